Source: an optimization exercise on an open RTL-to-GDS flow (aim: small area, a short achievable clock period and few clock cycles per item). Production flows keep margins and buffers that such runs may drop. Only simulation tests tie the RTL to the original design; equivalence was not proved. Order is by start time. A run may have started before the one above it ended, and the first run may already hold edits. The series may have gaps, and a smaller design here may also do less where the tests do not look. The flow treats the clock pin as an ideal source, which a real chip does not have.

===== design/flow/design.v =====
module flit_rx_check (
  input  wire        clk,
  input  wire        rst,
  input  wire        in_valid,
  output wire        in_ready,
  input  wire [63:0] in_data,
  output wire        out_valid,
  input  wire        out_ready,
  output reg  [63:0] out_data,
  output wire        out_last,
  output reg         out_fec_fail,
  output reg         out_crc_fail
);
  localparam [63:0] CRC_POLY = 64'h42F0_E1EB_A9EA_3693;
  localparam [2:0] S_RECV   = 3'd0,
                   S_SOLVE1 = 3'd1,
                   S_SOLVE2 = 3'd2,
                   S_SOLVE3 = 3'd3,
                   S_SEND   = 3'd4;
  function automatic [7:0] gf_mul(input [7:0] a, input [7:0] b);
    reg [7:0] p, x;
    integer i;
    begin
      p = 8'h00;
      x = a;
      for (i = 0; i < 8; i = i + 1) begin
        if (b[i]) p = p ^ x;
        x = {x[6:0], 1'b0} ^ (x[7] ? 8'h1D : 8'h00);
      end
      gf_mul = p;
    end
  endfunction
  function automatic [7:0] gf_exp(input [7:0] k);
    case (k)
      8'd0: gf_exp = 8'h01;
      8'd1: gf_exp = 8'h02;
      8'd2: gf_exp = 8'h04;
      8'd3: gf_exp = 8'h08;
      8'd4: gf_exp = 8'h10;
      8'd5: gf_exp = 8'h20;
      8'd6: gf_exp = 8'h40;
      8'd7: gf_exp = 8'h80;
      8'd8: gf_exp = 8'h1d;
      8'd9: gf_exp = 8'h3a;
      8'd10: gf_exp = 8'h74;
      8'd11: gf_exp = 8'he8;
      8'd12: gf_exp = 8'hcd;
      8'd13: gf_exp = 8'h87;
      8'd14: gf_exp = 8'h13;
      8'd15: gf_exp = 8'h26;
      8'd16: gf_exp = 8'h4c;
      8'd17: gf_exp = 8'h98;
      8'd18: gf_exp = 8'h2d;
      8'd19: gf_exp = 8'h5a;
      8'd20: gf_exp = 8'hb4;
      8'd21: gf_exp = 8'h75;
      8'd22: gf_exp = 8'hea;
      8'd23: gf_exp = 8'hc9;
      8'd24: gf_exp = 8'h8f;
      8'd25: gf_exp = 8'h03;
      8'd26: gf_exp = 8'h06;
      8'd27: gf_exp = 8'h0c;
      8'd28: gf_exp = 8'h18;
      8'd29: gf_exp = 8'h30;
      8'd30: gf_exp = 8'h60;
      8'd31: gf_exp = 8'hc0;
      8'd32: gf_exp = 8'h9d;
      8'd33: gf_exp = 8'h27;
      8'd34: gf_exp = 8'h4e;
      8'd35: gf_exp = 8'h9c;
      8'd36: gf_exp = 8'h25;
      8'd37: gf_exp = 8'h4a;
      8'd38: gf_exp = 8'h94;
      8'd39: gf_exp = 8'h35;
      8'd40: gf_exp = 8'h6a;
      8'd41: gf_exp = 8'hd4;
      8'd42: gf_exp = 8'hb5;
      8'd43: gf_exp = 8'h77;
      8'd44: gf_exp = 8'hee;
      8'd45: gf_exp = 8'hc1;
      8'd46: gf_exp = 8'h9f;
      8'd47: gf_exp = 8'h23;
      8'd48: gf_exp = 8'h46;
      8'd49: gf_exp = 8'h8c;
      8'd50: gf_exp = 8'h05;
      8'd51: gf_exp = 8'h0a;
      8'd52: gf_exp = 8'h14;
      8'd53: gf_exp = 8'h28;
      8'd54: gf_exp = 8'h50;
      8'd55: gf_exp = 8'ha0;
      8'd56: gf_exp = 8'h5d;
      8'd57: gf_exp = 8'hba;
      8'd58: gf_exp = 8'h69;
      8'd59: gf_exp = 8'hd2;
      8'd60: gf_exp = 8'hb9;
      8'd61: gf_exp = 8'h6f;
      8'd62: gf_exp = 8'hde;
      8'd63: gf_exp = 8'ha1;
      8'd64: gf_exp = 8'h5f;
      8'd65: gf_exp = 8'hbe;
      8'd66: gf_exp = 8'h61;
      8'd67: gf_exp = 8'hc2;
      8'd68: gf_exp = 8'h99;
      8'd69: gf_exp = 8'h2f;
      8'd70: gf_exp = 8'h5e;
      8'd71: gf_exp = 8'hbc;
      8'd72: gf_exp = 8'h65;
      8'd73: gf_exp = 8'hca;
      8'd74: gf_exp = 8'h89;
      8'd75: gf_exp = 8'h0f;
      8'd76: gf_exp = 8'h1e;
      8'd77: gf_exp = 8'h3c;
      8'd78: gf_exp = 8'h78;
      8'd79: gf_exp = 8'hf0;
      8'd80: gf_exp = 8'hfd;
      8'd81: gf_exp = 8'he7;
      8'd82: gf_exp = 8'hd3;
      8'd83: gf_exp = 8'hbb;
      8'd84: gf_exp = 8'h6b;
      8'd85: gf_exp = 8'hd6;
      8'd86: gf_exp = 8'hb1;
      8'd87: gf_exp = 8'h7f;
      8'd88: gf_exp = 8'hfe;
      8'd89: gf_exp = 8'he1;
      8'd90: gf_exp = 8'hdf;
      8'd91: gf_exp = 8'ha3;
      8'd92: gf_exp = 8'h5b;
      8'd93: gf_exp = 8'hb6;
      8'd94: gf_exp = 8'h71;
      8'd95: gf_exp = 8'he2;
      8'd96: gf_exp = 8'hd9;
      8'd97: gf_exp = 8'haf;
      8'd98: gf_exp = 8'h43;
      8'd99: gf_exp = 8'h86;
      8'd100: gf_exp = 8'h11;
      8'd101: gf_exp = 8'h22;
      8'd102: gf_exp = 8'h44;
      8'd103: gf_exp = 8'h88;
      8'd104: gf_exp = 8'h0d;
      8'd105: gf_exp = 8'h1a;
      8'd106: gf_exp = 8'h34;
      8'd107: gf_exp = 8'h68;
      8'd108: gf_exp = 8'hd0;
      8'd109: gf_exp = 8'hbd;
      8'd110: gf_exp = 8'h67;
      8'd111: gf_exp = 8'hce;
      8'd112: gf_exp = 8'h81;
      8'd113: gf_exp = 8'h1f;
      8'd114: gf_exp = 8'h3e;
      8'd115: gf_exp = 8'h7c;
      8'd116: gf_exp = 8'hf8;
      8'd117: gf_exp = 8'hed;
      8'd118: gf_exp = 8'hc7;
      8'd119: gf_exp = 8'h93;
      8'd120: gf_exp = 8'h3b;
      8'd121: gf_exp = 8'h76;
      8'd122: gf_exp = 8'hec;
      8'd123: gf_exp = 8'hc5;
      8'd124: gf_exp = 8'h97;
      8'd125: gf_exp = 8'h33;
      8'd126: gf_exp = 8'h66;
      8'd127: gf_exp = 8'hcc;
      8'd128: gf_exp = 8'h85;
      8'd129: gf_exp = 8'h17;
      8'd130: gf_exp = 8'h2e;
      8'd131: gf_exp = 8'h5c;
      8'd132: gf_exp = 8'hb8;
      8'd133: gf_exp = 8'h6d;
      8'd134: gf_exp = 8'hda;
      8'd135: gf_exp = 8'ha9;
      8'd136: gf_exp = 8'h4f;
      8'd137: gf_exp = 8'h9e;
      8'd138: gf_exp = 8'h21;
      8'd139: gf_exp = 8'h42;
      8'd140: gf_exp = 8'h84;
      8'd141: gf_exp = 8'h15;
      8'd142: gf_exp = 8'h2a;
      8'd143: gf_exp = 8'h54;
      8'd144: gf_exp = 8'ha8;
      8'd145: gf_exp = 8'h4d;
      8'd146: gf_exp = 8'h9a;
      8'd147: gf_exp = 8'h29;
      8'd148: gf_exp = 8'h52;
      8'd149: gf_exp = 8'ha4;
      8'd150: gf_exp = 8'h55;
      8'd151: gf_exp = 8'haa;
      8'd152: gf_exp = 8'h49;
      8'd153: gf_exp = 8'h92;
      8'd154: gf_exp = 8'h39;
      8'd155: gf_exp = 8'h72;
      8'd156: gf_exp = 8'he4;
      8'd157: gf_exp = 8'hd5;
      8'd158: gf_exp = 8'hb7;
      8'd159: gf_exp = 8'h73;
      8'd160: gf_exp = 8'he6;
      8'd161: gf_exp = 8'hd1;
      8'd162: gf_exp = 8'hbf;
      8'd163: gf_exp = 8'h63;
      8'd164: gf_exp = 8'hc6;
      8'd165: gf_exp = 8'h91;
      8'd166: gf_exp = 8'h3f;
      8'd167: gf_exp = 8'h7e;
      8'd168: gf_exp = 8'hfc;
      8'd169: gf_exp = 8'he5;
      8'd170: gf_exp = 8'hd7;
      8'd171: gf_exp = 8'hb3;
      8'd172: gf_exp = 8'h7b;
      8'd173: gf_exp = 8'hf6;
      8'd174: gf_exp = 8'hf1;
      8'd175: gf_exp = 8'hff;
      8'd176: gf_exp = 8'he3;
      8'd177: gf_exp = 8'hdb;
      8'd178: gf_exp = 8'hab;
      8'd179: gf_exp = 8'h4b;
      8'd180: gf_exp = 8'h96;
      8'd181: gf_exp = 8'h31;
      8'd182: gf_exp = 8'h62;
      8'd183: gf_exp = 8'hc4;
      8'd184: gf_exp = 8'h95;
      8'd185: gf_exp = 8'h37;
      8'd186: gf_exp = 8'h6e;
      8'd187: gf_exp = 8'hdc;
      8'd188: gf_exp = 8'ha5;
      8'd189: gf_exp = 8'h57;
      8'd190: gf_exp = 8'hae;
      8'd191: gf_exp = 8'h41;
      8'd192: gf_exp = 8'h82;
      8'd193: gf_exp = 8'h19;
      8'd194: gf_exp = 8'h32;
      8'd195: gf_exp = 8'h64;
      8'd196: gf_exp = 8'hc8;
      8'd197: gf_exp = 8'h8d;
      8'd198: gf_exp = 8'h07;
      8'd199: gf_exp = 8'h0e;
      8'd200: gf_exp = 8'h1c;
      8'd201: gf_exp = 8'h38;
      8'd202: gf_exp = 8'h70;
      8'd203: gf_exp = 8'he0;
      8'd204: gf_exp = 8'hdd;
      8'd205: gf_exp = 8'ha7;
      8'd206: gf_exp = 8'h53;
      8'd207: gf_exp = 8'ha6;
      8'd208: gf_exp = 8'h51;
      8'd209: gf_exp = 8'ha2;
      8'd210: gf_exp = 8'h59;
      8'd211: gf_exp = 8'hb2;
      8'd212: gf_exp = 8'h79;
      8'd213: gf_exp = 8'hf2;
      8'd214: gf_exp = 8'hf9;
      8'd215: gf_exp = 8'hef;
      8'd216: gf_exp = 8'hc3;
      8'd217: gf_exp = 8'h9b;
      8'd218: gf_exp = 8'h2b;
      8'd219: gf_exp = 8'h56;
      8'd220: gf_exp = 8'hac;
      8'd221: gf_exp = 8'h45;
      8'd222: gf_exp = 8'h8a;
      8'd223: gf_exp = 8'h09;
      8'd224: gf_exp = 8'h12;
      8'd225: gf_exp = 8'h24;
      8'd226: gf_exp = 8'h48;
      8'd227: gf_exp = 8'h90;
      8'd228: gf_exp = 8'h3d;
      8'd229: gf_exp = 8'h7a;
      8'd230: gf_exp = 8'hf4;
      8'd231: gf_exp = 8'hf5;
      8'd232: gf_exp = 8'hf7;
      8'd233: gf_exp = 8'hf3;
      8'd234: gf_exp = 8'hfb;
      8'd235: gf_exp = 8'heb;
      8'd236: gf_exp = 8'hcb;
      8'd237: gf_exp = 8'h8b;
      8'd238: gf_exp = 8'h0b;
      8'd239: gf_exp = 8'h16;
      8'd240: gf_exp = 8'h2c;
      8'd241: gf_exp = 8'h58;
      8'd242: gf_exp = 8'hb0;
      8'd243: gf_exp = 8'h7d;
      8'd244: gf_exp = 8'hfa;
      8'd245: gf_exp = 8'he9;
      8'd246: gf_exp = 8'hcf;
      8'd247: gf_exp = 8'h83;
      8'd248: gf_exp = 8'h1b;
      8'd249: gf_exp = 8'h36;
      8'd250: gf_exp = 8'h6c;
      8'd251: gf_exp = 8'hd8;
      8'd252: gf_exp = 8'had;
      8'd253: gf_exp = 8'h47;
      8'd254: gf_exp = 8'h8e;
      8'd255: gf_exp = 8'h01;
      default: gf_exp = 8'h00;
    endcase
  endfunction
  function automatic [7:0] gf_inv(input [7:0] a);
    case (a)
      8'h00: gf_inv = 8'h00;
      8'h01: gf_inv = 8'h01;
      8'h02: gf_inv = 8'h8e;
      8'h03: gf_inv = 8'hf4;
      8'h04: gf_inv = 8'h47;
      8'h05: gf_inv = 8'ha7;
      8'h06: gf_inv = 8'h7a;
      8'h07: gf_inv = 8'hba;
      8'h08: gf_inv = 8'had;
      8'h09: gf_inv = 8'h9d;
      8'h0a: gf_inv = 8'hdd;
      8'h0b: gf_inv = 8'h98;
      8'h0c: gf_inv = 8'h3d;
      8'h0d: gf_inv = 8'haa;
      8'h0e: gf_inv = 8'h5d;
      8'h0f: gf_inv = 8'h96;
      8'h10: gf_inv = 8'hd8;
      8'h11: gf_inv = 8'h72;
      8'h12: gf_inv = 8'hc0;
      8'h13: gf_inv = 8'h58;
      8'h14: gf_inv = 8'he0;
      8'h15: gf_inv = 8'h3e;
      8'h16: gf_inv = 8'h4c;
      8'h17: gf_inv = 8'h66;
      8'h18: gf_inv = 8'h90;
      8'h19: gf_inv = 8'hde;
      8'h1a: gf_inv = 8'h55;
      8'h1b: gf_inv = 8'h80;
      8'h1c: gf_inv = 8'ha0;
      8'h1d: gf_inv = 8'h83;
      8'h1e: gf_inv = 8'h4b;
      8'h1f: gf_inv = 8'h2a;
      8'h20: gf_inv = 8'h6c;
      8'h21: gf_inv = 8'hed;
      8'h22: gf_inv = 8'h39;
      8'h23: gf_inv = 8'h51;
      8'h24: gf_inv = 8'h60;
      8'h25: gf_inv = 8'h56;
      8'h26: gf_inv = 8'h2c;
      8'h27: gf_inv = 8'h8a;
      8'h28: gf_inv = 8'h70;
      8'h29: gf_inv = 8'hd0;
      8'h2a: gf_inv = 8'h1f;
      8'h2b: gf_inv = 8'h4a;
      8'h2c: gf_inv = 8'h26;
      8'h2d: gf_inv = 8'h8b;
      8'h2e: gf_inv = 8'h33;
      8'h2f: gf_inv = 8'h6e;
      8'h30: gf_inv = 8'h48;
      8'h31: gf_inv = 8'h89;
      8'h32: gf_inv = 8'h6f;
      8'h33: gf_inv = 8'h2e;
      8'h34: gf_inv = 8'ha4;
      8'h35: gf_inv = 8'hc3;
      8'h36: gf_inv = 8'h40;
      8'h37: gf_inv = 8'h5e;
      8'h38: gf_inv = 8'h50;
      8'h39: gf_inv = 8'h22;
      8'h3a: gf_inv = 8'hcf;
      8'h3b: gf_inv = 8'ha9;
      8'h3c: gf_inv = 8'hab;
      8'h3d: gf_inv = 8'h0c;
      8'h3e: gf_inv = 8'h15;
      8'h3f: gf_inv = 8'he1;
      8'h40: gf_inv = 8'h36;
      8'h41: gf_inv = 8'h5f;
      8'h42: gf_inv = 8'hf8;
      8'h43: gf_inv = 8'hd5;
      8'h44: gf_inv = 8'h92;
      8'h45: gf_inv = 8'h4e;
      8'h46: gf_inv = 8'ha6;
      8'h47: gf_inv = 8'h04;
      8'h48: gf_inv = 8'h30;
      8'h49: gf_inv = 8'h88;
      8'h4a: gf_inv = 8'h2b;
      8'h4b: gf_inv = 8'h1e;
      8'h4c: gf_inv = 8'h16;
      8'h4d: gf_inv = 8'h67;
      8'h4e: gf_inv = 8'h45;
      8'h4f: gf_inv = 8'h93;
      8'h50: gf_inv = 8'h38;
      8'h51: gf_inv = 8'h23;
      8'h52: gf_inv = 8'h68;
      8'h53: gf_inv = 8'h8c;
      8'h54: gf_inv = 8'h81;
      8'h55: gf_inv = 8'h1a;
      8'h56: gf_inv = 8'h25;
      8'h57: gf_inv = 8'h61;
      8'h58: gf_inv = 8'h13;
      8'h59: gf_inv = 8'hc1;
      8'h5a: gf_inv = 8'hcb;
      8'h5b: gf_inv = 8'h63;
      8'h5c: gf_inv = 8'h97;
      8'h5d: gf_inv = 8'h0e;
      8'h5e: gf_inv = 8'h37;
      8'h5f: gf_inv = 8'h41;
      8'h60: gf_inv = 8'h24;
      8'h61: gf_inv = 8'h57;
      8'h62: gf_inv = 8'hca;
      8'h63: gf_inv = 8'h5b;
      8'h64: gf_inv = 8'hb9;
      8'h65: gf_inv = 8'hc4;
      8'h66: gf_inv = 8'h17;
      8'h67: gf_inv = 8'h4d;
      8'h68: gf_inv = 8'h52;
      8'h69: gf_inv = 8'h8d;
      8'h6a: gf_inv = 8'hef;
      8'h6b: gf_inv = 8'hb3;
      8'h6c: gf_inv = 8'h20;
      8'h6d: gf_inv = 8'hec;
      8'h6e: gf_inv = 8'h2f;
      8'h6f: gf_inv = 8'h32;
      8'h70: gf_inv = 8'h28;
      8'h71: gf_inv = 8'hd1;
      8'h72: gf_inv = 8'h11;
      8'h73: gf_inv = 8'hd9;
      8'h74: gf_inv = 8'he9;
      8'h75: gf_inv = 8'hfb;
      8'h76: gf_inv = 8'hda;
      8'h77: gf_inv = 8'h79;
      8'h78: gf_inv = 8'hdb;
      8'h79: gf_inv = 8'h77;
      8'h7a: gf_inv = 8'h06;
      8'h7b: gf_inv = 8'hbb;
      8'h7c: gf_inv = 8'h84;
      8'h7d: gf_inv = 8'hcd;
      8'h7e: gf_inv = 8'hfe;
      8'h7f: gf_inv = 8'hfc;
      8'h80: gf_inv = 8'h1b;
      8'h81: gf_inv = 8'h54;
      8'h82: gf_inv = 8'ha1;
      8'h83: gf_inv = 8'h1d;
      8'h84: gf_inv = 8'h7c;
      8'h85: gf_inv = 8'hcc;
      8'h86: gf_inv = 8'he4;
      8'h87: gf_inv = 8'hb0;
      8'h88: gf_inv = 8'h49;
      8'h89: gf_inv = 8'h31;
      8'h8a: gf_inv = 8'h27;
      8'h8b: gf_inv = 8'h2d;
      8'h8c: gf_inv = 8'h53;
      8'h8d: gf_inv = 8'h69;
      8'h8e: gf_inv = 8'h02;
      8'h8f: gf_inv = 8'hf5;
      8'h90: gf_inv = 8'h18;
      8'h91: gf_inv = 8'hdf;
      8'h92: gf_inv = 8'h44;
      8'h93: gf_inv = 8'h4f;
      8'h94: gf_inv = 8'h9b;
      8'h95: gf_inv = 8'hbc;
      8'h96: gf_inv = 8'h0f;
      8'h97: gf_inv = 8'h5c;
      8'h98: gf_inv = 8'h0b;
      8'h99: gf_inv = 8'hdc;
      8'h9a: gf_inv = 8'hbd;
      8'h9b: gf_inv = 8'h94;
      8'h9c: gf_inv = 8'hac;
      8'h9d: gf_inv = 8'h09;
      8'h9e: gf_inv = 8'hc7;
      8'h9f: gf_inv = 8'ha2;
      8'ha0: gf_inv = 8'h1c;
      8'ha1: gf_inv = 8'h82;
      8'ha2: gf_inv = 8'h9f;
      8'ha3: gf_inv = 8'hc6;
      8'ha4: gf_inv = 8'h34;
      8'ha5: gf_inv = 8'hc2;
      8'ha6: gf_inv = 8'h46;
      8'ha7: gf_inv = 8'h05;
      8'ha8: gf_inv = 8'hce;
      8'ha9: gf_inv = 8'h3b;
      8'haa: gf_inv = 8'h0d;
      8'hab: gf_inv = 8'h3c;
      8'hac: gf_inv = 8'h9c;
      8'had: gf_inv = 8'h08;
      8'hae: gf_inv = 8'hbe;
      8'haf: gf_inv = 8'hb7;
      8'hb0: gf_inv = 8'h87;
      8'hb1: gf_inv = 8'he5;
      8'hb2: gf_inv = 8'hee;
      8'hb3: gf_inv = 8'h6b;
      8'hb4: gf_inv = 8'heb;
      8'hb5: gf_inv = 8'hf2;
      8'hb6: gf_inv = 8'hbf;
      8'hb7: gf_inv = 8'haf;
      8'hb8: gf_inv = 8'hc5;
      8'hb9: gf_inv = 8'h64;
      8'hba: gf_inv = 8'h07;
      8'hbb: gf_inv = 8'h7b;
      8'hbc: gf_inv = 8'h95;
      8'hbd: gf_inv = 8'h9a;
      8'hbe: gf_inv = 8'hae;
      8'hbf: gf_inv = 8'hb6;
      8'hc0: gf_inv = 8'h12;
      8'hc1: gf_inv = 8'h59;
      8'hc2: gf_inv = 8'ha5;
      8'hc3: gf_inv = 8'h35;
      8'hc4: gf_inv = 8'h65;
      8'hc5: gf_inv = 8'hb8;
      8'hc6: gf_inv = 8'ha3;
      8'hc7: gf_inv = 8'h9e;
      8'hc8: gf_inv = 8'hd2;
      8'hc9: gf_inv = 8'hf7;
      8'hca: gf_inv = 8'h62;
      8'hcb: gf_inv = 8'h5a;
      8'hcc: gf_inv = 8'h85;
      8'hcd: gf_inv = 8'h7d;
      8'hce: gf_inv = 8'ha8;
      8'hcf: gf_inv = 8'h3a;
      8'hd0: gf_inv = 8'h29;
      8'hd1: gf_inv = 8'h71;
      8'hd2: gf_inv = 8'hc8;
      8'hd3: gf_inv = 8'hf6;
      8'hd4: gf_inv = 8'hf9;
      8'hd5: gf_inv = 8'h43;
      8'hd6: gf_inv = 8'hd7;
      8'hd7: gf_inv = 8'hd6;
      8'hd8: gf_inv = 8'h10;
      8'hd9: gf_inv = 8'h73;
      8'hda: gf_inv = 8'h76;
      8'hdb: gf_inv = 8'h78;
      8'hdc: gf_inv = 8'h99;
      8'hdd: gf_inv = 8'h0a;
      8'hde: gf_inv = 8'h19;
      8'hdf: gf_inv = 8'h91;
      8'he0: gf_inv = 8'h14;
      8'he1: gf_inv = 8'h3f;
      8'he2: gf_inv = 8'he6;
      8'he3: gf_inv = 8'hf0;
      8'he4: gf_inv = 8'h86;
      8'he5: gf_inv = 8'hb1;
      8'he6: gf_inv = 8'he2;
      8'he7: gf_inv = 8'hf1;
      8'he8: gf_inv = 8'hfa;
      8'he9: gf_inv = 8'h74;
      8'hea: gf_inv = 8'hf3;
      8'heb: gf_inv = 8'hb4;
      8'hec: gf_inv = 8'h6d;
      8'hed: gf_inv = 8'h21;
      8'hee: gf_inv = 8'hb2;
      8'hef: gf_inv = 8'h6a;
      8'hf0: gf_inv = 8'he3;
      8'hf1: gf_inv = 8'he7;
      8'hf2: gf_inv = 8'hb5;
      8'hf3: gf_inv = 8'hea;
      8'hf4: gf_inv = 8'h03;
      8'hf5: gf_inv = 8'h8f;
      8'hf6: gf_inv = 8'hd3;
      8'hf7: gf_inv = 8'hc9;
      8'hf8: gf_inv = 8'h42;
      8'hf9: gf_inv = 8'hd4;
      8'hfa: gf_inv = 8'he8;
      8'hfb: gf_inv = 8'h75;
      8'hfc: gf_inv = 8'h7f;
      8'hfd: gf_inv = 8'hff;
      8'hfe: gf_inv = 8'h7e;
      8'hff: gf_inv = 8'hfd;
      default: gf_inv = 8'h00;
    endcase
  endfunction
  function automatic [63:0] crc_byte(input [63:0] crc, input [7:0] b);
    reg [63:0] c;
    integer i;
    begin
      c = crc ^ {b, 56'd0};
      for (i = 0; i < 8; i = i + 1)
        c = c[63] ? ({c[62:0], 1'b0} ^ CRC_POLY) : {c[62:0], 1'b0};
      crc_byte = c;
    end
  endfunction
  reg  [2:0]  state;
  reg  [4:0]  beat;       
  reg  [1:0]  phase;      
  reg  [63:0] flit [0:31];    
  reg  [7:0]  syn [0:11];
  reg  [7:0]  det [0:2];    
  reg  [7:0]  num1 [0:2];   
  reg  [7:0]  num2 [0:2];   
  reg  [7:0]  lam1 [0:2];
  reg  [7:0]  lam2 [0:2];
  reg  [7:0]  om1 [0:2];     
  reg  [7:0]  lam1_inv [0:2];
  reg  [1:0]  need [0:2];    
  reg  [2:0]  bad;           
  reg  [1:0]  found [0:2];   
  reg  [63:0] crc;
  reg  [31:0] crc_final;    
  reg         crc_hi_ok;
  reg         crc_lo_ok;
  assign in_ready  = (state == S_RECV);
  assign out_valid = (state == S_SEND);
  assign out_last  = (state == S_SEND) && (beat == 5'd31);
  wire in_fire  = in_valid && in_ready;
  wire out_fire = out_valid && out_ready;
  reg [7:0] syn_next [0:11];
  reg [1:0] ph;
  reg [7:0] in_byte;
  integer   k, j, c;
  always @* begin
    for (c = 0; c < 12; c = c + 1)
      syn_next[c] = (beat == 5'd0) ? 8'h00 : syn[c];
    ph = phase;
    for (k = 0; k < 8; k = k + 1) begin
      in_byte = in_data[63 - 8*k -: 8];
      for (c = 0; c < 3; c = c + 1)
        if ({30'd0, ph} == c)
          for (j = 0; j < 4; j = j + 1)
            syn_next[4*c + j] = gf_mul(syn_next[4*c + j], gf_exp(j[7:0])) ^ in_byte;
      ph = (ph == 2'd2) ? 2'd0 : ph + 2'd1;
    end
  end
  reg [7:0]  pos;         
  reg [7:0]  deg;         
  reg [7:0]  x_loc;       
  reg [7:0]  x_inv;       
  reg [7:0]  lam_val;
  reg [7:0]  err;
  reg [7:0]  out_byte;
  reg [1:0]  found_next [0:2];
  reg [63:0] crc_next;
  reg [2:0]  fec_bad;
  reg [1:0]  ph_o;
  integer    ko, co;
  always @* begin
    for (co = 0; co < 3; co = co + 1)
      found_next[co] = (beat == 5'd0) ? 2'd0 : found[co];
    crc_next = (beat == 5'd0) ? 64'hFFFF_FFFF_FFFF_FFFF : crc;
    ph_o = phase;
    out_data = 64'd0;
    lam_val = 8'h00;
    err = 8'h00;
    fec_bad = 3'b000;
    for (ko = 0; ko < 8; ko = ko + 1) begin
      pos   = {beat, 3'd0} + ko[7:0];
      deg   = (8'd255 - pos) / 8'd3;
      x_loc = gf_exp(deg);
      x_inv = gf_exp((8'd255 - deg) % 8'd255);
      out_byte = flit[0][63 - 8*ko -: 8];
      lam_val = 8'h01 ^ gf_mul(lam1[ph_o], x_inv) ^ gf_mul(lam2[ph_o], gf_mul(x_inv, x_inv));
      if (need[ph_o] != 2'd0 && lam_val == 8'h00) begin
        err = gf_mul(gf_mul(syn[{ph_o, 2'b00}], x_loc) ^ om1[ph_o], lam1_inv[ph_o]);
        out_byte = out_byte ^ err;
        if (found_next[ph_o] != 2'd3)
          found_next[ph_o] = found_next[ph_o] + 2'd1;
      end
      out_data[63 - 8*ko -: 8] = out_byte;
      if (pos < 8'd236)
        crc_next = crc_byte(crc_next, out_byte);
      ph_o = (ph_o == 2'd2) ? 2'd0 : ph_o + 2'd1;
    end
    for (co = 0; co < 3; co = co + 1)
      fec_bad[co] = bad[co] || (found_next[co] != need[co]);
  end
  always @* begin
    out_fec_fail = 1'b0;
    out_crc_fail = 1'b0;
    if (out_last) begin
      out_fec_fail = |fec_bad;
      out_crc_fail = !(crc_hi_ok && crc_lo_ok);
    end
  end
  reg [7:0] s0, s1, s2, s3, x1, d_inv;
  integer   cs;
  always @(posedge clk) begin
    if (rst) begin
      state <= S_RECV;
      beat  <= 5'd0;
      phase <= 2'd0;
    end else begin
      case (state)
        S_RECV: if (in_fire) begin
          for (cs = 0; cs < 31; cs = cs + 1)
            flit[cs] <= flit[cs + 1];
          flit[31] <= in_data;
          for (cs = 0; cs < 12; cs = cs + 1)
            syn[cs] <= syn_next[cs];
          beat  <= beat + 5'd1;
          phase <= (phase == 2'd0) ? 2'd2 : phase - 2'd1;    
          if (beat == 5'd31) begin
            state <= S_SOLVE1;
            phase <= 2'd0;
          end
        end
        S_SOLVE1: begin
          for (cs = 0; cs < 3; cs = cs + 1) begin
            s0 = syn[4*cs];  s1 = syn[4*cs+1];  s2 = syn[4*cs+2];  s3 = syn[4*cs+3];
            det[cs]  <= gf_mul(s1, s1) ^ gf_mul(s0, s2);
            num1[cs] <= gf_mul(s0, s3) ^ gf_mul(s1, s2);
            num2[cs] <= gf_mul(s1, s3) ^ gf_mul(s2, s2);
          end
          state <= S_SOLVE2;
        end
        S_SOLVE2: begin
          for (cs = 0; cs < 3; cs = cs + 1) begin
            s0 = syn[4*cs];  s1 = syn[4*cs+1];  s2 = syn[4*cs+2];  s3 = syn[4*cs+3];
            bad[cs] <= 1'b0;
            if ((s0 | s1 | s2 | s3) == 8'h00) begin
              lam1[cs] <= 8'h00;
              lam2[cs] <= 8'h00;
              need[cs] <= 2'd0;
            end else if (det[cs] != 8'h00) begin
              d_inv = gf_inv(det[cs]);
              lam1[cs] <= gf_mul(num1[cs], d_inv);
              lam2[cs] <= gf_mul(num2[cs], d_inv);
              need[cs] <= 2'd2;
            end else begin
              x1 = gf_mul(s1, gf_inv(s0));
              lam1[cs] <= x1;
              lam2[cs] <= 8'h00;
              need[cs] <= 2'd1;
              if (s0 == 8'h00 || gf_mul(s1, x1) != s2 || gf_mul(s2, x1) != s3)
                bad[cs] <= 1'b1;
            end
          end
          state <= S_SOLVE3;
        end
        S_SOLVE3: begin
          for (cs = 0; cs < 3; cs = cs + 1) begin
            lam1_inv[cs] <= gf_inv(lam1[cs]);
            om1[cs]      <= syn[4*cs+1] ^ gf_mul(lam1[cs], syn[4*cs]);
          end
          state <= S_SEND;
        end
        S_SEND: if (out_fire) begin
          for (cs = 0; cs < 31; cs = cs + 1)
            flit[cs] <= flit[cs + 1];
          for (cs = 0; cs < 3; cs = cs + 1)
            found[cs] <= found_next[cs];
          crc <= crc_next;
          if (beat == 5'd29) begin
            crc_final <= ~crc_next[31:0];
            crc_hi_ok <= (~crc_next[63:32] == out_data[31:0]);
          end
          if (beat == 5'd30)
            crc_lo_ok <= (crc_final[31:0] == out_data[63:32]);
          beat  <= beat + 5'd1;
          phase <= (phase == 2'd0) ? 2'd2 : phase - 2'd1;
          if (beat == 5'd31) begin
            state <= S_RECV;
            phase <= 2'd0;
          end
        end
        default: state <= S_RECV;
      endcase
    end
  end
endmodule

===== design/flow/config.mk =====
export PLATFORM = sky130hd
export DESIGN_NAME = flit_rx_check
export DESIGN_NICKNAME = flit_rx_check
export VERILOG_FILES = /design/flow/design.v
export SDC_FILE = /design/flow/constraint.sdc
export NUM_CORES = 8
export LEC_CHECK = 0
export CAP_MARGIN = 20
export CORE_MARGIN = 2
export CORE_UTILIZATION = 30
export SLEW_MARGIN = 20

===== design/flow/constraint.sdc =====
create_clock -name core_clock -period 30.0 [get_ports {clk}]
set_input_delay 6.0000 -clock core_clock [delete_from_list [all_inputs] [get_ports {clk}]]
set_output_delay 6.0000 -clock core_clock [all_outputs]
set_load 0.01 [all_outputs]

===== design/flow/run.sh =====
#!/bin/bash
# synth_recipe.tcl (not shown) runs the flow's synth.tcl, then flattens the netlist and writes it again
# the make line also repeats each setting of config.mk as NAME=value (left out here)
make -C /OpenROAD-flow-scripts/flow DESIGN_CONFIG=/design/flow/config.mk WORK_HOME=/design/flow/orfs CLKGATE_MAP_FILE= SYNTH_SCRIPT=/design/flow/synth_recipe.tcl finish

==> out/results.ini, run 1 <==
[sta]
report.final.slew_viol_count = 0
timing.max_slew.rel_slack_pct = 8.98
finalCritPeriodShare_pct = 95.3
setup_viol_count_final = 0
fmax_mhz = 35.0
clock-skew-final_ns = 0.136
period_needed_ns = 28.59
fin_ws_ns = 1.41
hold_viol = 0
max_slew.worst_pin.slew_ns = 1.37

[critical_path]
rr_endpoint = crc_hi_ok
cp_num_buf_inv = 15
worst_reg2reg_path_startpoint = beat[3]
cpMaxStageDelayCell = sky130_fd_sc_hd__a41oi_4
critical_path.max_stage_delay_ns = 0.67
endpoint_kind = output port
crit_path_frequent_cell = sky130_fd_sc_hd__ha_1
worstRegToRegCells = 78
worst-path-max-fanout = 11
critical_path.top_delay_family = simple AND/OR/NAND/NOR gates
critPathLaunchType = flip-flop
timing.critical_path.arrival_ns = 22.59
timing.critical_path.required_ns = 24.00
timing.setup.critical_path_class = reg -> out
rrSetupSlack_ns = 3.59

[logic_synthesis]
synth-xor-area-share_pct = 26.1
synth_area_leaders = sky130_fd_sc_hd__edfxtp_1, sky130_fd_sc_hd__xnor2_1, sky130_fd_sc_hd__nand2_1
yosys_most_used_dff = sky130_fd_sc_hd__edfxtp_1
postSynthRegisterBits = 2483
synth_comb_area_leader = XOR/XNOR gates
synth_cell_types = 149
yosys_warnings = 14
synth_seq_area_share_pct = 29.4
number_of_enable_flip_flop_cells_after_synthesis = 2425
synth.area.mux_share_pct = 2.46
synth_area_per_cell_um2 = 8.25
synthesis.instances = 30500
synth-compound-area-share_pct = 18.6
synthesized_area_fraction_occupied_by_and_or_nand_nor_cells_pct = 16.0
postSynthNetCount = 31100
yosys.area.top_type = sky130_fd_sc_hd__edfxtp_1
synthAdderAreaFrac_pct = 2.61
mappedNetlistArea_um2 = 251000
synth-async-reset-ratio_pct = 0
synth_top_cell_area_share_pct = 29.0

[worst_hold_path]
min-delay-path-class = reg -> reg
hold_path_cells = 0
worst_hold_path.endpoint = flit[3][63]
hold_start = flit[4][63]

[outcome]
outcome = finished clean

[floorplanning]
initial_core_util_pct = 30.1
die_height_um = 919
die_area_um2 = 845000
io-pin-count = 137
core-area_um2 = 836000
die-width_um = 919
core.rowCount = 336

[cells_and_area]
final_layout_size_suffix_gt1_share_pct = 7.58
num-fill-cells = 87300
mostFrequentLayoutCell = sky130_fd_sc_hd__xnor2_1
syn2layout_area_growth_pct = 9.38
most-common-layout-cells = sky130_fd_sc_hd__xnor2_1, sky130_fd_sc_hd__nand2_1, sky130_fd_sc_hd__nor2_1
cell_count_final_fillers_out = 40900
postLayoutCellArea_um2 = 275000
design.final.nets = 30100

[clock_network]
cts.sinks = 2483
clkTransAtPathRegs_ns = 0.11
clk_latency_ns = 1.00
clk_path_buf_depth = 4
clk_root_buffer_cell = sky130_fd_sc_hd__clkbuf_16
cts_tree = done
tritoncts.num_buffers = 262
cts_hold_repair.buffers = 0
cts_max_level = 5

[detailed_routing]
vias = 233000
detailed_route_drc_error_count = 0
detail_route.wl_per_cell_um = 25.4
total_iterations_of_the_first_detailed_routing_run = 12
antenna_left = 0
avgViaCountPerCell = 5.70
first_iter_violations = 35300
drt-total-wl_um = 1040000

[grt]
global_route.overflow_total = 0
groute.usage.overall_pct = 23.1
grt_antenna_before_repair = 51
largest_net_degree_at_the_start_of_global_routing = 197
number_of_global_route_vias_before_repair = 214000
grt_first_pass_wirelength_um = 1500000

[placed_design]
place.detailed.instances = 40400
detailed_place.area_um2 = 266000
place.port_buffers = 136
gp_congestion = 1.01
final_hpwl_dp_um = 740000
place_worst_setup_slack_ns = 1.08

[flow_run]
maxCapViolCount = 0

## registers in the layout, indices dropped and copies added (netlist names), 32 cells and up, named ones only
register   cells
crc_final     32
syn           96
crc           64
flit        2048
## routing by layer
| metal | global-route usage (%) | vias to the layer above | part of all wire, % |
|---|---|---|---|
| met3 | 4.98 | 2924 | 11 |
| li1 | - | 104000 | - |
| met5 | 0 | - | 0.027 |
| met1 | 31.3 | 111000 | 40 |
| met2 | 35.1 | 14600 | 43 |
| met4 | 10.8 | 36 | 5.7 |
## Yosys cell counts (88+ instances only)
master,number
sky130_fd_sc_hd__nand2_1,4545
sky130_fd_sc_hd__inv_1,370
sky130_fd_sc_hd__a221oi_1,121
sky130_fd_sc_hd__edfxtp_1,2425
sky130_fd_sc_hd__xor2_1,1427
sky130_fd_sc_hd__o311ai_0,175
sky130_fd_sc_hd__a211oi_1,436
sky130_fd_sc_hd__o221ai_1,121
sky130_fd_sc_hd__a22oi_1,231
sky130_fd_sc_hd__nand2b_1,156
sky130_fd_sc_hd__nand3_1,492
sky130_fd_sc_hd__a21o_1,111
sky130_fd_sc_hd__a21oi_1,2177
sky130_fd_sc_hd__nor2b_1,158
sky130_fd_sc_hd__clkbuf_1,1769
sky130_fd_sc_hd__a311oi_1,116
sky130_fd_sc_hd__mux2i_1,393
sky130_fd_sc_hd__o21ai_1,151
sky130_fd_sc_hd__xnor2_1,5254
sky130_fd_sc_hd__buf_1,434
sky130_fd_sc_hd__ha_1,525
sky130_fd_sc_hd__xnor3_1,183
sky130_fd_sc_hd__and2_1,139
sky130_fd_sc_hd__o22ai_1,311
sky130_fd_sc_hd__o31ai_1,118
sky130_fd_sc_hd__o21ai_0,1895
sky130_fd_sc_hd__a31oi_1,309
sky130_fd_sc_hd__and3_1,88
sky130_fd_sc_hd__o211ai_1,416
sky130_fd_sc_hd__nor3_1,568
sky130_fd_sc_hd__buf_6,96
sky130_fd_sc_hd__nor2_1,2887
sky130_fd_sc_hd__o21a_1,115
sky130_fd_sc_hd__buf_2,98
## logic make-up (layout without fill, tap and decap cells)
| kind of cell | Yosys count | count (layout) |
|---|---|---|
| buffers and inverters | 2911 | 2153 |
| other | 0 | 24 |
| adders and majority gates | 525 | 525 |
| and+or+nand+nor | 9547 | 9547 |
| DFF | 2483 | 2483 |
| muxes | 528 | 528 |
| AOI/OAI and AO/OA | 7471 | 7472 |
| xor gates and xnor gates | 7004 | 7004 |
## layout make-up
class	count	area [um^2]	share of cell area, %
Clock buffer	318	6880	2.50
Sequential cell	2483	74000	26.9
Clock inverter	141	1360	0.495
Multi-Input combinational cell	25100	167000	60.7
Tap cell	11200	14000	5.08
Inverter	414	1570	0.572
Antenna cell	24	60.1	0.0219
Timing Repair Buffer	1280	10100	3.69
## worst register-to-register path, delay by kind of cell (launching register included)
kind | cells | cell delay, ns
AO/OA/AOI/OAI | 17 | 4.37
flip-flops | 1 | 0.42
buffers and inverters | 7 | 1.50
adder cells (fa/ha/maj) | 6 | 1.81
XOR/XNOR | 30 | 13.27
multiplexers | 1 | 0.42
AND/OR/NAND/NOR | 17 | 4.39
## stage by stage
step	hold slack (ns)	setup TNS, ns	util [%]
floorplan	0.400	-	-
finish	0.337	0	32.9
CTS	0.342	0	32.8
detailed placement	0.405	0	31.8
global placement	0.400	0	31.8
global route	0.354	-0.0550	32.9
## worst max-delay path by stage
stage                         from            to  slack (ns)  cells after the start
after floorplan           in_valid    flit[0][0]       -6.09                      3
after global placement     beat[3]  out_fec_fail        0.49                    102
after detailed placement   beat[3]  out_fec_fail        1.08                    102
after CTS                  beat[3]  out_fec_fail        0.09                    102
after global routing       beat[3]  out_fec_fail       -0.05                    101
final                      beat[3]  out_fec_fail        1.41                     98
## repair_timing
item                       4_1_cts  5_1_grt
resized for setup                2       72
setup buffers                    0       13
pin swaps                        0        9
setup endpoints to repair        1        2
cloned                           0        1
Testbench counts, summed over its fixed seeds: cycles 34,304, flits 512.
Power of run 1 is left out: the tool's default activity adds up to more than one toggle a clock period on the data nets, which glitch-free logic cannot reach.
==> inputs of run 2 (changes only) <==
==> design/flow/design.v (replaced) <==
module flit_rx_check (
  input  wire        clk,
  input  wire        rst,
  input  wire        in_valid,
  output wire        in_ready,
  input  wire [63:0] in_data,
  output wire        out_valid,
  input  wire        out_ready,
  output wire [63:0] out_data,
  output wire        out_last,
  output wire        out_fec_fail,
  output wire        out_crc_fail
);
  localparam integer L = 38;
  localparam [63:0] CRC_POLY = 64'h42F0E1EBA9EA3693;
  localparam [63:0] CRC_RES  = 64'hF9DCA2FF393C2D0A;
  function automatic [7:0] gf_mul(input [7:0] a, input [7:0] b);
    reg [7:0] p, x;
    integer i;
    begin
      p = 8'h00;
      x = a;
      for (i = 0; i < 8; i = i + 1) begin
        if (b[i]) p = p ^ x;
        x = {x[6:0], 1'b0} ^ (x[7] ? 8'h1D : 8'h00);
      end
      gf_mul = p;
    end
  endfunction
  function automatic [7:0] gf_sq(input [7:0] a);
    gf_sq = gf_mul(a, a);
  endfunction
  function automatic [3:0] gf16_mul(input [3:0] a, input [3:0] b);
    reg [3:0] p, x;
    integer i;
    begin
      p = 4'h0;
      x = a;
      for (i = 0; i < 4; i = i + 1) begin
        if (b[i]) p = p ^ x;
        x = {x[2:0], 1'b0} ^ (x[3] ? 4'h3 : 4'h0);
      end
      gf16_mul = p;
    end
  endfunction
  function automatic [3:0] gf16_inv(input [3:0] a);
    case (a)
      4'd0: gf16_inv = 4'd0;
      4'd1: gf16_inv = 4'd1;
      4'd2: gf16_inv = 4'd9;
      4'd3: gf16_inv = 4'd14;
      4'd4: gf16_inv = 4'd13;
      4'd5: gf16_inv = 4'd11;
      4'd6: gf16_inv = 4'd7;
      4'd7: gf16_inv = 4'd6;
      4'd8: gf16_inv = 4'd15;
      4'd9: gf16_inv = 4'd2;
      4'd10: gf16_inv = 4'd12;
      4'd11: gf16_inv = 4'd5;
      4'd12: gf16_inv = 4'd10;
      4'd13: gf16_inv = 4'd4;
      4'd14: gf16_inv = 4'd3;
      4'd15: gf16_inv = 4'd8;
      default: gf16_inv = 4'd0;
    endcase
  endfunction
  function automatic [7:0] gf_inv(input [7:0] a);
    reg [7:0] t, r;
    reg [3:0] a0, a1, n, ni;
    begin
      t[0] = a[0] ^ a[1] ^ a[2] ^ a[3] ^ a[6];
      t[1] = a[1] ^ a[2] ^ a[4] ^ a[6] ^ a[7];
      t[2] = a[4] ^ a[5];
      t[3] = a[3] ^ a[4] ^ a[6];
      t[4] = a[4] ^ a[7];
      t[5] = a[1] ^ a[3] ^ a[4];
      t[6] = a[2] ^ a[5] ^ a[6];
      t[7] = a[5];
      a0 = t[3:0];
      a1 = t[7:4];
      n  = gf16_mul(gf16_mul(a1, a1), 4'd8) ^ gf16_mul(a1, a0) ^ gf16_mul(a0, a0);
      ni = gf16_inv(n);
      t  = {gf16_mul(a1, ni), gf16_mul(a0 ^ a1, ni)};
      r[0] = t[0] ^ t[2] ^ t[5] ^ t[6];
      r[1] = t[1] ^ t[4] ^ t[6] ^ t[7];
      r[2] = t[1] ^ t[3] ^ t[4] ^ t[5];
      r[3] = t[1] ^ t[2] ^ t[4] ^ t[5] ^ t[6];
      r[4] = t[2] ^ t[7];
      r[5] = t[7];
      r[6] = t[1] ^ t[3] ^ t[4] ^ t[5] ^ t[6] ^ t[7];
      r[7] = t[2] ^ t[4] ^ t[7];
      gf_inv = r;
    end
  endfunction
  function automatic [63:0] crc64(input [63:0] crc, input [63:0] d);
    reg [63:0] c;
    integer i;
    begin
      c = crc ^ d;
      for (i = 0; i < 64; i = i + 1)
        c = c[63] ? ({c[62:0], 1'b0} ^ CRC_POLY) : {c[62:0], 1'b0};
      crc64 = c;
    end
  endfunction
  reg  [63:0] ring [0:L-1];
  reg  [5:0]  wdist;      
  reg  [5:0]  rdist;      
  reg  [5:0]  occ;        
  reg  [4:0]  wbeat;      
  reg  [4:0]  rbeat;      
  reg         in_rdy_q;
  reg         wr_q;       
  reg  [4:0]  wr_beat_q;  
  reg  [63:0] out_q;
  reg         ov_q, olast_q, ofec_q, ocrc_q;
  reg         chien_ok;   
  assign in_ready     = in_rdy_q;
  assign out_valid    = ov_q;
  assign out_data     = out_q;
  assign out_last     = olast_q;
  assign out_fec_fail = ofec_q;
  assign out_crc_fail = ocrc_q;
  wire wr = in_valid && in_rdy_q;
  wire rd = chien_ok && (rdist == 6'd0) && (occ != 6'd0) && (!ov_q || out_ready);
  wire [5:0] occ_n   = occ + {5'd0, wr} - {5'd0, rd};
  wire [5:0] wdist_n = wr ? 6'd0 : (wdist == 6'd0 ? 6'd37 : wdist - 6'd1);
  wire [5:0] rdist_n = rd ? 6'd0 : (rdist == 6'd0 ? 6'd37 : rdist - 6'd1);
  integer i;
  always @(posedge clk) begin
    for (i = 0; i < L - 1; i = i + 1)
      ring[i] <= ring[i + 1];
    ring[L-1] <= wr ? in_data : ring[0];
  end
  always @(posedge clk) begin
    if (rst) begin
      wdist    <= 6'd0;
      rdist    <= 6'd37;
      occ      <= 6'd0;
      wbeat    <= 0;
      rbeat    <= 0;
      in_rdy_q <= 1'b1;
      wr_q     <= 1'b0;
    end else begin
      wdist    <= wdist_n;
      rdist    <= rdist_n;
      occ      <= occ_n;
      if (wr) wbeat <= wbeat + 5'd1;
      if (rd) rbeat <= rbeat + 5'd1;
      in_rdy_q <= (wdist_n == 6'd0) && (occ_n != 6'd38);
      wr_q     <= wr;
    end
    wr_beat_q <= wbeat;
  end
  reg  [31:0] syn [0:2];
  wire [63:0] wb = ring[L-1];
  wire        sfirst = (wr_beat_q == 5'd0);
  wire        sdone  = wr_q && (wr_beat_q == 5'd31);
  reg  [31:0] su [0:2];    
  always @* begin
    su[0][7:0] = (sfirst ? 8'h00 : gf_mul(syn[0][7:0], 8'h01)) ^ wb[63:56] ^ wb[39:32] ^ wb[15:8];
    su[0][15:8] = (sfirst ? 8'h00 : gf_mul(syn[0][15:8], 8'h08)) ^ gf_mul(wb[63:56], 8'h04) ^ gf_mul(wb[39:32], 8'h02) ^ wb[15:8];
    su[0][23:16] = (sfirst ? 8'h00 : gf_mul(syn[0][23:16], 8'h40)) ^ gf_mul(wb[63:56], 8'h10) ^ gf_mul(wb[39:32], 8'h04) ^ wb[15:8];
    su[0][31:24] = (sfirst ? 8'h00 : gf_mul(syn[0][31:24], 8'h3A)) ^ gf_mul(wb[63:56], 8'h40) ^ gf_mul(wb[39:32], 8'h08) ^ wb[15:8];
    su[1][7:0] = (sfirst ? 8'h00 : gf_mul(syn[1][7:0], 8'h01)) ^ wb[55:48] ^ wb[31:24] ^ wb[7:0];
    su[1][15:8] = (sfirst ? 8'h00 : gf_mul(syn[1][15:8], 8'h08)) ^ gf_mul(wb[55:48], 8'h04) ^ gf_mul(wb[31:24], 8'h02) ^ wb[7:0];
    su[1][23:16] = (sfirst ? 8'h00 : gf_mul(syn[1][23:16], 8'h40)) ^ gf_mul(wb[55:48], 8'h10) ^ gf_mul(wb[31:24], 8'h04) ^ wb[7:0];
    su[1][31:24] = (sfirst ? 8'h00 : gf_mul(syn[1][31:24], 8'h3A)) ^ gf_mul(wb[55:48], 8'h40) ^ gf_mul(wb[31:24], 8'h08) ^ wb[7:0];
    su[2][7:0] = (sfirst ? 8'h00 : gf_mul(syn[2][7:0], 8'h01)) ^ wb[47:40] ^ wb[23:16];
    su[2][15:8] = (sfirst ? 8'h00 : gf_mul(syn[2][15:8], 8'h04)) ^ gf_mul(wb[47:40], 8'h02) ^ wb[23:16];
    su[2][23:16] = (sfirst ? 8'h00 : gf_mul(syn[2][23:16], 8'h10)) ^ gf_mul(wb[47:40], 8'h04) ^ wb[23:16];
    su[2][31:24] = (sfirst ? 8'h00 : gf_mul(syn[2][31:24], 8'h40)) ^ gf_mul(wb[47:40], 8'h08) ^ wb[23:16];
  end
  always @(posedge clk)
    if (wr_q) begin
      syn[0] <= su[2];
      syn[1] <= su[0];
      syn[2] <= su[1];
    end
  reg  [31:0] hold1, hold2;
  reg  [1:0]  sq;           
  always @(posedge clk) begin
    hold2 <= su[0];                          
    hold1 <= sdone ? su[2] : hold2;          
    if (rst) sq <= 2'd0;
    else sq <= sdone ? 2'd2 : (sq != 0 ? sq - 2'd1 : 2'd0);
  end
  wire [31:0] sa   = sdone ? su[1] : hold1;
  wire        sa_v = sdone || (sq != 0);
  wire [1:0]  sa_c = sdone ? 2'd0 : (sq == 2 ? 2'd1 : 2'd2);
  wire [7:0] s0 = sa[7:0], s1 = sa[15:8], s2 = sa[23:16], s3 = sa[31:24];
  wire [7:0] a_det  = gf_sq(s1) ^ gf_mul(s0, s2);
  wire [7:0] a_num1 = gf_mul(s0, s3) ^ gf_mul(s1, s2);
  wire [7:0] a_num2 = gf_mul(s1, s3) ^ gf_sq(s2);
  reg  [7:0] b_det, b_num1, b_num2, b_p, b_q, b_s0, b_s1;
  reg        b_zero, b_v;
  reg  [1:0] b_c;
  always @(posedge clk) begin
    b_det  <= a_det;
    b_num1 <= a_num1;
    b_num2 <= a_num2;
    b_p    <= gf_mul(s0, a_det);
    b_q    <= gf_mul(s1, a_det);
    b_s0   <= s0;
    b_s1   <= s1;
    b_zero <= (sa == 32'd0);
    b_c    <= sa_c;
    b_v    <= sa_v && !rst;
  end
  wire       two  = (b_det != 8'h00);
  wire       one  = !b_zero && !two;
  wire [7:0] r1   = gf_inv(b_num1);
  wire [7:0] e2   = gf_mul(b_p, r1);
  wire [7:0] f2   = gf_mul(b_q, r1) ^ b_s0;
  wire [7:0] lam0 = two ? b_det  : (one ? b_s0 : 8'h01);
  wire [7:0] lam1 = two ? b_num1 : (one ? b_s1 : 8'h00);
  wire [7:0] lam2 = two ? b_num2 : 8'h00;
  wire [7:0] ev   = two ? e2 : 8'h00;
  wire [7:0] fv   = two ? f2 : b_s0;
  wire [1:0] mode = two ? 2'd2 : (one ? ((b_s0 == 8'h00 || b_num1 != 8'h00) ? 2'd3 : 2'd1) : 2'd0);
  wire       c0   = (b_c == 2'd0);
  wire [7:0] ia = c0 ? gf_mul(lam1, 8'hD7) : gf_mul(lam1, 8'hB3);
  wire [7:0] ib = c0 ? gf_mul(lam2, 8'hD6) : gf_mul(lam2, 8'h7F);
  wire [7:0] ig = c0 ? gf_mul(ev, 8'hD6) : gf_mul(ev, 8'h6B);
  reg  [41:0] pend [0:2];
  reg  [2:0]  pend_v;
  wire        pend_full = &pend_v;
  always @(posedge clk) begin
    if (b_v) pend[b_c] <= {mode, fv, ig, ib, ia, lam0};
  end
  reg  [43:0] chs [0:2];
  wire [63:0] rb = ring[1];
  reg  [63:0] cb;           
  reg  [43:0] chu [0:2];    
  reg  [2:0]  okc;          
  reg  [7:0]  v, ev_l;
  reg  [2:0]  rt;
  always @* begin
    v = chs[0][7:0] ^ chs[0][15:8] ^ chs[0][23:16];
    rt[0] = (v == 8'h00);
    ev_l = chs[0][31:24] ^ chs[0][39:32];
    cb[63:56] = rb[63:56] ^ (rt[0] ? ev_l : 8'h00);
    v = chs[0][7:0] ^ gf_mul(chs[0][15:8], 8'h02) ^ gf_mul(chs[0][23:16], 8'h04);
    rt[1] = (v == 8'h00);
    ev_l = gf_mul(chs[0][31:24], 8'h8E) ^ chs[0][39:32];
    cb[39:32] = rb[39:32] ^ (rt[1] ? ev_l : 8'h00);
    v = chs[0][7:0] ^ gf_mul(chs[0][15:8], 8'h04) ^ gf_mul(chs[0][23:16], 8'h10);
    rt[2] = (v == 8'h00);
    ev_l = gf_mul(chs[0][31:24], 8'h47) ^ chs[0][39:32];
    cb[15:8] = rb[15:8] ^ (rt[2] ? ev_l : 8'h00);
    chu[0][7:0]   = chs[0][7:0];
    chu[0][15:8]  = gf_mul(chs[0][15:8], 8'h08);
    chu[0][23:16] = gf_mul(chs[0][23:16], 8'h40);
    chu[0][31:24] = gf_mul(chs[0][31:24], 8'hAD);
    chu[0][41:32] = chs[0][41:32];
    chu[0][42] = chs[0][42] | (|rt);
    chu[0][43] = chs[0][43] | (chs[0][42] & (|rt)) | (rt[0] & rt[1]) | (rt[0] & rt[2]) | (rt[1] & rt[2]);
    case (chs[0][41:40])
      2'd0: okc[0] = 1'b1;
      2'd1: okc[0] = chu[0][42];
      2'd2: okc[0] = chu[0][43];
      default: okc[0] = 1'b0;
    endcase
    v = chs[1][7:0] ^ chs[1][15:8] ^ chs[1][23:16];
    rt[0] = (v == 8'h00);
    ev_l = chs[1][31:24] ^ chs[1][39:32];
    cb[55:48] = rb[55:48] ^ (rt[0] ? ev_l : 8'h00);
    v = chs[1][7:0] ^ gf_mul(chs[1][15:8], 8'h02) ^ gf_mul(chs[1][23:16], 8'h04);
    rt[1] = (v == 8'h00);
    ev_l = gf_mul(chs[1][31:24], 8'h8E) ^ chs[1][39:32];
    cb[31:24] = rb[31:24] ^ (rt[1] ? ev_l : 8'h00);
    v = chs[1][7:0] ^ gf_mul(chs[1][15:8], 8'h04) ^ gf_mul(chs[1][23:16], 8'h10);
    rt[2] = (v == 8'h00);
    ev_l = gf_mul(chs[1][31:24], 8'h47) ^ chs[1][39:32];
    cb[7:0] = rb[7:0] ^ (rt[2] ? ev_l : 8'h00);
    chu[1][7:0]   = chs[1][7:0];
    chu[1][15:8]  = gf_mul(chs[1][15:8], 8'h08);
    chu[1][23:16] = gf_mul(chs[1][23:16], 8'h40);
    chu[1][31:24] = gf_mul(chs[1][31:24], 8'hAD);
    chu[1][41:32] = chs[1][41:32];
    chu[1][42] = chs[1][42] | (|rt);
    chu[1][43] = chs[1][43] | (chs[1][42] & (|rt)) | (rt[0] & rt[1]) | (rt[0] & rt[2]) | (rt[1] & rt[2]);
    case (chs[1][41:40])
      2'd0: okc[1] = 1'b1;
      2'd1: okc[1] = chu[1][42];
      2'd2: okc[1] = chu[1][43];
      default: okc[1] = 1'b0;
    endcase
    v = chs[2][7:0] ^ chs[2][15:8] ^ chs[2][23:16];
    rt[0] = (v == 8'h00);
    ev_l = chs[2][31:24] ^ chs[2][39:32];
    cb[47:40] = rb[47:40] ^ (rt[0] ? ev_l : 8'h00);
    v = chs[2][7:0] ^ gf_mul(chs[2][15:8], 8'h02) ^ gf_mul(chs[2][23:16], 8'h04);
    rt[1] = (v == 8'h00);
    ev_l = gf_mul(chs[2][31:24], 8'h8E) ^ chs[2][39:32];
    cb[23:16] = rb[23:16] ^ (rt[1] ? ev_l : 8'h00);
    rt[2] = 1'b0;
    chu[2][7:0]   = chs[2][7:0];
    chu[2][15:8]  = gf_mul(chs[2][15:8], 8'h04);
    chu[2][23:16] = gf_mul(chs[2][23:16], 8'h10);
    chu[2][31:24] = gf_mul(chs[2][31:24], 8'h47);
    chu[2][41:32] = chs[2][41:32];
    chu[2][42] = chs[2][42] | (|rt);
    chu[2][43] = chs[2][43] | (chs[2][42] & (|rt)) | (rt[0] & rt[1]) | (rt[0] & rt[2]) | (rt[1] & rt[2]);
    case (chs[2][41:40])
      2'd0: okc[2] = 1'b1;
      2'd1: okc[2] = chu[2][42];
      2'd2: okc[2] = chu[2][43];
      default: okc[2] = 1'b0;
    endcase
  end
  wire load = pend_full && (!chien_ok || (rd && rbeat == 5'd31));
  always @(posedge clk) begin
    if (rst) begin
      pend_v   <= 3'b000;
      chien_ok <= 1'b0;
    end else begin
      if (load) begin
        pend_v   <= 3'b000;
        chien_ok <= 1'b1;
      end else if (rd && rbeat == 5'd31) begin
        chien_ok <= 1'b0;
      end
      if (b_v) pend_v[b_c] <= 1'b1;
    end
    if (load) begin
      chs[0] <= {2'b00, pend[0]};
      chs[1] <= {2'b00, pend[1]};
      chs[2] <= {2'b00, pend[2]};
    end else if (rd) begin
      chs[0] <= chu[2];
      chs[1] <= chu[0];
      chs[2] <= chu[1];
    end
  end
  reg  [63:0] crc;
  wire [63:0] crc_d = (rbeat == 5'd30) ? {cb[63:32], 32'd0} : cb;
  always @(posedge clk)
    if (rd) crc <= crc64((rbeat == 5'd0) ? 64'hFFFF_FFFF_FFFF_FFFF : crc, crc_d);
  always @(posedge clk) begin
    if (rst)
      ov_q <= 1'b0;
    else if (rd)
      ov_q <= 1'b1;
    else if (out_ready)
      ov_q <= 1'b0;
    if (rd) begin
      out_q   <= cb;
      olast_q <= (rbeat == 5'd31);
      ofec_q  <= !(&okc);
      ocrc_q  <= (crc != CRC_RES);
    end
  end
endmodule
==> out/results.ini, run 2 <==
[detailed_routing]
total_iterations_of_the_first_detailed_routing_run = 7
vias = 59200
drt-total-wl_um = 304000
detail_route.wl_per_cell_um = 22.2
antenna_left = 0
detailed_route_drc_error_count = 0
avgViaCountPerCell = 4.33
first_iter_violations = 5135

[sta]
period_needed_ns = 10.97
timing.max_slew.rel_slack_pct = 26.8
finalCritPeriodShare_pct = 36.6
unrepaired_setup_endpoints_after_global_routing = no
hold_viol = 0
clock-skew-final_ns = 0.0806
report.final.slew_viol_count = 0
fmax_mhz = 91.1
timing.setup.tns_ns = 0
max_slew.worst_pin.slew_ns = 1.09
setup_viol_count_final = 0

[logic_synthesis]
mappedNetlistArea_um2 = 108000
synth_top_cell_area_share_pct = 48.4
synth_seq_area_share_pct = 61.7
synth-async-reset-ratio_pct = 0
yosys_warnings = 6
synthesis.instances = 8422
postSynthNetCount = 8521
number_of_enable_flip_flop_cells_after_synthesis = 479
synth_most_common_cell = sky130_fd_sc_hd__dfxtp_1
synth_area_per_cell_um2 = 12.8
postSynthRegisterBits = 3083
synth_cell_types = 88
yosys_most_used_dff = sky130_fd_sc_hd__dfxtp_1
commonest_cells_post_synth = sky130_fd_sc_hd__dfxtp_1, sky130_fd_sc_hd__xnor2_1, sky130_fd_sc_hd__nand2_1, sky130_fd_sc_hd__nor2_1, sky130_fd_sc_hd__xor2_1
yosys.area.top_type = sky130_fd_sc_hd__dfxtp_1
synth_area_leaders = sky130_fd_sc_hd__dfxtp_1, sky130_fd_sc_hd__xnor2_1, sky130_fd_sc_hd__edfxtp_1

[outcome]
outcome = finished clean

[clock_network]
clk_latency_ns = 0.88
clk_root_buffer_cell = sky130_fd_sc_hd__clkbuf_16
cts_tree = done
cts_max_level = 5
cts_hold_repair.buffers = 0
cts.sinks = 3083
tritoncts.num_buffers = 291
cts_repair_resize_count = 0
clkTransAtPathRegs_ns = 0.06
clk_path_buf_depth = 4
post-cts-setup-buffers = 0

[critical_path]
critPathLaunchType = flip-flop
rrSetupSlack_ns = 19.03
timing.critical_path.required_ns = 30.56
rr_endpoint = crc[32]
worstRegToRegCells = 24
endpoint_kind = flip-flop
worst_reg2reg_path_startpoint = rbeat[0]
worst-path-max-fanout = 70
timing.setup.critical_path_class = reg -> reg
timing.critical_path.arrival_ns = 11.53

[floorplanning]
die-width_um = 603
core.rowCount = 220
io-pin-count = 137
die_height_um = 603
initial_core_util_pct = 30.1
die_area_um2 = 364000
core-area_um2 = 358000

[worst_hold_path]
worst_hold_path.endpoint = ring[7][37]
hold_start = ring[8][37]
hold_path_cells = 0
min-delay-path-class = reg -> reg

[cells_and_area]
syn2layout_area_growth_pct = 16.0
registers.top_by_ff_count = ring
final_layout_size_suffix_gt1_share_pct = 9.31
largest_register_ff_count = 2432
mostFrequentLayoutCell = sky130_fd_sc_hd__dfxtp_1
most-common-layout-cells = sky130_fd_sc_hd__dfxtp_1, sky130_fd_sc_hd__xnor2_1, sky130_fd_sc_hd__nand2_1
cell_count_final_fillers_out = 13700
biggestRegsByFlops = ring (2432), chs (132), pend (126)
design.final.nets = 8781

[grt]
number_of_global_route_vias_before_repair = 58800
grt_first_pass_wirelength_um = 431000
largest_net_degree_at_the_start_of_global_routing = 86
grt_antenna_before_repair = 25
global_route.overflow_total = 0
groute.usage.overall_pct = 16.3

[flow_run]
maxCapViolCount = 0

[placed_design]
place.detailed.instances = 13200
place.port_buffers = 136
gp_congestion = 0.910
final_hpwl_dp_um = 227000

[run 2: changes by cell type after synthesis, moves of 913 or more]
cell | before | now
sky130_fd_sc_hd__a21oi_1 | 2177 | 160
sky130_fd_sc_hd__clkbuf_1 | 1769 | 235
sky130_fd_sc_hd__dfxtp_1 | 58 | 2604
sky130_fd_sc_hd__edfxtp_1 | 2425 | 479
sky130_fd_sc_hd__nand2_1 | 4545 | 809
sky130_fd_sc_hd__nor2_1 | 2887 | 592
sky130_fd_sc_hd__o21ai_0 | 1895 | 132
sky130_fd_sc_hd__xnor2_1 | 5254 | 1741
sky130_fd_sc_hd__xor2_1 | 1427 | 514
[run 2: kinds of logic after synthesis]
family | Yosys count | synth area share [%]
AND/OR/NAND/NOR | 1681 | 6.59
AO/OA/AOI/OAI | 504 | 2.85
XOR/XNOR | 2618 | 25.8
flip-flops | 3083 | 61.7
buffers and inverters | 378 | 1.41
adder cells (fa/ha/maj) | 37 | 0.423
multiplexers | 121 | 1.24
[run 2: cell type report]
type	count	area, um^2
diodes	8	20.0
clock buffers	399	8310
clock inverters	121	1460
fillers	34800	233000
inverters	71	267
multi-input cells	4961	40100
flip-flops and latches	3083	66500
well taps	4773	5970
repair buffers	274	2420
[run 2: worst max-delay path: stages, from the launching register on]
cell                      delay (ns)
sky130_fd_sc_hd__dfxtp_1        0.35
sky130_fd_sc_hd__inv_1          0.11
sky130_fd_sc_hd__ha_1           0.16
sky130_fd_sc_hd__nor4b_4        0.18
sky130_fd_sc_hd__buf_4          0.60
sky130_fd_sc_hd__nor2_1         0.20
sky130_fd_sc_hd__xnor2_2        0.30
sky130_fd_sc_hd__xnor3_1        0.58
sky130_fd_sc_hd__xnor3_2        0.53
sky130_fd_sc_hd__xnor2_2        0.46
sky130_fd_sc_hd__xnor3_1        0.68
sky130_fd_sc_hd__xnor3_2        0.49
sky130_fd_sc_hd__xnor3_1        0.74
sky130_fd_sc_hd__xnor3_2        0.62
sky130_fd_sc_hd__xnor3_1        0.47
sky130_fd_sc_hd__xor3_1         0.73
sky130_fd_sc_hd__xnor3_1        0.54
sky130_fd_sc_hd__xnor3_1        0.49
sky130_fd_sc_hd__xnor3_2        0.44
sky130_fd_sc_hd__xnor2_4        0.25
sky130_fd_sc_hd__xnor3_2        0.61
sky130_fd_sc_hd__xor2_4         0.49
sky130_fd_sc_hd__xnor2_4        0.23
sky130_fd_sc_hd__xor2_2         0.31
sky130_fd_sc_hd__xnor2_1        0.12
[run 2: worst max path at each step]
stage / endpoint / slack, ns / cells past startpoint / start
after floorplan: in_rdy_q / 17.96 / 11 / out_ready
final: crc[32] / 19.03 / 24 / rbeat[0]
after global placement: crc[45] / 19.01 / 21 / chs[1][23]
after detailed placement: crc[32] / 19.12 / 24 / rbeat[0]
after global routing: crc[32] / 18.60 / 24 / rbeat[0]
after CTS: crc[32] / 19.08 / 24 / rbeat[0]
[run 2: stage by stage]
stage	setup slack, ns	hold WS (ns)	utilization [%]	area, um^2
floorplan	17.96	0.310	-	108000
global placement	19.01	0.310	32.1	115000
detailed placement	19.12	0.312	32.1	115000
CTS	19.08	0.246	34.9	125000
global route	18.60	0.259	34.9	125000
finish	19.03	0.260	34.9	125000
[run 2: per-layer routing]
layer  vias to the layer above  GRT usage (%)  part of all wire [%]
met5                         -              0                     0
met4                         0           6.40                   4.2
met3                       432           2.12                   5.6
met2                      1912           27.5                    47
met1                     29100           21.3                    43
li1                      27800              -                     -
Testbench counts for the RTL of run 2, summed over its fixed seeds: cycles 16,688, flits 512.
Power of run 2 is left out for the same reason.
==> inputs of run 3 (changes only) <==
==> design/flow/design.v (replaced) <==
module flit_rx_check (
  input  wire        clk,
  input  wire        rst,
  input  wire        in_valid,
  output wire        in_ready,
  input  wire [63:0] in_data,
  output wire        out_valid,
  input  wire        out_ready,
  output wire [63:0] out_data,
  output wire        out_last,
  output wire        out_fec_fail,
  output wire        out_crc_fail
);
  localparam integer L = 37;
  localparam [63:0] CRC_CHK = 64'h2D062787539E5AD0;
  function automatic [3:0] gf16_mul(input [3:0] a, input [3:0] b);
    reg [3:0] p, x;
    integer i;
    begin
      p = 4'h0;
      x = a;
      for (i = 0; i < 4; i = i + 1) begin
        if (b[i]) p = p ^ x;
        x = {x[2:0], 1'b0} ^ (x[3] ? 4'h3 : 4'h0);
      end
      gf16_mul = p;
    end
  endfunction
  function automatic [3:0] gf16_inv(input [3:0] a);
    case (a)
      4'd0: gf16_inv = 4'd0;
      4'd1: gf16_inv = 4'd1;
      4'd2: gf16_inv = 4'd9;
      4'd3: gf16_inv = 4'd14;
      4'd4: gf16_inv = 4'd13;
      4'd5: gf16_inv = 4'd11;
      4'd6: gf16_inv = 4'd7;
      4'd7: gf16_inv = 4'd6;
      4'd8: gf16_inv = 4'd15;
      4'd9: gf16_inv = 4'd2;
      4'd10: gf16_inv = 4'd12;
      4'd11: gf16_inv = 4'd5;
      4'd12: gf16_inv = 4'd10;
      4'd13: gf16_inv = 4'd4;
      4'd14: gf16_inv = 4'd3;
      4'd15: gf16_inv = 4'd8;
      default: gf16_inv = 4'd0;
    endcase
  endfunction
  function automatic [7:0] tmul(input [7:0] a, input [7:0] b);
    reg [3:0] hh, ll, mm;
    begin
      hh = gf16_mul(a[7:4], b[7:4]);
      ll = gf16_mul(a[3:0], b[3:0]);
      mm = gf16_mul(a[7:4] ^ a[3:0], b[7:4] ^ b[3:0]);
      tmul = {mm ^ ll, ll ^ gf16_mul(hh, 4'd8)};
    end
  endfunction
  function automatic [7:0] tsq(input [7:0] a);
    reg [3:0] h, l;
    begin
      h = gf16_mul(a[7:4], a[7:4]);
      l = gf16_mul(a[3:0], a[3:0]);
      tsq = {h, l ^ gf16_mul(h, 4'd8)};
    end
  endfunction
  function automatic [7:0] lm_pt(input [7:0] x);
    begin
      lm_pt[0] = x[0] ^ x[1] ^ x[2] ^ x[3] ^ x[6];
      lm_pt[1] = x[1] ^ x[2] ^ x[4] ^ x[6] ^ x[7];
      lm_pt[2] = x[4] ^ x[5];
      lm_pt[3] = x[3] ^ x[4] ^ x[6];
      lm_pt[4] = x[4] ^ x[7];
      lm_pt[5] = x[1] ^ x[3] ^ x[4];
      lm_pt[6] = x[2] ^ x[5] ^ x[6];
      lm_pt[7] = x[5];
    end
  endfunction
  function automatic [7:0] lm_a85(input [7:0] x);
    begin
      lm_a85[0] = x[0] ^ x[1] ^ x[2] ^ x[5] ^ x[6] ^ x[7];
      lm_a85[1] = x[0] ^ x[2] ^ x[4];
      lm_a85[2] = x[0] ^ x[1] ^ x[4] ^ x[7];
      lm_a85[3] = x[1] ^ x[2] ^ x[3] ^ x[5];
      lm_a85[4] = x[0] ^ x[1] ^ x[3] ^ x[5] ^ x[6];
      lm_a85[5] = x[5] ^ x[6];
      lm_a85[6] = x[0] ^ x[1] ^ x[6];
      lm_a85[7] = x[0] ^ x[1] ^ x[3] ^ x[5] ^ x[7];
    end
  endfunction
  function automatic [7:0] lm_a84(input [7:0] x);
    begin
      lm_a84[0] = x[0] ^ x[1] ^ x[3] ^ x[5] ^ x[7];
      lm_a84[1] = x[0] ^ x[1] ^ x[2] ^ x[5] ^ x[6] ^ x[7];
      lm_a84[2] = x[1] ^ x[2] ^ x[3] ^ x[4] ^ x[5] ^ x[7];
      lm_a84[3] = x[3] ^ x[4] ^ x[5];
      lm_a84[4] = x[0] ^ x[2] ^ x[7];
      lm_a84[5] = x[0] ^ x[1] ^ x[3] ^ x[5] ^ x[6];
      lm_a84[6] = x[5] ^ x[6];
      lm_a84[7] = x[0] ^ x[1] ^ x[6];
    end
  endfunction
  function automatic [7:0] lm_b85(input [7:0] x);
    begin
      lm_b85[0] = x[1] ^ x[7];
      lm_b85[1] = x[0] ^ x[1] ^ x[2] ^ x[6] ^ x[7];
      lm_b85[2] = x[0] ^ x[3] ^ x[5] ^ x[7];
      lm_b85[3] = x[3] ^ x[4] ^ x[6];
      lm_b85[4] = x[0] ^ x[1] ^ x[2] ^ x[3] ^ x[5] ^ x[6] ^ x[7];
      lm_b85[5] = x[5] ^ x[6] ^ x[7];
      lm_b85[6] = x[0] ^ x[3] ^ x[4] ^ x[5] ^ x[7];
      lm_b85[7] = x[0] ^ x[1] ^ x[2] ^ x[3] ^ x[4] ^ x[5];
    end
  endfunction
  function automatic [7:0] lm_b84(input [7:0] x);
    begin
      lm_b84[0] = x[0] ^ x[3] ^ x[4] ^ x[5] ^ x[7];
      lm_b84[1] = x[0] ^ x[1] ^ x[2] ^ x[3] ^ x[4] ^ x[5];
      lm_b84[2] = x[0] ^ x[1] ^ x[3] ^ x[4] ^ x[5];
      lm_b84[3] = x[0] ^ x[6];
      lm_b84[4] = x[0] ^ x[1] ^ x[2] ^ x[3] ^ x[5];
      lm_b84[5] = x[0] ^ x[1] ^ x[2] ^ x[5] ^ x[6];
      lm_b84[6] = x[0] ^ x[1] ^ x[2] ^ x[3] ^ x[5] ^ x[6] ^ x[7];
      lm_b84[7] = x[5] ^ x[6] ^ x[7];
    end
  endfunction
  function automatic [7:0] lm_g85(input [7:0] x);
    begin
      lm_g85[0] = x[1] ^ x[7];
      lm_g85[1] = x[0] ^ x[1] ^ x[2] ^ x[6] ^ x[7];
      lm_g85[2] = x[0] ^ x[3] ^ x[5] ^ x[7];
      lm_g85[3] = x[3] ^ x[4] ^ x[6];
      lm_g85[4] = x[0] ^ x[1] ^ x[2] ^ x[3] ^ x[5] ^ x[6] ^ x[7];
      lm_g85[5] = x[5] ^ x[6] ^ x[7];
      lm_g85[6] = x[0] ^ x[3] ^ x[4] ^ x[5] ^ x[7];
      lm_g85[7] = x[0] ^ x[1] ^ x[2] ^ x[3] ^ x[4] ^ x[5];
    end
  endfunction
  function automatic [7:0] lm_g84(input [7:0] x);
    begin
      lm_g84[0] = x[0] ^ x[1] ^ x[2] ^ x[6] ^ x[7];
      lm_g84[1] = x[0] ^ x[1] ^ x[3] ^ x[5];
      lm_g84[2] = x[1] ^ x[3] ^ x[4] ^ x[6] ^ x[7];
      lm_g84[3] = x[0] ^ x[2] ^ x[3] ^ x[5] ^ x[6];
      lm_g84[4] = x[5] ^ x[6] ^ x[7];
      lm_g84[5] = x[0] ^ x[3] ^ x[4] ^ x[5] ^ x[7];
      lm_g84[6] = x[0] ^ x[1] ^ x[2] ^ x[3] ^ x[4] ^ x[5];
      lm_g84[7] = x[1] ^ x[7];
    end
  endfunction
  function automatic [7:0] lm_tp(input [7:0] x);
    begin
      lm_tp[0] = x[0] ^ x[2] ^ x[5] ^ x[6];
      lm_tp[1] = x[1] ^ x[4] ^ x[6] ^ x[7];
      lm_tp[2] = x[1] ^ x[3] ^ x[4] ^ x[5];
      lm_tp[3] = x[1] ^ x[2] ^ x[4] ^ x[5] ^ x[6];
      lm_tp[4] = x[2] ^ x[7];
      lm_tp[5] = x[7];
      lm_tp[6] = x[1] ^ x[3] ^ x[4] ^ x[5] ^ x[6] ^ x[7];
      lm_tp[7] = x[2] ^ x[4] ^ x[7];
    end
  endfunction
  reg  [63:0] ring [0:L-1];
  reg  [5:0]  wdist;      
  reg  [5:0]  rdist;      
  reg  [5:0]  occ;        
  reg  [4:0]  wbeat;      
  reg  [4:0]  rbeat;      
  reg         in_rdy_q;
  reg         rd_ok;      
  reg         wr_q;       
  reg  [4:0]  wr_beat_q;  
  reg         r_first, r_last;  
  reg  [63:0] out_q;
  reg         ov_q, olast_q, ofec_q, ocrc_q;
  reg         chien_ok;   
  wire        chien_ok_n;
  assign in_ready     = in_rdy_q;
  assign out_valid    = ov_q;
  assign out_data     = out_q;
  assign out_last     = olast_q;
  assign out_fec_fail = ofec_q;
  assign out_crc_fail = ocrc_q;
  wire wr = in_valid && in_rdy_q;
  wire rd = rd_ok && (!ov_q || out_ready);
  wire [5:0] occ_n   = occ + {5'd0, wr} - {5'd0, rd};
  wire [5:0] wdist_n = wr ? 6'd0 : (wdist == 6'd0 ? 6'd36 : wdist - 6'd1);
  wire [5:0] rdist_n = rd ? 6'd0 : (rdist == 6'd0 ? 6'd36 : rdist - 6'd1);
  integer i;
  always @(posedge clk) begin
    for (i = 0; i < L - 1; i = i + 1)
      ring[i] <= ring[i + 1];
    ring[L-1] <= wr ? in_data : ring[0];
  end
  always @(posedge clk) begin
    if (rst) begin
      wdist    <= 6'd0;
      rdist    <= 6'd36;
      occ      <= 6'd0;
      wbeat    <= 5'd0;
      rbeat    <= 5'd0;
      r_first  <= 1'b1;
      r_last   <= 1'b0;
      in_rdy_q <= 1'b1;
      rd_ok    <= 1'b0;
      wr_q     <= 1'b0;
    end else begin
      wdist    <= wdist_n;
      rdist    <= rdist_n;
      occ      <= occ_n;
      if (wr) wbeat <= wbeat + 5'd1;
      if (rd) begin
        rbeat   <= rbeat + 5'd1;
        r_first <= (rbeat == 5'd31);
        r_last  <= (rbeat == 5'd30);
      end
      in_rdy_q <= (wdist_n == 6'd0) && (occ_n != 6'd37);
      rd_ok    <= (rdist_n == 6'd0) && (occ_n != 6'd0) && chien_ok_n;
      wr_q     <= wr;
    end
    wr_beat_q <= wbeat;
  end
  reg  [31:0] syn [0:2];
  wire [63:0] wb = ring[L-1];
  wire        sfirst = (wr_beat_q == 5'd0);
  wire        sdone  = wr_q && (wr_beat_q == 5'd31);
  wire [31:0] sg0 = sfirst ? 32'd0 : syn[0];
  wire [31:0] sg1 = sfirst ? 32'd0 : syn[1];
  wire [31:0] sg2 = sfirst ? 32'd0 : syn[2];
  wire [31:0] su0, su1, su2;    
  wire sx160 = wb[31] ^ wb[54];
  wire sx161 = wb[39] ^ wb[62];
  wire sx162 = wb[30] ^ wb[52];
  wire sx163 = wb[38] ^ wb[60];
  wire sx164 = sg0[13] ^ sx161;
  wire sx165 = sg0[14] ^ wb[63];
  wire sx166 = sg0[18] ^ sx163;
  wire sx167 = sg0[19] ^ wb[61];
  wire sx168 = sg0[21] ^ wb[63];
  wire sx169 = sg0[24] ^ wb[59];
  wire sx170 = sg0[26] ^ wb[61];
  wire sx171 = sg0[28] ^ wb[63];
  wire sx172 = sg1[13] ^ sx160;
  wire sx173 = sg1[14] ^ wb[55];
  wire sx174 = sg1[18] ^ sx162;
  wire sx175 = sg1[19] ^ wb[53];
  wire sx176 = sg1[21] ^ wb[55];
  wire sx177 = sg1[24] ^ wb[51];
  wire sx178 = sg1[26] ^ wb[53];
  wire sx179 = sg1[28] ^ wb[55];
  wire sx180 = sg2[14] ^ wb[47];
  wire sx181 = sg2[20] ^ wb[46];
  wire sx182 = sg2[21] ^ wb[47];
  wire sx183 = sg2[26] ^ wb[45];
  wire sx184 = sg2[27] ^ wb[46];
  wire sx185 = sg2[28] ^ wb[47];
  wire sx186 = wb[29] ^ wb[50];
  wire sx187 = wb[37] ^ wb[58];
  wire sx188 = sg0[22] ^ sg0[23];
  wire sx189 = sg0[27] ^ sg0[31];
  wire sx190 = sg1[22] ^ sg1[23];
  wire sx191 = sg1[27] ^ sg1[31];
  wire sx192 = sg2[29] ^ sg2[30];
  wire sx193 = sg0[15] ^ sx164;
  wire sx194 = sg0[20] ^ wb[62];
  wire sx195 = sg0[20] ^ sx161;
  wire sx196 = sg0[22] ^ sx168;
  wire sx197 = sg0[25] ^ sg0[30];
  wire sx198 = sg0[27] ^ wb[62];
  wire sx199 = sg0[29] ^ sx169;
  wire sx200 = sg1[15] ^ sx172;
  wire sx201 = sg1[20] ^ wb[54];
  wire sx202 = sg1[20] ^ sx160;
  wire sx203 = sg1[22] ^ sx176;
  wire sx204 = sg1[25] ^ sg1[30];
  wire sx205 = sg1[27] ^ wb[54];
  wire sx206 = sg1[29] ^ sx177;
  wire sx207 = sg2[15] ^ sx180;
  wire sx208 = sg2[22] ^ sg2[23];
  wire sx209 = sg2[22] ^ sx181;
  wire sx210 = sg2[30] ^ sg2[31];
  wire sx211 = wb[14] ^ wb[60];
  wire sx212 = wb[25] ^ wb[31];
  wire sx213 = wb[30] ^ wb[54];
  wire sx214 = wb[33] ^ wb[39];
  wire sx215 = wb[38] ^ wb[62];
  wire sx216 = wb[52] ^ wb[6];
  wire sx217 = sx160 ^ sx191;
  wire sx218 = sx161 ^ sx189;
  wire sx219 = sx166 ^ sx167;
  wire sx220 = sx166 ^ sx188;
  wire sx221 = sx169 ^ sx170;
  wire sx222 = sx171 ^ sx187;
  wire sx223 = sx174 ^ sx175;
  wire sx224 = sx174 ^ sx190;
  wire sx225 = sx177 ^ sx178;
  wire sx226 = sx179 ^ sx186;
  wire sx227 = sx183 ^ sx184;
  wire sx228 = sx183 ^ sx210;
  assign su0[0] = sg0[0] ^ wb[32] ^ wb[56] ^ wb[8];
  assign su0[1] = sg0[1] ^ wb[33] ^ wb[57] ^ wb[9];
  assign su0[2] = sg0[2] ^ wb[10] ^ wb[34] ^ wb[58];
  assign su0[3] = sg0[3] ^ wb[11] ^ wb[35] ^ wb[59];
  assign su0[4] = sg0[4] ^ wb[12] ^ wb[36] ^ wb[60];
  assign su0[5] = sg0[5] ^ wb[13] ^ wb[37] ^ wb[61];
  assign su0[6] = sg0[6] ^ wb[14] ^ sx215;
  assign su0[7] = sg0[7] ^ wb[15] ^ wb[39] ^ wb[63];
  assign su0[8] = wb[8] ^ sx164;
  assign su0[9] = wb[32] ^ wb[9] ^ sx165;
  assign su0[10] = wb[10] ^ wb[33] ^ wb[56] ^ sx193;
  assign su0[11] = sg0[8] ^ wb[11] ^ wb[34] ^ wb[57] ^ sx164 ^ sx165;
  assign su0[12] = sg0[9] ^ wb[12] ^ wb[35] ^ wb[58] ^ sx165 ^ sx193;
  assign su0[13] = sg0[10] ^ sg0[15] ^ wb[13] ^ wb[36] ^ wb[59] ^ sx165;
  assign su0[14] = sg0[11] ^ sg0[15] ^ wb[37] ^ sx211;
  assign su0[15] = sg0[12] ^ wb[15] ^ wb[38] ^ wb[61];
  assign su0[16] = wb[8] ^ sx220;
  assign su0[17] = sg0[23] ^ wb[39] ^ wb[9] ^ sx167;
  assign su0[18] = wb[10] ^ wb[32] ^ sx194 ^ sx220;
  assign su0[19] = wb[11] ^ sx196 ^ sx214 ^ sx219;
  assign su0[20] = wb[12] ^ wb[34] ^ wb[56] ^ sx195 ^ sx219;
  assign su0[21] = wb[13] ^ wb[35] ^ wb[57] ^ sx167 ^ sx168 ^ sx195;
  assign su0[22] = sg0[16] ^ wb[14] ^ wb[36] ^ wb[58] ^ sx194 ^ sx196;
  assign su0[23] = sg0[17] ^ wb[15] ^ wb[37] ^ wb[59] ^ sx168 ^ sx188;
  assign su0[24] = sg0[29] ^ wb[8] ^ sx198 ^ sx222;
  assign su0[25] = sg0[30] ^ wb[38] ^ wb[9] ^ sx171 ^ sx199;
  assign su0[26] = wb[10] ^ wb[60] ^ sx197 ^ sx218 ^ sx222;
  assign su0[27] = wb[11] ^ wb[32] ^ sx187 ^ sx189 ^ sx215 ^ sx221;
  assign su0[28] = sg0[25] ^ wb[12] ^ sx163 ^ sx187 ^ sx199 ^ sx214;
  assign su0[29] = wb[13] ^ wb[34] ^ wb[39] ^ sx163 ^ sx197 ^ sx221;
  assign su0[30] = sg0[25] ^ wb[35] ^ wb[56] ^ sx170 ^ sx211 ^ sx218;
  assign su0[31] = wb[15] ^ wb[36] ^ wb[57] ^ sx170 ^ sx171 ^ sx198;
  assign su1[0] = sg1[0] ^ wb[0] ^ wb[24] ^ wb[48];
  assign su1[1] = sg1[1] ^ wb[1] ^ wb[25] ^ wb[49];
  assign su1[2] = sg1[2] ^ wb[26] ^ wb[2] ^ wb[50];
  assign su1[3] = sg1[3] ^ wb[27] ^ wb[3] ^ wb[51];
  assign su1[4] = sg1[4] ^ wb[28] ^ wb[4] ^ wb[52];
  assign su1[5] = sg1[5] ^ wb[29] ^ wb[53] ^ wb[5];
  assign su1[6] = sg1[6] ^ wb[6] ^ sx213;
  assign su1[7] = sg1[7] ^ wb[31] ^ wb[55] ^ wb[7];
  assign su1[8] = wb[0] ^ sx172;
  assign su1[9] = wb[1] ^ wb[24] ^ sx173;
  assign su1[10] = wb[25] ^ wb[2] ^ wb[48] ^ sx200;
  assign su1[11] = sg1[8] ^ wb[26] ^ wb[3] ^ wb[49] ^ sx172 ^ sx173;
  assign su1[12] = sg1[9] ^ wb[27] ^ wb[4] ^ wb[50] ^ sx173 ^ sx200;
  assign su1[13] = sg1[10] ^ sg1[15] ^ wb[28] ^ wb[51] ^ wb[5] ^ sx173;
  assign su1[14] = sg1[11] ^ sg1[15] ^ wb[29] ^ sx216;
  assign su1[15] = sg1[12] ^ wb[30] ^ wb[53] ^ wb[7];
  assign su1[16] = wb[0] ^ sx224;
  assign su1[17] = sg1[23] ^ wb[1] ^ wb[31] ^ sx175;
  assign su1[18] = wb[24] ^ wb[2] ^ sx201 ^ sx224;
  assign su1[19] = wb[3] ^ sx203 ^ sx212 ^ sx223;
  assign su1[20] = wb[26] ^ wb[48] ^ wb[4] ^ sx202 ^ sx223;
  assign su1[21] = wb[27] ^ wb[49] ^ wb[5] ^ sx175 ^ sx176 ^ sx202;
  assign su1[22] = sg1[16] ^ wb[28] ^ wb[50] ^ wb[6] ^ sx201 ^ sx203;
  assign su1[23] = sg1[17] ^ wb[29] ^ wb[51] ^ wb[7] ^ sx176 ^ sx190;
  assign su1[24] = sg1[29] ^ wb[0] ^ sx205 ^ sx226;
  assign su1[25] = sg1[30] ^ wb[1] ^ wb[30] ^ sx179 ^ sx206;
  assign su1[26] = wb[2] ^ wb[52] ^ sx204 ^ sx217 ^ sx226;
  assign su1[27] = wb[24] ^ wb[3] ^ sx186 ^ sx191 ^ sx213 ^ sx225;
  assign su1[28] = sg1[25] ^ wb[4] ^ sx162 ^ sx186 ^ sx206 ^ sx212;
  assign su1[29] = wb[26] ^ wb[31] ^ wb[5] ^ sx162 ^ sx204 ^ sx225;
  assign su1[30] = sg1[25] ^ wb[27] ^ wb[48] ^ sx178 ^ sx216 ^ sx217;
  assign su1[31] = wb[28] ^ wb[49] ^ wb[7] ^ sx178 ^ sx179 ^ sx205;
  assign su2[0] = sg2[0] ^ wb[16] ^ wb[40];
  assign su2[1] = sg2[1] ^ wb[17] ^ wb[41];
  assign su2[2] = sg2[2] ^ wb[18] ^ wb[42];
  assign su2[3] = sg2[3] ^ wb[19] ^ wb[43];
  assign su2[4] = sg2[4] ^ wb[20] ^ wb[44];
  assign su2[5] = sg2[5] ^ wb[21] ^ wb[45];
  assign su2[6] = sg2[6] ^ wb[22] ^ wb[46];
  assign su2[7] = sg2[7] ^ wb[23] ^ wb[47];
  assign su2[8] = wb[16] ^ sx180;
  assign su2[9] = sg2[15] ^ wb[17] ^ wb[40];
  assign su2[10] = sg2[8] ^ wb[18] ^ wb[41] ^ sx180;
  assign su2[11] = sg2[9] ^ wb[19] ^ wb[42] ^ sx207;
  assign su2[12] = sg2[10] ^ wb[20] ^ wb[43] ^ sx207;
  assign su2[13] = sg2[11] ^ sg2[15] ^ wb[21] ^ wb[44];
  assign su2[14] = sg2[12] ^ wb[22] ^ wb[45];
  assign su2[15] = sg2[13] ^ wb[23] ^ wb[46];
  assign su2[16] = wb[16] ^ sx181;
  assign su2[17] = wb[17] ^ sx182;
  assign su2[18] = wb[18] ^ wb[40] ^ sx209;
  assign su2[19] = sg2[23] ^ wb[19] ^ wb[41] ^ sx181 ^ sx182;
  assign su2[20] = sg2[16] ^ wb[20] ^ wb[42] ^ sx182 ^ sx209;
  assign su2[21] = sg2[17] ^ wb[21] ^ wb[43] ^ sx182 ^ sx208;
  assign su2[22] = sg2[18] ^ wb[22] ^ wb[44] ^ sx208;
  assign su2[23] = sg2[19] ^ sg2[23] ^ wb[23] ^ wb[45];
  assign su2[24] = wb[16] ^ sx228;
  assign su2[25] = sg2[31] ^ wb[17] ^ sx184;
  assign su2[26] = wb[18] ^ sx185 ^ sx228;
  assign su2[27] = wb[19] ^ wb[40] ^ sx192 ^ sx227;
  assign su2[28] = wb[20] ^ wb[41] ^ sx185 ^ sx227;
  assign su2[29] = sg2[29] ^ wb[21] ^ wb[42] ^ sx184 ^ sx185;
  assign su2[30] = sg2[24] ^ wb[22] ^ wb[43] ^ sx185 ^ sx192;
  assign su2[31] = sg2[25] ^ sg2[31] ^ wb[23] ^ wb[44] ^ sx192;
  always @(posedge clk)
    if (wr_q) begin
      syn[0] <= su2;
      syn[1] <= su0;
      syn[2] <= su1;
    end
  reg  [31:0] hold2;
  reg  [1:0]  sq;           
  always @(posedge clk) begin
    hold2 <= syn[1];
    if (rst) sq <= 2'd0;
    else sq <= sdone ? 2'd2 : (sq != 2'd0 ? sq - 2'd1 : 2'd0);
  end
  wire [31:0] sa   = sdone ? su1 : (sq == 2'd2 ? syn[0] : hold2);
  wire        sa_v = sdone || (sq != 2'd0);
  wire [1:0]  sa_c = sdone ? 2'd0 : (sq == 2'd2 ? 2'd1 : 2'd2);
  wire [7:0] s0 = lm_pt(sa[7:0]), s1 = lm_pt(sa[15:8]), s2 = lm_pt(sa[23:16]), s3 = lm_pt(sa[31:24]);
  wire [7:0] m02 = tmul(s0, s2);
  wire [7:0] m13 = tmul(s1, s3);
  wire [7:0] mx  = tmul(s0 ^ s1, s2 ^ s3);
  reg  [7:0] b_det, b_num1, b_num2, b_s0, b_s1;
  reg        b_zero, b_v;
  reg  [1:0] b_c;
  always @(posedge clk) begin
    b_det  <= tsq(s1) ^ m02;
    b_num1 <= mx ^ m02 ^ m13;
    b_num2 <= m13 ^ tsq(s2);
    b_s0   <= s0;
    b_s1   <= s1;
    b_zero <= (sa == 32'd0);
    b_c    <= sa_c;
    b_v    <= sa_v && !rst;
  end
  wire       b_two = (b_det != 8'h00);
  wire       b_one = !b_zero && !b_two;
  wire       b_c0  = (b_c == 2'd0);
  wire [3:0] b_n   = gf16_mul(gf16_mul(b_num1[7:4], b_num1[7:4]), 4'd8) ^
                     gf16_mul(b_num1[7:4], b_num1[3:0]) ^ gf16_mul(b_num1[3:0], b_num1[3:0]);
  wire [3:0] b_ni  = gf16_inv(b_n);
  wire [7:0] b_dc  = tmul(b_det, {b_num1[7:4], b_num1[3:0] ^ b_num1[7:4]});
  wire [7:0] b_r   = {gf16_mul(b_dc[7:4], b_ni), gf16_mul(b_dc[3:0], b_ni)};
  wire [7:0] b_e   = tmul(b_s0, b_r);
  wire [7:0] b_f   = tmul(b_s1, b_r) ^ b_s0;
  wire [7:0] b_l1  = b_two ? b_num1 : b_s1;
  wire [7:0] n_l0  = lm_tp(b_two ? b_det : b_s0);
  wire [7:0] n_a   = b_c0 ? lm_a85(b_l1) : lm_a84(b_l1);
  wire [7:0] n_b   = b_c0 ? lm_b85(b_num2) : lm_b84(b_num2);
  wire [7:0] n_g   = b_c0 ? lm_g85(b_e) : lm_g84(b_e);
  wire [7:0] n_f   = lm_tp(b_f);
  wire [1:0] n_mode = b_two ? 2'd2 : (b_one ? ((b_s0 == 8'h00 || b_num1 != 8'h00) ? 2'd3 : 2'd1) : 2'd0);
  wire [41:0] n_out = {n_mode, n_f, n_g, n_b, n_a, n_l0};
  reg  [41:0] pend [0:2];
  reg  [2:0]  pend_v;
  always @(posedge clk) begin
    if (b_v) pend[b_c] <= n_out;
  end
  wire next_ok = pend_v[0] && pend_v[1] && (pend_v[2] || (b_v && b_c == 2'd2));
  reg  [43:0] chs [0:2];
  wire [43:0] chs0 = chs[0], chs1 = chs[1], chs2 = chs[2];
  wire [63:0] rb = ring[1];
  wire [23:0] lv0, le0;    
  wire [23:0] lu0;           
  wire [23:0] lv1, le1;    
  wire [23:0] lu1;           
  wire [15:0] lv2, le2;    
  wire [23:0] lu2;           
  wire cx120 = chs0[22] ^ chs0[23];
  wire cx121 = chs1[22] ^ chs1[23];
  wire cx122 = chs0[24] ^ chs0[26];
  wire cx123 = chs1[24] ^ chs1[26];
  wire cx124 = chs0[14] ^ chs0[15];
  wire cx125 = chs0[18] ^ cx120;
  wire cx126 = chs0[20] ^ chs0[21];
  wire cx127 = chs1[14] ^ chs1[15];
  wire cx128 = chs1[18] ^ cx121;
  wire cx129 = chs1[20] ^ chs1[21];
  wire cx130 = chs2[15] ^ chs2[22];
  wire cx131 = chs0[11] ^ chs0[15];
  wire cx132 = chs0[16] ^ chs0[22];
  wire cx133 = chs0[17] ^ cx120;
  wire cx134 = chs0[19] ^ chs0[23];
  wire cx135 = chs0[24] ^ chs0[25];
  wire cx136 = chs1[11] ^ chs1[15];
  wire cx137 = chs1[16] ^ chs1[22];
  wire cx138 = chs1[17] ^ cx121;
  wire cx139 = chs1[19] ^ chs1[23];
  wire cx140 = chs1[24] ^ chs1[25];
  wire cx141 = chs0[10] ^ cx124;
  wire cx142 = chs0[14] ^ chs0[20];
  wire cx143 = chs0[18] ^ chs0[19];
  wire cx144 = chs0[21] ^ chs0[5];
  wire cx145 = chs0[25] ^ chs0[29];
  wire cx146 = chs0[27] ^ cx135;
  wire cx147 = chs0[9] ^ cx124;
  wire cx148 = chs1[10] ^ cx127;
  wire cx149 = chs1[14] ^ chs1[20];
  wire cx150 = chs1[18] ^ chs1[19];
  wire cx151 = chs1[21] ^ chs1[5];
  wire cx152 = chs1[25] ^ chs1[29];
  wire cx153 = chs1[27] ^ cx140;
  wire cx154 = chs1[9] ^ cx127;
  wire cx155 = chs2[14] ^ chs2[15];
  wire cx156 = chs2[17] ^ chs2[23];
  wire cx157 = chs2[18] ^ chs2[23];
  wire cx158 = chs2[19] ^ chs2[23];
  wire cx159 = chs2[20] ^ chs2[21];
  wire cx160 = chs2[24] ^ chs2[25];
  wire cx161 = chs2[24] ^ chs2[26];
  wire cx162 = cx126 ^ cx132;
  wire cx163 = cx129 ^ cx137;
  assign lv0[0] = chs0[0] ^ chs0[16] ^ chs0[8];
  assign le0[0] = chs0[24] ^ chs0[32];
  assign lv0[1] = chs0[17] ^ chs0[1] ^ chs0[9];
  assign le0[1] = chs0[25] ^ chs0[33];
  assign lv0[2] = chs0[10] ^ chs0[18] ^ chs0[2];
  assign le0[2] = chs0[26] ^ chs0[34];
  assign lv0[3] = chs0[11] ^ chs0[19] ^ chs0[3];
  assign le0[3] = chs0[27] ^ chs0[35];
  assign lv0[4] = chs0[12] ^ chs0[20] ^ chs0[4];
  assign le0[4] = chs0[28] ^ chs0[36];
  assign lv0[5] = chs0[13] ^ cx144;
  assign le0[5] = chs0[29] ^ chs0[37];
  assign lv0[6] = chs0[14] ^ chs0[22] ^ chs0[6];
  assign le0[6] = chs0[30] ^ chs0[38];
  assign lv0[7] = chs0[15] ^ chs0[23] ^ chs0[7];
  assign le0[7] = chs0[31] ^ chs0[39];
  assign lv0[8] = chs0[0] ^ chs0[15] ^ chs0[22];
  assign le0[8] = chs0[25] ^ chs0[32];
  assign lv0[9] = chs0[1] ^ chs0[23] ^ chs0[8];
  assign le0[9] = chs0[33] ^ cx122;
  assign lv0[10] = chs0[15] ^ chs0[2] ^ chs0[9] ^ cx132;
  assign le0[10] = chs0[24] ^ chs0[27] ^ chs0[34];
  assign lv0[11] = chs0[10] ^ chs0[15] ^ chs0[3] ^ cx133;
  assign le0[11] = chs0[24] ^ chs0[28] ^ chs0[35];
  assign lv0[12] = chs0[4] ^ cx125 ^ cx131;
  assign le0[12] = chs0[29] ^ chs0[36];
  assign lv0[13] = chs0[12] ^ chs0[5] ^ cx134;
  assign le0[13] = chs0[30] ^ chs0[37];
  assign lv0[14] = chs0[13] ^ chs0[20] ^ chs0[6];
  assign le0[14] = chs0[31] ^ chs0[38];
  assign lv0[15] = chs0[14] ^ chs0[21] ^ chs0[7];
  assign le0[15] = chs0[24] ^ chs0[39];
  assign lv0[16] = chs0[0] ^ cx142;
  assign le0[16] = chs0[32] ^ cx122;
  assign lv0[17] = chs0[15] ^ chs0[1] ^ chs0[21];
  assign le0[17] = chs0[33] ^ cx146;
  assign lv0[18] = chs0[22] ^ chs0[2] ^ chs0[8] ^ cx142;
  assign le0[18] = chs0[28] ^ chs0[34] ^ cx135;
  assign lv0[19] = chs0[23] ^ chs0[3] ^ cx126 ^ cx147;
  assign le0[19] = chs0[35] ^ cx145;
  assign lv0[20] = chs0[4] ^ cx141 ^ cx162;
  assign le0[20] = chs0[30] ^ chs0[36];
  assign lv0[21] = cx131 ^ cx133 ^ cx144;
  assign le0[21] = chs0[31] ^ chs0[37];
  assign lv0[22] = chs0[12] ^ chs0[6] ^ cx125;
  assign le0[22] = chs0[24] ^ chs0[38];
  assign lv0[23] = chs0[13] ^ chs0[7] ^ cx134;
  assign le0[23] = chs0[25] ^ chs0[39];
  assign lu0[0] = chs0[13];
  assign lu0[1] = chs0[14];
  assign lu0[2] = chs0[13] ^ chs0[15];
  assign lu0[3] = chs0[13] ^ chs0[14] ^ chs0[8];
  assign lu0[4] = chs0[13] ^ cx147;
  assign lu0[5] = cx141;
  assign lu0[6] = cx131;
  assign lu0[7] = chs0[12];
  assign lu0[8] = cx125;
  assign lu0[9] = cx134;
  assign lu0[10] = chs0[20] ^ cx125;
  assign lu0[11] = chs0[21] ^ chs0[22] ^ cx143;
  assign lu0[12] = chs0[20] ^ cx143;
  assign lu0[13] = chs0[19] ^ cx126;
  assign lu0[14] = cx162;
  assign lu0[15] = chs0[21] ^ cx133;
  assign lu0[16] = cx146;
  assign lu0[17] = chs0[25] ^ chs0[26] ^ chs0[28];
  assign lu0[18] = cx122 ^ cx145;
  assign lu0[19] = chs0[30] ^ cx122;
  assign lu0[20] = chs0[31];
  assign lu0[21] = chs0[24];
  assign lu0[22] = chs0[25];
  assign lu0[23] = cx122;
  assign lv1[0] = chs1[0] ^ chs1[16] ^ chs1[8];
  assign le1[0] = chs1[24] ^ chs1[32];
  assign lv1[1] = chs1[17] ^ chs1[1] ^ chs1[9];
  assign le1[1] = chs1[25] ^ chs1[33];
  assign lv1[2] = chs1[10] ^ chs1[18] ^ chs1[2];
  assign le1[2] = chs1[26] ^ chs1[34];
  assign lv1[3] = chs1[11] ^ chs1[19] ^ chs1[3];
  assign le1[3] = chs1[27] ^ chs1[35];
  assign lv1[4] = chs1[12] ^ chs1[20] ^ chs1[4];
  assign le1[4] = chs1[28] ^ chs1[36];
  assign lv1[5] = chs1[13] ^ cx151;
  assign le1[5] = chs1[29] ^ chs1[37];
  assign lv1[6] = chs1[14] ^ chs1[22] ^ chs1[6];
  assign le1[6] = chs1[30] ^ chs1[38];
  assign lv1[7] = chs1[15] ^ chs1[23] ^ chs1[7];
  assign le1[7] = chs1[31] ^ chs1[39];
  assign lv1[8] = chs1[0] ^ chs1[15] ^ chs1[22];
  assign le1[8] = chs1[25] ^ chs1[32];
  assign lv1[9] = chs1[1] ^ chs1[23] ^ chs1[8];
  assign le1[9] = chs1[33] ^ cx123;
  assign lv1[10] = chs1[15] ^ chs1[2] ^ chs1[9] ^ cx137;
  assign le1[10] = chs1[24] ^ chs1[27] ^ chs1[34];
  assign lv1[11] = chs1[10] ^ chs1[15] ^ chs1[3] ^ cx138;
  assign le1[11] = chs1[24] ^ chs1[28] ^ chs1[35];
  assign lv1[12] = chs1[4] ^ cx128 ^ cx136;
  assign le1[12] = chs1[29] ^ chs1[36];
  assign lv1[13] = chs1[12] ^ chs1[5] ^ cx139;
  assign le1[13] = chs1[30] ^ chs1[37];
  assign lv1[14] = chs1[13] ^ chs1[20] ^ chs1[6];
  assign le1[14] = chs1[31] ^ chs1[38];
  assign lv1[15] = chs1[14] ^ chs1[21] ^ chs1[7];
  assign le1[15] = chs1[24] ^ chs1[39];
  assign lv1[16] = chs1[0] ^ cx149;
  assign le1[16] = chs1[32] ^ cx123;
  assign lv1[17] = chs1[15] ^ chs1[1] ^ chs1[21];
  assign le1[17] = chs1[33] ^ cx153;
  assign lv1[18] = chs1[22] ^ chs1[2] ^ chs1[8] ^ cx149;
  assign le1[18] = chs1[28] ^ chs1[34] ^ cx140;
  assign lv1[19] = chs1[23] ^ chs1[3] ^ cx129 ^ cx154;
  assign le1[19] = chs1[35] ^ cx152;
  assign lv1[20] = chs1[4] ^ cx148 ^ cx163;
  assign le1[20] = chs1[30] ^ chs1[36];
  assign lv1[21] = cx136 ^ cx138 ^ cx151;
  assign le1[21] = chs1[31] ^ chs1[37];
  assign lv1[22] = chs1[12] ^ chs1[6] ^ cx128;
  assign le1[22] = chs1[24] ^ chs1[38];
  assign lv1[23] = chs1[13] ^ chs1[7] ^ cx139;
  assign le1[23] = chs1[25] ^ chs1[39];
  assign lu1[0] = chs1[13];
  assign lu1[1] = chs1[14];
  assign lu1[2] = chs1[13] ^ chs1[15];
  assign lu1[3] = chs1[13] ^ chs1[14] ^ chs1[8];
  assign lu1[4] = chs1[13] ^ cx154;
  assign lu1[5] = cx148;
  assign lu1[6] = cx136;
  assign lu1[7] = chs1[12];
  assign lu1[8] = cx128;
  assign lu1[9] = cx139;
  assign lu1[10] = chs1[20] ^ cx128;
  assign lu1[11] = chs1[21] ^ chs1[22] ^ cx150;
  assign lu1[12] = chs1[20] ^ cx150;
  assign lu1[13] = chs1[19] ^ cx129;
  assign lu1[14] = cx163;
  assign lu1[15] = chs1[21] ^ cx138;
  assign lu1[16] = cx153;
  assign lu1[17] = chs1[25] ^ chs1[26] ^ chs1[28];
  assign lu1[18] = cx123 ^ cx152;
  assign lu1[19] = chs1[30] ^ cx123;
  assign lu1[20] = chs1[31];
  assign lu1[21] = chs1[24];
  assign lu1[22] = chs1[25];
  assign lu1[23] = cx123;
  assign lv2[0] = chs2[0] ^ chs2[16] ^ chs2[8];
  assign le2[0] = chs2[24] ^ chs2[32];
  assign lv2[1] = chs2[17] ^ chs2[1] ^ chs2[9];
  assign le2[1] = chs2[25] ^ chs2[33];
  assign lv2[2] = chs2[10] ^ chs2[18] ^ chs2[2];
  assign le2[2] = chs2[26] ^ chs2[34];
  assign lv2[3] = chs2[11] ^ chs2[19] ^ chs2[3];
  assign le2[3] = chs2[27] ^ chs2[35];
  assign lv2[4] = chs2[12] ^ chs2[20] ^ chs2[4];
  assign le2[4] = chs2[28] ^ chs2[36];
  assign lv2[5] = chs2[13] ^ chs2[21] ^ chs2[5];
  assign le2[5] = chs2[29] ^ chs2[37];
  assign lv2[6] = chs2[14] ^ chs2[22] ^ chs2[6];
  assign le2[6] = chs2[30] ^ chs2[38];
  assign lv2[7] = chs2[15] ^ chs2[23] ^ chs2[7];
  assign le2[7] = chs2[31] ^ chs2[39];
  assign lv2[8] = chs2[0] ^ cx130;
  assign le2[8] = chs2[25] ^ chs2[32];
  assign lv2[9] = chs2[1] ^ chs2[23] ^ chs2[8];
  assign le2[9] = chs2[33] ^ cx161;
  assign lv2[10] = chs2[16] ^ chs2[2] ^ chs2[9] ^ cx130;
  assign le2[10] = chs2[24] ^ chs2[27] ^ chs2[34];
  assign lv2[11] = chs2[10] ^ chs2[3] ^ cx130 ^ cx156;
  assign le2[11] = chs2[24] ^ chs2[28] ^ chs2[35];
  assign lv2[12] = chs2[11] ^ chs2[4] ^ cx130 ^ cx157;
  assign le2[12] = chs2[29] ^ chs2[36];
  assign lv2[13] = chs2[12] ^ chs2[5] ^ cx158;
  assign le2[13] = chs2[30] ^ chs2[37];
  assign lv2[14] = chs2[13] ^ chs2[20] ^ chs2[6];
  assign le2[14] = chs2[31] ^ chs2[38];
  assign lv2[15] = chs2[14] ^ chs2[21] ^ chs2[7];
  assign le2[15] = chs2[24] ^ chs2[39];
  assign lu2[0] = chs2[14];
  assign lu2[1] = chs2[15];
  assign lu2[2] = chs2[14] ^ chs2[8];
  assign lu2[3] = chs2[9] ^ cx155;
  assign lu2[4] = chs2[10] ^ cx155;
  assign lu2[5] = chs2[11] ^ chs2[15];
  assign lu2[6] = chs2[12];
  assign lu2[7] = chs2[13];
  assign lu2[8] = chs2[20];
  assign lu2[9] = chs2[21];
  assign lu2[10] = chs2[20] ^ chs2[22];
  assign lu2[11] = chs2[23] ^ cx159;
  assign lu2[12] = chs2[16] ^ chs2[22] ^ cx159;
  assign lu2[13] = chs2[21] ^ chs2[22] ^ cx156;
  assign lu2[14] = chs2[22] ^ cx157;
  assign lu2[15] = cx158;
  assign lu2[16] = cx161;
  assign lu2[17] = chs2[27] ^ cx160;
  assign lu2[18] = chs2[28] ^ cx160;
  assign lu2[19] = chs2[25] ^ chs2[29];
  assign lu2[20] = chs2[30];
  assign lu2[21] = chs2[31];
  assign lu2[22] = chs2[24];
  assign lu2[23] = chs2[25];
  reg  [63:0] cb;           
  reg  [43:0] chu [0:2];    
  reg  [2:0]  okc;          
  reg  [2:0]  rt;
  always @* begin
    rt[0] = (lv0[7:0] == 8'h00);
    cb[63:56] = rb[63:56] ^ (rt[0] ? le0[7:0] : 8'h00);
    rt[1] = (lv0[15:8] == 8'h00);
    cb[39:32] = rb[39:32] ^ (rt[1] ? le0[15:8] : 8'h00);
    rt[2] = (lv0[23:16] == 8'h00);
    cb[15:8] = rb[15:8] ^ (rt[2] ? le0[23:16] : 8'h00);
    chu[0] = {chs0[43] | (chs0[42] & (|rt)) | (rt[0] & rt[1]) | (rt[0] & rt[2]) | (rt[1] & rt[2]),
              chs0[42] | (|rt), chs0[41:32], lu0, chs0[7:0]};
    case (chs0[41:40])
      2'd0: okc[0] = 1'b1;
      2'd1: okc[0] = chu[0][42];
      2'd2: okc[0] = chu[0][43];
      default: okc[0] = 1'b0;
    endcase
    rt[0] = (lv1[7:0] == 8'h00);
    cb[55:48] = rb[55:48] ^ (rt[0] ? le1[7:0] : 8'h00);
    rt[1] = (lv1[15:8] == 8'h00);
    cb[31:24] = rb[31:24] ^ (rt[1] ? le1[15:8] : 8'h00);
    rt[2] = (lv1[23:16] == 8'h00);
    cb[7:0] = rb[7:0] ^ (rt[2] ? le1[23:16] : 8'h00);
    chu[1] = {chs1[43] | (chs1[42] & (|rt)) | (rt[0] & rt[1]) | (rt[0] & rt[2]) | (rt[1] & rt[2]),
              chs1[42] | (|rt), chs1[41:32], lu1, chs1[7:0]};
    case (chs1[41:40])
      2'd0: okc[1] = 1'b1;
      2'd1: okc[1] = chu[1][42];
      2'd2: okc[1] = chu[1][43];
      default: okc[1] = 1'b0;
    endcase
    rt[0] = (lv2[7:0] == 8'h00);
    cb[47:40] = rb[47:40] ^ (rt[0] ? le2[7:0] : 8'h00);
    rt[1] = (lv2[15:8] == 8'h00);
    cb[23:16] = rb[23:16] ^ (rt[1] ? le2[15:8] : 8'h00);
    rt[2] = 1'b0;
    chu[2] = {chs2[43] | (chs2[42] & (|rt)) | (rt[0] & rt[1]) | (rt[0] & rt[2]) | (rt[1] & rt[2]),
              chs2[42] | (|rt), chs2[41:32], lu2, chs2[7:0]};
    case (chs2[41:40])
      2'd0: okc[2] = 1'b1;
      2'd1: okc[2] = chu[2][42];
      2'd2: okc[2] = chu[2][43];
      default: okc[2] = 1'b0;
    endcase
  end
  wire done_rd = rd && r_last;
  wire load    = next_ok && (!chien_ok || done_rd);
  wire lsel    = next_ok && (!chien_ok || r_last);
  assign chien_ok_n = load || (chien_ok && !done_rd);
  always @(posedge clk) begin
    if (rst) begin
      pend_v   <= 3'b000;
      chien_ok <= 1'b0;
    end else begin
      chien_ok <= chien_ok_n;
      if (load)
        pend_v <= 3'b000;
      else if (b_v)
        pend_v[b_c] <= 1'b1;
    end
    if (load || rd) begin
      if (lsel) begin
        chs[0] <= {2'b00, pend[0]};
        chs[1] <= {2'b00, pend[1]};
        chs[2] <= {2'b00, pend_v[2] ? pend[2] : n_out};
      end else begin
        chs[0] <= chu[2];
        chs[1] <= chu[0];
        chs[2] <= chu[1];
      end
    end
  end
  reg        o_new;       
  reg        o_first;     
  reg        o_crc;       
  reg [63:0] crc;         
  always @(posedge clk) begin
    if (rst) begin
      ov_q  <= 1'b0;
      o_new <= 1'b0;
    end else begin
      if (rd)
        ov_q <= 1'b1;
      else if (out_ready)
        ov_q <= 1'b0;
      o_new <= rd;
    end
    if (rst) begin
      out_q   <= 64'd0;
      olast_q <= 1'b0;
      ofec_q  <= 1'b0;
      ocrc_q  <= 1'b0;
    end else if (rd) begin
      out_q   <= cb;
      olast_q <= r_last;
      ofec_q  <= !(&okc);
      ocrc_q  <= ((crc ^ {out_q[63:32], 32'd0}) != CRC_CHK);
    end
    if (rd) begin
      o_first <= r_first;
      o_crc   <= (rbeat < 5'd30);
    end
  end
  wire [63:0] cu = (crc | {64{o_first}}) ^ out_q;
  wire [63:0] cn;
  wire kx64 = cu[0] ^ cu[63];
  wire kx65 = cu[24] ^ cu[4];
  wire kx66 = cu[10] ^ cu[17];
  wire kx67 = cu[11] ^ cu[16];
  wire kx68 = cu[19] ^ cu[54];
  wire kx69 = cu[20] ^ cu[55];
  wire kx70 = cu[37] ^ cu[42];
  wire kx71 = cu[59] ^ cu[5];
  wire kx72 = cu[12] ^ cu[7];
  wire kx73 = cu[18] ^ cu[45];
  wire kx74 = cu[36] ^ cu[41];
  wire kx75 = cu[13] ^ cu[9];
  wire kx76 = cu[22] ^ cu[2];
  wire kx77 = cu[23] ^ cu[3];
  wire kx78 = cu[29] ^ cu[43];
  wire kx79 = cu[30] ^ cu[44];
  wire kx80 = cu[15] ^ cu[8];
  wire kx81 = cu[51] ^ cu[58];
  wire kx82 = cu[14] ^ cu[50];
  wire kx83 = cu[1] ^ cu[48];
  wire kx84 = cu[28] ^ cu[53];
  wire kx85 = cu[31] ^ cu[56];
  wire kx86 = cu[32] ^ cu[57];
  wire kx87 = cu[35] ^ cu[47];
  wire kx88 = cu[21] ^ cu[46];
  wire kx89 = cu[33] ^ cu[34];
  wire kx90 = cu[39] ^ cu[6];
  wire kx91 = cu[38] ^ cu[40];
  wire kx92 = cu[52] ^ kx72;
  wire kx93 = kx66 ^ kx80;
  wire kx94 = cu[26] ^ kx64;
  wire kx95 = cu[27] ^ kx74;
  wire kx96 = cu[49] ^ kx65;
  wire kx97 = kx67 ^ kx69;
  wire kx98 = cu[25] ^ kx71;
  wire kx99 = cu[61] ^ kx68;
  wire kx100 = kx73 ^ kx83;
  wire kx101 = cu[18] ^ kx70;
  wire kx102 = kx75 ^ kx79;
  wire kx103 = kx77 ^ kx78;
  wire kx104 = cu[60] ^ kx76;
  wire kx105 = cu[62] ^ kx81;
  wire kx106 = cu[12] ^ kx93;
  wire kx107 = cu[41] ^ kx84;
  wire kx108 = kx82 ^ kx85;
  wire kx109 = kx87 ^ kx97;
  wire kx110 = cu[17] ^ cu[21];
  wire kx111 = cu[34] ^ kx88;
  wire kx112 = cu[39] ^ kx86;
  wire kx113 = kx89 ^ kx92;
  wire kx114 = cu[13] ^ cu[1];
  wire kx115 = cu[14] ^ kx94;
  wire kx116 = cu[19] ^ cu[48];
  wire kx117 = cu[27] ^ cu[35];
  wire kx118 = cu[28] ^ kx101;
  wire kx119 = cu[31] ^ kx100;
  wire kx120 = cu[32] ^ cu[59];
  wire kx121 = cu[37] ^ cu[53];
  wire kx122 = cu[38] ^ cu[51];
  wire kx123 = cu[40] ^ cu[56];
  wire kx124 = cu[43] ^ cu[45];
  wire kx125 = cu[46] ^ kx76;
  wire kx126 = cu[52] ^ kx75;
  wire kx127 = cu[57] ^ cu[58];
  wire kx128 = cu[63] ^ kx86;
  wire kx129 = kx65 ^ kx69;
  wire kx130 = kx81 ^ kx82;
  wire kx131 = cu[10] ^ cu[9];
  wire kx132 = cu[15] ^ kx95;
  wire kx133 = cu[16] ^ cu[5];
  wire kx134 = cu[21] ^ cu[33];
  wire kx135 = cu[25] ^ cu[8];
  wire kx136 = cu[2] ^ cu[7];
  wire kx137 = cu[32] ^ cu[48];
  wire kx138 = cu[38] ^ kx70;
  wire kx139 = cu[49] ^ cu[50];
  wire kx140 = cu[49] ^ kx68;
  wire kx141 = cu[54] ^ kx71;
  wire kx142 = kx64 ^ kx66;
  wire kx143 = kx67 ^ kx68;
  wire kx144 = kx73 ^ kx74;
  wire kx145 = kx77 ^ kx91;
  wire kx146 = kx84 ^ kx102;
  wire kx147 = kx89 ^ kx108;
  wire kx148 = cu[0] ^ cu[26];
  wire kx149 = cu[11] ^ kx79;
  wire kx150 = cu[13] ^ cu[24];
  wire kx151 = cu[15] ^ cu[7];
  wire kx152 = cu[16] ^ cu[52];
  wire kx153 = cu[1] ^ cu[60];
  wire kx154 = cu[22] ^ cu[25];
  wire kx155 = cu[29] ^ cu[62];
  wire kx156 = cu[33] ^ cu[44];
  wire kx157 = cu[36] ^ kx90;
  wire kx158 = cu[3] ^ kx78;
  wire kx159 = cu[45] ^ kx99;
  wire kx160 = cu[47] ^ cu[4];
  wire kx161 = cu[4] ^ kx85;
  wire kx162 = cu[50] ^ kx87;
  wire kx163 = cu[51] ^ kx118;
  wire kx164 = cu[56] ^ kx83;
  wire kx165 = cu[5] ^ kx116;
  wire kx166 = cu[6] ^ kx98;
  wire kx167 = kx67 ^ kx72;
  wire kx168 = kx70 ^ kx88;
  wire kx169 = kx76 ^ kx96;
  wire kx170 = kx95 ^ kx109;
  wire kx171 = kx112 ^ kx124;
  wire kx172 = cu[14] ^ cu[42];
  wire kx173 = cu[17] ^ kx105;
  wire kx174 = cu[18] ^ cu[34];
  wire kx175 = cu[19] ^ cu[61];
  wire kx176 = cu[20] ^ kx90;
  wire kx177 = cu[21] ^ kx115;
  wire kx178 = cu[22] ^ kx65;
  wire kx179 = cu[23] ^ cu[26];
  wire kx180 = cu[23] ^ cu[57];
  wire kx181 = cu[24] ^ cu[29];
  wire kx182 = cu[2] ^ kx78;
  wire kx183 = cu[30] ^ kx73;
  wire kx184 = cu[30] ^ kx122;
  wire kx185 = cu[31] ^ kx159;
  wire kx186 = cu[34] ^ cu[53];
  wire kx187 = cu[35] ^ kx78;
  wire kx188 = cu[36] ^ kx71;
  wire kx189 = cu[37] ^ cu[58];
  wire kx190 = cu[38] ^ kx127;
  wire kx191 = cu[39] ^ cu[55];
  wire kx192 = cu[3] ^ kx146;
  wire kx193 = cu[40] ^ cu[62];
  wire kx194 = cu[40] ^ kx77;
  wire kx195 = cu[42] ^ cu[44];
  wire kx196 = cu[46] ^ kx91;
  wire kx197 = cu[47] ^ kx79;
  wire kx198 = cu[47] ^ kx106;
  wire kx199 = cu[53] ^ kx64;
  wire kx200 = cu[54] ^ kx90;
  wire kx201 = cu[58] ^ kx84;
  wire kx202 = cu[8] ^ kx91;
  wire kx203 = kx65 ^ kx75;
  wire kx204 = kx66 ^ kx120;
  wire kx205 = kx71 ^ kx94;
  wire kx206 = kx72 ^ kx103;
  wire kx207 = kx73 ^ kx106;
  wire kx208 = kx80 ^ kx85;
  wire kx209 = kx87 ^ kx107;
  wire kx210 = kx89 ^ kx98;
  wire kx211 = kx92 ^ kx105;
  wire kx212 = kx96 ^ kx110;
  wire kx213 = kx96 ^ kx143;
  wire kx214 = kx103 ^ kx136;
  wire kx215 = kx104 ^ kx140;
  wire kx216 = kx107 ^ kx117;
  wire kx217 = kx127 ^ kx131;
  wire kx218 = kx130 ^ kx156;
  wire kx219 = cu[0] ^ cu[28];
  wire kx220 = cu[10] ^ cu[39];
  wire kx221 = cu[11] ^ cu[61];
  wire kx222 = cu[11] ^ kx122;
  wire kx223 = cu[14] ^ kx97;
  wire kx224 = cu[16] ^ cu[23];
  wire kx225 = cu[17] ^ kx81;
  wire kx226 = cu[18] ^ cu[57];
  wire kx227 = cu[1] ^ cu[27];
  wire kx228 = cu[1] ^ kx205;
  wire kx229 = cu[20] ^ cu[63];
  wire kx230 = cu[20] ^ cu[6];
  wire kx231 = cu[20] ^ kx174;
  wire kx232 = cu[22] ^ kx98;
  wire kx233 = cu[22] ^ kx113;
  wire kx234 = cu[23] ^ kx76;
  wire kx235 = cu[25] ^ kx191;
  wire kx236 = cu[27] ^ kx189;
  wire kx237 = cu[28] ^ cu[42];
  wire kx238 = cu[29] ^ kx227;
  wire kx239 = cu[30] ^ kx74;
  wire kx240 = cu[31] ^ kx104;
  wire kx241 = cu[33] ^ cu[49];
  wire kx242 = cu[35] ^ cu[59];
  wire kx243 = cu[35] ^ kx181;
  wire kx244 = cu[36] ^ kx82;
  wire kx245 = cu[37] ^ kx170;
  wire kx246 = cu[3] ^ kx93;
  wire kx247 = cu[40] ^ kx153;
  wire kx248 = cu[41] ^ cu[55];
  wire kx249 = cu[43] ^ kx64;
  wire kx250 = cu[43] ^ kx137;
  wire kx251 = cu[44] ^ cu[51];
  wire kx252 = cu[46] ^ kx173;
  wire kx253 = cu[46] ^ kx193;
  wire kx254 = cu[49] ^ kx67;
  wire kx255 = cu[4] ^ kx79;
  wire kx256 = cu[50] ^ kx92;
  wire kx257 = cu[52] ^ kx119;
  wire kx258 = cu[55] ^ cu[59];
  wire kx259 = cu[56] ^ kx129;
  wire kx260 = cu[57] ^ kx139;
  wire kx261 = cu[5] ^ kx125;
  wire kx262 = cu[60] ^ cu[6];
  wire kx263 = cu[60] ^ kx117;
  wire kx264 = cu[62] ^ kx182;
  wire kx265 = cu[63] ^ kx104;
  wire kx266 = cu[7] ^ kx93;
  wire kx267 = cu[7] ^ kx110;
  wire kx268 = cu[8] ^ kx170;
  wire kx269 = cu[9] ^ kx119;
  wire kx270 = kx65 ^ kx112;
  wire kx271 = kx66 ^ kx123;
  wire kx272 = kx68 ^ kx158;
  wire kx273 = kx69 ^ kx114;
  wire kx274 = kx70 ^ kx149;
  wire kx275 = kx72 ^ kx169;
  wire kx276 = kx74 ^ kx88;
  wire kx277 = kx75 ^ kx99;
  wire kx278 = kx77 ^ kx105;
  wire kx279 = kx79 ^ kx81;
  wire kx280 = kx80 ^ kx113;
  wire kx281 = kx82 ^ kx109;
  wire kx282 = kx83 ^ kx145;
  wire kx283 = kx86 ^ kx101;
  wire kx284 = kx86 ^ kx144;
  wire kx285 = kx86 ^ kx157;
  wire kx286 = kx88 ^ kx124;
  wire kx287 = kx90 ^ kx120;
  wire kx288 = kx94 ^ kx107;
  wire kx289 = kx95 ^ kx100;
  wire kx290 = kx99 ^ kx108;
  wire kx291 = kx102 ^ kx190;
  wire kx292 = kx104 ^ kx128;
  wire kx293 = kx111 ^ kx114;
  wire kx294 = kx111 ^ kx130;
  wire kx295 = kx116 ^ kx134;
  wire kx296 = kx121 ^ kx176;
  wire kx297 = kx123 ^ kx148;
  wire kx298 = kx125 ^ kx135;
  wire kx299 = kx125 ^ kx141;
  wire kx300 = kx126 ^ kx138;
  wire kx301 = kx128 ^ kx151;
  wire kx302 = kx132 ^ kx142;
  wire kx303 = kx133 ^ kx251;
  wire kx304 = kx138 ^ kx150;
  wire kx305 = kx139 ^ kx163;
  wire kx306 = kx140 ^ kx179;
  wire kx307 = kx147 ^ kx217;
  wire kx308 = kx148 ^ kx183;
  wire kx309 = kx150 ^ kx260;
  wire kx310 = kx154 ^ kx197;
  wire kx311 = kx160 ^ kx214;
  wire kx312 = kx162 ^ kx186;
  wire kx313 = kx164 ^ kx263;
  wire kx314 = kx172 ^ kx226;
  wire kx315 = kx178 ^ kx286;
  wire kx316 = kx202 ^ kx292;
  wire kx317 = kx242 ^ kx294;
  assign cn[0] = cu[16] ^ cu[19] ^ kx96 ^ kx135 ^ kx136 ^ kx262 ^ kx288 ^ kx300 ^ kx317;
  assign cn[1] = cu[28] ^ cu[47] ^ kx99 ^ kx133 ^ kx158 ^ kx169 ^ kx176 ^ kx189 ^ kx293 ^ kx302;
  assign cn[2] = kx76 ^ kx118 ^ kx155 ^ kx166 ^ kx255 ^ kx267 ^ kx281 ^ kx282;
  assign cn[3] = cu[26] ^ kx90 ^ kx144 ^ kx165 ^ kx184 ^ kx206 ^ kx208 ^ kx212 ^ kx265;
  assign cn[4] = cu[61] ^ kx71 ^ kx112 ^ kx145 ^ kx177 ^ kx216 ^ kx231 ^ kx240 ^ kx279;
  assign cn[5] = cu[35] ^ cu[52] ^ cu[58] ^ kx132 ^ kx134 ^ kx153 ^ kx155 ^ kx178 ^ kx185 ^ kx194 ^ kx237 ^ kx287;
  assign cn[6] = cu[32] ^ cu[61] ^ cu[7] ^ kx70 ^ kx78 ^ kx84 ^ kx129 ^ kx210 ^ kx224 ^ kx239 ^ kx253 ^ kx265;
  assign cn[7] = cu[0] ^ kx71 ^ kx146 ^ kx152 ^ kx241 ^ kx252 ^ kx290 ^ kx311;
  assign cn[8] = cu[51] ^ kx82 ^ kx128 ^ kx129 ^ kx141 ^ kx155 ^ kx186 ^ kx197 ^ kx246 ^ kx257 ^ kx262;
  assign cn[9] = cu[28] ^ kx80 ^ kx137 ^ kx141 ^ kx147 ^ kx221 ^ kx248 ^ kx304 ^ kx308;
  assign cn[10] = kx114 ^ kx134 ^ kx208 ^ kx236 ^ kx256 ^ kx258 ^ kx264 ^ kx270 ^ kx288;
  assign cn[11] = cu[16] ^ cu[54] ^ cu[56] ^ kx81 ^ kx172 ^ kx192 ^ kx210 ^ kx238 ^ kx316;
  assign cn[12] = cu[16] ^ cu[33] ^ kx103 ^ kx168 ^ kx184 ^ kx185 ^ kx199 ^ kx235 ^ kx266 ^ kx309;
  assign cn[13] = kx85 ^ kx101 ^ kx149 ^ kx193 ^ kx209 ^ kx215 ^ kx249 ^ kx267 ^ kx273 ^ kx287;
  assign cn[14] = kx69 ^ kx74 ^ kx100 ^ kx134 ^ kx195 ^ kx206 ^ kx290 ^ kx316;
  assign cn[15] = cu[41] ^ cu[56] ^ kx69 ^ kx80 ^ kx89 ^ kx102 ^ kx168 ^ kx169 ^ kx171 ^ kx175 ^ kx278;
  assign cn[16] = cu[62] ^ kx87 ^ kx98 ^ kx145 ^ kx152 ^ kx195 ^ kx229 ^ kx307 ^ kx315;
  assign cn[17] = cu[44] ^ cu[47] ^ kx165 ^ kx171 ^ kx219 ^ kx234 ^ kx244 ^ kx254 ^ kx266 ^ kx300;
  assign cn[18] = cu[24] ^ cu[9] ^ kx100 ^ kx103 ^ kx106 ^ kx196 ^ kx218 ^ kx254 ^ kx296;
  assign cn[19] = cu[40] ^ cu[60] ^ kx87 ^ kx115 ^ kx200 ^ kx201 ^ kx207 ^ kx274;
  assign cn[20] = kx78 ^ kx119 ^ kx132 ^ kx167 ^ kx196 ^ kx258 ^ kx277;
  assign cn[21] = cu[21] ^ cu[25] ^ cu[38] ^ cu[9] ^ kx79 ^ kx90 ^ kx94 ^ kx204 ^ kx211 ^ kx259 ^ kx312;
  assign cn[22] = kx70 ^ kx90 ^ kx91 ^ kx213 ^ kx219 ^ kx261 ^ kx289 ^ kx307;
  assign cn[23] = cu[53] ^ cu[5] ^ kx97 ^ kx103 ^ kx126 ^ kx177 ^ kx198 ^ kx247 ^ kx270;
  assign cn[24] = kx93 ^ kx99 ^ kx149 ^ kx196 ^ kx205 ^ kx233 ^ kx305 ^ kx313;
  assign cn[25] = cu[12] ^ cu[31] ^ cu[34] ^ kx73 ^ kx84 ^ kx90 ^ kx122 ^ kx126 ^ kx139 ^ kx153 ^ kx175 ^ kx180 ^ kx264 ^ kx268;
  assign cn[26] = cu[2] ^ cu[39] ^ kx99 ^ kx137 ^ kx168 ^ kx192 ^ kx211 ^ kx229 ^ kx243 ^ kx244 ^ kx271;
  assign cn[27] = cu[24] ^ cu[36] ^ cu[50] ^ cu[6] ^ kx89 ^ kx109 ^ kx151 ^ kx217 ^ kx237 ^ kx240 ^ kx253 ^ kx272 ^ kx308;
  assign cn[28] = cu[63] ^ kx83 ^ kx111 ^ kx135 ^ kx161 ^ kx175 ^ kx204 ^ kx206 ^ kx245 ^ kx279;
  assign cn[29] = kx147 ^ kx165 ^ kx167 ^ kx199 ^ kx230 ^ kx252 ^ kx284 ^ kx310;
  assign cn[30] = cu[13] ^ cu[59] ^ kx87 ^ kx119 ^ kx128 ^ kx168 ^ kx225 ^ kx230 ^ kx280 ^ kx306;
  assign cn[31] = cu[33] ^ cu[6] ^ kx69 ^ kx94 ^ kx95 ^ kx154 ^ kx160 ^ kx163 ^ kx250;
  assign cn[32] = cu[41] ^ cu[46] ^ cu[8] ^ kx166 ^ kx182 ^ kx199 ^ kx203 ^ kx218 ^ kx224 ^ kx313;
  assign cn[33] = kx64 ^ kx114 ^ kx121 ^ kx133 ^ kx159 ^ kx162 ^ kx190 ^ kx246 ^ kx255 ^ kx276;
  assign cn[34] = kx138 ^ kx157 ^ kx160 ^ kx173 ^ kx223 ^ kx269 ^ kx299;
  assign cn[35] = cu[42] ^ kx77 ^ kx106 ^ kx130 ^ kx133 ^ kx174 ^ kx203 ^ kx209 ^ kx235 ^ kx250 ^ kx297;
  assign cn[36] = cu[26] ^ cu[51] ^ kx83 ^ kx126 ^ kx132 ^ kx156 ^ kx166 ^ kx187 ^ kx213 ^ kx271 ^ kx314;
  assign cn[37] = cu[57] ^ kx88 ^ kx102 ^ kx117 ^ kx129 ^ kx188 ^ kx207 ^ kx222 ^ kx249;
  assign cn[38] = cu[8] ^ kx85 ^ kx144 ^ kx195 ^ kx220 ^ kx222 ^ kx228 ^ kx275 ^ kx312;
  assign cn[39] = cu[34] ^ kx95 ^ kx96 ^ kx141 ^ kx167 ^ kx171 ^ kx177 ^ kx201 ^ kx282;
  assign cn[40] = cu[15] ^ cu[53] ^ cu[9] ^ kx68 ^ kx91 ^ kx110 ^ kx115 ^ kx191 ^ kx233 ^ kx238 ^ kx303;
  assign cn[41] = cu[34] ^ kx93 ^ kx123 ^ kx152 ^ kx183 ^ kx200 ^ kx216 ^ kx234 ^ kx273;
  assign cn[42] = cu[17] ^ cu[55] ^ cu[9] ^ kx84 ^ kx85 ^ kx136 ^ kx143 ^ kx194 ^ kx243 ^ kx276 ^ kx314;
  assign cn[43] = cu[58] ^ kx154 ^ kx198 ^ kx239 ^ kx259 ^ kx272 ^ kx283;
  assign cn[44] = cu[43] ^ kx97 ^ kx98 ^ kx101 ^ kx161 ^ kx179 ^ kx291 ^ kx295;
  assign cn[45] = cu[20] ^ kx70 ^ kx75 ^ kx142 ^ kx161 ^ kx171 ^ kx216 ^ kx256 ^ kx298 ^ kx303;
  assign cn[46] = cu[37] ^ cu[44] ^ kx142 ^ kx162 ^ kx210 ^ kx213 ^ kx214 ^ kx247 ^ kx284;
  assign cn[47] = cu[61] ^ kx64 ^ kx92 ^ kx100 ^ kx110 ^ kx188 ^ kx192 ^ kx223 ^ kx241;
  assign cn[48] = cu[4] ^ cu[6] ^ kx108 ^ kx121 ^ kx155 ^ kx207 ^ kx215 ^ kx293;
  assign cn[49] = cu[18] ^ kx77 ^ kx184 ^ kx261 ^ kx277 ^ kx281 ^ kx301;
  assign cn[50] = cu[14] ^ kx85 ^ kx129 ^ kx152 ^ kx157 ^ kx198 ^ kx278 ^ kx295;
  assign cn[51] = cu[48] ^ kx67 ^ kx121 ^ kx123 ^ kx126 ^ kx212 ^ kx231 ^ kx232 ^ kx301;
  assign cn[52] = kx113 ^ kx142 ^ kx163 ^ kx180 ^ kx203 ^ kx299;
  assign cn[53] = kx67 ^ kx88 ^ kx131 ^ kx228 ^ kx248 ^ kx305 ^ kx311;
  assign cn[54] = cu[49] ^ kx66 ^ kx102 ^ kx111 ^ kx115 ^ kx158 ^ kx164 ^ kx167 ^ kx209 ^ kx232 ^ kx236;
  assign cn[55] = kx81 ^ kx92 ^ kx111 ^ kx121 ^ kx143 ^ kx180 ^ kx181 ^ kx269 ^ kx302 ^ kx310;
  assign cn[56] = cu[12] ^ cu[30] ^ kx109 ^ kx201 ^ kx204 ^ kx257 ^ kx298 ^ kx304 ^ kx306;
  assign cn[57] = kx64 ^ kx103 ^ kx113 ^ kx118 ^ kx137 ^ kx161 ^ kx200 ^ kx225 ^ kx268;
  assign cn[58] = cu[19] ^ cu[55] ^ kx113 ^ kx146 ^ kx164 ^ kx187 ^ kx188 ^ kx202 ^ kx212 ^ kx283;
  assign cn[59] = cu[10] ^ cu[5] ^ kx135 ^ kx144 ^ kx147 ^ kx187 ^ kx215 ^ kx291 ^ kx296;
  assign cn[60] = cu[26] ^ kx69 ^ kx131 ^ kx145 ^ kx151 ^ kx185 ^ kx274 ^ kx285 ^ kx317;
  assign cn[61] = cu[33] ^ cu[60] ^ kx91 ^ kx120 ^ kx208 ^ kx211 ^ kx220 ^ kx245 ^ kx315;
  assign cn[62] = cu[17] ^ cu[23] ^ kx87 ^ kx165 ^ kx218 ^ kx221 ^ kx275 ^ kx285 ^ kx297;
  assign cn[63] = cu[20] ^ cu[37] ^ kx105 ^ kx166 ^ kx194 ^ kx280 ^ kx289 ^ kx309;
  always @(posedge clk)
    if (o_new && o_crc) crc <= cn;
endmodule
--- a/design/flow/config.mk
+++ b/design/flow/config.mk
@@ -8,4 +8,6 @@
 export CAP_MARGIN = 20
 export CORE_MARGIN = 2
 export CORE_UTILIZATION = 30
+export CTS_CLUSTER_DIAMETER = 60
+export CTS_CLUSTER_SIZE = 30
 export SLEW_MARGIN = 20
==> out/results.ini, run 3 <==
[grt]
grt_antenna_before_repair = 22
largest_net_degree_at_the_start_of_global_routing = 94
grt_first_pass_wirelength_um = 364000
number_of_global_route_vias_before_repair = 49700
groute.usage.overall_pct = 15.6
global_route.overflow_total = 0

[logic_synthesis]
commonest_cells_post_synth = sky130_fd_sc_hd__dfxtp_1, sky130_fd_sc_hd__xnor2_1, sky130_fd_sc_hd__nand2_1, sky130_fd_sc_hd__xor2_1, sky130_fd_sc_hd__edfxtp_1
synth_most_common_cell = sky130_fd_sc_hd__dfxtp_1
yosys.area.top_type = sky130_fd_sc_hd__dfxtp_1
synth_cell_types = 93
postSynthNetCount = 7615
synth_area_leaders = sky130_fd_sc_hd__dfxtp_1, sky130_fd_sc_hd__xnor2_1, sky130_fd_sc_hd__edfxtp_1
synth_top_cell_area_share_pct = 53.8
mappedNetlistArea_um2 = 95200
postSynthRegisterBits = 2977
yosys_warnings = 5
synth_area_per_cell_um2 = 12.7
number_of_enable_flip_flop_cells_after_synthesis = 420
synth-async-reset-ratio_pct = 0
yosys_most_used_dff = sky130_fd_sc_hd__dfxtp_1
synth_seq_area_share_pct = 67.0
synthesis.instances = 7503

[clock_network]
clk_latency_ns = 0.88
cts_max_level = 4
cts_tree = done
post-cts-setup-buffers = 0
clk_root_buffer_cell = sky130_fd_sc_hd__clkbuf_16
cts_hold_repair.buffers = 0
cts.sinks = 2977
clkTransAtPathRegs_ns = 0.10
cts_repair_resize_count = 0
clk_path_buf_depth = 4
tritoncts.num_buffers = 172

[critical_path]
critPathLaunchType = primary input
worstRegToRegCells = 23
timing.critical_path.arrival_ns = 9.85
endpoint_kind = flip-flop
worst-path-max-fanout = 66
timing.critical_path.required_ns = 30.79
timing.setup.critical_path_class = in -> reg

[sta]
clock-skew-final_ns = 0.106
report.final.slew_viol_count = 0
setup_viol_count_final = 0
timing.max_slew.rel_slack_pct = 18.7
hold_viol = 0
timing.setup.tns_ns = 0
unrepaired_setup_endpoints_after_global_routing = no
fmax_mhz = 110
max_slew.worst_pin.slew_ns = 1.21
period_needed_ns = 9.06
finalCritPeriodShare_pct = 30.2

[floorplanning]
die-width_um = 567
core-area_um2 = 315000
die_area_um2 = 322000
core.rowCount = 206
initial_core_util_pct = 30.2
io-pin-count = 137
die_height_um = 567

[detailed_routing]
total_iterations_of_the_first_detailed_routing_run = 5
antenna_left = 0
avgViaCountPerCell = 4.27
vias = 51100
detailed_route_drc_error_count = 0
drt-total-wl_um = 258000
detail_route.wl_per_cell_um = 21.5
first_iter_violations = 4235

[cells_and_area]
largest_register_ff_count = 2368
final_layout_size_suffix_gt1_share_pct = 6.74
syn2layout_area_growth_pct = 13.7
mostFrequentLayoutCell = sky130_fd_sc_hd__dfxtp_1
multi_input_gate_area_in_the_final_layout_um2 = 30700
registers.top_by_ff_count = ring
most-common-layout-cells = sky130_fd_sc_hd__dfxtp_1, sky130_fd_sc_hd__xnor2_1, sky130_fd_sc_hd__nand2_1
design.final.nets = 7835
biggestRegsByFlops = ring (2368), chs (132), pend (126)
num-fill-cells = 30900
layout.area.seq_um2 = 63800

[placed_design]
place.port_buffers = 136
gp_congestion = 0.962
final_hpwl_dp_um = 194000

[worst_hold_path]
hold_path_cells = 0
min-delay-path-class = reg -> reg

[outcome]
outcome = finished clean

[flow_run]
maxCapViolCount = 0

[run 3: cell count changes in the layout (fill, tap and decap cells not counted), moves of 47 or more]
cell,previous run,this run
sky130_fd_sc_hd__edfxtp_1,479,420
sky130_fd_sc_hd__nor2_1,590,371
sky130_fd_sc_hd__xnor2_1,1727,1467
sky130_fd_sc_hd__clkbuf_1,55,8
sky130_fd_sc_hd__clkbuf_16,299,177
sky130_fd_sc_hd__xnor3_1,230,25
sky130_fd_sc_hd__dfxtp_1,2603,2555
sky130_fd_sc_hd__xor2_1,512,626
[run 3: per-layer routing]
| layer | track usage (%) | wire length [um] | vias to the layer above |
|---|---|---|---|
| li1 | - | - | 24400 |
| met2 | 25.5 | 118000 | 1375 |
| met5 | 0 | 28 | - |
| met3 | 2.09 | 12700 | 357 |
| met4 | 5.73 | 10700 | 4 |
| met1 | 21.1 | 117000 | 24900 |
[run 3: per-stage QoR]
step	area [um^2]	util (%)	hold slack (ns)	setup slack (ns)	std cells
floorplan	95200	-	0.310	17.87	7503
global route	108000	34.3	0.243	20.65	12000
finish	108000	34.3	0.240	20.94	12000
global placement	102000	32.4	0.309	19.75	11700
CTS	108000	34.3	0.236	20.99	12000
detailed placement	102000	32.5	0.312	20.03	11700
[run 3: layout make-up]
cell class | instances | area share (%)
Sequential cell | 2977 | 58.9
Multi-Input combinational cell | 4212 | 28.4
Tap cell | 4160 | 4.81
Clock buffer | 189 | 4.17
Timing Repair Buffer | 281 | 2.29
Clock inverter | 77 | 1.16
Inverter | 79 | 0.276
Antenna cell | 8 | 0.0185
[run 3: kinds of logic (layout without fill, tap and decap cells)]
logic type / count (synthesis) / count (layout) / share of synthesized area [%]
adder cells (fa/ha/maj): 46 / 46 / 0.607
other: 0 / 8 / 0
XOR/XNOR: 2189 / 2189 / 20.7
buffers and inverters: 314 / 626 / 1.29
flip-flops: 2977 / 2977 / 67.0
multiplexers: 100 / 100 / 1.08
AO/OA/AOI/OAI: 490 / 490 / 3.23
AND/OR/NAND/NOR: 1387 / 1387 / 6.09
[run 3: path summary, 6_finish.rpt]
| check | from | end | slack [ns] |
|---|---|---|---|
| max | out_ready | rd_ok | 20.94 |
| min | ring[4][0] | ring[3][0] | 0.24 |
| max reg2reg | b_num1[6] | chs[2][26] | 21.81 |
| min reg2reg | ring[4][0] | ring[3][0] | 0.24 |
[run 3: critical path, cell delays in order]
cell                              delay [ns]
sky130_fd_sc_hd__clkdlybuf4s50_1        0.45
sky130_fd_sc_hd__nand2b_1               0.26
sky130_fd_sc_hd__nand2_1                0.31
sky130_fd_sc_hd__inv_4                  0.58
sky130_fd_sc_hd__ha_1                   0.35
sky130_fd_sc_hd__inv_1                  0.06
sky130_fd_sc_hd__ha_1                   0.17
sky130_fd_sc_hd__inv_1                  0.07
sky130_fd_sc_hd__fa_1                   0.44
sky130_fd_sc_hd__inv_1                  0.08
sky130_fd_sc_hd__a21o_1                 0.12
sky130_fd_sc_hd__a21oi_1                0.08
sky130_fd_sc_hd__xor2_1                 0.21
sky130_fd_sc_hd__nand3_1                0.14
sky130_fd_sc_hd__nor3_1                 0.23
sky130_fd_sc_hd__nand2_1                0.09
sky130_fd_sc_hd__and3_1                 0.17
Testbench counts for the RTL of run 3, summed over its fixed seeds: cycles 16,680, flits 512.
Power of run 3 is left out for the same reason.
==> inputs of run 4 (changes only) <==
--- a/design/flow/design.v
+++ b/design/flow/design.v
@@ -409,6 +409,7 @@
   wire [31:0] sa   = sdone ? su1 : (sq == 2'd2 ? syn[0] : hold2);
   wire        sa_v = sdone || (sq != 2'd0);
   wire [1:0]  sa_c = sdone ? 2'd0 : (sq == 2'd2 ? 2'd1 : 2'd2);
+  wire load;    
   wire [7:0] s0 = lm_pt(sa[7:0]), s1 = lm_pt(sa[15:8]), s2 = lm_pt(sa[23:16]), s3 = lm_pt(sa[31:24]);
   wire [7:0] m02 = tmul(s0, s2);
   wire [7:0] m13 = tmul(s1, s3);
@@ -416,15 +417,21 @@
   reg  [7:0] b_det, b_num1, b_num2, b_s0, b_s1;
   reg        b_zero, b_v;
   reg  [1:0] b_c;
+  wire       b_hold = b_v && (b_c == 2'd2) && !load;
   always @(posedge clk) begin
-    b_det  <= tsq(s1) ^ m02;
-    b_num1 <= mx ^ m02 ^ m13;
-    b_num2 <= m13 ^ tsq(s2);
-    b_s0   <= s0;
-    b_s1   <= s1;
-    b_zero <= (sa == 32'd0);
-    b_c    <= sa_c;
-    b_v    <= sa_v && !rst;
+    if (!b_hold) begin
+      b_det  <= tsq(s1) ^ m02;
+      b_num1 <= mx ^ m02 ^ m13;
+      b_num2 <= m13 ^ tsq(s2);
+      b_s0   <= s0;
+      b_s1   <= s1;
+      b_zero <= (sa == 32'd0);
+      b_c    <= sa_c;
+    end
+    if (rst)
+      b_v <= 1'b0;
+    else if (!b_hold)
+      b_v <= sa_v;
   end
   wire       b_two = (b_det != 8'h00);
   wire       b_one = !b_zero && !b_two;
@@ -444,12 +451,12 @@
   wire [7:0] n_f   = lm_tp(b_f);
   wire [1:0] n_mode = b_two ? 2'd2 : (b_one ? ((b_s0 == 8'h00 || b_num1 != 8'h00) ? 2'd3 : 2'd1) : 2'd0);
   wire [41:0] n_out = {n_mode, n_f, n_g, n_b, n_a, n_l0};
-  reg  [41:0] pend [0:2];
-  reg  [2:0]  pend_v;
+  reg  [41:0] pend [0:1];
+  reg  [1:0]  pend_v;
   always @(posedge clk) begin
-    if (b_v) pend[b_c] <= n_out;
+    if (b_v && !b_c[1]) pend[b_c[0]] <= n_out;
   end
-  wire next_ok = pend_v[0] && pend_v[1] && (pend_v[2] || (b_v && b_c == 2'd2));
+  wire next_ok = pend_v[0] && pend_v[1] && b_v && (b_c == 2'd2);
   reg  [43:0] chs [0:2];
   wire [43:0] chs0 = chs[0], chs1 = chs[1], chs2 = chs[2];
   wire [63:0] rb = ring[1];
@@ -751,25 +758,25 @@
     endcase
   end
   wire done_rd = rd && r_last;
-  wire load    = next_ok && (!chien_ok || done_rd);
+  assign load  = next_ok && (!chien_ok || done_rd);
   wire lsel    = next_ok && (!chien_ok || r_last);
   assign chien_ok_n = load || (chien_ok && !done_rd);
   always @(posedge clk) begin
     if (rst) begin
-      pend_v   <= 3'b000;
+      pend_v   <= 2'b00;
       chien_ok <= 1'b0;
     end else begin
       chien_ok <= chien_ok_n;
       if (load)
-        pend_v <= 3'b000;
-      else if (b_v)
-        pend_v[b_c] <= 1'b1;
+        pend_v <= 2'b00;
+      else if (b_v && !b_c[1])
+        pend_v[b_c[0]] <= 1'b1;
     end
     if (load || rd) begin
       if (lsel) begin
         chs[0] <= {2'b00, pend[0]};
         chs[1] <= {2'b00, pend[1]};
-        chs[2] <= {2'b00, pend_v[2] ? pend[2] : n_out};
+        chs[2] <= {2'b00, n_out};
       end else begin
         chs[0] <= chu[2];
         chs[1] <= chu[0];
==> design/flow/flow/run.sh (new file) <==
#!/bin/bash
# Layout flow: the standard layout (standard.sh, its synthesis, floorplan,
# power grid, placement, CTS and routing unchanged), with two changes to how
# the layout is optimised:
#  - timing repair aims at a 7.5 ns clock period (setup margin 22.5 ns on the
#    30 ns constraint), so gates on the long paths are sized and buffered;
#  - the port buffers are buf_4 cells instead of the delay buffer the flow
#    picks by default.
# The constraints (constraint.sdc) are not changed. make's output goes to
# make_finish.log; each ORFS step logs to orfs/logs/.
set -euo pipefail
bash standard.sh SETUP_SLACK_MARGIN=22.5 "BUFFER_PORTS_ARGS=-buffer_cell sky130_fd_sc_hd__buf_4" finish > make_finish.log 2>&1
==> design/flow/standard.sh (new file) <==
#!/bin/bash
# synth_recipe.tcl (not shown) runs the flow's synth.tcl, then flattens the netlist and writes it again
# the make line also repeats each setting of config.mk as NAME=value (left out here)
make -C /OpenROAD-flow-scripts/flow DESIGN_CONFIG=/design/flow/config.mk WORK_HOME=/design/flow/orfs CLKGATE_MAP_FILE= SYNTH_SCRIPT=/design/flow/synth_recipe.tcl "${@:-finish}"
removed: design/flow/run.sh
==> out/results.ini, run 4 <==
[outcome]
outcome = finished clean

[sta]
clock-skew-final_ns = 0.102
timing.setup.tns_ns = 0
period_needed_ns = 7.56
max_slew.worst_pin.slew_ns = 1.12
hold_viol = 0
finalCritPeriodShare_pct = 25.2
report.final.slew_viol_count = 0
fmax_mhz = 132
timing.max_slew.rel_slack_pct = 24.7
setup_viol_count_final = 0
unrepaired_setup_endpoints_after_global_routing = yes

[logic_synthesis]
synth_area_per_cell_um2 = 12.7
synth_most_common_cell = sky130_fd_sc_hd__dfxtp_1
synthesis.instances = 7368
yosys.area.top_type = sky130_fd_sc_hd__dfxtp_1
synth_area_leaders = sky130_fd_sc_hd__dfxtp_1, sky130_fd_sc_hd__xnor2_1, sky130_fd_sc_hd__edfxtp_1
synth_cell_types = 83
postSynthRegisterBits = 2934
mappedNetlistArea_um2 = 93600
yosys_warnings = 5
number_of_enable_flip_flop_cells_after_synthesis = 421
synth-async-reset-ratio_pct = 0
yosys_most_used_dff = sky130_fd_sc_hd__dfxtp_1
synth_seq_area_share_pct = 67.2
postSynthNetCount = 7480
commonest_cells_post_synth = sky130_fd_sc_hd__dfxtp_1, sky130_fd_sc_hd__xnor2_1, sky130_fd_sc_hd__nand2_1, sky130_fd_sc_hd__xor2_1, sky130_fd_sc_hd__edfxtp_1
synth_top_cell_area_share_pct = 53.7

[detailed_routing]
drt-total-wl_um = 259000
first_iter_violations = 4110
avgViaCountPerCell = 4.25
detail_route.wl_per_cell_um = 21.7
vias = 50500
antenna_left = 0
total_iterations_of_the_first_detailed_routing_run = 5
detailed_route_drc_error_count = 0

[cells_and_area]
mostFrequentLayoutCell = sky130_fd_sc_hd__dfxtp_1
syn2layout_area_growth_pct = 14.4
design.final.nets = 7769
largest_register_ff_count = 2368
registers.top_by_ff_count = ring
num-fill-cells = 30200
most-common-layout-cells = sky130_fd_sc_hd__dfxtp_1, sky130_fd_sc_hd__xnor2_1, sky130_fd_sc_hd__nand2_1
final_layout_size_suffix_gt1_share_pct = 10.4
biggestRegsByFlops = ring (2368), chs (132), syn (96)

[floorplanning]
die_height_um = 563
die_area_um2 = 317000
core-area_um2 = 311000
die-width_um = 563
io-pin-count = 137
core.rowCount = 205
initial_core_util_pct = 30.1

[clock_network]
clk_root_buffer_cell = sky130_fd_sc_hd__clkbuf_16
clkTransAtPathRegs_ns = 0.10
cts_hold_repair.buffers = 0
clk_path_buf_depth = 4
cts.sinks = 2934
clk_latency_ns = 0.88
cts_tree = done
cts_max_level = 4
tritoncts.num_buffers = 163

[grt]
gr-max-usage-layer = met2
grt_util_met2_pct = 25.9
grt_first_pass_wirelength_um = 363000
met1_layer_usage_reported_by_global_route_pct = 21.4
groute.usage.overall_pct = 16.0
global_route.overflow_total = 0
number_of_global_route_vias_before_repair = 49100
use_met3_pct = 2.28
grt_antenna_before_repair = 24
largest_net_degree_at_the_start_of_global_routing = 95

[critical_path]
endpoint_kind = flip-flop
worst-path-max-fanout = 2
cpMaxStageDelayCell = sky130_fd_sc_hd__ha_4
critPathLaunchType = primary input
timing.critical_path.cells = buf_6, and2_4, buf_16, clkinv_8, buf_16, ha_4, inv_4, ha_4, inv_2, fa_2, inv_2, a21o_1, a21oi_2, xor2_1, nand3_1, nor3_2, nand2_1, and3_1
timing.critical_path.arrival_ns = 8.33
critical_path.max_stage_delay_ns = 0.26
timing.critical_path.required_ns = 30.78
timing.setup.critical_path_class = in -> reg

[placed_design]
gp_congestion = 0.995
place.port_buffers = 136
final_hpwl_dp_um = 190000

[flow_run]
maxCapViolCount = 0

[worst_hold_path]
min-delay-path-class = reg -> reg

==> run 4: cell types whose count changed in the layout (fill, tap and decap cells not counted), sizes merged, moves of 35 or more <==
cell	delta
dfxtp	-44
mux2i	-41
buf	+193
clkdlybuf4s50	-135
xor2	-35
xnor2	+78
==> run 4: cell families after synthesis <==
group / count (synthesis) / share of synthesized area [%]
flip-flops: 2934 / 67.2
XOR/XNOR: 2223 / 21.4
AND/OR/NAND/NOR: 1415 / 6.31
AO/OA/AOI/OAI: 401 / 2.64
buffers and inverters: 293 / 1.23
multiplexers: 57 / 0.637
adder cells (fa/ha/maj): 45 / 0.607
==> run 4: path summary, 6_finish.rpt <==
| kind | startpoint | slack, ns | endpoint | depth (start not counted) |
|---|---|---|---|---|
| worst max register to register | b_num1[4] | 23.04 | chs[2][38] | 20 |
| worst max-delay path | in_valid | 22.44 | rd_ok | 18 |
| worst min-delay path | ring[21][34] | 0.26 | ring[20][34] | 0 |
| worst min register to register | ring[21][34] | 0.26 | ring[20][34] | 0 |
==> run 4: what timing repair did <==
action	CTS	global route
pin swaps	1	7
endpoints found under the hold margin	0	0
setup endpoints to repair	199	51
gates cloned	5	2
setup buffers	39	23
resized for setup	159	18
==> run 4: cell type report <==
cell class	count	area (um^2)	share of cell area (%)
sequential	2934	63200	59.0
multi-input combinational	4141	30100	28.1
tap	4140	5180	4.83
clock buffer	178	4200	3.92
timing repair buffer	343	2820	2.63
clock inverter	77	1310	1.22
inverter	71	308	0.287
timing repair inverter	3	31.3	0.0292
antenna	3	7.51	0.00701
==> run 4: per-layer routing <==
layer  up-vias  wire length, um
li1      24100                -
met1     24500           115000
met2      1522           117000
met3       395            14100
met4         2            12200
met5         -                9
==> run 4: critical path, delay by kind of cell <==
kind | cells | cell delay, ns
fa+ha+maj | 3 | 0.62
buf+inv | 7 | 0.48
xor+xnor | 1 | 0.21
simple gates | 5 | 0.67
compound gates | 2 | 0.32
==> run 4: through the flow <==
| step | cells | util (%) | cell area [um^2] | setup slack [ns] | hold WS, ns |
|---|---|---|---|---|---|
| after global routing | 11900 | 34.4 | 107000 | 22.40 | 0.257 |
| after floorplan | 7368 | - | 93700 | 21.67 | 0.310 |
| after CTS | 11900 | 34.4 | 107000 | 22.40 | 0.258 |
| after detailed placement | 11600 | 32.3 | 101000 | 20.42 | 0.312 |
| final | 11900 | 34.4 | 107000 | 22.44 | 0.261 |
| after global placement | 11600 | 32.3 | 101000 | 20.29 | 0.310 |
Testbench counts for the RTL of run 4, summed over its fixed seeds: cycles 16,680, flits 512.
Power of run 4 is left out for the same reason.
==> inputs of run 5 (changes only) <==
--- a/design/flow/design.v
+++ b/design/flow/design.v
@@ -183,9 +183,17 @@
   assign out_crc_fail = ocrc_q;
   wire wr = in_valid && in_rdy_q;
   wire rd = rd_ok && (!ov_q || out_ready);
-  wire [5:0] occ_n   = occ + {5'd0, wr} - {5'd0, rd};
-  wire [5:0] wdist_n = wr ? 6'd0 : (wdist == 6'd0 ? 6'd36 : wdist - 6'd1);
-  wire [5:0] rdist_n = rd ? 6'd0 : (rdist == 6'd0 ? 6'd36 : rdist - 6'd1);
+  wire [5:0] occ_inc = occ + 6'd1;
+  wire [5:0] occ_dec = occ - 6'd1;
+  wire [5:0] occ_n   = (wr && !rd) ? occ_inc : ((rd && !wr) ? occ_dec : occ);
+  wire [5:0] wdist_d = (wdist == 6'd0) ? 6'd36 : wdist - 6'd1;
+  wire [5:0] rdist_d = (rdist == 6'd0) ? 6'd36 : rdist - 6'd1;
+  wire [5:0] wdist_n = wr ? 6'd0 : wdist_d;
+  wire [5:0] rdist_n = rd ? 6'd0 : rdist_d;
+  wire occ_is0 = (occ == 6'd0), occ_is1 = (occ == 6'd1);
+  wire occ_isf = (occ == 6'd37), occ_isf1 = (occ == 6'd36);
+  wire nz_n   = (wr && !rd) ? 1'b1 : ((rd && !wr) ? !occ_is1 : !occ_is0);
+  wire nf_n   = (wr && !rd) ? !occ_isf1 : ((rd && !wr) ? 1'b1 : !occ_isf);
   integer i;
   always @(posedge clk) begin
     for (i = 0; i < L - 1; i = i + 1)
@@ -214,8 +222,8 @@
         r_first <= (rbeat == 5'd31);
         r_last  <= (rbeat == 5'd30);
       end
-      in_rdy_q <= (wdist_n == 6'd0) && (occ_n != 6'd37);
-      rd_ok    <= (rdist_n == 6'd0) && (occ_n != 6'd0) && chien_ok_n;
+      in_rdy_q <= (wr || wdist == 6'd1) && nf_n;
+      rd_ok    <= (rd || rdist == 6'd1) && nz_n && chien_ok_n;
       wr_q     <= wr;
     end
     wr_beat_q <= wbeat;
@@ -760,7 +768,8 @@
   wire done_rd = rd && r_last;
   assign load  = next_ok && (!chien_ok || done_rd);
   wire lsel    = next_ok && (!chien_ok || r_last);
-  assign chien_ok_n = load || (chien_ok && !done_rd);
+  assign chien_ok_n = rd ? ((next_ok && (!chien_ok || r_last)) || (chien_ok && !r_last))
+                         : (next_ok || chien_ok);
   always @(posedge clk) begin
     if (rst) begin
       pend_v   <= 2'b00;
--- a/design/flow/config.mk
+++ b/design/flow/config.mk
@@ -7,7 +7,7 @@
 export LEC_CHECK = 0
 export CAP_MARGIN = 20
 export CORE_MARGIN = 2
-export CORE_UTILIZATION = 30
+export CORE_UTILIZATION = 50
 export CTS_CLUSTER_DIAMETER = 60
 export CTS_CLUSTER_SIZE = 30
 export SLEW_MARGIN = 20
==> out/results.ini, run 5 <==
[logic_synthesis]
postSynthNetCount = 7497
synth_area_leaders = sky130_fd_sc_hd__dfxtp_1, sky130_fd_sc_hd__xnor2_1, sky130_fd_sc_hd__edfxtp_1
synthesis.instances = 7386
synth_area_per_cell_um2 = 12.8
synth_seq_area_share_pct = 66.8
yosys.area.top_type = sky130_fd_sc_hd__dfxtp_1
synth_most_common_cell = sky130_fd_sc_hd__dfxtp_1
postSynthRegisterBits = 2934
synth-async-reset-ratio_pct = 0
commonest_cells_post_synth = sky130_fd_sc_hd__dfxtp_1, sky130_fd_sc_hd__xnor2_1, sky130_fd_sc_hd__nand2_1, sky130_fd_sc_hd__xor2_1, sky130_fd_sc_hd__edfxtp_1
mappedNetlistArea_um2 = 94200
synth_cell_types = 99
yosys_warnings = 5
synth_top_cell_area_share_pct = 53.4
yosys_most_used_dff = sky130_fd_sc_hd__dfxtp_1
number_of_enable_flip_flop_cells_after_synthesis = 421

[critical_path]
rr_endpoint = chs[2][38]
timing.critical_path.cells = buf_4
endpoint_kind = output port
critical_path.top_delay_family = flip-flops
cp_num_buf_inv = 1
critPathLaunchType = flip-flop
timing.critical_path.arrival_ns = 1.45
cpMaxStageDelayCell = sky130_fd_sc_hd__dfxtp_4
timing.setup.critical_path_class = reg -> out
worst_reg2reg_path_startpoint = b_num1[4]
timing.critical_path.required_ns = 24.00
rrSetupSlack_ns = 22.81
worstRegToRegCells = 22
worst-path-max-fanout = 3
critical_path.max_stage_delay_ns = 0.43

[clock_network]
tritoncts.num_buffers = 158
clkTransAtPathRegs_ns = 0.10
cts_hold_repair.buffers = 0
cts_tree = done
clk_root_buffer_cell = sky130_fd_sc_hd__clkbuf_16
clk_latency_ns = 0.87
cts_max_level = 4
cts.sinks = 2934
clk_path_buf_depth = 3

[cells_and_area]
registers.top_by_ff_count = ring
num-fill-cells = 15600
multi_input_gate_area_in_the_final_layout_um2 = 30600
biggestRegsByFlops = ring (2368), chs (132), syn (96)
postLayoutCellArea_um2 = 105000
syn2layout_area_growth_pct = 11.3
most-common-layout-cells = sky130_fd_sc_hd__dfxtp_1, sky130_fd_sc_hd__xnor2_1, sky130_fd_sc_hd__nand2_1
final_layout_size_suffix_gt1_share_pct = 9.82
layout.area.seq_um2 = 63100
largest_register_ff_count = 2368
mostFrequentLayoutCell = sky130_fd_sc_hd__dfxtp_1
design.final.nets = 7737

[placed_design]
detailed_place.area_um2 = 98800
place_worst_setup_slack_ns = 20.89
place.port_buffers = 136
final_hpwl_dp_um = 180000
gp_congestion = 1.00

[sta]
timing.max_slew.rel_slack_pct = 18.4
timing.setup.tns_ns = 0
hold_viol = 0
unrepaired_setup_endpoints_after_global_routing = no
report.final.slew_viol_count = 0
finalCritPeriodShare_pct = 24.8
max_slew.worst_pin.slew_ns = 1.22
setup_viol_count_final = 0
period_needed_ns = 7.45
clock-skew-final_ns = 0.0956
fin_worst_hold_slack_ns = 0.267
fmax_mhz = 134
fin_ws_ns = 22.55

[outcome]
outcome = finished clean

[detailed_routing]
antenna_left = 0
vias = 50300
avgViaCountPerCell = 4.92
drt-total-wl_um = 243000
detailed_route_drc_error_count = 0
first_iter_violations = 4717
total_iterations_of_the_first_detailed_routing_run = 5
detail_route.wl_per_cell_um = 23.8

[floorplanning]
die_area_um2 = 192000
die_height_um = 438
die-width_um = 438
initial_core_util_pct = 50.2
core.rowCount = 159
io-pin-count = 137
core-area_um2 = 188000

[flow_run]
maxCapViolCount = 0

[worst_hold_path]
hold_path_cells = 0
min-delay-path-class = reg -> reg
worst_hold_path.endpoint = ring[7][60]
hold_start = ring[8][60]

[grt]
groute.usage.overall_pct = 25.0
number_of_global_route_vias_before_repair = 47700
grt_antenna_before_repair = 19
largest_net_degree_at_the_start_of_global_routing = 92
global_route.overflow_total = 0
grt_first_pass_wirelength_um = 342000

run 5: cell count changes in the layout (fill, tap and decap cells not counted), moves of 16 or more:
cell	previous run	this run
sky130_fd_sc_hd__nand2_1	793	767
sky130_fd_sc_hd__xnor2_1	1529	1506
sky130_fd_sc_hd__buf_6	24	3
sky130_fd_sc_hd__xnor2_2	67	51
sky130_fd_sc_hd__nor2_1	374	393
sky130_fd_sc_hd__dfxtp_4	58	40
run 5: what timing repair did:
item,4_1_cts,5_1_grt
gates resized for setup,109,6
setup buffers,10,23
endpoints found under the setup margin,153,91
pin swaps,0,1
hold endpoints to repair,0,0
run 5: routing by layer:
metal / vias up / track usage (%) / part of all wire (%)
li1: 24100 / - / -
met1: 24500 / 35.5 / 46
met2: 1346 / 39.1 / 45
met3: 353 / 3.24 / 5.1
met4: 2 / 9.69 / 4.1
met5: - / 0 / 0.0037
run 5: cell type report:
class | count | area share [%]
clock buffers | 180 | 3.95
inverters | 70 | 0.262
multi-input cells | 4162 | 29.1
well taps | 2495 | 2.98
repair buffers | 300 | 2.17
diodes | 8 | 0.0191
clock inverters | 81 | 1.31
flip-flops and latches | 2934 | 60.2
run 5: cell families after synthesis:
logic type	count (synthesis)	share of synthesized area, %
xor gates and xnor gates	2218	21.4
buffers and inverters	290	1.24
muxes	73	0.821
adders and majority gates	44	0.582
DFF	2934	66.8
AOI/OAI and AO/OA	436	2.93
and+or+nand+nor	1391	6.16
run 5: how the worst max path moves through the flow:
stage	endpoint	slack, ns	cells after the start	start
2_1_floorplan	chs[0][0]	22.34	3	out_ready
6_report	out_data[30]	22.55	1	out_q[30]
4_1_cts	occ[5]	22.48	10	in_valid
3_3_place_gp	occ[5]	20.80	10	in_valid
5_1_grt	chs[2][38]	22.49	22	b_num1[4]
3_5_place_dp	occ[5]	20.89	10	in_valid
run 5: through the flow:
step,std cells,util (%)
floorplan,7386,-
global placement,9927,52.7
detailed placement,9927,52.7
CTS,10200,55.8
global route,10200,55.9
finish,10200,55.9
Testbench counts for the RTL of run 5, summed over its fixed seeds: cycles 16,680, flits 512.
Power of run 5 is left out for the same reason.
==> inputs of run 6 (changes only) <==
--- a/design/flow/design.v
+++ b/design/flow/design.v
@@ -76,18 +76,6 @@
       lm_pt[7] = x[5];
     end
   endfunction
-  function automatic [7:0] lm_a85(input [7:0] x);
-    begin
-      lm_a85[0] = x[0] ^ x[1] ^ x[2] ^ x[5] ^ x[6] ^ x[7];
-      lm_a85[1] = x[0] ^ x[2] ^ x[4];
-      lm_a85[2] = x[0] ^ x[1] ^ x[4] ^ x[7];
-      lm_a85[3] = x[1] ^ x[2] ^ x[3] ^ x[5];
-      lm_a85[4] = x[0] ^ x[1] ^ x[3] ^ x[5] ^ x[6];
-      lm_a85[5] = x[5] ^ x[6];
-      lm_a85[6] = x[0] ^ x[1] ^ x[6];
-      lm_a85[7] = x[0] ^ x[1] ^ x[3] ^ x[5] ^ x[7];
-    end
-  endfunction
   function automatic [7:0] lm_a84(input [7:0] x);
     begin
       lm_a84[0] = x[0] ^ x[1] ^ x[3] ^ x[5] ^ x[7];
@@ -100,18 +88,6 @@
       lm_a84[7] = x[0] ^ x[1] ^ x[6];
     end
   endfunction
-  function automatic [7:0] lm_b85(input [7:0] x);
-    begin
-      lm_b85[0] = x[1] ^ x[7];
-      lm_b85[1] = x[0] ^ x[1] ^ x[2] ^ x[6] ^ x[7];
-      lm_b85[2] = x[0] ^ x[3] ^ x[5] ^ x[7];
-      lm_b85[3] = x[3] ^ x[4] ^ x[6];
-      lm_b85[4] = x[0] ^ x[1] ^ x[2] ^ x[3] ^ x[5] ^ x[6] ^ x[7];
-      lm_b85[5] = x[5] ^ x[6] ^ x[7];
-      lm_b85[6] = x[0] ^ x[3] ^ x[4] ^ x[5] ^ x[7];
-      lm_b85[7] = x[0] ^ x[1] ^ x[2] ^ x[3] ^ x[4] ^ x[5];
-    end
-  endfunction
   function automatic [7:0] lm_b84(input [7:0] x);
     begin
       lm_b84[0] = x[0] ^ x[3] ^ x[4] ^ x[5] ^ x[7];
@@ -124,18 +100,6 @@
       lm_b84[7] = x[5] ^ x[6] ^ x[7];
     end
   endfunction
-  function automatic [7:0] lm_g85(input [7:0] x);
-    begin
-      lm_g85[0] = x[1] ^ x[7];
-      lm_g85[1] = x[0] ^ x[1] ^ x[2] ^ x[6] ^ x[7];
-      lm_g85[2] = x[0] ^ x[3] ^ x[5] ^ x[7];
-      lm_g85[3] = x[3] ^ x[4] ^ x[6];
-      lm_g85[4] = x[0] ^ x[1] ^ x[2] ^ x[3] ^ x[5] ^ x[6] ^ x[7];
-      lm_g85[5] = x[5] ^ x[6] ^ x[7];
-      lm_g85[6] = x[0] ^ x[3] ^ x[4] ^ x[5] ^ x[7];
-      lm_g85[7] = x[0] ^ x[1] ^ x[2] ^ x[3] ^ x[4] ^ x[5];
-    end
-  endfunction
   function automatic [7:0] lm_g84(input [7:0] x);
     begin
       lm_g84[0] = x[0] ^ x[1] ^ x[2] ^ x[6] ^ x[7];
@@ -160,6 +124,42 @@
       lm_tp[7] = x[2] ^ x[4] ^ x[7];
     end
   endfunction
+  function automatic [7:0] lm_m1(input [7:0] x);
+    begin
+      lm_m1[0] = x[1];
+      lm_m1[1] = x[0] ^ x[2];
+      lm_m1[2] = x[0] ^ x[3];
+      lm_m1[3] = x[0] ^ x[4];
+      lm_m1[4] = x[5];
+      lm_m1[5] = x[6];
+      lm_m1[6] = x[7];
+      lm_m1[7] = x[0];
+    end
+  endfunction
+  function automatic [7:0] lm_m2(input [7:0] x);
+    begin
+      lm_m2[0] = x[0] ^ x[2];
+      lm_m2[1] = x[0] ^ x[1] ^ x[3];
+      lm_m2[2] = x[0] ^ x[1] ^ x[4];
+      lm_m2[3] = x[1] ^ x[5];
+      lm_m2[4] = x[6];
+      lm_m2[5] = x[7];
+      lm_m2[6] = x[0];
+      lm_m2[7] = x[1];
+    end
+  endfunction
+  function automatic [7:0] lm_p1(input [7:0] x);
+    begin
+      lm_p1[0] = x[7];
+      lm_p1[1] = x[0];
+      lm_p1[2] = x[1] ^ x[7];
+      lm_p1[3] = x[2] ^ x[7];
+      lm_p1[4] = x[3] ^ x[7];
+      lm_p1[5] = x[4];
+      lm_p1[6] = x[5];
+      lm_p1[7] = x[6];
+    end
+  endfunction
   reg  [63:0] ring [0:L-1];
   reg  [5:0]  wdist;      
   reg  [5:0]  rdist;      
@@ -453,9 +453,10 @@
   wire [7:0] b_f   = tmul(b_s1, b_r) ^ b_s0;
   wire [7:0] b_l1  = b_two ? b_num1 : b_s1;
   wire [7:0] n_l0  = lm_tp(b_two ? b_det : b_s0);
-  wire [7:0] n_a   = b_c0 ? lm_a85(b_l1) : lm_a84(b_l1);
-  wire [7:0] n_b   = b_c0 ? lm_b85(b_num2) : lm_b84(b_num2);
-  wire [7:0] n_g   = b_c0 ? lm_g85(b_e) : lm_g84(b_e);
+  wire [7:0] n_a84 = lm_a84(b_l1), n_b84 = lm_b84(b_num2), n_g84 = lm_g84(b_e);
+  wire [7:0] n_a   = b_c0 ? lm_m1(n_a84) : n_a84;
+  wire [7:0] n_b   = b_c0 ? lm_m2(n_b84) : n_b84;
+  wire [7:0] n_g   = b_c0 ? lm_p1(n_g84) : n_g84;
   wire [7:0] n_f   = lm_tp(b_f);
   wire [1:0] n_mode = b_two ? 2'd2 : (b_one ? ((b_s0 == 8'h00 || b_num1 != 8'h00) ? 2'd3 : 2'd1) : 2'd0);
   wire [41:0] n_out = {n_mode, n_f, n_g, n_b, n_a, n_l0};
==> design/flow/flow/run.sh (replaced) <==
#!/bin/bash
# Layout flow: the standard layout (standard.sh: its synthesis, floorplan,
# power grid, placement, CTS and routing), with changes only to how the
# layout is optimised:
#  - timing repair aims at a 7.5 ns clock period (setup margin 22.5 ns on the
#    30 ns constraint), so gates on the long paths are sized and buffered;
#  - the port buffers are buf_4 cells instead of the delay buffer the flow
#    picks by default;
#  - clock tree: sinks clustered in groups of up to 30 within 90 um, and no
#    dummy loads.
# The constraints (constraint.sdc) are not changed. make's output goes to
# make_finish.log; each ORFS step logs to orfs/logs/.
set -euo pipefail
bash standard.sh SETUP_SLACK_MARGIN=22.5 \
  "BUFFER_PORTS_ARGS=-buffer_cell sky130_fd_sc_hd__buf_4" \
  "CTS_ARGS=-sink_clustering_enable -repair_clock_nets -sink_clustering_size 30 -sink_clustering_max_diameter 90 -dont_use_dummy_load" \
  finish > make_finish.log 2>&1
--- a/design/flow/config.mk
+++ b/design/flow/config.mk
@@ -8,6 +8,4 @@
 export CAP_MARGIN = 20
 export CORE_MARGIN = 2
 export CORE_UTILIZATION = 50
-export CTS_CLUSTER_DIAMETER = 60
-export CTS_CLUSTER_SIZE = 30
 export SLEW_MARGIN = 20
==> out/results.ini, run 6 <==
[outcome]
outcome = finished clean

[logic_synthesis]
synth_area_per_cell_um2 = 12.7
synthesis.instances = 7355
postSynthRegisterBits = 2934
synth_seq_area_share_pct = 67.3
synth_cell_types = 83
commonest_cells_post_synth = sky130_fd_sc_hd__dfxtp_1, sky130_fd_sc_hd__xnor2_1, sky130_fd_sc_hd__nand2_1, sky130_fd_sc_hd__xor2_1, sky130_fd_sc_hd__edfxtp_1
yosys_warnings = 5
postSynthNetCount = 7466
yosys_most_used_dff = sky130_fd_sc_hd__dfxtp_1
synth_top_cell_area_share_pct = 53.8
synth-async-reset-ratio_pct = 0
synth_most_common_cell = sky130_fd_sc_hd__dfxtp_1
yosys.area.top_type = sky130_fd_sc_hd__dfxtp_1
number_of_enable_flip_flop_cells_after_synthesis = 421
synth_area_leaders = sky130_fd_sc_hd__dfxtp_1, sky130_fd_sc_hd__xnor2_1, sky130_fd_sc_hd__edfxtp_1
mappedNetlistArea_um2 = 93600

[cells_and_area]
mostFrequentLayoutCell = sky130_fd_sc_hd__dfxtp_1
registers.top_by_ff_count = ring
final_layout_size_suffix_gt1_share_pct = 7.77
biggestRegsByFlops = ring (2368), chs (132), syn (96)
most-common-layout-cells = sky130_fd_sc_hd__dfxtp_1, sky130_fd_sc_hd__xnor2_1, sky130_fd_sc_hd__nand2_1
largest_register_ff_count = 2368
num-fill-cells = 15600
syn2layout_area_growth_pct = 8.84
design.final.nets = 7666

[sta]
max_slew.worst_pin.slew_ns = 1.13
fmax_mhz = 134
clock-skew-final_ns = 0.101
setup_viol_count_final = 0
timing.max_slew.rel_slack_pct = 24.4
period_needed_ns = 7.45
unrepaired_setup_endpoints_after_global_routing = yes
report.final.slew_viol_count = 0
hold_viol = 0
finalCritPeriodShare_pct = 24.8
timing.setup.tns_ns = 0

[critical_path]
timing.critical_path.required_ns = 24.00
critical_path.top_delay_family = flip-flops
critical_path.max_stage_delay_ns = 0.48
worst-path-max-fanout = 4
critPathLaunchType = flip-flop
worstSetupStartpoint = out_q[35]
critical_path_stages = 1
cp_num_buf_inv = 1
worstRegToRegCells = 23
worst_reg2reg_path_startpoint = b_num1[7]
end_of_the_critical_path = out_data[35]
timing.setup.critical_path_class = reg -> out
rrSetupSlack_ns = 22.90
timing.critical_path.arrival_ns = 1.45
endpoint_kind = output port
cpMaxStageDelayCell = sky130_fd_sc_hd__dfxtp_2
rr_endpoint = chs[2][38]
timing.critical_path.cells = buf_4

[clock_network]
clk_latency_ns = 0.82
cts_max_level = 4
cts_tree = done
tritoncts.num_buffers = 131
clk_root_buffer_cell = sky130_fd_sc_hd__clkbuf_16
clk_path_buf_depth = 3
clkTransAtPathRegs_ns = 0.11
cts.sinks = 2934
cts_hold_repair.buffers = 0

[grt]
grt_util_met2_pct = 40.6
use_met3_pct = 2.78
grt_antenna_before_repair = 27
number_of_global_route_vias_before_repair = 47300
gr-max-usage-layer = met2
largest_net_degree_at_the_start_of_global_routing = 97
global_route.overflow_total = 0
met1_layer_usage_reported_by_global_route_pct = 33.6
grt_first_pass_wirelength_um = 338000
groute.usage.overall_pct = 24.7

[floorplanning]
initial_core_util_pct = 50.4
die_height_um = 437
io-pin-count = 137
die-width_um = 437
die_area_um2 = 191000
core.rowCount = 158
core-area_um2 = 186000

[placed_design]
final_hpwl_dp_um = 177000
place.port_buffers = 136
gp_congestion = 0.979

[detailed_routing]
total_iterations_of_the_first_detailed_routing_run = 6
detailed_route_drc_error_count = 0
vias = 49300
first_iter_violations = 4051
drt-total-wl_um = 238000
antenna_left = 0
avgViaCountPerCell = 4.91
detail_route.wl_per_cell_um = 23.7

[worst_hold_path]
min-delay-path-class = reg -> reg

[flow_run]
maxCapViolCount = 0

run 6: cell types whose count changed in the layout (fill, tap and decap cells not counted), sizes merged, moves of 20 or more:
cell	previous run	this run
xnor2	1564	1532
xor2	616	596
nor2	398	354
o21ai	156	182
inv	103	69
buf	300	274
clkbuf	180	131
nand2	770	810
clkinv	44	3
run 6: metrics by stage:
step	worst slack [ns]	util (%)	hold slack, ns	std cells	instance area, um^2
after global placement	20.91	52.9	0.310	9887	98200
after detailed placement	20.81	52.9	0.312	9887	98300
final	22.55	54.9	0.296	10000	102000
after floorplan	22.24	-	0.310	7355	93700
after global routing	22.50	54.9	0.291	10000	102000
after CTS	22.50	54.8	0.295	10000	102000
run 6: kinds of logic after synthesis:
logic type	after synthesis	share of synthesized area, %
fa+ha+maj	45	0.596
buf+inv	282	1.18
simple gates	1397	6.23
flops	2934	67.3
xor+xnor	2165	20.9
mux	77	0.858
compound gates	455	2.93
run 6: worst min path at each step:
stage / cells past startpoint / endpoint / slack (ns) / startpoint
detailed placement: 0 / ring[25][25] / 0.31 / ring[26][25]
floorplan: 0 / ring[10][0] / 0.31 / ring[11][0]
global route: 0 / ring[4][30] / 0.29 / ring[5][30]
global placement: 0 / ring[13][58] / 0.31 / ring[14][58]
finish: 0 / ring[17][14] / 0.30 / ring[18][14]
CTS: 0 / ring[3][45] / 0.30 / ring[4][45]
run 6: final cells by class:
cell class | count | area, um^2 | share of cell area (%)
diodes | 6 | 15.0 | 0.0147
clock buffers | 131 | 3280 | 3.22
inverters | 71 | 282 | 0.276
multi-input cells | 4142 | 30000 | 29.5
flip-flops and latches | 2934 | 63100 | 61.9
well taps | 2480 | 3100 | 3.05
repair buffers | 274 | 2080 | 2.04
repair inverters | 1 | 8.76 | 0.00860
run 6: repair_timing:
action	CTS	global route
pin swaps	0	0
endpoints found under the setup margin	235	63
resized for setup	78	10
endpoints found under the hold margin	0	0
gates cloned	4	0
setup buffers	8	3
run 6: layer usage:
metal	up-vias	share of wire, %
li1	23800	-
met1	24000	45
met2	1197	47
met3	345	4.2
met4	0	4.2
met5	-	0
Testbench counts for the RTL of run 6, summed over its fixed seeds: cycles 16,680, flits 512.
Power of run 6 is left out for the same reason.
==> inputs of run 7 (changes only) <==
--- a/design/flow/design.v
+++ b/design/flow/design.v
@@ -12,7 +12,7 @@
   output wire        out_crc_fail
 );
   localparam integer L = 37;
-  localparam [63:0] CRC_CHK = 64'h2D062787539E5AD0;
+  localparam [63:0] CRC_RES = 64'hF9DCA2FF393C2D0A;
   function automatic [3:0] gf16_mul(input [3:0] a, input [3:0] b);
     reg [3:0] p, x;
     integer i;
@@ -169,8 +169,8 @@
   reg         in_rdy_q;
   reg         rd_ok;      
   reg         wr_q;       
-  reg  [4:0]  wr_beat_q;  
-  reg         r_first, r_last;  
+  reg         w_first_q, w_last_q;  
+  reg         r_first, r_30, r_last;  
   reg  [63:0] out_q;
   reg         ov_q, olast_q, ofec_q, ocrc_q;
   reg         chien_ok;   
@@ -208,6 +208,7 @@
       wbeat    <= 5'd0;
       rbeat    <= 5'd0;
       r_first  <= 1'b1;
+      r_30     <= 1'b0;
       r_last   <= 1'b0;
       in_rdy_q <= 1'b1;
       rd_ok    <= 1'b0;
@@ -220,18 +221,20 @@
       if (rd) begin
         rbeat   <= rbeat + 5'd1;
         r_first <= (rbeat == 5'd31);
+        r_30    <= (rbeat == 5'd29);
         r_last  <= (rbeat == 5'd30);
       end
       in_rdy_q <= (wr || wdist == 6'd1) && nf_n;
       rd_ok    <= (rd || rdist == 6'd1) && nz_n && chien_ok_n;
       wr_q     <= wr;
     end
-    wr_beat_q <= wbeat;
+    w_first_q <= (wbeat == 5'd0);
+    w_last_q  <= (wbeat == 5'd31);
   end
   reg  [31:0] syn [0:2];
   wire [63:0] wb = ring[L-1];
-  wire        sfirst = (wr_beat_q == 5'd0);
-  wire        sdone  = wr_q && (wr_beat_q == 5'd31);
+  wire        sfirst = w_first_q;
+  wire        sdone  = wr_q && w_last_q;
   wire [31:0] sg0 = sfirst ? 32'd0 : syn[0];
   wire [31:0] sg1 = sfirst ? 32'd0 : syn[1];
   wire [31:0] sg2 = sfirst ? 32'd0 : syn[2];
@@ -794,21 +797,14 @@
       end
     end
   end
-  reg        o_new;       
-  reg        o_first;     
-  reg        o_crc;       
   reg [63:0] crc;         
   always @(posedge clk) begin
-    if (rst) begin
-      ov_q  <= 1'b0;
-      o_new <= 1'b0;
-    end else begin
-      if (rd)
-        ov_q <= 1'b1;
-      else if (out_ready)
-        ov_q <= 1'b0;
-      o_new <= rd;
-    end
+    if (rst)
+      ov_q <= 1'b0;
+    else if (rd)
+      ov_q <= 1'b1;
+    else if (out_ready)
+      ov_q <= 1'b0;
     if (rst) begin
       out_q   <= 64'd0;
       olast_q <= 1'b0;
@@ -818,14 +814,10 @@
       out_q   <= cb;
       olast_q <= r_last;
       ofec_q  <= !(&okc);
-      ocrc_q  <= ((crc ^ {out_q[63:32], 32'd0}) != CRC_CHK);
-    end
-    if (rd) begin
-      o_first <= r_first;
-      o_crc   <= (rbeat < 5'd30);
+      ocrc_q  <= (crc != CRC_RES);
     end
   end
-  wire [63:0] cu = (crc | {64{o_first}}) ^ out_q;
+  wire [63:0] cu = (crc | {64{r_first}}) ^ {cb[63:32], cb[31:0] & {32{!r_30}}};
   wire [63:0] cn;
   wire kx64 = cu[0] ^ cu[63];
   wire kx65 = cu[24] ^ cu[4];
@@ -1146,5 +1138,5 @@
   assign cn[62] = cu[17] ^ cu[23] ^ kx87 ^ kx165 ^ kx218 ^ kx221 ^ kx275 ^ kx285 ^ kx297;
   assign cn[63] = cu[20] ^ cu[37] ^ kx105 ^ kx166 ^ kx194 ^ kx280 ^ kx289 ^ kx309;
   always @(posedge clk)
-    if (o_new && o_crc) crc <= cn;
+    if (rd && !r_last) crc <= cn;
 endmodule
==> design/flow/flow/run.sh (replaced) <==
#!/bin/bash
# Layout flow: the standard layout (standard.sh: its synthesis, floorplan,
# power grid, placement, CTS and routing), with changes only to how the
# layout is optimised:
#  - timing repair aims at a 7.35 ns clock period (setup margin 22.65 ns on the
#    30 ns constraint), so gates on the long paths are sized and buffered;
#  - the port buffers are buf_4 cells instead of the delay buffer the flow
#    picks by default;
#  - clock tree: sinks clustered in groups of up to 30 within 90 um, and no
#    dummy loads.
# The constraints (constraint.sdc) are not changed. make's output goes to
# make_finish.log; each ORFS step logs to orfs/logs/.
set -euo pipefail
bash standard.sh SETUP_SLACK_MARGIN=22.65 \
  "BUFFER_PORTS_ARGS=-buffer_cell sky130_fd_sc_hd__buf_4" \
  "CTS_ARGS=-sink_clustering_enable -repair_clock_nets -sink_clustering_size 30 -sink_clustering_max_diameter 90 -dont_use_dummy_load" \
  finish > make_finish.log 2>&1
==> out/results.ini, run 7 <==
[detailed_routing]
avgViaCountPerCell = 4.90
first_iter_violations = 4098
antenna_left = 0
detailed_route_drc_error_count = 0
vias = 49600
total_iterations_of_the_first_detailed_routing_run = 6
drt-total-wl_um = 237000
detail_route.wl_per_cell_um = 23.4

[floorplanning]
die-width_um = 438
core-area_um2 = 187000
io-pin-count = 137
core.rowCount = 159
die_area_um2 = 191000
die_height_um = 438
initial_core_util_pct = 50.2

[logic_synthesis]
synth_area_per_cell_um2 = 12.7
synthesis.instances = 7422
yosys.area.top_type = sky130_fd_sc_hd__dfxtp_1
yosys_most_used_dff = sky130_fd_sc_hd__dfxtp_1
synth_top_cell_area_share_pct = 53.5
synth_most_common_cell = sky130_fd_sc_hd__dfxtp_1
number_of_enable_flip_flop_cells_after_synthesis = 419
yosys_warnings = 5
commonest_cells_post_synth = sky130_fd_sc_hd__dfxtp_1, sky130_fd_sc_hd__xnor2_1, sky130_fd_sc_hd__nand2_1, sky130_fd_sc_hd__xor2_1, sky130_fd_sc_hd__nor2_1
synth_seq_area_share_pct = 66.9
mappedNetlistArea_um2 = 94000
postSynthRegisterBits = 2929
synth-async-reset-ratio_pct = 0
synth_area_leaders = sky130_fd_sc_hd__dfxtp_1, sky130_fd_sc_hd__xnor2_1, sky130_fd_sc_hd__edfxtp_1
synth_cell_types = 91
postSynthNetCount = 7537

[sta]
timing.setup.tns_ns = 0
timing.max_slew.rel_slack_pct = 11.0
period_needed_ns = 7.34
hold_viol = 0
fmax_mhz = 136
finalCritPeriodShare_pct = 24.5
setup_viol_count_final = 0
fin_ws_ns = 22.66
fin_worst_hold_slack_ns = 0.295
unrepaired_setup_endpoints_after_global_routing = yes
max_slew.worst_pin.slew_ns = 1.33
clock-skew-final_ns = 0.0814
report.final.slew_viol_count = 0

[worst_hold_path]
min-delay-path-class = reg -> reg
hold_path_cells = 0

[grt]
grt_antenna_before_repair = 22
groute.usage.overall_pct = 24.5
global_route.overflow_total = 0
number_of_global_route_vias_before_repair = 47300
largest_net_degree_at_the_start_of_global_routing = 91
grt_first_pass_wirelength_um = 335000

[clock_network]
clk_path_buf_depth = 3
clkTransAtPathRegs_ns = 0.11
cts_max_level = 4
clk_latency_ns = 0.81
tritoncts.num_buffers = 130
cts.sinks = 2929
cts_tree = done
cts_hold_repair.buffers = 0
clk_root_buffer_cell = sky130_fd_sc_hd__clkbuf_16

[critical_path]
timing.critical_path.required_ns = 24.00
worstRegToRegCells = 22
critPathLaunchType = flip-flop
critical_path.max_stage_delay_ns = 0.44
worst-path-max-fanout = 2
critical_path.top_delay_family = flip-flops
timing.setup.critical_path_class = reg -> out
timing.critical_path.cells = buf_6
endpoint_kind = output port
timing.critical_path.arrival_ns = 1.34
cpMaxStageDelayCell = sky130_fd_sc_hd__dfxtp_4
critical_path_stages = 1
cp_num_buf_inv = 1

[cells_and_area]
layout.area.seq_um2 = 62900
num-fill-cells = 15800
registers.top_by_ff_count = ring
design.final.nets = 7738
final_layout_size_suffix_gt1_share_pct = 8.06
most-common-layout-cells = sky130_fd_sc_hd__dfxtp_1, sky130_fd_sc_hd__xnor2_1, sky130_fd_sc_hd__nand2_1
final_util_pct = 54.7
multi_input_gate_area_in_the_final_layout_um2 = 30400
syn2layout_area_growth_pct = 9.02
largest_register_ff_count = 2368
mostFrequentLayoutCell = sky130_fd_sc_hd__dfxtp_1
biggestRegsByFlops = ring (2368), chs (132), syn (96)

[placed_design]
final_hpwl_dp_um = 176000
place_worst_setup_slack_ns = 21.32
place.port_buffers = 136
gp_congestion = 0.965

[outcome]
outcome = finished clean

[flow_run]
maxCapViolCount = 0

run 7: cell types whose count changed after synthesis, moves of 13 or more:
| cell | delta |
|---|---|
| sky130_fd_sc_hd__nor2b_1 | +53 |
| sky130_fd_sc_hd__or3_1 | -28 |
| sky130_fd_sc_hd__xor2_1 | -50 |
| sky130_fd_sc_hd__a211oi_1 | +51 |
| sky130_fd_sc_hd__nor2_1 | +134 |
| sky130_fd_sc_hd__mux2i_1 | -21 |
| sky130_fd_sc_hd__xnor2_1 | +33 |
| sky130_fd_sc_hd__a21oi_1 | +13 |
| sky130_fd_sc_hd__nand2_1 | -96 |
| sky130_fd_sc_hd__o21ai_0 | -81 |
| sky130_fd_sc_hd__a311oi_1 | -25 |
| sky130_fd_sc_hd__a31oi_1 | +19 |
run 7: layout make-up:
cell class / count / area share [%]
diodes: 9 / 0.0220
repair buffers: 301 / 2.34
flip-flops and latches: 2929 / 61.4
inverters: 80 / 0.321
well taps: 2495 / 3.05
multi-input cells: 4181 / 29.7
clock buffers: 130 / 3.18
run 7: cells by family after synthesis:
group,count (synthesis),synth area share (%)
flops,2929,66.9
fa+ha+maj,49,0.647
mux,56,0.635
xor+xnor,2155,20.9
compound gates,454,3.09
buf+inv,312,1.31
simple gates,1467,6.57
run 7: metal layers:
| layer | vias up | wire (um) | GRT usage [%] |
|---|---|---|---|
| li1 | 24000 | - | - |
| met1 | 24100 | 107000 | 34.0 |
| met2 | 1237 | 109000 | 38.9 |
| met3 | 286 | 12800 | 3.52 |
| met4 | 2 | 8490 | 8.85 |
| met5 | - | 20 | 0 |
run 7: path summary, 6_finish.rpt:
path / start / slack, ns / to
hold / removal: ring[4][19] / 0.30 / ring[3][19]
setup reg to reg: b_num1[0] / 22.98 / chs[2][38]
setup / recovery: olast_q / 22.66 / out_last
hold reg to reg: ring[4][19] / 0.30 / ring[3][19]
run 7: per-stage QoR:
stage / cell area, um^2 / std cells
after floorplan: 94100 / 7422
after global placement: 98600 / 9965
after detailed placement: 98600 / 9965
after CTS: 102000 / 10100
after global routing: 102000 / 10100
final: 102000 / 10100
run 7: timing repair:
action / in CTS / in global routing
resized for setup: 83 / 26
setup endpoints to repair: 167 / 60
pin swaps: 0 / 4
setup buffers: 8 / 13
Testbench counts for the RTL of run 7, summed over its fixed seeds: cycles 16,680, flits 512.
Power of run 7 is left out for the same reason.
==> inputs of run 8 (changes only) <==
--- a/design/flow/config.mk
+++ b/design/flow/config.mk
@@ -7,5 +7,5 @@
 export LEC_CHECK = 0
 export CAP_MARGIN = 20
 export CORE_MARGIN = 2
-export CORE_UTILIZATION = 50
+export CORE_UTILIZATION = 55
 export SLEW_MARGIN = 20
==> out/results.ini, run 8 <==
[logic_synthesis]
commonest_cells_post_synth = sky130_fd_sc_hd__dfxtp_1, sky130_fd_sc_hd__xnor2_1, sky130_fd_sc_hd__nand2_1, sky130_fd_sc_hd__xor2_1, sky130_fd_sc_hd__nor2_1
synth_top_cell_area_share_pct = 53.5
yosys_warnings = 5
synthesis.instances = 7422
synth_area_per_cell_um2 = 12.7
mappedNetlistArea_um2 = 94000
synth_area_leaders = sky130_fd_sc_hd__dfxtp_1, sky130_fd_sc_hd__xnor2_1, sky130_fd_sc_hd__edfxtp_1
postSynthNetCount = 7537
postSynthRegisterBits = 2929
yosys_most_used_dff = sky130_fd_sc_hd__dfxtp_1
number_of_enable_flip_flop_cells_after_synthesis = 419
synth_most_common_cell = sky130_fd_sc_hd__dfxtp_1
yosys.area.top_type = sky130_fd_sc_hd__dfxtp_1
synth-async-reset-ratio_pct = 0
synth_seq_area_share_pct = 66.9
synth_cell_types = 91

[grt]
global_route.overflow_total = 0
largest_net_degree_at_the_start_of_global_routing = 92
grt_antenna_before_repair = 24
number_of_global_route_vias_before_repair = 47300
groute.usage.overall_pct = 26.7
grt_first_pass_wirelength_um = 333000

[cells_and_area]
biggestRegsByFlops = ring (2368), chs (132), syn (96)
multi_input_gate_area_in_the_final_layout_um2 = 30400
mostFrequentLayoutCell = sky130_fd_sc_hd__dfxtp_1
registers.top_by_ff_count = ring
syn2layout_area_growth_pct = 7.96
final_layout_size_suffix_gt1_share_pct = 7.16
design.final.nets = 7705
most-common-layout-cells = sky130_fd_sc_hd__dfxtp_1, sky130_fd_sc_hd__xnor2_1, sky130_fd_sc_hd__nand2_1
layout.area.seq_um2 = 62900
final_util_pct = 59.9
num-fill-cells = 13500
largest_register_ff_count = 2368

[sta]
fin_ws_ns = 22.68
timing.max_slew.rel_slack_pct = 20.6
period_needed_ns = 7.32
fmax_mhz = 137
finalCritPeriodShare_pct = 24.4
setup_viol_count_final = 0
hold_viol = 0
timing.setup.tns_ns = 0
max_slew.worst_pin.slew_ns = 1.19
clock-skew-final_ns = 0.168
unrepaired_setup_endpoints_after_global_routing = yes
report.final.slew_viol_count = 0

[clock_network]
clk_path_buf_depth = 3
clkTransAtPathRegs_ns = 0.10
cts_hold_repair.buffers = 0
tritoncts.num_buffers = 117
cts_tree = done
cts_max_level = 3
clk_root_buffer_cell = sky130_fd_sc_hd__clkbuf_16
clk_latency_ns = 0.84
cts.sinks = 2929

[placed_design]
final_hpwl_dp_um = 173000
place_worst_setup_slack_ns = 20.62
gp_congestion = 0.994
place.port_buffers = 136

[floorplanning]
initial_core_util_pct = 55.4
core-area_um2 = 169000
core.rowCount = 151
io-pin-count = 137
die-width_um = 417
die_area_um2 = 174000
die_height_um = 417

[detailed_routing]
first_iter_violations = 4701
detailed_route_drc_error_count = 0
vias = 50200
detail_route.wl_per_cell_um = 24.0
avgViaCountPerCell = 5.12
antenna_left = 0
total_iterations_of_the_first_detailed_routing_run = 6
drt-total-wl_um = 236000

[critical_path]
critical_path_stages = 1
timing.critical_path.required_ns = 24.00
worstSetupStartpoint = out_q[63]
worst_reg2reg_path_startpoint = b_num1[7]
timing.critical_path.arrival_ns = 1.32
end_of_the_critical_path = out_data[63]
critical_path.max_stage_delay_ns = 0.37
rr_endpoint = chs[2][38]
worstRegToRegCells = 22
critical_path.top_delay_family = flip-flops
critPathLaunchType = flip-flop
cp_num_buf_inv = 1
timing.critical_path.cells = buf_6
cpMaxStageDelayCell = sky130_fd_sc_hd__dfxtp_2
endpoint_kind = output port
timing.setup.critical_path_class = reg -> out
worst-path-max-fanout = 2
rrSetupSlack_ns = 23.00

[worst_hold_path]
min-delay-path-class = reg -> reg

[outcome]
outcome = finished clean

[flow_run]
maxCapViolCount = 0

[run 8: routing by layer]
| metal | share of wire, % | global-route usage (%) | up-vias |
|---|---|---|---|
| met5 | 0.0055 | 0 | - |
| met4 | 3.7 | 9.11 | 2 |
| met3 | 6.1 | 3.53 | 325 |
| met2 | 46 | 42.3 | 1521 |
| met1 | 45 | 37.8 | 24500 |
| li1 | - | - | 23900 |
[run 8: final cells by class]
class                           count  share of cell area [%]
Antenna cell                        4                 0.00987
Clock buffer                      117                    2.89
Inverter                           80                   0.327
Timing Repair Buffer              278                    2.13
Sequential cell                  2929                    62.0
Multi-Input combinational cell   4183                    29.9
Timing Repair inverter              1                  0.0111
Tap cell                         2218                    2.74
[run 8: worst register-to-register path: cells and delay by family, from the launching register on]
family | cells | cell delay, ns
flip-flops | 1 | 0.51
AND/OR/NAND/NOR | 5 | 1.08
buffers and inverters | 3 | 0.29
adder cells (fa/ha/maj) | 2 | 0.67
multiplexers | 2 | 0.86
XOR/XNOR | 9 | 2.96
AO/OA/AOI/OAI | 1 | 0.42
[run 8: logic make-up after synthesis]
family / after synthesis / share of synthesized area, %
AOI/OAI and AO/OA: 454 / 3.09
DFF: 2929 / 66.9
muxes: 56 / 0.635
adders and majority gates: 49 / 0.647
buffers and inverters: 312 / 1.31
xor gates and xnor gates: 2155 / 20.9
and+or+nand+nor: 1467 / 6.57
[run 8: stage by stage]
stage	hold WS, ns	instance area, um^2	cells
floorplan	0.310	94100	7422
global route	0.248	101000	9806
finish	0.250	101000	9810
detailed placement	0.312	98100	9673
CTS	0.236	101000	9799
global placement	0.309	98100	9673
[run 8: worst min-delay path by stage]
stage                       from            to  depth (start not counted)
floorplan            ring[11][0]   ring[10][0]                          0
finish               ring[8][25]   ring[7][25]                          0
global route        ring[21][27]  ring[20][27]                          0
detailed placement  ring[35][12]  ring[34][12]                          0
global placement      ring[8][9]    ring[7][9]                          0
CTS                  ring[9][30]   ring[8][30]                          0
[run 8: what timing repair did]
action | CTS | global route
resized for setup | 46 | 16
setup buffers | 8 | 5
gates cloned | 1 | 2
pin swaps | 1 | 2
setup endpoints to repair | 149 | 45
Power of run 8 is left out for the same reason.
==> inputs of run 9 (changes only) <==
--- a/design/flow/design.v
+++ b/design/flow/design.v
@@ -53,7 +53,7 @@
       hh = gf16_mul(a[7:4], b[7:4]);
       ll = gf16_mul(a[3:0], b[3:0]);
       mm = gf16_mul(a[7:4] ^ a[3:0], b[7:4] ^ b[3:0]);
-      tmul = {mm ^ ll, ll ^ gf16_mul(hh, 4'd8)};
+      tmul = {mm ^ ll, ll ^ gf16_mul(hh, 4'd9)};
     end
   endfunction
   function automatic [7:0] tsq(input [7:0] a);
@@ -61,15 +61,15 @@
     begin
       h = gf16_mul(a[7:4], a[7:4]);
       l = gf16_mul(a[3:0], a[3:0]);
-      tsq = {h, l ^ gf16_mul(h, 4'd8)};
+      tsq = {h, l ^ gf16_mul(h, 4'd9)};
     end
   endfunction
   function automatic [7:0] lm_pt(input [7:0] x);
     begin
-      lm_pt[0] = x[0] ^ x[1] ^ x[2] ^ x[3] ^ x[6];
-      lm_pt[1] = x[1] ^ x[2] ^ x[4] ^ x[6] ^ x[7];
-      lm_pt[2] = x[4] ^ x[5];
-      lm_pt[3] = x[3] ^ x[4] ^ x[6];
+      lm_pt[0] = x[0] ^ x[1] ^ x[3];
+      lm_pt[1] = x[1] ^ x[5];
+      lm_pt[2] = x[1] ^ x[3] ^ x[4] ^ x[7];
+      lm_pt[3] = x[1] ^ x[2] ^ x[5];
       lm_pt[4] = x[4] ^ x[7];
       lm_pt[5] = x[1] ^ x[3] ^ x[4];
       lm_pt[6] = x[2] ^ x[5] ^ x[6];
@@ -78,50 +78,50 @@
   endfunction
   function automatic [7:0] lm_a84(input [7:0] x);
     begin
-      lm_a84[0] = x[0] ^ x[1] ^ x[3] ^ x[5] ^ x[7];
-      lm_a84[1] = x[0] ^ x[1] ^ x[2] ^ x[5] ^ x[6] ^ x[7];
-      lm_a84[2] = x[1] ^ x[2] ^ x[3] ^ x[4] ^ x[5] ^ x[7];
-      lm_a84[3] = x[3] ^ x[4] ^ x[5];
-      lm_a84[4] = x[0] ^ x[2] ^ x[7];
-      lm_a84[5] = x[0] ^ x[1] ^ x[3] ^ x[5] ^ x[6];
+      lm_a84[0] = x[0] ^ x[1] ^ x[3] ^ x[4] ^ x[6];
+      lm_a84[1] = x[0] ^ x[1] ^ x[2] ^ x[6] ^ x[7];
+      lm_a84[2] = x[1] ^ x[2] ^ x[3] ^ x[4] ^ x[5];
+      lm_a84[3] = x[3] ^ x[4] ^ x[6];
+      lm_a84[4] = x[0] ^ x[2] ^ x[4] ^ x[5] ^ x[6] ^ x[7];
+      lm_a84[5] = x[0] ^ x[1] ^ x[3] ^ x[4] ^ x[7];
       lm_a84[6] = x[5] ^ x[6];
-      lm_a84[7] = x[0] ^ x[1] ^ x[6];
+      lm_a84[7] = x[0] ^ x[1] ^ x[4] ^ x[6] ^ x[7];
     end
   endfunction
   function automatic [7:0] lm_b84(input [7:0] x);
     begin
-      lm_b84[0] = x[0] ^ x[3] ^ x[4] ^ x[5] ^ x[7];
-      lm_b84[1] = x[0] ^ x[1] ^ x[2] ^ x[3] ^ x[4] ^ x[5];
-      lm_b84[2] = x[0] ^ x[1] ^ x[3] ^ x[4] ^ x[5];
-      lm_b84[3] = x[0] ^ x[6];
-      lm_b84[4] = x[0] ^ x[1] ^ x[2] ^ x[3] ^ x[5];
-      lm_b84[5] = x[0] ^ x[1] ^ x[2] ^ x[5] ^ x[6];
-      lm_b84[6] = x[0] ^ x[1] ^ x[2] ^ x[3] ^ x[5] ^ x[6] ^ x[7];
+      lm_b84[0] = x[0] ^ x[3] ^ x[4];
+      lm_b84[1] = x[0] ^ x[1] ^ x[2] ^ x[3] ^ x[4] ^ x[5] ^ x[6];
+      lm_b84[2] = x[0] ^ x[1] ^ x[3] ^ x[6] ^ x[7];
+      lm_b84[3] = x[0] ^ x[7];
+      lm_b84[4] = x[0] ^ x[1] ^ x[2] ^ x[3] ^ x[5] ^ x[6];
+      lm_b84[5] = x[0] ^ x[1] ^ x[2] ^ x[6];
+      lm_b84[6] = x[0] ^ x[1] ^ x[2] ^ x[3] ^ x[5] ^ x[7];
       lm_b84[7] = x[5] ^ x[6] ^ x[7];
     end
   endfunction
   function automatic [7:0] lm_g84(input [7:0] x);
     begin
-      lm_g84[0] = x[0] ^ x[1] ^ x[2] ^ x[6] ^ x[7];
-      lm_g84[1] = x[0] ^ x[1] ^ x[3] ^ x[5];
-      lm_g84[2] = x[1] ^ x[3] ^ x[4] ^ x[6] ^ x[7];
-      lm_g84[3] = x[0] ^ x[2] ^ x[3] ^ x[5] ^ x[6];
+      lm_g84[0] = x[0] ^ x[1] ^ x[2] ^ x[5] ^ x[6] ^ x[7];
+      lm_g84[1] = x[0] ^ x[1] ^ x[3] ^ x[4] ^ x[6] ^ x[7];
+      lm_g84[2] = x[1] ^ x[3] ^ x[5] ^ x[6] ^ x[7];
+      lm_g84[3] = x[0] ^ x[2] ^ x[3] ^ x[4] ^ x[5] ^ x[6];
       lm_g84[4] = x[5] ^ x[6] ^ x[7];
-      lm_g84[5] = x[0] ^ x[3] ^ x[4] ^ x[5] ^ x[7];
-      lm_g84[6] = x[0] ^ x[1] ^ x[2] ^ x[3] ^ x[4] ^ x[5];
-      lm_g84[7] = x[1] ^ x[7];
+      lm_g84[5] = x[0] ^ x[3] ^ x[4];
+      lm_g84[6] = x[0] ^ x[1] ^ x[2] ^ x[3] ^ x[4] ^ x[5] ^ x[6];
+      lm_g84[7] = x[1] ^ x[4] ^ x[6] ^ x[7];
     end
   endfunction
   function automatic [7:0] lm_tp(input [7:0] x);
     begin
-      lm_tp[0] = x[0] ^ x[2] ^ x[5] ^ x[6];
-      lm_tp[1] = x[1] ^ x[4] ^ x[6] ^ x[7];
-      lm_tp[2] = x[1] ^ x[3] ^ x[4] ^ x[5];
-      lm_tp[3] = x[1] ^ x[2] ^ x[4] ^ x[5] ^ x[6];
-      lm_tp[4] = x[2] ^ x[7];
+      lm_tp[0] = x[0] ^ x[2] ^ x[4];
+      lm_tp[1] = x[1] ^ x[7];
+      lm_tp[2] = x[1] ^ x[3];
+      lm_tp[3] = x[1] ^ x[2] ^ x[4] ^ x[7];
+      lm_tp[4] = x[2] ^ x[4] ^ x[5];
       lm_tp[5] = x[7];
-      lm_tp[6] = x[1] ^ x[3] ^ x[4] ^ x[5] ^ x[6] ^ x[7];
-      lm_tp[7] = x[2] ^ x[4] ^ x[7];
+      lm_tp[6] = x[1] ^ x[3] ^ x[6] ^ x[7];
+      lm_tp[7] = x[2] ^ x[5];
     end
   endfunction
   function automatic [7:0] lm_m1(input [7:0] x);
@@ -447,7 +447,7 @@
   wire       b_two = (b_det != 8'h00);
   wire       b_one = !b_zero && !b_two;
   wire       b_c0  = (b_c == 2'd0);
-  wire [3:0] b_n   = gf16_mul(gf16_mul(b_num1[7:4], b_num1[7:4]), 4'd8) ^
+  wire [3:0] b_n   = gf16_mul(gf16_mul(b_num1[7:4], b_num1[7:4]), 4'd9) ^
                      gf16_mul(b_num1[7:4], b_num1[3:0]) ^ gf16_mul(b_num1[3:0], b_num1[3:0]);
   wire [3:0] b_ni  = gf16_inv(b_n);
   wire [7:0] b_dc  = tmul(b_det, {b_num1[7:4], b_num1[3:0] ^ b_num1[7:4]});
==> out/results.ini, run 9 <==
[outcome]
outcome = finished clean

[grt]
grt_first_pass_wirelength_um = 326000
number_of_global_route_vias_before_repair = 46600
largest_net_degree_at_the_start_of_global_routing = 98
grt_antenna_before_repair = 33
groute.usage.overall_pct = 26.3
global_route.overflow_total = 0

[logic_synthesis]
commonest_cells_post_synth = sky130_fd_sc_hd__dfxtp_1, sky130_fd_sc_hd__xnor2_1, sky130_fd_sc_hd__nand2_1, sky130_fd_sc_hd__xor2_1, sky130_fd_sc_hd__nor2_1
synth-async-reset-ratio_pct = 0
postSynthNetCount = 7400
synth.area.mux_share_pct = 1.00
synth_most_common_cell = sky130_fd_sc_hd__dfxtp_1
synth-compound-area-share_pct = 2.62
synthAdderAreaFrac_pct = 0.595
synth_top_cell_area_share_pct = 53.8
synthesis.instances = 7290
number_of_enable_flip_flop_cells_after_synthesis = 419
synthesized_area_fraction_occupied_by_and_or_nand_nor_cells_pct = 6.28
synth-xor-area-share_pct = 21.0
synth_area_per_cell_um2 = 12.8
synth_area_leaders = sky130_fd_sc_hd__dfxtp_1, sky130_fd_sc_hd__xnor2_1, sky130_fd_sc_hd__edfxtp_1
yosys.area.top_type = sky130_fd_sc_hd__dfxtp_1
synth_seq_area_share_pct = 67.3
synth_cell_types = 87
postSynthRegisterBits = 2929
yosys_warnings = 5
yosys_most_used_dff = sky130_fd_sc_hd__dfxtp_1
mappedNetlistArea_um2 = 93400
synth_comb_area_leader = XOR/XNOR gates

[clock_network]
clk_latency_ns = 0.82
cts.sinks = 2929
cts_hold_repair.buffers = 0
clk_root_buffer_cell = sky130_fd_sc_hd__clkbuf_16
cts_max_level = 3
clkTransAtPathRegs_ns = 0.12
tritoncts.num_buffers = 118
clk_path_buf_depth = 3
cts_tree = done

[cells_and_area]
mostFrequentLayoutCell = sky130_fd_sc_hd__dfxtp_1
most-common-layout-cells = sky130_fd_sc_hd__dfxtp_1, sky130_fd_sc_hd__xnor2_1, sky130_fd_sc_hd__nand2_1
syn2layout_area_growth_pct = 8.23
design.final.nets = 7605
largest_register_ff_count = 2368
final_layout_size_suffix_gt1_share_pct = 7.71
registers.top_by_ff_count = ring
biggestRegsByFlops = ring (2368), chs (132), syn (96)

[critical_path]
worst_reg2reg_path_startpoint = b_num1[3]
cp_num_buf_inv = 1
critical_path_stages = 1
critPathLaunchType = flip-flop
timing.setup.critical_path_class = reg -> out
cpMaxStageDelayCell = sky130_fd_sc_hd__dfxtp_4
rr_endpoint = chs[2][38]
worstRegToRegCells = 23
worstSetupStartpoint = out_q[63]
timing.critical_path.cells = buf_6
timing.critical_path.arrival_ns = 1.36
critical_path.max_stage_delay_ns = 0.43
endpoint_kind = output port
critical_path.top_delay_family = flip-flops
timing.critical_path.required_ns = 24.00
worst-path-max-fanout = 2
rrSetupSlack_ns = 23.02

[detailed_routing]
detail_route.wl_per_cell_um = 23.8
antenna_left = 0
avgViaCountPerCell = 5.03
first_iter_violations = 4387
vias = 48900
detailed_route_drc_error_count = 0
drt-total-wl_um = 231000
total_iterations_of_the_first_detailed_routing_run = 6

[floorplanning]
core.rowCount = 151
die_height_um = 416
core-area_um2 = 169000
die_area_um2 = 173000
initial_core_util_pct = 55.3
die-width_um = 416
io-pin-count = 137

[worst_hold_path]
min-delay-path-class = reg -> reg
worst_hold_path.endpoint = ring[23][46]
hold_path_cells = 0
hold_start = ring[24][46]

[sta]
finalCritPeriodShare_pct = 24.5
clock-skew-final_ns = 0.123
report.final.slew_viol_count = 0
hold_viol = 0
timing.setup.tns_ns = 0
timing.max_slew.rel_slack_pct = 23.5
max_slew.worst_pin.slew_ns = 1.14
setup_viol_count_final = 0
unrepaired_setup_endpoints_after_global_routing = yes
fmax_mhz = 136
period_needed_ns = 7.36

[placed_design]
place.port_buffers = 136
final_hpwl_dp_um = 169000
gp_congestion = 0.992

[flow_run]
maxCapViolCount = 0

## run 9: cell types whose count changed after synthesis, sizes merged, moves of 12 or more
| cell | change |
|---|---|
| nor2 | -35 |
| clkbuf | -18 |
| xor2 | +12 |
| mux2i | +31 |
| a31oi | -15 |
| nor2b | -13 |
| nand2 | -19 |
| o21ai | +17 |
| inv | -18 |
| a21oi | -27 |
## run 9: what timing repair did
| action | in CTS | in global routing |
|---|---|---|
| gates resized for setup | 84 | 10 |
| setup endpoints to repair | 189 | 115 |
| setup buffers | 6 | 20 |
## run 9: layout make-up
type,instances,area (um^2)
sequential,2929,62900
fill,13600,67900
tap,2218,2780
clock buffer,118,2950
multi-input combinational,4084,29800
antenna,3,7.51
inverter,58,220
timing repair buffer,304,2380
## run 9: stage by stage
stage	hold slack, ns	cells	instance area (um^2)	utilization [%]	setup WS [ns]
after detailed placement	0.312	9567	97600	57.8	21.26
after CTS	0.245	9691	101000	59.7	22.58
after floorplan	0.310	7290	93500	-	22.22
after global placement	0.309	9567	97600	57.8	21.30
final	0.258	9714	101000	59.8	22.64
after global routing	0.253	9711	101000	59.8	22.61
## run 9: worst max path at each step
stage                         endpoint  slack, ns
after floorplan              chs[0][0]      22.22
after global placement       chs[0][1]      21.30
after detailed placement     chs[1][8]      21.26
after CTS                 out_data[63]      22.58
after global routing      out_data[63]      22.61
final                     out_data[63]      22.64
## run 9: cell families (layout without fill, tap and decap cells)
family,count (synthesis),in the layout
adders and majority gates,45,45
buffers and inverters,277,480
and+or+nand+nor,1397,1397
muxes,90,90
other,0,3
xor gates and xnor gates,2167,2167
AOI/OAI and AO/OA,385,385
DFF,2929,2929
## run 9: metal layers
layer | track usage (%) | up-vias | share of wire, %
li1 | - | 23500 | -
met1 | 36.5 | 23600 | 44
met2 | 41.4 | 1420 | 45
met3 | 3.14 | 364 | 5.4
met4 | 12.1 | 0 | 5.3
met5 | 0 | - | 0
Testbench counts for the RTL of run 9, summed over its fixed seeds: cycles 16,680, flits 512.
Power of run 9 is left out for the same reason.

static timing again, ports no longer ideal:
Ports are ideal in the flow. The routed layouts listed here were re-timed in OpenROAD.
Step 1, drivers: a clkbuf_16 drives clk and a buf_2 each remaining input, both assumed.
Step 2 also shifts input and output timing later by t, the mid clock arrival at the registers, as if the neighbouring blocks saw the same clock.
a / b / c = ideal ports / drivers / drivers and shift; a / b = the first two.
run	t, ns	setup WS [ns]	hold slack, ns	worst setup path after step 2	worst register clock-pin slew, ns
run 1	1.068	1.410 / 1.276 / 2.344	0.337 / 0.337 / 0.337	register to output	0.11 / 0.11
run 2	0.929	19.027 / 19.027 / 19.027	0.260 / 0.260 / 0.260	register to register	0.07 / 0.07
run 3	0.928	20.943 / 21.008 / 20.079	0.240 / 0.240 / 0.240	input to register	0.12 / 0.12
run 4	0.916	22.445 / 22.430 / 21.576	0.261 / 0.261 / 0.261	input to register	0.11 / 0.11
run 5	0.909	22.554 / 22.467 / 21.759	0.267 / 0.267 / 0.267	input to register	0.11 / 0.11
run 6	0.860	22.546 / 22.456 / 21.801	0.296 / 0.296 / 0.296	input to register	0.11 / 0.11
run 7	0.857	22.665 / 22.583 / 21.947	0.295 / 0.295 / 0.295	input to register	0.11 / 0.11
run 8	0.844	22.684 / 22.595 / 21.956	0.250 / 0.250 / 0.250	input to register	0.12 / 0.12
run 9	0.853	22.644 / 22.566 / 21.925	0.258 / 0.258 / 0.258	input to register	0.12 / 0.12
After both steps every run listed still meets setup and hold. The setup slack of run 4, which loses most, moves by -0.015 ns with the drivers and by -0.869 ns with both steps.
